What follows belongs to an exercise in optimizing a design on an open flow for small area, a short achievable clock period and few clock cycles per item; a production flow would make more cautious choices.
At most, simulation tests tie the RTL to the original design; equivalence was not proved.
Order is by start time. A run may have started before the one above it ended, and the first run may already hold edits.
Some runs may be left out. An edit can pass the tests and still lose a function that they never use.
The RTL of runs 1 to 11, 14 to 19 and 23 was laid out without a check of its function.

==> flow/design.v <==
module scr_engine (
    input  wire        clk,
    input  wire        rst,
    input  wire        cfg_we,
    input  wire [3:0]  cfg_addr,
    input  wire [31:0] cfg_wdata,
    input  wire        in_valid,
    output reg         in_ready,
    input  wire [14:0] in_x,
    input  wire [17:0] in_y,
    input  wire [7:0]  in_value,
    input  wire [1:0]  in_tag,
    input  wire [1:0]  in_fmt,
    output reg         tone_re,
    output wire [10:0] tone_addr0,
    output wire [10:0] tone_addr1,
    input  wire [15:0] tone_rdata0,
    input  wire [15:0] tone_rdata1,
    output reg         tile_re,
    output reg  [17:0] tile_addr,
    input  wire [15:0] tile_rdata,
    output reg         out_valid,
    output reg  [3:0]  out_code,
    output reg  [11:0] out_tone,
    output reg  [7:0]  out_base,
    output reg  [7:0]  out_slope
);
    localparam R      = 3;                   
    localparam MAIN_N = (19 + R - 1) / R;    
    localparam PRE_N  = (8 + R - 1) / R;     
    localparam MW     = MAIN_N * R;
    localparam PW     = PRE_N * R;
    reg [7:0]  tile_tag;             
    reg        tone_bank;            
    reg [15:0] gain   [0:3];
    reg [15:0] offset [0:3];
    reg [7:0]  shift  [0:3];         
    reg [3:0]  sh_dirty;             
    reg [7:0]  hm1    [0:3];
    reg [7:0]  wm1    [0:3];
    reg [15:0] ph_y   [0:3];
    reg [15:0] ph_x   [0:3];
    reg [63:0] ps_map;
    wire [3:0] cfg_a1 = cfg_addr - 4'd1;
    wire [3:0] cfg_a5 = cfg_addr - 4'd5;
    wire [3:0] cfg_a9 = cfg_addr - 4'd9;
    wire [1:0] cfg_i1 = cfg_a1[1:0];
    wire [1:0] cfg_i5 = cfg_a5[1:0];
    wire [1:0] cfg_i9 = cfg_a9[1:0];
    wire       sh_wb;
    wire [1:0] sh_wb_k;
    wire [7:0] sh_wb_val;
    integer r;
    always @(posedge clk) begin
        if (rst) begin
            tile_tag  <= 8'hE4;
            tone_bank <= 1'b0;
            ps_map    <= 64'hFEDC_BA98_7654_3210;
            sh_dirty  <= 4'd0;
            for (r = 0; r < 4; r = r + 1) begin
                gain[r]   <= 16'h1000;
                offset[r] <= 16'h0000;
                shift[r]  <= 8'h00;
                hm1[r]    <= 8'hFF;
                wm1[r]    <= 8'hFF;
                ph_y[r]   <= 16'h0000;
                ph_x[r]   <= 16'h0000;
            end
        end else if (cfg_we) begin
            case (cfg_addr)
                4'd0: begin
                    tile_tag  <= cfg_wdata[15:8];
                    tone_bank <= cfg_wdata[4];
                end
                4'd1, 4'd2, 4'd3, 4'd4: begin
                    gain[cfg_i1]   <= cfg_wdata[31:16];
                    offset[cfg_i1] <= cfg_wdata[15:0];
                end
                4'd5, 4'd6, 4'd7, 4'd8: begin
                    shift[cfg_i5]    <= cfg_wdata[23:16];
                    sh_dirty[cfg_i5] <= 1'b1;
                    hm1[cfg_i5]      <= cfg_wdata[15:8];
                    wm1[cfg_i5]      <= cfg_wdata[7:0];
                end
                4'd9, 4'd10, 4'd11, 4'd12: begin
                    ph_y[cfg_i9] <= cfg_wdata[31:16];
                    ph_x[cfg_i9] <= cfg_wdata[15:0];
                end
                4'd13: ps_map[31:0]  <= cfg_wdata;
                4'd14: ps_map[63:32] <= cfg_wdata;
                default: ;
            endcase
        end else if (sh_wb) begin
            shift[sh_wb_k]    <= sh_wb_val;
            sh_dirty[sh_wb_k] <= 1'b0;
        end
    end
    reg        a_v;
    reg [14:0] a_x;
    reg [17:0] a_y;
    reg [7:0]  a_val;
    reg [1:0]  a_tag;
    reg [1:0]  a_fmt;
    always @(posedge clk) begin
        if (rst)           a_v <= 1'b0;
        else if (in_ready) a_v <= in_valid;
        if (in_ready) begin
            a_x   <= in_x;
            a_y   <= in_y;
            a_val <= in_value;
            a_tag <= in_tag;
            a_fmt <= in_fmt;
        end
    end
    wire [15:0]        a_gain = gain[a_tag];
    wire [15:0]        a_off  = offset[a_tag];
    wire [23:0]        a_prod = a_val * a_gain;
    wire signed [25:0] a_sum  = $signed({2'b00, a_prod})
                              + $signed({{6{a_off[15]}}, a_off, 4'b1000});
    wire signed [21:0] a_us   = a_sum[25:4];
    wire [15:0]        a_u    = a_us[21] ? 16'h0000 :
                                (a_us > 22'sh00FF00) ? 16'hFF00 : a_us[15:0];
    reg  [3:0]  a_j;
    always @(*) begin
        case (a_fmt)
            2'd1:    a_j = a_val[0] ? 4'd15 : 4'd0;
            2'd2:    a_j = a_val[1:0] * 4'd5;
            default: a_j = a_val[3:0];
        endcase
    end
    wire        a_ps = (a_fmt != 2'd0);
    reg [17:0] cy;                   
    reg [15:0] cx;                   
    reg [3:0]  cv;                   
    reg [7:0]  cty [0:3];
    reg [7:0]  ctx [0:3];
    wire [1:0] a_k     = tile_tag[2*a_tag +: 2];
    wire       a_line  = (a_y == cy) && ({1'b0, a_x} == cx);
    wire       a_hit   = a_ps | (a_line & cv[a_k]);
    reg        b_wait;               
    wire       a_go    = a_v & ~b_wait;
    wire       a_miss  = a_go & ~a_hit;
    wire       e_done;               
    wire [7:0] e_ty, e_tx;
    wire       adv     = (a_go & a_hit & ~a_ps) | e_done;
    reg        b_v;
    reg        b_ps;
    reg [3:0]  b_pscode;
    reg [2:0]  b_bt;                 
    reg [7:0]  b_i;
    reg [7:0]  b_i1;
    reg [7:0]  b_f;
    reg [1:0]  b_k;
    reg [7:0]  b_ty;
    reg [7:0]  b_tx;
    always @(posedge clk) begin
        if (rst) begin
            b_v    <= 1'b0;
            b_wait <= 1'b0;
        end else if (!b_wait) begin
            b_v    <= a_v;
            b_wait <= a_miss;
        end else if (e_done) begin
            b_wait <= 1'b0;
        end
        if (!b_wait) begin
            b_ps     <= a_ps;
            b_pscode <= ps_map[4*a_j +: 4];
            b_bt     <= {tone_bank, a_tag};
            b_i      <= a_u[15:8];
            b_i1     <= a_u[15:8] + 8'd1;
            b_f      <= a_u[7:0];
            b_k      <= a_k;
            tone_re  <= a_v & ~a_ps;
        end
        if (!b_wait) begin
            b_ty <= cty[a_k];
            b_tx <= ctx[a_k];
        end else if (e_done) begin
            b_ty <= e_ty;
            b_tx <= e_tx;
        end
    end
    always @(posedge clk) begin
        if (rst)          in_ready <= 1'b1;
        else if (!b_wait) in_ready <= ~a_miss;
        else if (e_done)  in_ready <= 1'b1;
    end
    assign tone_addr0 = {b_bt, b_i};
    assign tone_addr1 = {b_bt, b_i1};
    integer j;
    always @(posedge clk) begin
        if (rst || cfg_we) begin
            cv <= 4'd0;
        end else begin
            if (a_miss && !a_line) begin
                cv <= 4'd0;
                cy <= a_y;
                cx <= {1'b0, a_x};
            end else if (adv) begin
                cx <= cx + 16'd1;
            end
            if (e_done) cv[b_k] <= 1'b1;
        end
        for (j = 0; j < 4; j = j + 1) begin
            if (e_done && b_k == j[1:0]) begin
                cty[j] <= e_ty;
                ctx[j] <= (e_tx == wm1[j]) ? 8'd0 : e_tx + 8'd1;
            end else if (adv) begin
                ctx[j] <= (ctx[j] == wm1[j]) ? 8'd0 : ctx[j] + 8'd1;
            end
        end
    end
    reg          e_pre;              
    reg [2:0]    e_cnt;
    reg [MW-1:0] e_yy;               
    reg [MW-1:0] e_as;               
    reg [7:0]    e_rem;              
    reg [7:0]    e_r;                
    wire [8:0]  e_th  = {1'b0, hm1[b_k]} + 9'd1;
    wire [8:0]  e_tw  = {1'b0, wm1[b_k]} + 9'd1;
    wire [9:0]  e_tw2 = {e_tw, 1'b0};
    wire [7:0]  e_sh  = shift[b_k];
    wire [PW-1:0] e_shp = {{(PW-8){1'b0}}, e_sh};
    wire [7:0] rem_c [0:R];
    wire [7:0] r_c   [0:R];
    assign rem_c[0] = e_rem;
    assign r_c[0]   = e_r;
    genvar g;
    generate
        for (g = 0; g < R; g = g + 1) begin : row
            wire       ybit = e_pre ? 1'b0 : e_yy[MW-1-g];
            wire [8:0] t    = {rem_c[g], ybit};
            wire       qb   = (t >= e_th) & ~e_pre;
            wire [8:0] tn   = qb ? (t - e_th) : t;
            assign rem_c[g+1] = tn[7:0];
            wire       abit = e_pre ? e_shp[PW-1-R*e_cnt-g] : e_as[MW-1-g];
            wire [9:0] v    = {1'b0, r_c[g], abit} + (qb ? {2'b00, e_sh} : 10'd0);
            wire [9:0] vn   = (v >= e_tw2) ? (v - e_tw2) :
                              (v >= {1'b0, e_tw}) ? (v - {1'b0, e_tw}) : v;
            assign r_c[g+1] = vn[7:0];
        end
    endgenerate
    assign e_done    = b_wait & ~e_pre & (e_cnt == MAIN_N - 1);
    assign e_ty      = rem_c[R];
    assign e_tx      = r_c[R];
    assign sh_wb     = b_wait & e_pre & (e_cnt == PRE_N - 1);
    assign sh_wb_k   = b_k;
    assign sh_wb_val = r_c[R];
    wire [18:0] a_yy = a_y + ph_y[a_k];
    wire [16:0] a_as = a_x + ph_x[a_k];
    always @(posedge clk) begin
        if (!b_wait) begin
            e_pre <= sh_dirty[a_k];
            e_cnt <= 3'd0;
            e_yy  <= {{(MW-19){1'b0}}, a_yy};
            e_as  <= {{(MW-17){1'b0}}, a_as};
            e_rem <= 8'd0;
            e_r   <= 8'd0;
        end else if (e_pre) begin
            e_cnt <= (e_cnt == PRE_N - 1) ? 3'd0 : e_cnt + 3'd1;
            e_pre <= (e_cnt != PRE_N - 1);
            e_r   <= (e_cnt == PRE_N - 1) ? 8'd0 : r_c[R];
        end else begin
            e_cnt <= e_cnt + 3'd1;
            e_yy  <= e_yy << R;
            e_as  <= e_as << R;
            e_rem <= rem_c[R];
            e_r   <= r_c[R];
        end
    end
    reg        c_v;
    reg        c_ps;
    reg [3:0]  c_pscode;
    reg [7:0]  c_f;
    always @(posedge clk) begin
        if (rst) c_v <= 1'b0;
        else     c_v <= b_v & ~b_wait;
        c_ps      <= b_ps;
        c_pscode  <= b_pscode;
        c_f       <= b_f;
        tile_re   <= b_v & ~b_wait & ~b_ps;
        tile_addr <= {b_k, b_ty, b_tx};
    end
    reg        d_v;
    reg        d_ps;
    reg [3:0]  d_pscode;
    reg [7:0]  d_f;
    reg [11:0] d_e0;
    reg [11:0] d_e1;
    always @(posedge clk) begin
        if (rst) d_v <= 1'b0;
        else     d_v <= c_v;
        d_ps     <= c_ps;
        d_pscode <= c_pscode;
        d_f      <= c_f;
        d_e0     <= tone_rdata0[11:0];
        d_e1     <= tone_rdata1[11:0];
    end
    wire signed [12:0] d_diff = $signed({1'b0, d_e1}) - $signed({1'b0, d_e0});
    wire signed [21:0] d_prod = d_diff * $signed({1'b0, d_f}) + 22'sd128;
    wire signed [13:0] d_step = d_prod[21:8];
    wire [11:0]        d_T    = d_e0 + d_step[11:0];
    reg        e_v;
    reg        e_ps;
    reg [3:0]  e_pscode;
    reg [11:0] e_T;
    reg [7:0]  e_B;
    reg [7:0]  e_S;
    always @(posedge clk) begin
        if (rst) e_v <= 1'b0;
        else     e_v <= d_v;
        e_ps     <= d_ps;
        e_pscode <= d_pscode;
        e_T      <= d_T;
        e_B      <= tile_rdata[15:8];
        e_S      <= tile_rdata[7:0];
    end
    wire signed [13:0] e_d    = $signed({2'b00, e_T}) - $signed({2'b00, e_B, 4'b0000});
    wire [20:0]        e_rmp  = e_d[11:0] * e_S + 21'd128;
    wire [12:0]        e_c    = e_rmp[20:8];
    wire [3:0]         e_code = (e_d <= 14'sd0) ? 4'd0
                              : (e_c > 13'd15) ? 4'd15 : e_c[3:0];
    always @(posedge clk) begin
        if (rst) out_valid <= 1'b0;
        else     out_valid <= e_v;
        out_code  <= e_ps ? e_pscode : e_code;
        out_tone  <= e_ps ? 12'd0 : e_T;
        out_base  <= e_ps ? 8'd0 : e_B;
        out_slope <= e_ps ? 8'd0 : e_S;
    end
endmodule
==> flow/run.sh <==
#!/bin/bash
# synth_recipe.tcl (not shown) runs the flow's synth.tcl, then flattens the netlist and writes it again
# the make line also repeats each setting of config.mk as NAME=value (left out here)
make -C /OpenROAD-flow-scripts/flow DESIGN_CONFIG=/design/flow/config.mk WORK_HOME=/design/flow/orfs CLKGATE_MAP_FILE= SYNTH_SCRIPT=/design/flow/synth_recipe.tcl finish
==> flow/config.mk <==
export PLATFORM = sky130hd
export DESIGN_NAME = scr_engine
export DESIGN_NICKNAME = scr_engine
export VERILOG_FILES = /design/flow/design.v
export SDC_FILE = /design/flow/constraint.sdc
export NUM_CORES = 4
export LEC_CHECK = 0
export CAP_MARGIN = 20
export CORE_MARGIN = 2
export CORE_UTILIZATION = 40
export SLEW_MARGIN = 20
==> flow/constraint.sdc <==
create_clock -name core_clock -period 110.0 [get_ports {clk}]
set_input_delay 22.0000 -clock core_clock [delete_from_list [all_inputs] [get_ports {clk}]]
set_output_delay 22.0000 -clock core_clock [all_outputs]
set_load 0.01 [all_outputs]
==> reports/results.txt, run 1 <==
htree depth: 3
root buf cell: clkbuf_16
total iterations of the first detailed-routing run: 6
Port Buffers: 200
Iter 0 DRT Violations: 2731
num rows: 134
number of routed nets with antenna violations: 0
routed wire length: 140000 um
total negative slack: 0 ns
Mapped Cells: 4863
max-slew violation count: 0
Fmax achieved: 38.9 MHz
core area: 133000 sq um
Clock Sinks: 835
Primary FF master, synth: edfxtp_1
DRC Markers: 0
asr flop ratio synth: 0
total number of vias: 36.0k
Mapped Nets: 5579
critical-path maximum fanout: 29
smallest hold slack: 0.319 ns
hold_buf cts: 0
CTS Buffer Depth: 3
worst hold path class: reg -> reg
pin slew with the least headroom to its limit: 1.15 ns
share of cells above drive strength 1: 0.0908
drt wl/cell: 20.4 um
GRT overflow: 0
hpwl dp: 99400 um
WP data arrival: 26.05 ns
routability cong.: 0.948
MaxCap Viol Count: 0
largest net degree at the start of global routing: 68
initial core utilization: 0.402
final setup fails: 0
CP Launch Type: input pin
DIE AREA: 137000 sq um
Worst EP required: 110.33 ns
Min Clock Period, post-route: 25.73 ns
synth warn: 3
Tcrit/Tclk final: 0.234
CTS clk-pin slew, worst paths: 0.06 ns
syn avg cell area: 11.0 sq um
# IOs: 209
clock buffer count from CTS: 92
Fin Clk Skew: 0.0671 ns
first-pass GRT wire length: 217000 um
initial antenna violation count: 14
RSZ-0062 raised after global routing: false
nets: 5709
Rel. slew slack: 0.234
Crit. End Element: flip-flop
post-synthesis to final-layout area growth: 12.9%
area of the mapped netlist: 53500 sq um
final hold violation count: 0
Setup CP Type: in -> reg
EDFF count, synth: 582
vias in the first global route: 36.7k
# resized after CTS: 0
Tot GR Track Use: 0.206
Cell variety after synth: 91
worst skew pair latency: 0.71 ns
status: no timing/DRC/antenna violations
Storage cell area: 22500 sq um
die width: 370 um
CTS tree: done
Setup Fix Bufs, Post-CTS: 0
fill cell count: 12.4k
#FFs+latches synth: 835
DR vias/cell: 5.26
area of the multi-input gates: 28500 sq um
Die Ht: 370 um
Seq/Total Area, Yosys: 0.421
==> cells by family (layout without fill, tap and decap cells) <==
| logic type | after synthesis | after routing | synth area share |
|---|---|---|---|
| AND/OR/NAND/NOR | 1519 | 1519 | 0.149 |
| flip-flops | 835 | 835 | 0.421 |
| AO/OA/AOI/OAI | 703 | 703 | 0.0848 |
| buffers and inverters | 657 | 860 | 0.0468 |
| adder cells (fa/ha/maj) | 585 | 585 | 0.170 |
| XOR/XNOR | 371 | 371 | 0.0616 |
| multiplexers | 193 | 193 | 0.0664 |
| other | 0 | 3 | 0 |
==> metal layers <==
metal | share of wire | track usage | vias to the layer above
met3 | 0.055 | 0.0302 | 193
li1 | - | - | 17069
met1 | 0.45 | 0.281 | 17865
met5 | 0.00064 | 0 | -
met4 | 0.025 | 0.0614 | 14
met2 | 0.47 | 0.339 | 822
==> synth_stat cells (7+ instances only) <==
cell,number,area share
a21oi_1,228,0.021
nor2b_1,93,0.011
buf_1,22,0.0015
nand2_1,429,0.030
a21o_1,60,0.0084
nand4_1,26,0.0030
xnor2_1,222,0.036
o21bai_1,67,0.0094
or2_2,66,0.0077
o32ai_1,10,0.0016
or3_1,9,0.0011
a31oi_1,22,0.0026
o21ai_1,8,0.00075
xor2_1,145,0.024
nor2_1,186,0.013
o31ai_1,21,0.0029
a211o_1,13,0.0021
buf_2,7,0.00065
edfxtp_1,582,0.33
o21a_1,27,0.0038
a211oi_1,9,0.0013
mux4_2,127,0.053
and2_1,383,0.045
a22oi_1,8,0.0011
mux2i_1,42,0.0079
dfxtp_1,253,0.095
nand2b_1,60,0.0070
nand3b_1,37,0.0052
a22o_1,8,0.0013
fa_1,240,0.090
nand3_1,57,0.0053
nor3_1,47,0.0044
nor4_1,15,0.0018
inv_1,437,0.031
mux2_2,22,0.0046
o22ai_1,29,0.0034
ha_1,343,0.080
clkbuf_1,184,0.013
and3_1,81,0.0095
o21ai_0,121,0.011
==> cells in the final DEF (no fill, tap or decap), drive strengths merged, types with 81 or more instances in the layout <==
| master | count |
|---|---|
| dfxtp | 253 |
| fa | 240 |
| nor2 | 187 |
| mux4 | 127 |
| inv | 443 |
| ha | 343 |
| nand2 | 429 |
| and2 | 385 |
| nor2b | 93 |
| and3 | 81 |
| xnor2 | 224 |
| clkdlybuf4s50 | 198 |
| edfxtp | 582 |
| clkbuf | 113 |
| o21ai | 129 |
| a21oi | 231 |
| xor2 | 146 |
==> registers in the layout (all words and copies together) (netlist names), 64 cells and up, named ones only <==
name	count
gain	64
ph_y	64
ph_x	64
ps_map	64
offset	64
==> final cells by class <==
class,instances,share of cell area
multi-input cells,3371,0.472
clock inverters,54,0.00998
diodes,3,0.000124
repair buffers,255,0.0399
clock buffers,113,0.0406
well taps,1768,0.0366
flip-flops and latches,835,0.373
inverters,438,0.0272
==> worst max-delay path: stages <==
cell	delay [ns]
clkdlybuf4s50_1	0.72
inv_1	0.33
ha_1	0.29
o31ai_1	0.09
o21ai_0	0.14
and2_1	0.36
nor2b_2	0.21
buf_4	0.34
nand3_1	0.60
nand2b_1	0.94
==> through the flow <==
| stage | cell area [sq um] | std cells | utilization | worst slack (ns) |
|---|---|---|---|---|
| global route | 60400 | 6834 | 0.454 | 84.02 |
| floorplan | 53500 | 4863 | - | 85.33 |
| finish | 60400 | 6837 | 0.454 | 84.27 |
| detailed placement | 57300 | 6667 | 0.431 | 83.69 |
| CTS | 60400 | 6834 | 0.454 | 84.43 |
| global placement | 57300 | 6667 | 0.431 | 83.71 |
==> final timing paths <==
kind	start	slack (ns)	depth (start not counted)	endpoint
worst min register to register	c_f[2]	0.32	0	d_f[2]
worst max-delay path	cfg_addr[0]	84.27	10	wm1[0][0]
worst max register to register	flip-flop	91.78	68	ctx[2][7]
worst min-delay path	c_f[2]	0.32	0	d_f[2]
Power of run 1 is not shown: default switching activity piles up to over one toggle a cycle in this logic, so the estimate is an artifact.
==> inputs of run 2 (changes only) <==
--- a/flow/design.v
+++ b/flow/design.v
@@ -31,4 +31,12 @@
     localparam MW     = MAIN_N * R;
     localparam PW     = PRE_N * R;
+    reg        q_we;                 
+    reg [3:0]  q_addr;
+    reg [31:0] q_wdata;
+    always @(posedge clk) begin
+        q_we    <= cfg_we & ~rst;
+        q_addr  <= cfg_addr;
+        q_wdata <= cfg_wdata;
+    end
     reg [7:0]  tile_tag;             
     reg        tone_bank;            
@@ -42,58 +50,56 @@
     reg [15:0] ph_x   [0:3];
     reg [63:0] ps_map;
-    wire [3:0] cfg_a1 = cfg_addr - 4'd1;
-    wire [3:0] cfg_a5 = cfg_addr - 4'd5;
-    wire [3:0] cfg_a9 = cfg_addr - 4'd9;
-    wire [1:0] cfg_i1 = cfg_a1[1:0];
-    wire [1:0] cfg_i5 = cfg_a5[1:0];
-    wire [1:0] cfg_i9 = cfg_a9[1:0];
     wire       sh_wb;
     wire [1:0] sh_wb_k;
     wire [7:0] sh_wb_val;
+    wire        w_ctrl = rst | (q_we & (q_addr == 4'd0));
+    wire        w_ps0  = rst | (q_we & (q_addr == 4'd13));
+    wire        w_ps1  = rst | (q_we & (q_addr == 4'd14));
+    wire [3:0]  w_trim, w_geom, w_phase;
+    genvar gk;
+    generate
+        for (gk = 0; gk < 4; gk = gk + 1) begin : wen
+            assign w_trim[gk]  = rst | (q_we & (q_addr == 4'd1 + gk));
+            assign w_geom[gk]  = rst | (q_we & (q_addr == 4'd5 + gk));
+            assign w_phase[gk] = rst | (q_we & (q_addr == 4'd9 + gk));
+        end
+    endgenerate
+    wire [31:0] d_ctrl  = rst ? 32'h0000_E400 : q_wdata;
+    wire [31:0] d_trim  = rst ? 32'h1000_0000 : q_wdata;
+    wire [31:0] d_geom  = rst ? 32'h0000_FFFF : q_wdata;
+    wire [31:0] d_phase = rst ? 32'h0000_0000 : q_wdata;
+    wire [31:0] d_ps0   = rst ? 32'h7654_3210 : q_wdata;
+    wire [31:0] d_ps1   = rst ? 32'hFEDC_BA98 : q_wdata;
     integer r;
     always @(posedge clk) begin
-        if (rst) begin
-            tile_tag  <= 8'hE4;
-            tone_bank <= 1'b0;
-            ps_map    <= 64'hFEDC_BA98_7654_3210;
-            sh_dirty  <= 4'd0;
-            for (r = 0; r < 4; r = r + 1) begin
-                gain[r]   <= 16'h1000;
-                offset[r] <= 16'h0000;
-                shift[r]  <= 8'h00;
-                hm1[r]    <= 8'hFF;
-                wm1[r]    <= 8'hFF;
-                ph_y[r]   <= 16'h0000;
-                ph_x[r]   <= 16'h0000;
-            end
-        end else if (cfg_we) begin
-            case (cfg_addr)
-                4'd0: begin
-                    tile_tag  <= cfg_wdata[15:8];
-                    tone_bank <= cfg_wdata[4];
-                end
-                4'd1, 4'd2, 4'd3, 4'd4: begin
-                    gain[cfg_i1]   <= cfg_wdata[31:16];
-                    offset[cfg_i1] <= cfg_wdata[15:0];
-                end
-                4'd5, 4'd6, 4'd7, 4'd8: begin
-                    shift[cfg_i5]    <= cfg_wdata[23:16];
-                    sh_dirty[cfg_i5] <= 1'b1;
-                    hm1[cfg_i5]      <= cfg_wdata[15:8];
-                    wm1[cfg_i5]      <= cfg_wdata[7:0];
-                end
-                4'd9, 4'd10, 4'd11, 4'd12: begin
-                    ph_y[cfg_i9] <= cfg_wdata[31:16];
-                    ph_x[cfg_i9] <= cfg_wdata[15:0];
-                end
-                4'd13: ps_map[31:0]  <= cfg_wdata;
-                4'd14: ps_map[63:32] <= cfg_wdata;
-                default: ;
-            endcase
-        end else if (sh_wb) begin
-            shift[sh_wb_k]    <= sh_wb_val;
-            sh_dirty[sh_wb_k] <= 1'b0;
+        if (w_ctrl) begin
+            tile_tag  <= d_ctrl[15:8];
+            tone_bank <= d_ctrl[4];
+        end
+        if (w_ps0) ps_map[31:0]  <= d_ps0;
+        if (w_ps1) ps_map[63:32] <= d_ps1;
+        for (r = 0; r < 4; r = r + 1) begin
+            if (w_trim[r]) begin
+                gain[r]   <= d_trim[31:16];
+                offset[r] <= d_trim[15:0];
+            end
+            if (w_geom[r]) begin
+                hm1[r] <= d_geom[15:8];
+                wm1[r] <= d_geom[7:0];
+            end
+            if (w_phase[r]) begin
+                ph_y[r] <= d_phase[31:16];
+                ph_x[r] <= d_phase[15:0];
+            end
+            if (w_geom[r]) begin
+                shift[r]    <= d_geom[23:16];
+                sh_dirty[r] <= ~rst;
+            end else if (sh_wb && sh_wb_k == r[1:0]) begin
+                shift[r]    <= sh_wb_val;
+                sh_dirty[r] <= 1'b0;
+            end
         end
     end
+    reg        b_wait;               
     reg        a_v;
     reg [14:0] a_x;
@@ -103,7 +109,7 @@
     reg [1:0]  a_fmt;
     always @(posedge clk) begin
-        if (rst)           a_v <= 1'b0;
-        else if (in_ready) a_v <= in_valid;
-        if (in_ready) begin
+        if (rst)          a_v <= 1'b0;
+        else if (!b_wait) a_v <= in_valid;
+        if (!b_wait) begin
             a_x   <= in_x;
             a_y   <= in_y;
@@ -138,10 +144,11 @@
     wire       a_line  = (a_y == cy) && ({1'b0, a_x} == cx);
     wire       a_hit   = a_ps | (a_line & cv[a_k]);
-    reg        b_wait;               
     wire       a_go    = a_v & ~b_wait;
     wire       a_miss  = a_go & ~a_hit;
-    wire       e_done;               
+    wire       a_take  = a_go & a_hit & ~a_ps;   
+    wire       fg_done;              
+    wire       bg_done;              
     wire [7:0] e_ty, e_tx;
-    wire       adv     = (a_go & a_hit & ~a_ps) | e_done;
+    wire       adv     = a_take | fg_done;
     reg        b_v;
     reg        b_ps;
@@ -156,11 +163,14 @@
     always @(posedge clk) begin
         if (rst) begin
-            b_v    <= 1'b0;
-            b_wait <= 1'b0;
+            b_v      <= 1'b0;
+            b_wait   <= 1'b0;
+            in_ready <= 1'b1;
         end else if (!b_wait) begin
-            b_v    <= a_v;
-            b_wait <= a_miss;
-        end else if (e_done) begin
-            b_wait <= 1'b0;
+            b_v      <= a_v;
+            b_wait   <= a_miss;
+            in_ready <= ~a_miss;
+        end else if (fg_done) begin
+            b_wait   <= 1'b0;
+            in_ready <= 1'b1;
         end
         if (!b_wait) begin
@@ -177,49 +187,41 @@
             b_ty <= cty[a_k];
             b_tx <= ctx[a_k];
-        end else if (e_done) begin
+        end else if (fg_done) begin
             b_ty <= e_ty;
             b_tx <= e_tx;
         end
     end
-    always @(posedge clk) begin
-        if (rst)          in_ready <= 1'b1;
-        else if (!b_wait) in_ready <= ~a_miss;
-        else if (e_done)  in_ready <= 1'b1;
-    end
     assign tone_addr0 = {b_bt, b_i};
     assign tone_addr1 = {b_bt, b_i1};
-    integer j;
-    always @(posedge clk) begin
-        if (rst || cfg_we) begin
-            cv <= 4'd0;
-        end else begin
-            if (a_miss && !a_line) begin
-                cv <= 4'd0;
-                cy <= a_y;
-                cx <= {1'b0, a_x};
-            end else if (adv) begin
-                cx <= cx + 16'd1;
-            end
-            if (e_done) cv[b_k] <= 1'b1;
-        end
-        for (j = 0; j < 4; j = j + 1) begin
-            if (e_done && b_k == j[1:0]) begin
-                cty[j] <= e_ty;
-                ctx[j] <= (e_tx == wm1[j]) ? 8'd0 : e_tx + 8'd1;
-            end else if (adv) begin
-                ctx[j] <= (ctx[j] == wm1[j]) ? 8'd0 : ctx[j] + 8'd1;
-            end
-        end
-    end
+    reg          e_bg;               
     reg          e_pre;              
     reg [2:0]    e_cnt;
+    reg [1:0]    e_k;
     reg [MW-1:0] e_yy;               
     reg [MW-1:0] e_as;               
     reg [7:0]    e_rem;              
     reg [7:0]    e_r;                
-    wire [8:0]  e_th  = {1'b0, hm1[b_k]} + 9'd1;
-    wire [8:0]  e_tw  = {1'b0, wm1[b_k]} + 9'd1;
+    wire [3:0] want;
+    generate
+        for (gk = 0; gk < 4; gk = gk + 1) begin : wnt
+            assign want[gk] = ~cv[gk] & ((tile_tag[1:0] == gk) | (tile_tag[3:2] == gk) |
+                                         (tile_tag[5:4] == gk) | (tile_tag[7:6] == gk));
+        end
+    endgenerate
+    wire [1:0] k_bg = want[0] ? 2'd0 : want[1] ? 2'd1 : want[2] ? 2'd2 : 2'd3;
+    wire e_run    = b_wait | e_bg;
+    wire bg_keep  = e_bg & a_take & ~q_we;
+    wire bg_start = ~a_miss & ~b_wait & ~bg_keep & ~q_we & (|want) & (|cv);
+    wire e_load   = a_miss | bg_start;
+    wire [1:0]  l_k   = a_miss ? a_k : k_bg;
+    wire [3:0]  l_n   = (sh_dirty[l_k] ? PRE_N + MAIN_N : MAIN_N) + {3'd0, adv};
+    wire [17:0] l_y   = a_miss ? a_y : cy;
+    wire [15:0] l_x   = a_miss ? {1'b0, a_x} : cx + {12'd0, l_n};
+    wire [18:0] l_yy  = l_y + ph_y[l_k];
+    wire [16:0] l_as  = l_x + ph_x[l_k];
+    wire [8:0]  e_th  = {1'b0, hm1[e_k]} + 9'd1;
+    wire [8:0]  e_tw  = {1'b0, wm1[e_k]} + 9'd1;
     wire [9:0]  e_tw2 = {e_tw, 1'b0};
-    wire [7:0]  e_sh  = shift[b_k];
+    wire [7:0]  e_sh  = shift[e_k];
     wire [PW-1:0] e_shp = {{(PW-8){1'b0}}, e_sh};
     wire [7:0] rem_c [0:R];
@@ -242,18 +244,26 @@
         end
     endgenerate
-    assign e_done    = b_wait & ~e_pre & (e_cnt == MAIN_N - 1);
+    wire e_last   = ~e_pre & (e_cnt == MAIN_N - 1);
+    assign fg_done   = b_wait & e_last;
+    assign bg_done   = bg_keep & e_last;
     assign e_ty      = rem_c[R];
     assign e_tx      = r_c[R];
-    assign sh_wb     = b_wait & e_pre & (e_cnt == PRE_N - 1);
-    assign sh_wb_k   = b_k;
+    assign sh_wb     = (b_wait | bg_keep) & e_pre & (e_cnt == PRE_N - 1);
+    assign sh_wb_k   = e_k;
     assign sh_wb_val = r_c[R];
-    wire [18:0] a_yy = a_y + ph_y[a_k];
-    wire [16:0] a_as = a_x + ph_x[a_k];
     always @(posedge clk) begin
-        if (!b_wait) begin
-            e_pre <= sh_dirty[a_k];
+        if (rst) begin
+            e_bg <= 1'b0;
+        end else if (e_load) begin
+            e_bg <= ~a_miss;
+        end else if (~bg_keep | bg_done) begin
+            e_bg <= 1'b0;
+        end
+        if (e_load) begin
+            e_pre <= sh_dirty[l_k];
             e_cnt <= 3'd0;
-            e_yy  <= {{(MW-19){1'b0}}, a_yy};
-            e_as  <= {{(MW-17){1'b0}}, a_as};
+            e_k   <= l_k;
+            e_yy  <= {{(MW-19){1'b0}}, l_yy};
+            e_as  <= {{(MW-17){1'b0}}, l_as};
             e_rem <= 8'd0;
             e_r   <= 8'd0;
@@ -270,4 +280,30 @@
         end
     end
+    integer j;
+    always @(posedge clk) begin
+        if (rst || q_we) begin
+            cv <= 4'd0;
+        end else begin
+            if (a_miss && !a_line) begin
+                cv <= 4'd0;
+                cy <= a_y;
+                cx <= {1'b0, a_x};
+            end else if (adv) begin
+                cx <= cx + 16'd1;
+            end
+            if (fg_done || bg_done) cv[e_k] <= 1'b1;
+        end
+        for (j = 0; j < 4; j = j + 1) begin
+            if (bg_done && e_k == j[1:0]) begin
+                cty[j] <= e_ty;
+                ctx[j] <= e_tx;
+            end else if (fg_done && e_k == j[1:0]) begin
+                cty[j] <= e_ty;
+                ctx[j] <= (e_tx == wm1[j]) ? 8'd0 : e_tx + 8'd1;
+            end else if (adv) begin
+                ctx[j] <= (ctx[j] == wm1[j]) ? 8'd0 : ctx[j] + 8'd1;
+            end
+        end
+    end
     reg        c_v;
     reg        c_ps;
==> reports/results.txt, run 2 <==
Mapped Cells: 4882 (+0.39%)
Iter 0 DRT Violations: 2664 (-2.5%)
clock buffer count from CTS: 97 (+5.4%)
CP bufs+invs: 2 (-1)
commonest non-fill, non-tap cell in the layout: edfxtp_1
Mapped Nets: 5602 (+0.41%)
# IOs: 209 (unchanged)
pin slew with the least headroom to its limit: 1.17 ns (+0.0211 ns)
num rows: 135 (+0.75%)
slowest CP cell: a31o_2
total iterations of the first detailed-routing run: 6 (unchanged)
crit-path max cell delay: 0.92 ns (-0.02 ns)
CTS clk-pin slew, worst paths: 0.06 ns (about the same)
top post-synthesis cells by count: edfxtp_1, nand2_1, inv_1
Tcrit/Tclk final: 0.219 (-0.0150)
Min Clock Period, post-route: 24.08 ns (-1.65 ns)
htree depth: 3 (unchanged)
Rel. slew slack: 0.219 (-0.0145)
RSZ-0062 raised after global routing: false
root buf cell: clkbuf_16
top-count cell post-synth: edfxtp_1
critical-path cell list: buf_4 > buf_4 > a31o_2
DIE AREA: 138000 sq um (+1.3%)
initial antenna violation count: 7 (-7)
Die Ht: 372 um (+0.64%)
fill cell count: 12.4k (-0.016%)
Fmax achieved: 41.5 MHz (+6.9%)
die width: 372 um (+0.64%)
nets: 5776 (+1.2%)
DRC Markers: 0 (unchanged)
hold_buf cts: 0 (unchanged)
delay-heaviest family, CP: buffers and inverters
CTS tree: done
#FFs+latches synth: 871 (+4.3%)
initial core utilization: 0.402 (about the same)
MaxCap Viol Count: 0 (unchanged)
asr flop ratio synth: 0 (unchanged)
hpwl dp: 101000 um (+1.9%)
Crit. End Element: flip-flop
syn avg cell area: 11.1 sq um (+0.91%)
largest net degree at the start of global routing: 96 (+41%)
total number of vias: 36.8k (+2.2%)
Cell variety after synth: 108 (+19%)
Setup Fix Bufs, Post-CTS: 0 (unchanged)
final hold violation count: 0 (unchanged)
Fin Clk Skew: 0.0775 ns (+0.0104 ns)
Crit path top cell by count: buf_4
largest cells by area after synthesis: edfxtp_1, fa_1, ha_1
Storage cell area: 24100 sq um (+6.7%)
core area: 135000 sq um (+1.4%)
first-pass GRT wire length: 214000 um (-1.6%)
vias in the first global route: 36.5k (-0.71%)
share of cells above drive strength 1: 0.0879 (-0.00286)
CP Launch Type: input pin
Port Buffers: 200 (unchanged)
Synth top area share: 0.366 (+0.0396)
worst skew pair latency: 0.75 ns (+0.04 ns)
final setup fails: 0 (unchanged)
worst hold path class: reg -> reg
area of the mapped netlist: 54200 sq um (+1.3%)
Tot GR Track Use: 0.201 (-0.00508)
area of the multi-input gates: 27800 sq um (-2.7%)
drt wl/cell: 20.1 um (-1.6%)
Primary FF master, synth: edfxtp_1
Clock Sinks: 871 (+4.3%)
Worst EP required: 110.30 ns (-0.03 ns)
leading area contributor after synthesis: edfxtp_1
DR vias/cell: 5.31 (+0.95%)
Seq/Total Area, Yosys: 0.444 (+0.0224)
synth warn: 10 (+7)
number of routed nets with antenna violations: 0 (unchanged)
post-synthesis to final-layout area growth: 13.3%
max-slew violation count: 0 (unchanged)
routability cong.: 0.909 (-4.2%)
critical-path maximum fanout: 95 (+230%)
EDFF count, synth: 661 (+14%)
routed wire length: 139000 um (-0.34%)
WP data arrival: 24.37 ns (-1.68 ns)
most frequent cells in the layout: edfxtp_1, nand2_1, inv_1, ha_1, nor2_1
status: no timing/DRC/antenna violations
total negative slack: 0 ns (unchanged)
Setup CP Type: in -> reg
# resized after CTS: 0 (unchanged)
CTS Buffer Depth: 3 (unchanged)
GRT overflow: 0 (unchanged)
==> run 2: cell types whose count changed after synthesis, sizes merged, moves of 33 or more <==
cell	change
nor2b	+46
nand2	+92
clkbuf	-39
nand2b	-35
nand3b	-33
a31oi	+34
nor2	+69
and2	-210
edfxtp	+79
dfxtp	-43
mux4	-36
==> run 2: path summary, 6_finish.rpt <==
path | start | end | slack, ns | cells after the start
setup / recovery | rst | offset[3][9] | 85.92 | 3
hold / removal | d_pscode[0] | e_pscode[0] | 0.32 | 0
setup reg to reg | e_k[1] | ctx[3][6] | 91.77 | 62
hold reg to reg | d_pscode[0] | e_pscode[0] | 0.32 | 0
==> run 2: final cells by class <==
| cell class | instances | area share |
|---|---|---|
| multi-input cells | 3377 | 0.452 |
| clock buffers | 127 | 0.0435 |
| repair buffers | 254 | 0.0391 |
| well taps | 1781 | 0.0363 |
| clock inverters | 56 | 0.00964 |
| flip-flops and latches | 871 | 0.392 |
| inverters | 455 | 0.0279 |
| diodes | 2 | 0.0000815 |
==> run 2: cell families (layout without fill, tap and decap cells) <==
kind of cell               count (synthesis)  count (layout)  share of synthesized area
and+or+nand+nor                         1449            1449                      0.131
muxes                                    184             184                     0.0561
adders and majority gates                592             592                      0.170
AOI/OAI and AO/OA                        806             806                     0.0979
buffers and inverters                    634             892                     0.0452
xor gates and xnor gates                 346             346                     0.0565
DFF                                      871             871                      0.444
other                                      0               2                          0
==> run 2: layer usage <==
layer / track usage / share of wire / wire (um)
met1: 0.284 / 0.46 / 63500
met2: 0.323 / 0.46 / 64200
met3: 0.0278 / 0.059 / 8280
met4: 0.0525 / 0.023 / 3260
met5: 0 / 0 / 0
==> run 2: metrics by stage <==
| step | cell area [sq um] | instances | hold slack [ns] | util | worst slack (ns) |
|---|---|---|---|---|---|
| after floorplan | 54200 | 4882 | 0.310 | - | 86.16 |
| after global placement | 58100 | 6737 | 0.312 | 0.431 | 85.21 |
| after detailed placement | 58100 | 6737 | 0.312 | 0.431 | 85.22 |
| after CTS | 61400 | 6920 | 0.325 | 0.455 | 85.97 |
| after global routing | 61400 | 6921 | 0.328 | 0.455 | 85.78 |
| final | 61400 | 6923 | 0.325 | 0.455 | 85.92 |
Power of run 2 is left out for the same reason.
==> inputs of run 3 (changes only) <==
--- a/flow/design.v
+++ b/flow/design.v
@@ -34,5 +34,7 @@
     reg [3:0]  q_addr;
     reg [31:0] q_wdata;
+    reg        q_rst;                
     always @(posedge clk) begin
+        q_rst   <= rst;
         q_we    <= cfg_we & ~rst;
         q_addr  <= cfg_addr;
@@ -53,22 +55,22 @@
     wire [1:0] sh_wb_k;
     wire [7:0] sh_wb_val;
-    wire        w_ctrl = rst | (q_we & (q_addr == 4'd0));
-    wire        w_ps0  = rst | (q_we & (q_addr == 4'd13));
-    wire        w_ps1  = rst | (q_we & (q_addr == 4'd14));
+    wire        w_ctrl = q_rst | (q_we & (q_addr == 4'd0));
+    wire        w_ps0  = q_rst | (q_we & (q_addr == 4'd13));
+    wire        w_ps1  = q_rst | (q_we & (q_addr == 4'd14));
     wire [3:0]  w_trim, w_geom, w_phase;
     genvar gk;
     generate
         for (gk = 0; gk < 4; gk = gk + 1) begin : wen
-            assign w_trim[gk]  = rst | (q_we & (q_addr == 4'd1 + gk));
-            assign w_geom[gk]  = rst | (q_we & (q_addr == 4'd5 + gk));
-            assign w_phase[gk] = rst | (q_we & (q_addr == 4'd9 + gk));
+            assign w_trim[gk]  = q_rst | (q_we & (q_addr == 4'd1 + gk));
+            assign w_geom[gk]  = q_rst | (q_we & (q_addr == 4'd5 + gk));
+            assign w_phase[gk] = q_rst | (q_we & (q_addr == 4'd9 + gk));
         end
     endgenerate
-    wire [31:0] d_ctrl  = rst ? 32'h0000_E400 : q_wdata;
-    wire [31:0] d_trim  = rst ? 32'h1000_0000 : q_wdata;
-    wire [31:0] d_geom  = rst ? 32'h0000_FFFF : q_wdata;
-    wire [31:0] d_phase = rst ? 32'h0000_0000 : q_wdata;
-    wire [31:0] d_ps0   = rst ? 32'h7654_3210 : q_wdata;
-    wire [31:0] d_ps1   = rst ? 32'hFEDC_BA98 : q_wdata;
+    wire [31:0] d_ctrl  = q_rst ? 32'h0000_E400 : q_wdata;
+    wire [31:0] d_trim  = q_rst ? 32'h1000_0000 : q_wdata;
+    wire [31:0] d_geom  = q_rst ? 32'h0000_FFFF : q_wdata;
+    wire [31:0] d_phase = q_rst ? 32'h0000_0000 : q_wdata;
+    wire [31:0] d_ps0   = q_rst ? 32'h7654_3210 : q_wdata;
+    wire [31:0] d_ps1   = q_rst ? 32'hFEDC_BA98 : q_wdata;
     integer r;
     always @(posedge clk) begin
@@ -94,5 +96,5 @@
             if (w_geom[r]) begin
                 shift[r]    <= d_geom[23:16];
-                sh_dirty[r] <= ~rst;
+                sh_dirty[r] <= ~q_rst;
             end else if (sh_wb && sh_wb_k == r[1:0]) begin
                 shift[r]    <= sh_wb_val;
@@ -153,6 +155,6 @@
     reg        b_v;
     reg        b_ps;
-    reg [3:0]  b_pscode;
     reg [2:0]  b_bt;                 
+    reg [2:0]  b_bt1;                
     reg [7:0]  b_i;
     reg [7:0]  b_i1;
@@ -176,12 +178,13 @@
         if (!b_wait) begin
             b_ps     <= a_ps;
-            b_pscode <= ps_map[4*a_j +: 4];
             b_bt     <= {tone_bank, a_tag};
             b_i      <= a_u[15:8];
             b_i1     <= a_u[15:8] + 8'd1;
-            b_f      <= a_u[7:0];
+            b_f      <= a_ps ? {4'd0, ps_map[4*a_j +: 4]} : a_u[7:0];
             b_k      <= a_k;
             tone_re  <= a_v & ~a_ps;
         end
+        if (!b_wait && a_v && !a_ps)
+            b_bt1    <= {tone_bank, a_tag};
         if (!b_wait) begin
             b_ty <= cty[a_k];
@@ -193,5 +196,5 @@
     end
     assign tone_addr0 = {b_bt, b_i};
-    assign tone_addr1 = {b_bt, b_i1};
+    assign tone_addr1 = {b_bt1, b_i1};
     reg          e_bg;               
     reg          e_pre;              
@@ -308,5 +311,4 @@
     reg        c_v;
     reg        c_ps;
-    reg [3:0]  c_pscode;
     reg [7:0]  c_f;
     always @(posedge clk) begin
@@ -314,5 +316,4 @@
         else     c_v <= b_v & ~b_wait;
         c_ps      <= b_ps;
-        c_pscode  <= b_pscode;
         c_f       <= b_f;
         tile_re   <= b_v & ~b_wait & ~b_ps;
@@ -321,5 +322,4 @@
     reg        d_v;
     reg        d_ps;
-    reg [3:0]  d_pscode;
     reg [7:0]  d_f;
     reg [11:0] d_e0;
@@ -329,5 +329,4 @@
         else     d_v <= c_v;
         d_ps     <= c_ps;
-        d_pscode <= c_pscode;
         d_f      <= c_f;
         d_e0     <= tone_rdata0[11:0];
@@ -340,5 +339,4 @@
     reg        e_v;
     reg        e_ps;
-    reg [3:0]  e_pscode;
     reg [11:0] e_T;
     reg [7:0]  e_B;
@@ -348,6 +346,5 @@
         else     e_v <= d_v;
         e_ps     <= d_ps;
-        e_pscode <= d_pscode;
-        e_T      <= d_T;
+        e_T      <= d_ps ? {8'd0, d_f[3:0]} : d_T;
         e_B      <= tile_rdata[15:8];
         e_S      <= tile_rdata[7:0];
@@ -361,5 +358,5 @@
         if (rst) out_valid <= 1'b0;
         else     out_valid <= e_v;
-        out_code  <= e_ps ? e_pscode : e_code;
+        out_code  <= e_ps ? e_T[3:0] : e_code;
         out_tone  <= e_ps ? 12'd0 : e_T;
         out_base  <= e_ps ? 8'd0 : e_B;
==> reports/results.txt, run 3 <==
Tot GR Track Use: 0.203 (+0.00258)
die width: 371 um (-0.24%)
commonest non-fill, non-tap cell in the layout: edfxtp_1
R2R cell count: 70 (+13%)
GRT overflow: 0 (unchanged)
critical-path cell list: clkdlybuf4s50_1
largest cells by area after synthesis: edfxtp_1, fa_1, ha_1
total negative slack: 0 ns (unchanged)
CP Launch Type: flip-flop
CTS tree: done
routed wire length: 139000 um (+0.17%)
fill cell count: 12.2k (-1.1%)
status: no timing/DRC/antenna violations
worst hold path class: reg -> reg
drt wl/cell: 20.1 um (+0.18%)
worst skew pair latency: 0.75 ns (about the same)
WP data arrival: 1.76 ns (-22.61 ns)
initial core utilization: 0.404 (+0.00205)
Crit path depth: 1 (-2)
area of the mapped netlist: 53900 sq um (-0.48%)
htree depth: 3 (unchanged)
crit-path max cell delay: 0.58 ns (-0.34 ns)
routability cong.: 0.899 (-1.1%)
combinational family with the most area after synthesis: adder cells
largest net degree at the start of global routing: 98 (+2.1%)
hold depth: 0 (unchanged)
EDFF count, synth: 660 (-0.15%)
clock buffer count from CTS: 94 (-3.1%)
smallest hold slack: 0.322 ns (-0.00247 ns)
number of routed nets with antenna violations: 0 (unchanged)
Synth top area share: 0.367 (+0.00123)
CTS clk-pin slew, worst paths: 0.06 ns (about the same)
Setup Fix Bufs, Post-CTS: 0 (unchanged)
CTS Buffer Depth: 3 (unchanged)
post-synthesis to final-layout area growth: 13.0%
share of cells above drive strength 1: 0.0839 (-0.00402)
simple-gate share of the synthesized area: 0.137 (+0.00685)
top post-synthesis cells by count: edfxtp_1, nand2_1, inv_1
Min Clock Period, post-route: 23.76 ns (-0.319 ns)
delay-heaviest family, CP: buffers and inverters
Mapped Nets: 5623 (+0.37%)
Iter 0 DRT Violations: 2823 (+6.0%)
final setup fails: 0 (unchanged)
# IOs: 209 (unchanged)
total number of vias: 36.8k (+0.19%)
CP bufs+invs: 1 (-1)
core area: 134000 sq um (-0.99%)
syn avg cell area: 11.0 sq um (-0.91%)
critical-path maximum fanout: 2 (-98%)
hpwl dp: 103000 um (+1.3%)
Seq/Total Area, Yosys: 0.441 (-0.00248)
area of the multi-input gates: 27800 sq um (about the same)
post-synthesis compound-gate area fraction: 0.0924 (-0.00546)
initial antenna violation count: 7 (unchanged)
Cell variety after synth: 102 (-5.6%)
slowest CP cell: clkdlybuf4s50_1
mux share of post-synthesis cell area: 0.0561 (about the same)
Fin Clk Skew: 0.0796 ns (+0.00215 ns)
MaxCap Viol Count: 0 (unchanged)
DR vias/cell: 5.32 (+0.20%)
total iterations of the first detailed-routing run: 6 (unchanged)
Setup CP Type: reg -> out
RSZ-0062 raised after global routing: false
first-pass GRT wire length: 216000 um (+1.1%)
Primary FF master, synth: edfxtp_1
pin slew with the least headroom to its limit: 1.11 ns (-0.0585 ns)
Storage cell area: 23800 sq um (-1.0%)
Tcrit/Tclk final: 0.216 (-0.00290)
asr flop ratio synth: 0 (unchanged)
DRC Markers: 0 (unchanged)
top-count cell post-synth: edfxtp_1
Port Buffers: 200 (unchanged)
Worst EP required: 88.00 ns (-22.30 ns)
DIE AREA: 138000 sq um (-0.48%)
synth warn: 10 (unchanged)
#FFs+latches synth: 859 (-1.4%)
Crit. End Element: output pin
final hold violation count: 0 (unchanged)
most frequent cells in the layout: edfxtp_1, nand2_1, inv_1, ha_1, nor2_1
Fmax achieved: 42.1 MHz (+1.3%)
Mapped Cells: 4903 (+0.43%)
max-slew violation count: 0 (unchanged)
Adder-Cell Fraction of Synth Area: 0.171 (+0.00120)
Clock Sinks: 859 (-1.4%)
vias in the first global route: 36.8k (+0.90%)
hold_buf cts: 0 (unchanged)
root buf cell: clkbuf_16
# resized after CTS: 0 (unchanged)
leading area contributor after synthesis: edfxtp_1
Die Ht: 371 um (-0.24%)
nets: 5786 (+0.17%)
num rows: 134 (-0.74%)
Rel. slew slack: 0.260 (+0.0409)
XOR/XNOR Fraction of Synth Area: 0.0567 (+0.000159)
## run 3: cell type report
| type | count | share of cell area |
|---|---|---|
| antenna | 6 | 0.000246 |
| clock buffer | 129 | 0.0432 |
| clock inverter | 49 | 0.00747 |
| inverter | 447 | 0.0276 |
| multi-input combinational | 3411 | 0.455 |
| sequential | 859 | 0.391 |
| tap | 1768 | 0.0363 |
| timing repair buffer | 253 | 0.0394 |
## run 3: worst paths after layout
check                start         to  slack (ns)
hold / removal      c_f[4]     d_f[4]        0.32
setup reg to reg    e_k[1]  ctx[1][6]       90.94
hold reg to reg     c_f[4]     d_f[4]        0.32
setup / recovery  in_ready   in_ready       86.24
## run 3: worst reg2reg max path: cells and delay by family (launching register included)
family,cells,cell delay [ns]
compound gates,32,7.35
flops,1,0.32
mux,1,0.67
buf+inv,8,2.12
xor+xnor,4,1.64
fa+ha+maj,10,3.70
simple gates,15,2.98
## run 3: logic make-up after synthesis
kind of cell	count (synthesis)
compound gates	783
fa+ha+maj	594
xor+xnor	345
simple gates	1508
buf+inv	633
mux	181
flops	859
## run 3: metrics by stage
| step | util | area, sq um | std cells | setup slack, ns |
|---|---|---|---|---|
| final | 0.456 | 61000 | 6922 | 86.24 |
| after global routing | 0.456 | 60900 | 6917 | 86.19 |
| after CTS | 0.456 | 60900 | 6916 | 86.16 |
| after detailed placement | 0.433 | 57800 | 6738 | 85.68 |
| after global placement | 0.433 | 57800 | 6738 | 85.69 |
| after floorplan | - | 53900 | 4903 | 86.17 |
## run 3: routing by layer
| layer | GRT usage | vias to the layer above | share of wire |
|---|---|---|---|
| met1 | 0.282 | 18055 | 0.44 |
| li1 | - | 17443 | - |
| met4 | 0.0585 | 0 | 0.028 |
| met3 | 0.0311 | 202 | 0.064 |
| met5 | 0 | - | 0 |
| met2 | 0.330 | 1131 | 0.46 |
Power of run 3 is left out for the same reason.
==> inputs of run 4 (changes only) <==
--- a/flow/design.v
+++ b/flow/design.v
@@ -164,16 +164,8 @@
     reg [7:0]  b_tx;
     always @(posedge clk) begin
-        if (rst) begin
-            b_v      <= 1'b0;
-            b_wait   <= 1'b0;
-            in_ready <= 1'b1;
-        end else if (!b_wait) begin
-            b_v      <= a_v;
-            b_wait   <= a_miss;
-            in_ready <= ~a_miss;
-        end else if (fg_done) begin
-            b_wait   <= 1'b0;
-            in_ready <= 1'b1;
-        end
+        if (rst)          b_v <= 1'b0;
+        else if (!b_wait) b_v <= a_v;
+        b_wait   <= ~rst & (b_wait ? ~fg_done : a_miss);
+        in_ready <=  rst | (b_wait ?  fg_done : ~a_miss);
         if (!b_wait) begin
             b_ps     <= a_ps;
@@ -198,4 +190,5 @@
     assign tone_addr1 = {b_bt1, b_i1};
     reg          e_bg;               
+    reg          e_bgp;              
     reg          e_pre;              
     reg [2:0]    e_cnt;
@@ -212,13 +205,23 @@
         end
     endgenerate
-    wire [1:0] k_bg = want[0] ? 2'd0 : want[1] ? 2'd1 : want[2] ? 2'd2 : 2'd3;
-    wire e_run    = b_wait | e_bg;
-    wire bg_keep  = e_bg & a_take & ~q_we;
-    wire bg_start = ~a_miss & ~b_wait & ~bg_keep & ~q_we & (|want) & (|cv);
-    wire e_load   = a_miss | bg_start;
-    wire [1:0]  l_k   = a_miss ? a_k : k_bg;
-    wire [3:0]  l_n   = (sh_dirty[l_k] ? PRE_N + MAIN_N : MAIN_N) + {3'd0, adv};
+    wire       e_last   = ~e_pre & (e_cnt == MAIN_N - 1);
+    wire       bg_keep  = e_bg & a_take & ~q_we;
+    wire       q_geom   = q_we & (q_addr >= 4'd5) & (q_addr <= 4'd8);
+    wire       bgp_keep = e_bgp & ~a_miss & ~q_geom & ~q_rst;
+    assign     bg_done  = bg_keep & e_last;
+    wire       bgp_done = bgp_keep & (e_cnt == PRE_N - 1);
+    wire       e_free   = ~b_wait & ~a_miss & ~q_geom & ~q_rst &
+                          (~bg_keep | bg_done) & (~bgp_keep | bgp_done);
+    wire [3:0] e_k1     = 4'd1 << e_k;
+    wire [3:0] want_x   = want & ~sh_dirty & ~(bg_done ? e_k1 : 4'd0);
+    wire [3:0] dirty_x  = sh_dirty & ~(bgp_done ? e_k1 : 4'd0);
+    wire       start_m  = e_free & ~q_we & (|want_x) & (|cv);
+    wire       start_p  = e_free & ~start_m & (|dirty_x);
+    wire [1:0] k_m      = want_x[0] ? 2'd0 : want_x[1] ? 2'd1 : want_x[2] ? 2'd2 : 2'd3;
+    wire [1:0] k_p      = dirty_x[0] ? 2'd0 : dirty_x[1] ? 2'd1 : dirty_x[2] ? 2'd2 : 2'd3;
+    wire       e_load   = a_miss | start_m | start_p;
+    wire [1:0]  l_k   = a_miss ? a_k : start_m ? k_m : k_p;
+    wire [15:0] l_x   = a_miss ? {1'b0, a_x} : cx + MAIN_N + {15'd0, adv};
     wire [17:0] l_y   = a_miss ? a_y : cy;
-    wire [15:0] l_x   = a_miss ? {1'b0, a_x} : cx + {12'd0, l_n};
     wire [18:0] l_yy  = l_y + ph_y[l_k];
     wire [16:0] l_as  = l_x + ph_x[l_k];
@@ -247,22 +250,23 @@
         end
     endgenerate
-    wire e_last   = ~e_pre & (e_cnt == MAIN_N - 1);
     assign fg_done   = b_wait & e_last;
-    assign bg_done   = bg_keep & e_last;
     assign e_ty      = rem_c[R];
     assign e_tx      = r_c[R];
-    assign sh_wb     = (b_wait | bg_keep) & e_pre & (e_cnt == PRE_N - 1);
+    assign sh_wb     = (b_wait | bgp_keep) & e_pre & (e_cnt == PRE_N - 1);
     assign sh_wb_k   = e_k;
     assign sh_wb_val = r_c[R];
     always @(posedge clk) begin
         if (rst) begin
-            e_bg <= 1'b0;
+            e_bg  <= 1'b0;
+            e_bgp <= 1'b0;
         end else if (e_load) begin
-            e_bg <= ~a_miss;
-        end else if (~bg_keep | bg_done) begin
-            e_bg <= 1'b0;
+            e_bg  <= start_m;
+            e_bgp <= start_p;
+        end else begin
+            e_bg  <= bg_keep & ~bg_done;
+            e_bgp <= bgp_keep & ~bgp_done;
         end
         if (e_load) begin
-            e_pre <= sh_dirty[l_k];
+            e_pre <= a_miss ? sh_dirty[l_k] : start_p;
             e_cnt <= 3'd0;
             e_k   <= l_k;
@@ -285,5 +289,5 @@
     integer j;
     always @(posedge clk) begin
-        if (rst || q_we) begin
+        if (q_rst || q_we) begin
             cv <= 4'd0;
         end else begin
==> reports/results.txt, run 4 <==
asr flop ratio synth: 0 (unchanged)
area of the mapped netlist: 53400 sq um (-1.1%)
CTS Buffer Depth: 3 (unchanged)
wire length on met2: 63600 um (-2.0%)
Setup CP Type: reg -> out
htree depth: 3 (unchanged)
pin slew with the least headroom to its limit: 1.08 ns (-0.0273 ns)
Fin Clk Skew: 0.0548 ns (-0.0249 ns)
total number of vias: 35.6k (-3.4%)
Tcrit/Tclk final: 0.215 (-0.000882)
drt wl/cell: 20.0 um (-0.68%)
EDFF count, synth: 660 (unchanged)
utilization after layout: 0.457 (+0.000749)
crit-path max cell delay: 0.57 ns (about the same)
DIE AREA: 136000 sq um (-1.1%)
RSZ-0062 raised after global routing: false
status: no timing/DRC/antenna violations
leading area contributor after synthesis: edfxtp_1
DR WL met3: 7660 um (-15%)
Setup Fix Bufs, Post-CTS: 0 (unchanged)
root buf cell: clkbuf_16
Synth top area share: 0.371 (+0.00396)
CP bufs+invs: 1 (unchanged)
# resized after CTS: 0 (unchanged)
DRC Markers: 0 (unchanged)
Seq/Total Area, Yosys: 0.446 (+0.00514)
routability cong.: 0.882 (-1.9%)
number of routed nets with antenna violations: 0 (unchanged)
Iter 0 DRT Violations: 2441 (-14%)
share of cells above drive strength 1: 0.0937 (+0.00983)
nets: 5603 (-3.2%)
max-slew violation count: 0 (unchanged)
MaxCap Viol Count: 0 (unchanged)
final hold violation count: 0 (unchanged)
Primary FF master, synth: edfxtp_1
worst skew pair latency: 0.71 ns (-0.04 ns)
CP Launch Type: flip-flop
vias in the first global route: 35.8k (-2.8%)
Worst EP required: 88.00 ns (about the same)
commonest non-fill, non-tap cell in the layout: edfxtp_1
GRT overflow: 0 (unchanged)
largest cells by area after synthesis: edfxtp_1, fa_1, ha_1
Rel. slew slack: 0.278 (+0.0172)
slowest CP cell: clkdlybuf4s50_1
#FFs+latches synth: 860 (+0.12%)
core area: 133000 sq um (-0.50%)
most frequent cells in the layout: edfxtp_1, inv_1, nand2_1, ha_1, nor2_1
hold_buf cts: 0 (unchanged)
Die Ht: 369 um (-0.53%)
top sig layer: met5
clock buffer count from CTS: 95 (+1.1%)
Port Buffers: 200 (unchanged)
Tot GR Track Use: 0.199 (-0.00482)
syn avg cell area: 11.3 sq um (+3.1%)
hpwl dp: 99200 um (-3.3%)
post-synthesis to final-layout area growth: 13.9%
Crit. End Element: output pin
# IOs: 209 (unchanged)
largest net degree at the start of global routing: 80 (-18%)
critical-path cell list: clkdlybuf4s50_1
num rows: 134 (unchanged)
DR vias/cell: 5.28 (-0.80%)
Min Clock Period, post-route: 23.66 ns (-0.0970 ns)
total iterations of the first detailed-routing run: 6 (unchanged)
delay-heaviest family, CP: buffers and inverters
critical-path maximum fanout: 1 (-1)
CTS clk-pin slew, worst paths: 0.07 ns (about the same)
WP data arrival: 1.66 ns (-0.10 ns)
top post-synthesis cells by count: edfxtp_1, inv_1, nand2_1
M1 wire length: 60100 um (-2.7%)
synth warn: 10 (unchanged)
Mapped Cells: 4706 (-4.0%)
Storage cell area: 23800 sq um (about the same)
routed wire length: 135000 um (-3.3%)
final setup fails: 0 (unchanged)
Clock Sinks: 860 (+0.12%)
top-count cell post-synth: edfxtp_1
CTS tree: done
die width: 369 um (-0.53%)
fill cell count: 12.2k (-0.43%)
Mapped Nets: 5421 (-3.6%)
area of the multi-input gates: 27200 sq um (-2.0%)
Fmax achieved: 42.3 MHz (+0.41%)
total negative slack: 0 ns (unchanged)
first-pass GRT wire length: 209000 um (-2.9%)
initial antenna violation count: 7 (unchanged)
Cell variety after synth: 101 (-0.98%)
initial core utilization: 0.401 (-0.00229)
worst hold path class: reg -> reg
run 4: cell count changes after synthesis, moves of 9 or more:
cell,before,now
a221oi_1,1,15
a21oi_1,245,261
nor2b_1,132,121
o21ai_0,153,162
clkbuf_1,162,135
buf_2,7,20
nand2_1,494,387
a31oi_1,54,14
mux4_2,92,123
nor3_1,70,57
o31ai_1,34,17
and3_1,67,25
inv_1,438,452
run 4: kinds of logic (layout without fill, tap and decap cells):
logic type               after synthesis  in the layout  synth area share
AO/OA/AOI/OAI                        773            773            0.0922
XOR/XNOR                             335            335            0.0555
adder cells (fa/ha/maj)              587            587             0.171
buffers and inverters                628            893            0.0451
flip-flops                           860            860             0.446
multiplexers                         204            204            0.0682
other                                  0              1                 0
AND/OR/NAND/NOR                     1319           1319             0.121
run 4: cell type report:
class	instances	share of cell area
well taps	1768	0.0364
inverters	456	0.0283
diodes	1	0.0000412
repair buffers	257	0.0400
flip-flops and latches	860	0.392
multi-input cells	3218	0.448
clock buffers	116	0.0420
clock inverters	64	0.0133
run 4: routing by layer:
| metal | track usage | vias to the layer above |
|---|---|---|
| met3 | 0.0278 | 193 |
| li1 | - | 16868 |
| met4 | 0.0601 | 6 |
| met1 | 0.271 | 17508 |
| met5 | 0 | - |
| met2 | 0.327 | 1000 |
run 4: worst paths after layout:
kind              startpoint   endpoint  cells after the start  slack (ns)
hold reg to reg       c_f[2]     d_f[2]                      0        0.32
hold / removal        c_f[2]     d_f[2]                      0        0.32
setup / recovery   out_valid  out_valid                      1       86.34
setup reg to reg      e_k[1]  ctx[3][6]                     65       92.67
run 4: per-stage QoR:
stage	area (sq um)	setup slack (ns)	hold WS, ns	cells
detailed placement	57400	86.60	0.312	6558
finish	60800	86.34	0.325	6740
floorplan	53400	87.53	0.310	4706
global placement	57400	86.58	0.314	6557
global route	60700	86.25	0.329	6739
CTS	60700	86.21	0.318	6738
Power of run 4 is left out for the same reason.
==> inputs of run 5 (changes only) <==
--- a/flow/config.mk
+++ b/flow/config.mk
@@ -6,6 +6,7 @@
 export NUM_CORES = 4
 export LEC_CHECK = 0
+export ABC_AREA = 1
 export CAP_MARGIN = 20
 export CORE_MARGIN = 2
-export CORE_UTILIZATION = 40
+export CORE_UTILIZATION = 60
 export SLEW_MARGIN = 20
==> reports/results.txt, run 5 <==
status: no timing/DRC/antenna violations
area of the mapped netlist: 53400 sq um (about the same)
worst skew pair latency: 0.68 ns (-0.03 ns)
Worst EP required: 88.00 ns (about the same)
Fin Clk Skew: 0.0217 ns (-0.0331 ns)
CP Launch Type: flip-flop
RSZ-0062 raised after global routing: false
CTS Buffer Depth: 3 (unchanged)
hpwl dp: 106000 um (+7.2%)
critical-path cell list: clkdlybuf4s50_1
CTS tree: done
Mapped Cells: 5817 (+24%)
syn avg cell area: 9.18 sq um (-19%)
top post-synthesis cells by count: nand2_1, inv_1, edfxtp_1
Die Ht: 302 um (-18%)
Clock Sinks: 860 (unchanged)
nets: 6741 (+20%)
total number of vias: 40.7k (+15%)
GRT overflow: 0 (unchanged)
root buf cell: clkbuf_16
DRC Markers: 0 (unchanged)
Setup Fix Bufs, Post-CTS: 0 (unchanged)
MaxCap Viol Count: 0 (unchanged)
max-slew violation count: 0 (unchanged)
total negative slack: 0 ns (unchanged)
Setup CP Type: reg -> out
leading area contributor after synthesis: edfxtp_1
DIE AREA: 91400 sq um (-33%)
commonest non-fill, non-tap cell in the layout: nand2_1
Iter 0 DRT Violations: 3916 (+60%)
total iterations of the first detailed-routing run: 7 (+1)
worst hold path class: reg -> reg
routed wire length: 143000 um (+5.7%)
Crit. End Element: output pin
# IOs: 209 (unchanged)
slowest CP cell: clkdlybuf4s50_1
delay-heaviest family, CP: buffers and inverters
share of cells above drive strength 1: 0.0596 (-0.0341)
Mapped Nets: 6532 (+20%)
Tcrit/Tclk final: 0.214 (-0.00104)
Ant. Diodes: 0 (-1)
Cell variety after synth: 77 (-24%)
#FFs+latches synth: 860 (unchanged)
initial antenna violation count: 3 (-4)
hold_buf cts: 0 (unchanged)
asr flop ratio synth: 0 (unchanged)
DR vias/cell: 5.61 (+6.2%)
vias in the first global route: 38.9k (+8.6%)
initial core utilization: 0.605 (+0.204)
Rel. slew slack: 0.210 (-0.0679)
final hold violation count: 0 (unchanged)
crit-path max cell delay: 0.56 ns (about the same)
Tot GR Track Use: 0.312 (+0.114)
CP bufs+invs: 1 (unchanged)
Min Clock Period, post-route: 23.55 ns (-0.115 ns)
number of routed nets with antenna violations: 0 (unchanged)
die width: 302 um (-18%)
Primary FF master, synth: edfxtp_1
synth warn: 10 (unchanged)
EDFF count, synth: 660 (unchanged)
Seq/Total Area, Yosys: 0.446 (about the same)
CTS clk-pin slew, worst paths: 0.06 ns (about the same)
WP data arrival: 1.55 ns (-0.11 ns)
routability cong.: 0.966 (+9.5%)
core area: 88200 sq um (-34%)
Synth top area share: 0.371 (about the same)
final setup fails: 0 (unchanged)
first-pass GRT wire length: 218000 um (+3.9%)
post-synthesis to final-layout area growth: 12.0%
Fmax achieved: 42.5 MHz (+0.49%)
htree depth: 3 (unchanged)
num rows: 109 (-19%)
most frequent cells in the layout: nand2_1, inv_1, edfxtp_1, nor2_1, ha_1
top-count cell post-synth: nand2_1
drt wl/cell: 19.6 um (-2.0%)
# resized after CTS: 0 (unchanged)
critical-path maximum fanout: 1 (unchanged)
Port Buffers: 200 (unchanged)
largest net degree at the start of global routing: 63 (-21%)
largest cells by area after synthesis: edfxtp_1, fa_1, nand2_1
fill cell count: 7123 (-41%)
clock buffer count from CTS: 92 (-3.2%)
pin slew with the least headroom to its limit: 1.17 ns (+0.0910 ns)
[run 5: changes by cell type after synthesis, sizes merged, moves of 123 or more]
cell / previous run / this run
nand2: 387 / 1229
inv: 455 / 898
nor2: 291 / 556
o21ai: 168 / 381
nand3: 73 / 277
and2: 191 / 12
xnor2: 226 / 87
mux4: 123 / 0
[run 5: cells by family (layout without fill, tap and decap cells)]
kind of cell / Yosys count / count (layout) / synth area share
and+or+nand+nor: 2240 / 2240 / 0.177
buffers and inverters: 1055 / 1342 / 0.0774
DFF: 860 / 860 / 0.446
AOI/OAI and AO/OA: 849 / 849 / 0.0907
adders and majority gates: 582 / 582 / 0.170
xor gates and xnor gates: 229 / 229 / 0.0379
muxes: 2 / 2 / 0.000398
[run 5: area by class of cell]
cell class                      count  area (sq um)  area share
Clock buffer                      124          2650      0.0443
Timing Repair Buffer              264          2480      0.0415
Clock inverter                     48           467     0.00780
Sequential cell                   860         23800       0.398
Tap cell                         1165          1460      0.0244
Multi-Input combinational cell   3902         25500       0.427
Inverter                          906          3410      0.0571
[run 5: metrics by stage]
stage                     instances  cell area (sq um)  hold WS, ns  utilization  setup slack [ns]
final                          7269              59800        0.318        0.678             86.45
after global routing           7269              59800        0.323        0.678             86.39
after CTS                      7269              59800        0.320        0.678             86.39
after detailed placement       7097              56700        0.312        0.643             86.60
after global placement         7096              56700        0.310        0.642             86.62
after floorplan                5817              53400        0.310            -             87.52
[run 5: final timing paths]
kind	start	endpoint	slack, ns	cells past startpoint
setup reg to reg	e_k[1]	ctx[1][5]	93.17	82
hold / removal	b_tx[6]	tile_addr[6]	0.32	0
hold reg to reg	b_tx[6]	tile_addr[6]	0.32	0
setup / recovery	b_i1[0]	tone_addr1[0]	86.45	1
[run 5: routing by layer]
metal | GRT usage | wire, um | vias to the layer above
met5 | 0 | 0 | -
met4 | 0.116 | 5590 | 0
met3 | 0.0509 | 11000 | 275
met2 | 0.508 | 66700 | 1551
met1 | 0.424 | 59300 | 19336
li1 | - | - | 19583
Power of run 5 is left out for the same reason.
==> inputs of run 6 (changes only) <==
--- a/flow/config.mk
+++ b/flow/config.mk
@@ -6,7 +6,8 @@
 export NUM_CORES = 4
 export LEC_CHECK = 0
-export ABC_AREA = 1
 export CAP_MARGIN = 20
 export CORE_MARGIN = 2
 export CORE_UTILIZATION = 60
+export CTS_BUF_LIST = sky130_fd_sc_hd__clkbuf_8
+export CTS_CLUSTER_SIZE = 20
 export SLEW_MARGIN = 20
==> reports/results.txt, run 6 <==
status: no timing/DRC/antenna violations
total iterations of the first detailed-routing run: 5 (-2)
Primary FF master, synth: edfxtp_1
EDFF count, synth: 660 (unchanged)
asr flop ratio synth: 0 (unchanged)
hpwl dp: 98800 um (-7.1%)
CTS Buffer Depth: 3 (unchanged)
# IOs: 209 (unchanged)
final hold violation count: 0 (unchanged)
total negative slack: 0 ns (unchanged)
CTS tree: done
DR vias/cell: 5.82 (+3.8%)
top post-synthesis cells by count: edfxtp_1, inv_1, nand2_1
#FFs+latches synth: 860 (unchanged)
Rel. slew slack: 0.242 (+0.0324)
first-pass GRT wire length: 207000 um (-4.9%)
M1 wire length: 59900 um (+1.0%)
share of cells above drive strength 1: 0.0994 (+0.0398)
worst skew pair latency: 0.85 ns (+0.17 ns)
Seq/Total Area, Yosys: 0.446 (about the same)
largest cells by area after synthesis: edfxtp_1, fa_1, ha_1
Fmax achieved: 42.1 MHz (-0.90%)
delay-heaviest family, CP: buffers and inverters
Iter 0 DRT Violations: 3441 (-12%)
initial antenna violation count: 5 (+2)
DR WL met3: 10500 um (-5.3%)
routed wire length: 135000 um (-5.5%)
htree depth: 4 (+1)
top sig layer: met5
Clock Sinks: 860 (unchanged)
Synth top area share: 0.371 (about the same)
Tot GR Track Use: 0.300 (-0.0122)
Tcrit/Tclk final: 0.216 (+0.00195)
Die Ht: 302 um (about the same)
final setup fails: 0 (unchanged)
CP Launch Type: flip-flop
pin slew with the least headroom to its limit: 1.14 ns (-0.0362 ns)
clock buffer count from CTS: 143 (+55%)
wire length on met2: 60700 um (-8.9%)
Mapped Cells: 4706 (-19%)
routability cong.: 0.973 (+0.67%)
Worst EP required: 88.00 ns (about the same)
max-slew violation count: 0 (unchanged)
CP bufs+invs: 1 (unchanged)
MaxCap Viol Count: 0 (unchanged)
WP data arrival: 1.76 ns (+0.21 ns)
Setup Fix Bufs, Post-CTS: 0 (unchanged)
leading area contributor after synthesis: edfxtp_1
hold_buf cts: 0 (unchanged)
num rows: 109 (unchanged)
critical-path cell list: clkdlybuf4s50_1
slowest CP cell: clkdlybuf4s50_1
Min Clock Period, post-route: 23.76 ns (+0.215 ns)
vias in the first global route: 35.7k (-8.3%)
top-count cell post-synth: edfxtp_1
Fin Clk Skew: 0.0482 ns (+0.0265 ns)
crit-path max cell delay: 0.65 ns (+0.09 ns)
worst hold path class: reg -> reg
largest net degree at the start of global routing: 79 (+25%)
number of routed nets with antenna violations: 0 (unchanged)
Setup CP Type: reg -> out
total number of vias: 36.2k (-11%)
DIE AREA: 91300 sq um (about the same)
CTS clk-pin slew, worst paths: 0.06 ns (about the same)
DRC Markers: 0 (unchanged)
initial core utilization: 0.605 (about the same)
critical-path maximum fanout: 1 (unchanged)
nets: 5645 (-16%)
Port Buffers: 200 (unchanged)
RSZ-0062 raised after global routing: false
post-synthesis to final-layout area growth: 11.3%
commonest non-fill, non-tap cell in the layout: edfxtp_1
Crit. End Element: output pin
area of the mapped netlist: 53400 sq um (about the same)
root buf cell: clkbuf_8
syn avg cell area: 11.3 sq um (+24%)
Mapped Nets: 5421 (-17%)
Cell variety after synth: 101 (+31%)
# resized after CTS: 0 (unchanged)
synth warn: 10 (unchanged)
die width: 302 um (about the same)
most frequent cells in the layout: edfxtp_1, inv_1, nand2_1, ha_1, nor2_1
GRT overflow: 0 (unchanged)
core area: 88200 sq um (unchanged)
drt wl/cell: 21.7 um (+10%)
==> run 6: cell types whose count changed after synthesis, moves of 123 or more <==
cell | previous run | this run
o21ai_0 | 345 | 162
inv_1 | 880 | 452
nor2_1 | 544 | 290
mux4_2 | 0 | 123
nand2_1 | 1183 | 387
and2_1 | 11 | 191
xnor2_1 | 87 | 224
nand3_1 | 263 | 72
==> run 6: metrics by stage <==
stage	util	hold slack (ns)	cell area [sq um]	instances	setup WS [ns]
after floorplan	-	0.310	53400	4706	87.53
after global placement	0.641	0.310	56600	5950	86.79
after detailed placement	0.641	0.312	56600	5950	86.77
after CTS	0.673	0.324	59400	6216	86.16
after global routing	0.673	0.321	59400	6217	86.17
final	0.673	0.314	59400	6220	86.24
==> run 6: worst paths after layout <==
kind                    to           from  slack, ns  depth (start not counted)
min                 d_f[2]         c_f[2]       0.31                          0
min reg2reg         d_f[2]         c_f[2]       0.31                          0
max reg2reg      ctx[2][6]         e_k[1]      92.11                         69
max          tile_addr[10]  tile_addr[10]      86.24                          1
==> run 6: logic make-up after synthesis <==
group / count (synthesis) / synth area share
adder cells (fa/ha/maj): 587 / 0.171
XOR/XNOR: 335 / 0.0555
buffers and inverters: 628 / 0.0451
AND/OR/NAND/NOR: 1319 / 0.121
AO/OA/AOI/OAI: 773 / 0.0922
multiplexers: 204 / 0.0682
flip-flops: 860 / 0.446
==> run 6: final cells by class <==
class | count | area, sq um
Antenna cell | 4 | 10.0
Clock buffer | 158 | 2170
Clock inverter | 108 | 616
Fill cell | 6723 | 28800
Inverter | 456 | 1720
Multi-Input combinational cell | 3218 | 27200
Sequential cell | 860 | 23800
Tap cell | 1165 | 1460
Timing Repair Buffer | 251 | 2380
==> run 6: routing by layer <==
metal  vias to the layer above  global-route usage
met5                         -                   0
met4                         2              0.0994
met3                       207              0.0475
met2                      1399               0.463
met1                     17604               0.437
li1                      16966                   -
Power of run 6 is left out for the same reason.
==> inputs of run 7 (changes only) <==
--- a/flow/config.mk
+++ b/flow/config.mk
@@ -6,4 +6,5 @@
 export NUM_CORES = 4
 export LEC_CHECK = 0
+export ABC_AREA = 1
 export CAP_MARGIN = 20
 export CORE_MARGIN = 2
==> reports/results.txt, run 7 <==
first-pass GRT wire length: 218000 um (+5.4%)
vias in the first global route: 39.2k (+9.8%)
root buf cell: clkbuf_8
post-synthesis to final-layout area growth: 11.5%
asr flop ratio synth: 0 (unchanged)
leading area contributor after synthesis: edfxtp_1
initial core utilization: 0.605 (about the same)
Worst EP required: 88.00 ns (about the same)
number of routed nets with antenna violations: 0 (unchanged)
slowest CP cell: clkdlybuf4s50_1
share of cells above drive strength 1: 0.0664 (-0.0330)
Iter 0 DRT Violations: 4021 (+17%)
critical-path maximum fanout: 1 (unchanged)
routability cong.: 0.966 (-0.67%)
Storage cell area: 23800 sq um (about the same)
wire length on met2: 66700 um (+9.7%)
Mapped Cells: 5817 (+24%)
area of the multi-input gates: 25500 sq um (-6.2%)
core area: 88200 sq um (unchanged)
setup slack, reg-to-reg: 93.16 ns (+1.05 ns)
top sig layer: met4
DRC Markers: 0 (unchanged)
worst skew pair latency: 0.85 ns (about the same)
total number of vias: 41.0k (+13%)
nets: 6795 (+20%)
final setup fails: 0 (unchanged)
synth warn: 10 (unchanged)
syn avg cell area: 9.18 sq um (-19%)
Seq/Total Area, Yosys: 0.446 (about the same)
R2R Path Start: e_k[1]
Crit. End Element: output pin
Rel. slew slack: 0.217 (-0.0249)
Cell variety after synth: 77 (-24%)
MaxCap Viol Count: 0 (unchanged)
worst hold path class: reg -> reg
Tot GR Track Use: 0.314 (+0.0143)
Fmax achieved: 42.2 MHz (+0.27%)
Mapped Nets: 6532 (+20%)
WP data arrival: 1.70 ns (-0.06 ns)
CP bufs+invs: 1 (unchanged)
#FFs+latches synth: 860 (unchanged)
area of the mapped netlist: 53400 sq um (about the same)
DIE AREA: 91400 sq um (about the same)
Worst Hold End: d_f[2]
hpwl dp: 106000 um (+7.7%)
Tcrit/Tclk final: 0.215 (-0.000580)
CP Launch Type: flip-flop
hold depth: 0 (unchanged)
EDFF count, synth: 660 (unchanged)
delay-heaviest family, CP: buffers and inverters
Synth top area share: 0.371 (about the same)
most frequent cells in the layout: nand2_1, inv_1, edfxtp_1, nor2_1, ha_1
top post-synthesis cells by count: nand2_1, inv_1, edfxtp_1
DR vias/cell: 5.56 (-4.3%)
largest cells by area after synthesis: edfxtp_1, fa_1, nand2_1
critical-path cell list: clkdlybuf4s50_1
GRT overflow: 0 (unchanged)
drt wl/cell: 19.4 um (-10%)
Primary FF master, synth: edfxtp_1
M1 wire length: 59200 um (-1.1%)
max-slew violation count: 0 (unchanged)
fill cell count: 7231 (+7.6%)
die width: 302 um (about the same)
Crit path depth: 1 (unchanged)
Fin Clk Skew: 0.0722 ns (+0.0240 ns)
CTS Buffer Depth: 3 (unchanged)
Setup CP Type: reg -> out
routed wire length: 143000 um (+6.1%)
CTS tree: done
Setup Fix Bufs, Post-CTS: 0 (unchanged)
Clock Sinks: 860 (unchanged)
pin slew with the least headroom to its limit: 1.16 ns (+0.0250 ns)
top-count cell post-synth: nand2_1
crit-path max cell delay: 0.53 ns (-0.12 ns)
commonest non-fill, non-tap cell in the layout: nand2_1
total negative slack: 0 ns (unchanged)
Min Clock Period, post-route: 23.70 ns (-0.0638 ns)
Die Ht: 302 um (about the same)
Port Buffers: 200 (unchanged)
largest net degree at the start of global routing: 63 (-20%)
final hold violation count: 0 (unchanged)
# resized after CTS: 0 (unchanged)
initial antenna violation count: 5 (unchanged)
RSZ-0062 raised after global routing: false
hold_sp: c_f[2]
Worst R2R End: ctx[1][5]
# IOs: 209 (unchanged)
R2R cell count: 82 (+19%)
htree depth: 4 (unchanged)
num rows: 109 (unchanged)
clock buffer count from CTS: 146 (+2.1%)
status: no timing/DRC/antenna violations
CTS clk-pin slew, worst paths: 0.06 ns (about the same)
DR WL met3: 11500 um (+9.9%)
hold_buf cts: 0 (unchanged)
total iterations of the first detailed-routing run: 6 (+1)
==> run 7: cell types whose count changed after synthesis, moves of 56 or more <==
cell,previous run,this run
nor2b_1,121,0
and2_1,191,11
nor2_1,290,544
xnor2_1,224,87
nand2_1,387,1183
inv_1,452,880
mux4_2,123,0
o21ai_0,162,345
a21o_1,66,10
nand3_1,72,263
==> run 7: cells by family (layout without fill, tap and decap cells) <==
family | after synthesis | in the layout | share of synthesized area
flops | 860 | 860 | 0.446
xor+xnor | 229 | 229 | 0.0379
mux | 2 | 2 | 0.000398
buf+inv | 1055 | 1431 | 0.0774
other cells | 0 | 2 | 0
compound gates | 849 | 849 | 0.0907
fa+ha+maj | 582 | 582 | 0.170
simple gates | 2240 | 2240 | 0.177
==> run 7: through the flow <==
stage	area [sq um]	hold WS (ns)	std cells	utilization	setup WS (ns)
after CTS	59500	0.324	7358	0.675	86.22
final	59500	0.323	7360	0.675	86.30
after floorplan	53400	0.310	5817	-	87.52
after detailed placement	56700	0.312	7097	0.643	86.60
after global placement	56700	0.310	7096	0.642	86.62
after global routing	59500	0.329	7359	0.675	86.23
==> run 7: area by class of cell <==
type | count | area share
tap | 1165 | 0.0245
multi-input combinational | 3902 | 0.429
antenna | 2 | 0.0000840
inverter | 906 | 0.0573
timing repair buffer | 264 | 0.0417
clock inverter | 93 | 0.00897
clock buffer | 168 | 0.0388
sequential | 860 | 0.400
==> run 7: how the worst max path moves through the flow <==
| stage | from | to | slack, ns |
|---|---|---|---|
| after floorplan | rst | in_ready | 87.52 |
| after global placement | rst | in_ready | 86.62 |
| after detailed placement | rst | in_ready | 86.60 |
| after CTS | b_i1[0] | tone_addr1[0] | 86.22 |
| after global routing | b_bt1[2] | tone_addr1[10] | 86.23 |
| final | b_bt1[2] | tone_addr1[10] | 86.30 |
==> run 7: per-layer routing <==
metal | GRT usage | vias up
met5 | 0 | -
li1 | - | 19695
met3 | 0.0528 | 291
met1 | 0.424 | 19354
met2 | 0.508 | 1617
met4 | 0.129 | 0
Power of run 7 is left out for the same reason.
==> inputs of run 8 (changes only) <==
==> flow/design.v (replaced) <==
module scr_engine (
    input  wire        clk,
    input  wire        rst,
    input  wire        cfg_we,
    input  wire [3:0]  cfg_addr,
    input  wire [31:0] cfg_wdata,
    input  wire        in_valid,
    output reg         in_ready,
    input  wire [14:0] in_x,
    input  wire [17:0] in_y,
    input  wire [7:0]  in_value,
    input  wire [1:0]  in_tag,
    input  wire [1:0]  in_fmt,
    output reg         tone_re,
    output wire [10:0] tone_addr0,
    output wire [10:0] tone_addr1,
    input  wire [15:0] tone_rdata0,
    input  wire [15:0] tone_rdata1,
    output reg         tile_re,
    output reg  [17:0] tile_addr,
    input  wire [15:0] tile_rdata,
    output reg         out_valid,
    output reg  [3:0]  out_code,
    output reg  [11:0] out_tone,
    output reg  [7:0]  out_base,
    output reg  [7:0]  out_slope
);
    localparam R      = 3;                   
    localparam MAIN_N = (19 + R - 1) / R;    
    localparam PRE_N  = (8 + R - 1) / R;     
    localparam MW     = MAIN_N * R;
    localparam PW     = PRE_N * R;
    reg        q_we;                 
    reg [3:0]  q_addr;
    reg [31:0] q_wdata;
    reg        q_rst;                
    always @(posedge clk) begin
        q_rst   <= rst;
        q_we    <= cfg_we & ~rst;
        q_addr  <= cfg_addr;
        q_wdata <= cfg_wdata;
    end
    reg [7:0]  tile_tag;             
    reg        tone_bank;            
    reg [15:0] gain   [0:3];
    reg [15:0] offset [0:3];
    reg [7:0]  shift  [0:3];         
    reg [3:0]  sh_dirty;             
    reg [7:0]  hm1    [0:3];
    reg [7:0]  wm1    [0:3];
    reg [15:0] ph_y   [0:3];
    reg [15:0] ph_x   [0:3];
    reg [63:0] ps_map;
    wire       sh_wb;
    wire [1:0] sh_wb_k;
    wire [7:0] sh_wb_val;
    wire        w_ctrl = q_rst | (q_we & (q_addr == 4'd0));
    wire        w_ps0  = q_rst | (q_we & (q_addr == 4'd13));
    wire        w_ps1  = q_rst | (q_we & (q_addr == 4'd14));
    wire [3:0]  w_trim, w_geom, w_phase;
    genvar gk;
    generate
        for (gk = 0; gk < 4; gk = gk + 1) begin : wen
            assign w_trim[gk]  = q_rst | (q_we & (q_addr == 4'd1 + gk));
            assign w_geom[gk]  = q_rst | (q_we & (q_addr == 4'd5 + gk));
            assign w_phase[gk] = q_rst | (q_we & (q_addr == 4'd9 + gk));
        end
    endgenerate
    wire [31:0] d_ctrl  = q_rst ? 32'h0000_E400 : q_wdata;
    wire [31:0] d_trim  = q_rst ? 32'h1000_0000 : q_wdata;
    wire [31:0] d_geom  = q_rst ? 32'h0000_FFFF : q_wdata;
    wire [31:0] d_phase = q_rst ? 32'h0000_0000 : q_wdata;
    wire [31:0] d_ps0   = q_rst ? 32'h7654_3210 : q_wdata;
    wire [31:0] d_ps1   = q_rst ? 32'hFEDC_BA98 : q_wdata;
    integer r;
    always @(posedge clk) begin
        if (w_ctrl) begin
            tile_tag  <= d_ctrl[15:8];
            tone_bank <= d_ctrl[4];
        end
        if (w_ps0) ps_map[31:0]  <= d_ps0;
        if (w_ps1) ps_map[63:32] <= d_ps1;
        for (r = 0; r < 4; r = r + 1) begin
            if (w_trim[r]) begin
                gain[r]   <= d_trim[31:16];
                offset[r] <= d_trim[15:0];
            end
            if (w_geom[r]) begin
                hm1[r] <= d_geom[15:8];
                wm1[r] <= d_geom[7:0];
            end
            if (w_phase[r]) begin
                ph_y[r] <= d_phase[31:16];
                ph_x[r] <= d_phase[15:0];
            end
            if (w_geom[r]) begin
                shift[r]    <= d_geom[23:16];
                sh_dirty[r] <= ~q_rst;
            end else if (sh_wb && sh_wb_k == r[1:0]) begin
                shift[r]    <= sh_wb_val;
                sh_dirty[r] <= 1'b0;
            end
        end
    end
    reg        a_v;
    reg [14:0] a_x;
    reg [17:0] a_y;
    reg [7:0]  a_val;
    reg [1:0]  a_tag;
    reg [1:0]  a_fmt;
    wire [15:0]        a_gain = gain[a_tag];
    wire [15:0]        a_off  = offset[a_tag];
    wire [23:0]        a_prod = a_val * a_gain;
    wire signed [25:0] a_sum  = $signed({2'b00, a_prod})
                              + $signed({{6{a_off[15]}}, a_off, 4'b1000});
    wire signed [21:0] a_us   = a_sum[25:4];
    wire [15:0]        a_u    = a_us[21] ? 16'h0000 :
                                (a_us > 22'sh00FF00) ? 16'hFF00 : a_us[15:0];
    reg  [3:0]  a_j;
    always @(*) begin
        case (a_fmt)
            2'd1:    a_j = a_val[0] ? 4'd15 : 4'd0;
            2'd2:    a_j = a_val[1:0] * 4'd5;
            default: a_j = a_val[3:0];
        endcase
    end
    wire        a_ps = (a_fmt != 2'd0);
    reg [17:0] hy;                   
    reg [15:0] hx;                   
    reg [3:0]  hv;                   
    wire [1:0] a_k    = tile_tag[2*a_tag +: 2];
    wire       a_line = (a_y == hy) && ({1'b0, a_x} == hx);
    wire       a_hit  = a_ps | (a_line & hv[a_k]);
    reg          e_fgm;              
    reg          e_fgp;              
    reg          e_bgm;              
    reg          e_bgp;              
    reg          e_pre;              
    reg [2:0]    e_cnt;
    reg [1:0]    e_k;
    reg [MW-1:0] e_yy;               
    reg [MW-1:0] e_as;               
    reg [7:0]    e_rem;              
    reg [7:0]    e_r;                
    wire [7:0]   e_ty, e_tx;         
    reg        b_v;
    reg        b_fg;                 
    reg        b_job;                
    reg        b_ps;
    reg [2:0]  b_bt;                 
    reg [2:0]  b_bt1;                
    reg [7:0]  b_i;
    reg [7:0]  b_i1;
    reg [7:0]  b_f;
    reg [1:0]  b_k;
    wire       b_pend = b_v & b_fg & ~b_job;     
    wire       a_go   = a_v & ~b_pend;
    wire       a_fg   = a_go & ~a_hit;           
    wire       a_take = a_go & ~a_ps;            
    wire fgm_done = e_fgm & (e_cnt == MAIN_N - 1);
    wire fgp_done = e_fgp & (e_cnt == PRE_N - 1);
    wire fg_free  = (~e_fgm | fgm_done) & (~e_fgp | fgp_done);
    wire fg_want  = a_fg | b_pend;
    wire ld_fgm_a = a_fg & fg_free & ~sh_dirty[a_k];
    wire ld_fgm_b = b_pend & fg_free & (~sh_dirty[b_k] | fgp_done);
    wire ld_fgp_b = b_pend & fg_free & sh_dirty[b_k] & ~fgp_done;
    wire       q_geom   = q_we & (q_addr >= 4'd5) & (q_addr <= 4'd8);
    wire       bgm_keep = e_bgm & ~fg_want & ~q_we & ~q_rst;
    wire       bgp_keep = e_bgp & ~fg_want & ~q_geom & ~q_rst;
    wire       bgm_done = bgm_keep & (e_cnt == MAIN_N - 1);
    wire       bgp_done = bgp_keep & (e_cnt == PRE_N - 1);
    wire       e_free   = fg_free & ~fg_want & ~q_rst &
                          (~bgm_keep | bgm_done) & (~bgp_keep | bgp_done);
    wire [3:0] want;
    genvar gw;
    generate
        for (gw = 0; gw < 4; gw = gw + 1) begin : wnt
            assign want[gw] = ~hv[gw] & ((tile_tag[1:0] == gw) | (tile_tag[3:2] == gw) |
                                         (tile_tag[5:4] == gw) | (tile_tag[7:6] == gw));
        end
    endgenerate
    wire [3:0] e_k1    = 4'd1 << e_k;
    wire [3:0] want_x  = want & ~sh_dirty & ~(bgm_done ? e_k1 : 4'd0);
    wire [3:0] dirty_x = sh_dirty & ~((bgp_done | fgp_done) ? e_k1 : 4'd0);
    wire       st_bgm  = e_free & ~q_we & (|want_x) & (|hv);
    wire       st_bgp  = e_free & ~q_geom & ~st_bgm & (|dirty_x);
    wire [1:0] k_m     = want_x[0] ? 2'd0 : want_x[1] ? 2'd1 : want_x[2] ? 2'd2 : 2'd3;
    wire [1:0] k_p     = dirty_x[0] ? 2'd0 : dirty_x[1] ? 2'd1 : dirty_x[2] ? 2'd2 : 2'd3;
    wire       e_load  = ld_fgm_a | ld_fgm_b | ld_fgp_b | st_bgm | st_bgp;
    wire [15:0] hx_inc = hx + 16'd1;
    wire [15:0] hx_d   = a_take ? (a_line ? hx_inc : {1'b0, a_x} + 16'd1) : hx;
    wire [1:0]  l_k  = ld_fgm_a ? a_k : (ld_fgm_b | ld_fgp_b) ? b_k : st_bgm ? k_m : k_p;
    wire [17:0] l_y  = ld_fgm_a ? a_y : hy;
    wire [15:0] l_x  = ld_fgm_a ? {1'b0, a_x} : ld_fgm_b ? hx - 16'd1 : hx_d;
    wire [18:0] l_yy = l_y + ph_y[l_k];
    wire [16:0] l_as = l_x + ph_x[l_k];
    always @(posedge clk) begin
        if (rst)           a_v <= 1'b0;
        else if (in_ready) a_v <= in_valid;
        else if (a_go)     a_v <= 1'b0;
        if (in_ready) begin
            a_x   <= in_x;
            a_y   <= in_y;
            a_val <= in_value;
            a_tag <= in_tag;
            a_fmt <= in_fmt;
        end
    end
    always @(posedge clk) begin
        if (rst) begin
            b_v   <= 1'b0;
            b_job <= 1'b0;
        end else if (!b_pend) begin
            b_v   <= a_v;
            b_job <= ld_fgm_a;
        end else begin
            b_job <= ld_fgm_b;
        end
        if (!b_pend) begin
            b_fg     <= ~a_hit;
            b_ps     <= a_ps;
            b_bt     <= {tone_bank, a_tag};
            b_i      <= a_u[15:8];
            b_i1     <= a_u[15:8] + 8'd1;
            b_f      <= a_ps ? {4'd0, ps_map[4*a_j +: 4]} : a_u[7:0];
            b_k      <= a_k;
            tone_re  <= a_v & ~a_ps;
        end
        if (!b_pend && a_v && !a_ps)
            b_bt1    <= {tone_bank, a_tag};
    end
    assign tone_addr0 = {b_bt, b_i};
    assign tone_addr1 = {b_bt1, b_i1};
    wire a_v_n   = in_ready | (a_v & ~a_go);
    wire b_pend_n = b_pend ? ~ld_fgm_b : (a_fg & ~ld_fgm_a);
    always @(posedge clk) begin
        in_ready <= rst | ~(a_v_n & b_pend_n);
    end
    always @(posedge clk) begin
        if (q_rst || q_we) begin
            hv <= 4'd0;
        end else begin
            if (a_take && !a_line) begin
                hy <= a_y;
                hv <= 4'd1 << a_k;
            end else if (a_take) begin
                hv[a_k] <= 1'b1;
            end
            if (bgm_done) hv[e_k] <= 1'b1;
        end
        hx <= hx_d;
    end
    wire [8:0]  e_th  = {1'b0, hm1[e_k]} + 9'd1;
    wire [8:0]  e_tw  = {1'b0, wm1[e_k]} + 9'd1;
    wire [9:0]  e_tw2 = {e_tw, 1'b0};
    wire [7:0]  e_sh  = shift[e_k];
    wire [PW-1:0] e_shp = {{(PW-8){1'b0}}, e_sh};
    wire [7:0] rem_c [0:R];
    wire [7:0] r_c   [0:R];
    assign rem_c[0] = e_rem;
    assign r_c[0]   = e_r;
    genvar g;
    generate
        for (g = 0; g < R; g = g + 1) begin : row
            wire       ybit = e_pre ? 1'b0 : e_yy[MW-1-g];
            wire [8:0] t    = {rem_c[g], ybit};
            wire       qb   = (t >= e_th) & ~e_pre;
            wire [8:0] tn   = qb ? (t - e_th) : t;
            assign rem_c[g+1] = tn[7:0];
            wire       abit = e_pre ? e_shp[PW-1-R*e_cnt-g] : e_as[MW-1-g];
            wire [9:0] v    = {1'b0, r_c[g], abit} + (qb ? {2'b00, e_sh} : 10'd0);
            wire [9:0] vn   = (v >= e_tw2) ? (v - e_tw2) :
                              (v >= {1'b0, e_tw}) ? (v - {1'b0, e_tw}) : v;
            assign r_c[g+1] = vn[7:0];
        end
    endgenerate
    assign e_ty      = rem_c[R];
    assign e_tx      = r_c[R];
    assign sh_wb     = fgp_done | bgp_done;
    assign sh_wb_k   = e_k;
    assign sh_wb_val = r_c[R];
    always @(posedge clk) begin
        if (rst) begin
            e_fgm <= 1'b0;
            e_fgp <= 1'b0;
            e_bgm <= 1'b0;
            e_bgp <= 1'b0;
        end else if (e_load) begin
            e_fgm <= ld_fgm_a | ld_fgm_b;
            e_fgp <= ld_fgp_b;
            e_bgm <= st_bgm;
            e_bgp <= st_bgp;
        end else begin
            e_fgm <= e_fgm & ~fgm_done;
            e_fgp <= e_fgp & ~fgp_done;
            e_bgm <= bgm_keep & ~bgm_done;
            e_bgp <= bgp_keep & ~bgp_done;
        end
        if (e_load) begin
            e_pre <= ld_fgp_b | st_bgp;
            e_cnt <= 3'd0;
            e_k   <= l_k;
            e_yy  <= {{(MW-19){1'b0}}, l_yy};
            e_as  <= {{(MW-17){1'b0}}, l_as};
            e_rem <= 8'd0;
            e_r   <= 8'd0;
        end else if (e_pre) begin
            e_cnt <= e_cnt + 3'd1;
            e_r   <= r_c[R];
        end else begin
            e_cnt <= e_cnt + 3'd1;
            e_yy  <= e_yy << R;
            e_as  <= e_as << R;
            e_rem <= rem_c[R];
            e_r   <= r_c[R];
        end
    end
    reg        p1_v, p1_fg, p1_ps;
    reg [1:0]  p1_k;
    reg [7:0]  p1_f;
    reg        p2_v, p2_fg, p2_ps;
    reg [1:0]  p2_k;
    reg [7:0]  p2_f;
    reg [11:0] p2_e0, p2_e1;
    always @(posedge clk) begin
        if (rst) begin
            p1_v <= 1'b0;
            p2_v <= 1'b0;
        end else begin
            p1_v <= b_v & ~b_pend;
            p2_v <= p1_v;
        end
        p1_fg <= b_fg;
        p1_ps <= b_ps;
        p1_k  <= b_k;
        p1_f  <= b_f;
        p2_fg <= p1_fg;
        p2_ps <= p1_ps;
        p2_k  <= p1_k;
        p2_f  <= p1_f;
        p2_e0 <= tone_rdata0[11:0];
        p2_e1 <= tone_rdata1[11:0];
    end
    wire signed [12:0] p2_diff = $signed({1'b0, p2_e1}) - $signed({1'b0, p2_e0});
    wire signed [21:0] p2_prod = p2_diff * $signed({1'b0, p2_f}) + 22'sd128;
    wire signed [13:0] p2_step = p2_prod[21:8];
    wire [11:0]        p2_T    = p2_ps ? {8'd0, p2_f[3:0]} : p2_e0 + p2_step[11:0];
    reg [3:6]  pv, pfg, pps;
    reg [1:0]  pk  [3:6];
    reg [11:0] pT  [3:6];
    integer s;
    always @(posedge clk) begin
        if (rst) begin
            pv[3] <= 1'b0; pv[4] <= 1'b0; pv[5] <= 1'b0; pv[6] <= 1'b0;
        end else begin
            pv[3] <= p2_v; pv[4] <= pv[3]; pv[5] <= pv[4]; pv[6] <= pv[5];
        end
        pfg[3] <= p2_fg; pps[3] <= p2_ps; pk[3] <= p2_k; pT[3] <= p2_T;
        for (s = 4; s <= 6; s = s + 1) begin
            pfg[s] <= pfg[s-1]; pps[s] <= pps[s-1]; pk[s] <= pk[s-1]; pT[s] <= pT[s-1];
        end
    end
    reg [7:0]  cty [0:3];
    reg [7:0]  ctx [0:3];
    wire       t_v    = pv[6];
    wire       t_take = t_v & ~pps[6];
    wire       t_fg   = pfg[6];
    wire [1:0] t_k    = pk[6];
    integer j;
    always @(posedge clk) begin
        for (j = 0; j < 4; j = j + 1) begin
            if (t_take && t_fg && t_k == j[1:0]) begin
                cty[j] <= e_ty;
                ctx[j] <= (e_tx == wm1[j]) ? 8'd0 : e_tx + 8'd1;
            end else if (bgm_done && e_k == j[1:0]) begin
                cty[j] <= e_ty;
                ctx[j] <= e_tx;
            end else if (t_take) begin
                ctx[j] <= (ctx[j] == wm1[j]) ? 8'd0 : ctx[j] + 8'd1;
            end
        end
    end
    reg        p7_v, p7_ps;
    reg [11:0] p7_T;
    reg        p8_v, p8_ps;
    reg [11:0] p8_T;
    always @(posedge clk) begin
        if (rst) begin
            p7_v <= 1'b0;
            p8_v <= 1'b0;
        end else begin
            p7_v <= t_v;
            p8_v <= p7_v;
        end
        tile_re   <= t_take;
        tile_addr <= {t_k, t_fg ? e_ty : cty[t_k], t_fg ? e_tx : ctx[t_k]};
        p7_ps <= pps[6];
        p7_T  <= pT[6];
        p8_ps <= p7_ps;
        p8_T  <= p7_T;
    end
    reg        p9_v, p9_ps;
    reg [11:0] p9_T;
    reg [7:0]  p9_B, p9_S;
    always @(posedge clk) begin
        if (rst) p9_v <= 1'b0;
        else     p9_v <= p8_v;
        p9_ps <= p8_ps;
        p9_T  <= p8_T;
        p9_B  <= tile_rdata[15:8];
        p9_S  <= tile_rdata[7:0];
    end
    wire signed [13:0] p9_d    = $signed({2'b00, p9_T}) - $signed({2'b00, p9_B, 4'b0000});
    wire [20:0]        p9_rmp  = p9_d[11:0] * p9_S + 21'd128;
    wire [12:0]        p9_c    = p9_rmp[20:8];
    wire [3:0]         p9_code = (p9_d <= 14'sd0) ? 4'd0
                               : (p9_c > 13'd15) ? 4'd15 : p9_c[3:0];
    always @(posedge clk) begin
        if (rst) out_valid <= 1'b0;
        else     out_valid <= p9_v;
        out_code  <= p9_ps ? p9_T[3:0] : p9_code;
        out_tone  <= p9_ps ? 12'd0 : p9_T;
        out_base  <= p9_ps ? 8'd0 : p9_B;
        out_slope <= p9_ps ? 8'd0 : p9_S;
    end
endmodule
--- a/flow/config.mk
+++ b/flow/config.mk
@@ -6,9 +6,9 @@
 export NUM_CORES = 4
 export LEC_CHECK = 0
-export ABC_AREA = 1
 export CAP_MARGIN = 20
 export CORE_MARGIN = 2
 export CORE_UTILIZATION = 60
-export CTS_BUF_LIST = sky130_fd_sc_hd__clkbuf_8
-export CTS_CLUSTER_SIZE = 20
+export CTS_BUF_LIST = sky130_fd_sc_hd__clkbuf_16
+export CTS_CLUSTER_DIAMETER = 45
+export CTS_CLUSTER_SIZE = 30
 export SLEW_MARGIN = 20
==> reports/results.txt, run 8 <==
CP Launch Type: flip-flop
Fin Clk Skew: 0.0658 ns (-0.00636 ns)
routability cong.: 0.921 (-4.7%)
largest net degree at the start of global routing: 87 (+38%)
DIE AREA: 95400 sq um (+4.4%)
worst hold path class: reg -> reg
number of routed nets with antenna violations: 0 (unchanged)
final hold violation count: 0 (unchanged)
hpwl dp: 97100 um (-8.7%)
CTS tree: done
placed insts: 6241 (-12%)
crit-path max cell delay: 0.61 ns (+0.08 ns)
max-slew violation count: 0 (unchanged)
Mapped Nets: 5630 (-14%)
initial antenna violation count: 7 (+2)
largest cells by area after synthesis: edfxtp_1, dfxtp_1, fa_1
total iterations of the first detailed-routing run: 5 (-1)
Mapped Cells: 4917 (-15%)
Tcrit/Tclk final: 0.217 (+0.00147)
met2 Track Usage GR: 0.465 (-0.0422)
top post-synthesis cells by count: edfxtp_1, inv_1, nand2_1
Synth top area share: 0.339 (-0.0321)
Port Buffers: 200 (unchanged)
# IOs: 209 (unchanged)
clock buffer count from CTS: 104 (-29%)
routed wire length: 131000 um (-8.4%)
Min Clock Period, post-route: 23.86 ns (+0.162 ns)
Seq/Total Area, Yosys: 0.454 (+0.00735)
Fmax achieved: 41.9 MHz (-0.68%)
first-pass GRT wire length: 206000 um (-5.6%)
root buf cell: clkbuf_16
total number of vias: 37.3k (-9.0%)
critical-path cell list: clkdlybuf4s50_1
MaxCap Viol Count: 0 (unchanged)
final setup fails: 0 (unchanged)
die width: 309 um (+2.2%)
Ant. Diodes: 0 (-2)
pin slew with the least headroom to its limit: 1.13 ns (-0.0364 ns)
most frequent cells in the layout: edfxtp_1, inv_1, nand2_1, ha_1, nor2_1
leading area contributor after synthesis: edfxtp_1
total negative slack: 0 ns (unchanged)
met3 usage in global routing: 0.0373 (-0.0155)
Clock Sinks: 949 (+10%)
asr flop ratio synth: 0 (unchanged)
synth warn: 12 (+2)
core area: 91900 sq um (+4.2%)
CTS Buffer Depth: 3 (unchanged)
#FFs+latches synth: 949 (+10%)
Rel. slew slack: 0.250 (+0.0324)
fill cell count: 6944 (-4.0%)
CP bufs+invs: 1 (unchanged)
commonest non-fill, non-tap cell in the layout: edfxtp_1
DRC Markers: 0 (unchanged)
delay-heaviest family, CP: buffers and inverters
num rows: 111 (+1.8%)
Setup Fix Bufs, Post-CTS: 0 (unchanged)
Cell variety after synth: 102 (+32%)
area of the mapped netlist: 55800 sq um (+4.5%)
R2R cell count: 66 (-20%)
EDFF count, synth: 630 (-4.5%)
vias in the first global route: 37.0k (-5.5%)
hold depth: 0 (unchanged)
Iter 0 DRT Violations: 3286 (-18%)
drt wl/cell: 20.3 um (+4.7%)
syn avg cell area: 11.3 sq um (+24%)
WP data arrival: 1.86 ns (+0.16 ns)
RSZ-0062 raised after global routing: false
Primary FF master, synth: edfxtp_1
gr busiest metal: met2
met1 Resource Use GR: 0.390 (-0.0345)
nets: 5819 (-14%)
GRT overflow: 0 (unchanged)
slowest CP cell: clkdlybuf4s50_1
status: no timing/DRC/antenna violations
DR vias/cell: 5.79 (+4.0%)
top-count cell post-synth: edfxtp_1
worst skew pair latency: 0.72 ns (-0.13 ns)
Die Ht: 309 um (+2.2%)
fin cells: 6440 (-13%)
Worst EP required: 88.00 ns (about the same)
Setup CP Type: reg -> out
htree depth: 3 (-1)
setup slack, reg-to-reg: 91.20 ns (-1.96 ns)
hold_buf cts: 0 (unchanged)
post-synthesis to final-layout area growth: 12.8%
initial core utilization: 0.607 (+0.00175)
critical-path maximum fanout: 3 (+2)
share of cells above drive strength 1: 0.0954 (+0.0291)
Tot GR Track Use: 0.280 (-0.0344)
# resized after CTS: 0 (unchanged)
CTS clk-pin slew, worst paths: 0.09 ns (+0.03 ns)
Crit. End Element: output pin
Crit path depth: 1 (unchanged)
run 8: cell types whose count changed after synthesis, moves of 136 or more:
cell,delta
nand3_1,-206
nor2_1,-219
nand2_1,-766
o21ai_0,-219
nor2b_1,+136
inv_1,-447
and2_1,+185
run 8: final timing paths:
check / startpoint / endpoint
setup / recovery: in_ready / in_ready
hold / removal: pT[4][5] / pT[5][5]
setup reg to reg: e_k[1] / ctx[2][6]
hold reg to reg: pT[4][5] / pT[5][5]
run 8: metrics by stage:
step	cell area, sq um	setup WS (ns)	util	hold WS [ns]
2_1_floorplan	55800	86.64	-	0.310
3_3_place_gp	59100	86.67	0.643	0.310
3_5_place_dp	59100	86.67	0.643	0.312
4_1_cts	62900	86.06	0.684	0.317
5_1_grt	62900	86.08	0.684	0.312
6_report	62900	86.14	0.684	0.317
run 8: logic make-up (layout without fill, tap and decap cells):
group	count (synthesis)	in the layout	synth area share
flops	949	949	0.454
mux	197	197	0.0642
simple gates	1429	1429	0.127
xor+xnor	358	358	0.0574
buf+inv	611	891	0.0421
fa+ha+maj	584	584	0.163
compound gates	789	789	0.0930
run 8: layer usage:
metal  routed length (um)  vias up
li1                     -    17623
met1                56300    18206
met2                62700     1233
met3                 8600      217
met4                 3380        0
met5                    0        -
run 8: final cells by class:
cell class	count	area (sq um)	area share
repair buffers	256	2450	0.0389
well taps	1243	1560	0.0247
multi-input cells	3357	28200	0.448
clock inverters	91	1110	0.0177
flip-flops and latches	949	25300	0.402
inverters	438	1640	0.0261
clock buffers	106	2650	0.0422
Power of run 8 is left out for the same reason.
==> inputs of run 9 (changes only) <==
--- a/flow/config.mk
+++ b/flow/config.mk
@@ -10,5 +10,5 @@
 export CORE_UTILIZATION = 60
 export CTS_BUF_LIST = sky130_fd_sc_hd__clkbuf_16
-export CTS_CLUSTER_DIAMETER = 45
-export CTS_CLUSTER_SIZE = 30
+export CTS_CLUSTER_DIAMETER = 60
+export CTS_CLUSTER_SIZE = 24
 export SLEW_MARGIN = 20
==> reports/results.txt, run 9 <==
Primary FF master, synth: edfxtp_1
DR vias/cell: 5.78 (-0.20%)
Crit. End Element: output pin
commonest non-fill, non-tap cell in the layout: edfxtp_1
hold_sp: pT[5][0]
hold_buf cts: 0 (unchanged)
initial antenna violation count: 8 (+1)
CTS clk-pin slew, worst paths: 0.08 ns (about the same)
# IOs: 209 (unchanged)
max-slew violation count: 0 (unchanged)
CTS tree: done
Iter 0 DRT Violations: 3165 (-3.7%)
num rows: 111 (unchanged)
#FFs+latches synth: 949 (unchanged)
Worst Hold End: pT[6][0]
Final Worst Setup Slack: 86.22 ns (+0.0787 ns)
core area: 91900 sq um (unchanged)
R2R Path Start: e_k[1]
Setup CP Type: reg -> out
GRT overflow: 0 (unchanged)
total number of vias: 36.9k (-1.0%)
area of the mapped netlist: 55800 sq um (unchanged)
Min Clock Period, post-route: 23.78 ns (-0.0787 ns)
asr flop ratio synth: 0 (unchanged)
Worst R2R End: ctx[1][6]
top-count cell post-synth: edfxtp_1
worst hold path class: reg -> reg
hold depth: 0 (unchanged)
leading area contributor after synthesis: edfxtp_1
Rel. slew slack: 0.257 (+0.00787)
status: no timing/DRC/antenna violations
Synth top area share: 0.339 (unchanged)
Clock Sinks: 949 (unchanged)
share of cells above drive strength 1: 0.0864 (-0.00908)
syn avg cell area: 11.3 sq um (unchanged)
total negative slack: 0 ns (unchanged)
initial core utilization: 0.607 (unchanged)
first-pass GRT wire length: 205000 um (-0.64%)
largest net degree at the start of global routing: 87 (unchanged)
RSZ-0062 raised after global routing: false
pin slew with the least headroom to its limit: 1.11 ns (-0.0118 ns)
drt wl/cell: 20.5 um (+0.61%)
Worst EP required: 88.00 ns (about the same)
final setup fails: 0 (unchanged)
placed insts: 6241 (unchanged)
fin cells: 6386 (-0.84%)
# resized after CTS: 0 (unchanged)
Fmax achieved: 42.1 MHz (+0.33%)
vias in the first global route: 36.6k (-1.2%)
CP bufs+invs: 1 (unchanged)
routed wire length: 131000 um (-0.23%)
Tot GR Track Use: 0.279 (-0.00128)
nets: 5792 (-0.46%)
R2R cell count: 66 (unchanged)
worst skew pair latency: 0.66 ns (-0.06 ns)
routability cong.: 0.921 (unchanged)
Tcrit/Tclk final: 0.216 (-0.000715)
Mapped Cells: 4917 (unchanged)
synth warn: 12 (unchanged)
dpl ws: 86.67 ns (unchanged)
MaxCap Viol Count: 0 (unchanged)
delay-heaviest family, CP: buffers and inverters
htree depth: 3 (unchanged)
DRC Markers: 0 (unchanged)
DIE AREA: 95400 sq um (unchanged)
slowest CP cell: clkdlybuf4s50_1
post-synthesis to final-layout area growth: 11.0%
Seq/Total Area, Yosys: 0.454 (unchanged)
total iterations of the first detailed-routing run: 7 (+2)
EDFF count, synth: 630 (unchanged)
crit-path max cell delay: 0.61 ns (about the same)
top post-synthesis cells by count: edfxtp_1, inv_1, nand2_1
Port Buffers: 200 (unchanged)
crit path from: in_ready
WP data arrival: 1.78 ns (-0.08 ns)
critical-path cell list: clkdlybuf4s50_1
die width: 309 um (unchanged)
critical-path maximum fanout: 3 (unchanged)
Mapped Nets: 5630 (unchanged)
Die Ht: 309 um (unchanged)
Fin Clk Skew: 0.0346 ns (-0.0312 ns)
hpwl dp: 97100 um (unchanged)
Setup Fix Bufs, Post-CTS: 0 (unchanged)
most frequent cells in the layout: edfxtp_1, inv_1, nand2_1, ha_1, nor2_1
CTS Buffer Depth: 3 (unchanged)
number of routed nets with antenna violations: 0 (unchanged)
largest cells by area after synthesis: edfxtp_1, dfxtp_1, fa_1
setup slack, reg-to-reg: 91.28 ns (+0.08 ns)
root buf cell: clkbuf_16
Cell variety after synth: 102 (unchanged)
CP Launch Type: flip-flop
final hold violation count: 0 (unchanged)
clock buffer count from CTS: 77 (-26%)
[run 9: changes by cell type in the layout (fill, tap and decap cells not counted), moves of 4 or more]
cell       before  now
inv_6          13    9
clkbuf_16     106   79
clkinv_2       11    4
clkinv_8        9   13
inv_12          9    5
inv_8          16    9
[run 9: how the worst max path moves through the flow]
stage,cells after the start,endpoint,slack [ns]
2_1_floorplan,0,in_ready,86.64
3_3_place_gp,2,in_ready,86.67
3_5_place_dp,2,in_ready,86.67
4_1_cts,1,in_ready,86.12
5_1_grt,1,in_ready,86.12
6_report,1,in_ready,86.22
[run 9: kinds of logic (layout without fill, tap and decap cells)]
| group | count (synthesis) | count (layout) | synth area share |
|---|---|---|---|
| simple gates | 1429 | 1429 | 0.127 |
| flops | 949 | 949 | 0.454 |
| compound gates | 789 | 789 | 0.0930 |
| buf+inv | 611 | 835 | 0.0421 |
| fa+ha+maj | 584 | 584 | 0.163 |
| xor+xnor | 358 | 358 | 0.0574 |
| mux | 197 | 197 | 0.0642 |
| other cells | 0 | 2 | 0 |
[run 9: metrics by stage]
stage,hold WS (ns),utilization,instance area [sq um]
2_1_floorplan,0.310,-,55800
3_3_place_gp,0.310,0.643,59100
3_5_place_dp,0.312,0.643,59100
4_1_cts,0.316,0.673,61900
5_1_grt,0.312,0.674,61900
6_report,0.318,0.674,62000
[run 9: metal layers]
layer | share of wire | vias to the layer above | global-route usage
met3 | 0.068 | 193 | 0.0380
met1 | 0.43 | 17969 | 0.387
met4 | 0.027 | 0 | 0.0748
met2 | 0.48 | 1200 | 0.464
met5 | 0 | - | 0
li1 | - | 17529 | -
[run 9: cell type report]
class	instances	area, sq um
Fill cell	7031	30000
Multi-Input combinational cell	3357	28200
Sequential cell	949	25300
Timing Repair Buffer	256	2450
Clock buffer	79	1980
Inverter	438	1640
Tap cell	1243	1560
Clock inverter	62	812
Antenna cell	2	5.00
Power of run 9 is left out for the same reason.
==> inputs of run 10 (changes only) <==
--- a/flow/design.v
+++ b/flow/design.v
@@ -165,4 +165,5 @@
     wire ld_fgm_b = b_pend & fg_free & (~sh_dirty[b_k] | fgp_done);
     wire ld_fgp_b = b_pend & fg_free & sh_dirty[b_k] & ~fgp_done;
+    wire ld_fgp_a = a_fg & fg_free & sh_dirty[a_k];
     wire       q_geom   = q_we & (q_addr >= 4'd5) & (q_addr <= 4'd8);
     wire       bgm_keep = e_bgm & ~fg_want & ~q_we & ~q_rst;
@@ -187,8 +188,7 @@
     wire [1:0] k_m     = want_x[0] ? 2'd0 : want_x[1] ? 2'd1 : want_x[2] ? 2'd2 : 2'd3;
     wire [1:0] k_p     = dirty_x[0] ? 2'd0 : dirty_x[1] ? 2'd1 : dirty_x[2] ? 2'd2 : 2'd3;
-    wire       e_load  = ld_fgm_a | ld_fgm_b | ld_fgp_b | st_bgm | st_bgp;
-    wire [15:0] hx_inc = hx + 16'd1;
-    wire [15:0] hx_d   = a_take ? (a_line ? hx_inc : {1'b0, a_x} + 16'd1) : hx;
-    wire [1:0]  l_k  = ld_fgm_a ? a_k : (ld_fgm_b | ld_fgp_b) ? b_k : st_bgm ? k_m : k_p;
+    wire       e_load  = ld_fgm_a | ld_fgp_a | ld_fgm_b | ld_fgp_b | st_bgm | st_bgp;
+    wire [15:0] hx_d   = a_take ? {1'b0, a_x} + 16'd1 : hx;
+    wire [1:0]  l_k  = (ld_fgm_a | ld_fgp_a) ? a_k : (ld_fgm_b | ld_fgp_b) ? b_k : st_bgm ? k_m : k_p;
     wire [17:0] l_y  = ld_fgm_a ? a_y : hy;
     wire [15:0] l_x  = ld_fgm_a ? {1'b0, a_x} : ld_fgm_b ? hx - 16'd1 : hx_d;
@@ -288,5 +288,5 @@
         end else if (e_load) begin
             e_fgm <= ld_fgm_a | ld_fgm_b;
-            e_fgp <= ld_fgp_b;
+            e_fgp <= ld_fgp_a | ld_fgp_b;
             e_bgm <= st_bgm;
             e_bgp <= st_bgp;
@@ -298,5 +298,5 @@
         end
         if (e_load) begin
-            e_pre <= ld_fgp_b | st_bgp;
+            e_pre <= ld_fgp_a | ld_fgp_b | st_bgp;
             e_cnt <= 3'd0;
             e_k   <= l_k;
--- a/flow/config.mk
+++ b/flow/config.mk
@@ -10,5 +10,5 @@
 export CORE_UTILIZATION = 60
 export CTS_BUF_LIST = sky130_fd_sc_hd__clkbuf_16
-export CTS_CLUSTER_DIAMETER = 60
-export CTS_CLUSTER_SIZE = 24
+export CTS_CLUSTER_DIAMETER = 90
+export CTS_CLUSTER_SIZE = 28
 export SLEW_MARGIN = 20
==> reports/results.txt, run 10 <==
DIE AREA: 95900 sq um (+0.53%)
met3 usage in global routing: 0.0357 (-0.00223)
Tot GR Track Use: 0.276 (-0.00255)
Port Buffers: 200 (unchanged)
CP endpoint: in_ready
htree depth: 2 (-1)
post-synthesis compound-gate area fraction: 0.0950 (+0.00205)
Fmax achieved: 41.6 MHz (-1.0%)
Worst EP required: 88.00 ns (about the same)
num rows: 112 (+0.90%)
RSZ-0062 raised after global routing: false
largest net degree at the start of global routing: 98 (+13%)
Die Ht: 310 um (+0.26%)
DR vias/cell: 5.78 (+0.10%)
EDFF count, synth: 630 (unchanged)
CP Launch Type: flip-flop
critical-path maximum fanout: 19 (+16)
Mapped Nets: 5690 (+1.1%)
Synth top area share: 0.337 (-0.00179)
XOR/XNOR Fraction of Synth Area: 0.0547 (-0.00269)
first-pass GRT wire length: 204000 um (-0.34%)
final hold violation count: 0 (unchanged)
combinational family with the most area after synthesis: adder cells
Min Clock Period, post-route: 24.03 ns (+0.248 ns)
total negative slack: 0 ns (unchanged)
crit path from: in_ready
DRC Markers: 0 (unchanged)
slowest CP cell: clkdlybuf4s50_1
status: no timing/DRC/antenna violations
Iter 0 DRT Violations: 3149 (-0.51%)
Crit. End Element: output pin
critical-path cell list: buf_4 > clkdlybuf4s50_1
area of the mapped netlist: 56100 sq um (+0.53%)
root buf cell: clkbuf_16
GRT overflow: 0 (unchanged)
largest cells by area after synthesis: edfxtp_1, dfxtp_1, fa_1
Tcrit/Tclk final: 0.218 (+0.00226)
R2R Path Start: e_k[1]
top-count cell post-synth: edfxtp_1
met1 Resource Use GR: 0.382 (-0.00556)
initial core utilization: 0.604 (-0.00313)
commonest non-fill, non-tap cell in the layout: edfxtp_1
# resized after CTS: 0 (unchanged)
Adder-Cell Fraction of Synth Area: 0.162 (-0.000729)
Setup Fix Bufs, Post-CTS: 0 (unchanged)
post-synthesis to final-layout area growth: 8.70%
pin slew with the least headroom to its limit: 1.07 ns (-0.0463 ns)
gr busiest metal: met2
nets: 5822 (+0.52%)
worst hold path class: reg -> reg
synth warn: 12 (unchanged)
simple-gate share of the synthesized area: 0.124 (-0.00239)
drt wl/cell: 20.4 um (-0.29%)
hold_buf cts: 0 (unchanged)
Setup CP Type: reg -> out
CTS clk-pin slew, worst paths: 0.11 ns (+0.03 ns)
vias in the first global route: 36.3k (-0.81%)
Clock Sinks: 949 (unchanged)
clock buffer count from CTS: 46 (-40%)
routed wire length: 131000 um (about the same)
total number of vias: 37.0k (+0.36%)
share of cells above drive strength 1: 0.0686 (-0.0177)
setup slack, reg-to-reg: 90.85 ns (-0.43 ns)
crit-path max cell delay: 0.64 ns (+0.03 ns)
#FFs+latches synth: 949 (unchanged)
CTS tree: done
CTS Buffer Depth: 3 (unchanged)
MaxCap Viol Count: 0 (unchanged)
Rel. slew slack: 0.286 (+0.0286)
# IOs: 209 (unchanged)
Primary FF master, synth: edfxtp_1
hpwl dp: 96900 um (-0.23%)
top post-synthesis cells by count: edfxtp_1, inv_1, nand2_1
Worst R2R End: ctx[2][6]
leading area contributor after synthesis: edfxtp_1
Seq/Total Area, Yosys: 0.451 (-0.00240)
routability cong.: 0.918 (-0.26%)
most frequent cells in the layout: edfxtp_1, inv_1, nand2_1, ha_1, dfxtp_1
worst skew pair latency: 0.72 ns (+0.06 ns)
max-slew violation count: 0 (unchanged)
met2 Track Usage GR: 0.464 (+0.000787)
die width: 310 um (+0.26%)
core area: 92900 sq um (+1.1%)
Mapped Cells: 4977 (+1.2%)
asr flop ratio synth: 0 (unchanged)
number of routed nets with antenna violations: 0 (unchanged)
mux share of post-synthesis cell area: 0.0698 (+0.00557)
R2R cell count: 66 (unchanged)
WP data arrival: 2.03 ns (+0.25 ns)
syn avg cell area: 11.3 sq um (-0.68%)
final setup fails: 0 (unchanged)
initial antenna violation count: 14 (+6)
total iterations of the first detailed-routing run: 5 (-2)
Fin Clk Skew: 0.0836 ns (+0.0490 ns)
Cell variety after synth: 105 (+2.9%)
-- run 10: layout make-up --
cell class	instances	area, sq um
fillers	7252	31900
diodes	4	10.0
clock inverters	37	380
repair buffers	245	2340
multi-input cells	3405	28500
clock buffers	46	1150
well taps	1254	1570
flip-flops and latches	949	25300
inverters	462	1730
-- run 10: how the worst min path moves through the flow --
stage | start | end | slack, ns | cells after the start
2_1_floorplan | p1_f[0] | p2_f[0] | 0.31 | 0
3_3_place_gp | pT[3][2] | pT[4][2] | 0.31 | 0
3_5_place_dp | pT[3][7] | pT[4][7] | 0.31 | 0
4_1_cts | pT[5][7] | pT[6][7] | 0.33 | 0
5_1_grt | pT[3][0] | pT[4][0] | 0.34 | 0
6_report | pT[3][7] | pT[4][7] | 0.33 | 0
-- run 10: logic make-up after synthesis --
family | count (synthesis)
and+or+nand+nor | 1401
DFF | 949
adders and majority gates | 585
xor gates and xnor gates | 343
AOI/OAI and AO/OA | 810
buffers and inverters | 623
muxes | 266
-- run 10: worst max-delay path, delay by kind of cell, from the launching register on --
| family | cells | cell delay [ns] |
|---|---|---|
| buf+inv | 2 | 0.95 |
| flops | 1 | 0.33 |
-- run 10: metrics by stage --
step	util	area (sq um)	hold WS, ns	instances	setup WS, ns
3_5_place_dp	0.640	59400	0.312	6315	86.43
5_1_grt	0.656	61000	0.338	6399	85.88
3_3_place_gp	0.640	59400	0.310	6315	86.46
2_1_floorplan	-	56100	0.310	4977	86.64
4_1_cts	0.656	60900	0.330	6398	85.91
6_report	0.656	61000	0.329	6402	85.97
-- run 10: layer usage --
metal,wire length (um),vias up
met2,62800,1090
met4,2960,2
met5,13,-
met1,56100,18075
met3,8630,178
li1,-,17677
Power of run 10 is left out for the same reason.
==> inputs of run 11 (changes only) <==
--- a/flow/config.mk
+++ b/flow/config.mk
@@ -6,4 +6,5 @@
 export NUM_CORES = 4
 export LEC_CHECK = 0
+export ABC_AREA = 1
 export CAP_MARGIN = 20
 export CORE_MARGIN = 2
==> reports/results.txt, run 11 <==
largest net degree at the start of global routing: 64 (-35%)
Setup CP Type: reg -> out
slowest CP cell: dfxtp_4
clock buffer count from CTS: 47 (+2.2%)
DRC Markers: 0 (unchanged)
MaxCap Viol Count: 0 (unchanged)
Tot GR Track Use: 0.309 (+0.0324)
GRT overflow: 0 (unchanged)
nets: 6878 (+18%)
core area: 91500 sq um (-1.5%)
vias in the first global route: 40.1k (+11%)
# resized after CTS: 0 (unchanged)
root buf cell: clkbuf_16
WP data arrival: 2.14 ns (+0.11 ns)
total negative slack: 0 ns (unchanged)
area of the mapped netlist: 55300 sq um (-1.5%)
Port Buffers: 200 (unchanged)
Setup Fix Bufs, Post-CTS: 0 (unchanged)
Cell variety after synth: 65 (-38%)
Seq/Total Area, Yosys: 0.458 (+0.00664)
first-pass GRT wire length: 224000 um (+9.8%)
routed wire length: 145000 um (+11%)
crit-path max cell delay: 0.73 ns (+0.09 ns)
worst hold path class: reg -> reg
num rows: 111 (-0.89%)
Tcrit/Tclk final: 0.219 (+0.00102)
delay-heaviest family, CP: flip-flops
CP Launch Type: flip-flop
critical-path cell list: clkdlybuf4s50_1
drt wl/cell: 19.6 um (-4.1%)
Mapped Nets: 6723 (+18%)
Min Clock Period, post-route: 24.14 ns (+0.112 ns)
syn avg cell area: 9.20 sq um (-18%)
initial core utilization: 0.604 (about the same)
EDFF count, synth: 630 (unchanged)
Fmax achieved: 41.4 MHz (-0.46%)
leading area contributor after synthesis: edfxtp_1
initial antenna violation count: 4 (-10)
total number of vias: 41.4k (+12%)
DIE AREA: 94600 sq um (-1.4%)
post-synthesis to final-layout area growth: 8.99%
CP bufs+invs: 1 (-1)
Synth top area share: 0.342 (+0.00496)
CTS tree: done
max-slew violation count: 0 (unchanged)
area of the multi-input gates: 25900 sq um (-8.9%)
RSZ-0062 raised after global routing: false
pin slew with the least headroom to its limit: 1.18 ns (+0.114 ns)
#FFs+latches synth: 949 (unchanged)
hold_buf cts: 0 (unchanged)
die width: 308 um (-0.72%)
Rel. slew slack: 0.209 (-0.0766)
hpwl dp: 108000 um (+11%)
Fin Clk Skew: 0.0649 ns (-0.0186 ns)
Storage cell area: 25300 sq um (unchanged)
synth warn: 12 (unchanged)
htree depth: 2 (unchanged)
CTS clk-pin slew, worst paths: 0.10 ns (about the same)
Worst EP required: 88.00 ns (about the same)
Crit. End Element: output pin
fill cell count: 7614 (+5.0%)
critical-path maximum fanout: 32 (+13)
most frequent cells in the layout: nand2_1, inv_1, edfxtp_1, nor2_1, ha_1
Die Ht: 308 um (-0.72%)
worst skew pair latency: 0.71 ns (about the same)
top-count cell post-synth: nand2_1
status: no timing/DRC/antenna violations
asr flop ratio synth: 0 (unchanged)
commonest non-fill, non-tap cell in the layout: nand2_1
top post-synthesis cells by count: nand2_1, inv_1, edfxtp_1
share of cells above drive strength 1: 0.0438 (-0.0248)
largest cells by area after synthesis: edfxtp_1, dfxtp_1, nand2_1
Mapped Cells: 6010 (+21%)
Clock Sinks: 949 (unchanged)
total iterations of the first detailed-routing run: 6 (+1)
CTS Buffer Depth: 3 (unchanged)
final hold violation count: 0 (unchanged)
Iter 0 DRT Violations: 3860 (+23%)
routability cong.: 0.961 (+4.7%)
Primary FF master, synth: edfxtp_1
final setup fails: 0 (unchanged)
# IOs: 209 (unchanged)
DR vias/cell: 5.60 (-3.2%)
number of routed nets with antenna violations: 0 (unchanged)
run 11: per-layer routing:
layer,vias up,part of all wire,track usage
li1,19958,-,-
met1,19811,0.42,0.411
met2,1325,0.47,0.511
met3,271,0.069,0.0412
met4,6,0.046,0.128
met5,-,0.00028,0
run 11: layout make-up:
type	instances	area share
Tap cell	1186	0.0246
Multi-Input combinational cell	3980	0.430
Sequential cell	949	0.420
Clock inverter	40	0.00694
Inverter	938	0.0585
Antenna cell	1	0.0000415
Clock buffer	48	0.0199
Timing Repair Buffer	249	0.0393
run 11: stage by stage:
step,cell area (sq um),hold slack [ns],setup slack [ns],util,cells
floorplan,55300,0.310,86.67,-,6010
global placement,58600,0.311,86.58,0.640,7302
detailed placement,58600,0.312,86.57,0.640,7302
CTS,60200,0.327,85.78,0.658,7390
global route,60200,0.324,85.76,0.658,7390
finish,60200,0.326,85.86,0.658,7391
run 11: cells by family (layout without fill, tap and decap cells):
group,after synthesis,in the layout,share of synthesized area
DFF,949,949,0.458
adders and majority gates,580,580,0.164
other,0,1,0
xor gates and xnor gates,226,226,0.0359
buffers and inverters,1081,1275,0.0748
and+or+nand+nor,2343,2343,0.179
AOI/OAI and AO/OA,831,831,0.0889
run 11: final timing paths:
kind | endpoint | slack [ns] | depth (start not counted) | from
worst min register to register | p8_T[10] | 0.33 | 0 | p7_T[10]
worst min-delay path | p8_T[10] | 0.33 | 0 | p7_T[10]
worst max register to register | ctx[0][0] | 93.12 | 81 | e_k[0]
worst max-delay path | in_ready | 85.86 | 1 | in_ready
Power of run 11 is left out for the same reason.
==> inputs of run 12 (changes only) <==
--- a/flow/design.v
+++ b/flow/design.v
@@ -195,9 +195,10 @@
     wire [18:0] l_yy = l_y + ph_y[l_k];
     wire [16:0] l_as = l_x + ph_x[l_k];
+    wire a_free = ~a_v | ~b_pend;
     always @(posedge clk) begin
         if (rst)           a_v <= 1'b0;
         else if (in_ready) a_v <= in_valid;
         else if (a_go)     a_v <= 1'b0;
-        if (in_ready) begin
+        if (a_free) begin
             a_x   <= in_x;
             a_y   <= in_y;
==> flow/flow/run.sh (new file) <==
#!/bin/bash
# The standard layout (standard.sh, all steps), except that the buffers
# placed on the input and output ports are buf_2 cells instead of the slow
# delay buffer buffer_ports picks by default. Each port still gets its own
# buffer; the clock, constraints and everything else are unchanged.
set -e
export BUFFER_PORTS_ARGS="-buffer_cell sky130_fd_sc_hd__buf_2"
bash standard.sh > standard.log 2>&1
==> flow/standard.sh (new file) <==
#!/bin/bash
# synth_recipe.tcl (not shown) runs the flow's synth.tcl, then flattens the netlist and writes it again
# the make line also repeats each setting of config.mk as NAME=value (left out here)
make -C /OpenROAD-flow-scripts/flow DESIGN_CONFIG=/design/flow/config.mk WORK_HOME=/design/flow/orfs CLKGATE_MAP_FILE= SYNTH_SCRIPT=/design/flow/synth_recipe.tcl "${@:-finish}"
removed: flow/run.sh
==> reports/results.txt, run 12 <==
Tcrit/Tclk final: 0.212 (-0.00754)
die width: 307 um (-0.21%)
combinational family with the most area after synthesis: simple AND/OR/NAND/NOR gates
share of cells above drive strength 1: 0.0754 (+0.0316)
worst skew pair latency: 0.69 ns (-0.02 ns)
first-pass GRT wire length: 221000 um (-1.6%)
number of routed nets with antenna violations: 0 (unchanged)
Crit. End Element: output pin
Mapped Nets: 6668 (-0.82%)
slowest CP cell: edfxtp_1
syn avg cell area: 9.24 sq um (+0.48%)
root buf cell: clkbuf_16
final setup fails: 0 (unchanged)
clock buffer count from CTS: 46 (-2.1%)
hpwl dp: 107000 um (-1.0%)
core area: 91200 sq um (-0.30%)
# resized after CTS: 0 (unchanged)
DRC Markers: 0 (unchanged)
initial core utilization: 0.603 (-0.000794)
max-slew violation count: 0 (unchanged)
# IOs: 209 (unchanged)
MaxCap Viol Count: 0 (unchanged)
delay-heaviest family, CP: flip-flops
DR vias/cell: 5.59 (-0.12%)
num rows: 111 (unchanged)
most frequent cells in the layout: nand2_1, inv_1, edfxtp_1, nor2_1, o21ai_0
total number of vias: 41.0k (-0.81%)
Primary FF master, synth: edfxtp_1
htree depth: 2 (unchanged)
routability cong.: 0.952 (-0.98%)
Iter 0 DRT Violations: 3808 (-1.3%)
Seq/Total Area, Yosys: 0.460 (+0.00200)
top post-synthesis cells by count: nand2_1, inv_1, edfxtp_1
XOR/XNOR Fraction of Synth Area: 0.0372 (+0.00129)
dpl ws: 87.17 ns (+0.605 ns)
initial antenna violation count: 2 (-2)
drt wl/cell: 19.5 um (-0.49%)
nets: 6828 (-0.73%)
Worst EP required: 88.00 ns (about the same)
GRT overflow: 0 (unchanged)
post-synthesis to final-layout area growth: 7.29%
area of the mapped netlist: 55000 sq um (-0.43%)
vias in the first global route: 38.7k (-3.5%)
Min Clock Period, post-route: 23.31 ns (-0.830 ns)
simple-gate share of the synthesized area: 0.172 (-0.00661)
mux share of post-synthesis cell area: 0 (unchanged)
crit-path max cell delay: 0.45 ns (-0.28 ns)
Fmax achieved: 42.9 MHz (+3.6%)
RSZ-0062 raised after global routing: false
synth warn: 12 (unchanged)
CTS Buffer Depth: 3 (unchanged)
Setup Fix Bufs, Post-CTS: 0 (unchanged)
commonest non-fill, non-tap cell in the layout: nand2_1
largest cells by area after synthesis: edfxtp_1, dfxtp_1, fa_1
WP data arrival: 1.31 ns (-0.83 ns)
DIE AREA: 94200 sq um (-0.43%)
critical-path cell list: buf_2
Tot GR Track Use: 0.304 (-0.00428)
leading area contributor after synthesis: edfxtp_1
critical-path maximum fanout: 1 (-97%)
CTS clk-pin slew, worst paths: 0.11 ns (about the same)
post-synthesis compound-gate area fraction: 0.0904 (+0.00155)
largest net degree at the start of global routing: 64 (unchanged)
status: no timing/DRC/antenna violations
asr flop ratio synth: 0 (unchanged)
#FFs+latches synth: 949 (unchanged)
top-count cell post-synth: nand2_1
CTS tree: done
pin slew with the least headroom to its limit: 1.11 ns (-0.0762 ns)
final hold violation count: 0 (unchanged)
Port Buffers: 200 (unchanged)
total iterations of the first detailed-routing run: 6 (unchanged)
worst hold path class: reg -> reg
Rel. slew slack: 0.255 (+0.0460)
Setup CP Type: reg -> out
Final Worst Setup Slack: 86.69 ns (+0.830 ns)
CP bufs+invs: 1 (unchanged)
CP Launch Type: flip-flop
total negative slack: 0 ns (unchanged)
Clock Sinks: 949 (unchanged)
Fin Clk Skew: 0.0562 ns (-0.00875 ns)
EDFF count, synth: 630 (unchanged)
Synth top area share: 0.344 (+0.00149)
Die Ht: 307 um (-0.21%)
routed wire length: 143000 um (-1.2%)
Adder-Cell Fraction of Synth Area: 0.165 (+0.000715)
Cell variety after synth: 66 (+1.5%)
Mapped Cells: 5955 (-0.92%)
hold_buf cts: 0 (unchanged)
## run 12: path summary, 6_finish.rpt
| path | start | endpoint | slack [ns] | cells past startpoint |
|---|---|---|---|---|
| worst min-delay path | pT[5][7] | pT[6][7] | 0.33 | 0 |
| worst max register to register | e_k[1] | ctx[2][3] | 93.16 | 77 |
| worst max-delay path | tone_re | tone_re | 86.69 | 1 |
| worst min register to register | pT[5][7] | pT[6][7] | 0.33 | 0 |
## run 12: kinds of logic after synthesis
kind of cell    count (synthesis)
simple gates                 2249
buf+inv                      1094
flops                         949
compound gates                849
fa+ha+maj                     580
xor+xnor                      234
## run 12: metal layers
metal | part of all wire | up-vias | GRT usage
met5 | 0 | - | 0
met4 | 0.029 | 0 | 0.0870
met3 | 0.073 | 166 | 0.0349
met2 | 0.45 | 1442 | 0.485
met1 | 0.45 | 19544 | 0.442
li1 | - | 19884 | -
## run 12: layout make-up
| cell class | instances | area (sq um) |
|---|---|---|
| antenna | 1 | 2.50 |
| clock buffer | 48 | 1200 |
| clock inverter | 38 | 347 |
| fill | 7673 | 32200 |
| inverter | 945 | 3550 |
| multi-input combinational | 3912 | 25700 |
| sequential | 949 | 25300 |
| tap | 1186 | 1480 |
| timing repair buffer | 261 | 1480 |
## run 12: metrics by stage
stage,hold WS (ns),cells,instance area [sq um],util
floorplan,0.310,5955,55000,-
global placement,0.310,7250,57400,0.629
detailed placement,0.312,7252,57500,0.630
CTS,0.330,7338,59000,0.647
global route,0.332,7339,59000,0.647
finish,0.327,7340,59000,0.647
Testbench counts for the RTL of run 12, summed over its fixed seeds: cycles 31,782, items 30,805.
Power of run 12 is left out for the same reason.
==> inputs of run 13 (changes only) <==
==> flow/run.sh (new file) <==
#!/bin/bash
# synth_recipe.tcl (not shown) runs the flow's synth.tcl, then flattens the netlist and writes it again
# the make line also repeats each setting of config.mk as NAME=value (left out here)
make -C /OpenROAD-flow-scripts/flow DESIGN_CONFIG=/design/flow/config.mk WORK_HOME=/design/flow/orfs CLKGATE_MAP_FILE= SYNTH_SCRIPT=/design/flow/synth_recipe.tcl finish
removed: flow/flow/run.sh
removed: flow/standard.sh
==> reports/results.txt, run 13 <==
asr flop ratio synth: 0 (unchanged)
Cell variety after synth: 66 (unchanged)
max-slew violation count: 0 (unchanged)
Crit path depth: 1 (unchanged)
Tcrit/Tclk final: 0.215 (+0.00352)
status: no timing/DRC/antenna violations
Primary FF master, synth: edfxtp_1
area of the mapped netlist: 55000 sq um (unchanged)
delay-heaviest family, CP: buffers and inverters
GRT overflow: 0 (unchanged)
DIE AREA: 94200 sq um (unchanged)
critical-path maximum fanout: 2 (+1)
crit-path max cell delay: 0.56 ns (+0.11 ns)
Synth top area share: 0.344 (unchanged)
leading area contributor after synthesis: edfxtp_1
root buf cell: clkbuf_16
CTS clk-pin slew, worst paths: 0.11 ns (about the same)
top post-synthesis cells by count: nand2_1, inv_1, edfxtp_1
Fmax achieved: 42.2 MHz (-1.6%)
MaxCap Viol Count: 0 (unchanged)
initial antenna violation count: 3 (+1)
Rel. slew slack: 0.195 (-0.0608)
hpwl dp: 107000 um (+0.38%)
DRC Markers: 0 (unchanged)
initial core utilization: 0.603 (unchanged)
Seq/Total Area, Yosys: 0.460 (unchanged)
DR vias/cell: 5.58 (-0.20%)
total number of vias: 40.9k (-0.24%)
hold depth: 0 (unchanged)
routed wire length: 143000 um (about the same)
largest cells by area after synthesis: edfxtp_1, dfxtp_1, fa_1
Min Clock Period, post-route: 23.70 ns (+0.388 ns)
core area: 91200 sq um (unchanged)
hold_buf cts: 0 (unchanged)
slowest CP cell: clkdlybuf4s50_1
RSZ-0062 raised after global routing: false
WP data arrival: 1.70 ns (+0.39 ns)
post-synthesis to final-layout area growth: 9.06%
design area: 60000 sq um (+1.7%)
fill cell count: 7547 (-1.6%)
top-count cell post-synth: nand2_1
first-pass GRT wire length: 222000 um (+0.46%)
Setup Fix Bufs, Post-CTS: 0 (unchanged)
Clock Sinks: 949 (unchanged)
total iterations of the first detailed-routing run: 8 (+2)
routability cong.: 0.952 (about the same)
CTS Buffer Depth: 3 (unchanged)
Fin Clk Skew: 0.0583 ns (+0.00210 ns)
die width: 307 um (unchanged)
vias in the first global route: 39.2k (+1.2%)
EDFF count, synth: 630 (unchanged)
clock buffer count from CTS: 46 (unchanged)
largest net degree at the start of global routing: 64 (unchanged)
num rows: 111 (unchanged)
number of routed nets with antenna violations: 0 (unchanged)
# resized after CTS: 0 (unchanged)
CP Launch Type: flip-flop
R2R cell count: 83 (+7.8%)
share of cells above drive strength 1: 0.0421 (-0.0333)
Worst EP required: 88.00 ns (about the same)
#FFs+latches synth: 949 (unchanged)
drt wl/cell: 19.5 um (about the same)
Crit. End Element: output pin
Port Buffers: 200 (unchanged)
CP bufs+invs: 1 (unchanged)
Mapped Nets: 6668 (unchanged)
# IOs: 209 (unchanged)
CTS tree: done
commonest non-fill, non-tap cell in the layout: nand2_1
Mapped Cells: 5955 (unchanged)
pin slew with the least headroom to its limit: 1.20 ns (+0.0988 ns)
critical-path cell list: clkdlybuf4s50_1
htree depth: 2 (unchanged)
worst skew pair latency: 0.71 ns (+0.02 ns)
syn avg cell area: 9.24 sq um (unchanged)
final hold violation count: 0 (unchanged)
Cell Area, Placed: 58400 sq um (+1.7%)
worst hold path class: reg -> reg
most frequent cells in the layout: nand2_1, inv_1, edfxtp_1, nor2_1, o21ai_0
Iter 0 DRT Violations: 3778 (-0.79%)
synth warn: 12 (unchanged)
Setup CP Type: reg -> out
total negative slack: 0 ns (unchanged)
Tot GR Track Use: 0.305 (+0.000704)
nets: 6826 (-0.029%)
final setup fails: 0 (unchanged)
Die Ht: 307 um (unchanged)
run 13: cell counts after synthesis:
Identical to the previous run, type by type.
run 13: final cells by class:
cell class	instances	area, sq um	share of cell area
antenna	2	5.00	0.0000834
clock buffer	46	1150	0.0192
clock inverter	38	402	0.00669
inverter	945	3550	0.0591
multi-input combinational	3912	25700	0.427
sequential	949	25300	0.422
tap	1186	1480	0.0247
timing repair buffer	259	2460	0.0411
run 13: per-stage QoR:
| step | std cells | hold slack [ns] | utilization | setup WS, ns |
|---|---|---|---|---|
| after floorplan | 5955 | 0.310 | - | 87.33 |
| after global placement | 7249 | 0.310 | 0.640 | 86.48 |
| after detailed placement | 7251 | 0.312 | 0.640 | 86.48 |
| after CTS | 7335 | 0.328 | 0.657 | 86.27 |
| after global routing | 7335 | 0.329 | 0.658 | 86.27 |
| final | 7337 | 0.328 | 0.658 | 86.30 |
run 13: final timing paths:
check	slack [ns]	endpoint	start
worst min register to register	0.33	p9_T[8]	p8_T[8]
worst max register to register	93.16	ctx[0][6]	e_k[1]
worst max-delay path	86.30	in_ready	in_ready
worst min-delay path	0.33	p9_T[8]	p8_T[8]
run 13: cell families after synthesis:
group           synth area share
fa+ha+maj                  0.165
buf+inv                   0.0758
simple gates               0.172
compound gates            0.0904
flops                      0.460
xor+xnor                  0.0372
run 13: per-layer routing:
metal,routed length [um],vias to the layer above,GRT usage
li1,-,19861,-
met2,64400,1522,0.484
met1,62800,19366,0.442
met5,0,-,0
met3,11500,187,0.0401
met4,4130,0,0.0862
Power of run 13 is left out for the same reason.
==> inputs of run 14 (changes only) <==
--- a/flow/design.v
+++ b/flow/design.v
@@ -27,5 +27,5 @@
 );
     localparam R      = 3;                   
-    localparam MAIN_N = (19 + R - 1) / R;    
+    localparam MAIN_N = (18 + R - 1) / R;    
     localparam PRE_N  = (8 + R - 1) / R;     
     localparam MW     = MAIN_N * R;
@@ -166,7 +166,8 @@
     wire ld_fgp_b = b_pend & fg_free & sh_dirty[b_k] & ~fgp_done;
     wire ld_fgp_a = a_fg & fg_free & sh_dirty[a_k];
-    wire       q_geom   = q_we & (q_addr >= 4'd5) & (q_addr <= 4'd8);
+    wire [3:0] q_a5     = q_addr - 4'd5;
+    wire       q_geom_k = q_we & (q_addr >= 4'd5) & (q_addr <= 4'd8) & (q_a5[1:0] == e_k);
     wire       bgm_keep = e_bgm & ~fg_want & ~q_we & ~q_rst;
-    wire       bgp_keep = e_bgp & ~fg_want & ~q_geom & ~q_rst;
+    wire       bgp_keep = e_bgp & ~fg_want & ~q_geom_k & ~q_rst;
     wire       bgm_done = bgm_keep & (e_cnt == MAIN_N - 1);
     wire       bgp_done = bgp_keep & (e_cnt == PRE_N - 1);
@@ -185,5 +186,5 @@
     wire [3:0] dirty_x = sh_dirty & ~((bgp_done | fgp_done) ? e_k1 : 4'd0);
     wire       st_bgm  = e_free & ~q_we & (|want_x) & (|hv);
-    wire       st_bgp  = e_free & ~q_geom & ~st_bgm & (|dirty_x);
+    wire       st_bgp  = e_free & ~st_bgm & (|dirty_x);
     wire [1:0] k_m     = want_x[0] ? 2'd0 : want_x[1] ? 2'd1 : want_x[2] ? 2'd2 : 2'd3;
     wire [1:0] k_p     = dirty_x[0] ? 2'd0 : dirty_x[1] ? 2'd1 : dirty_x[2] ? 2'd2 : 2'd3;
@@ -195,4 +196,6 @@
     wire [18:0] l_yy = l_y + ph_y[l_k];
     wire [16:0] l_as = l_x + ph_x[l_k];
+    wire        l_th1 = (hm1[l_k] == 8'd0);
+    wire        l_pre = ld_fgp_a | ld_fgp_b | st_bgp;
     wire a_free = ~a_v | ~b_pend;
     always @(posedge clk) begin
@@ -299,11 +302,11 @@
         end
         if (e_load) begin
-            e_pre <= ld_fgp_a | ld_fgp_b | st_bgp;
+            e_pre <= l_pre;
             e_cnt <= 3'd0;
             e_k   <= l_k;
-            e_yy  <= {{(MW-19){1'b0}}, l_yy};
+            e_yy  <= {{(MW-18){1'b0}}, l_yy[17:0]};
             e_as  <= {{(MW-17){1'b0}}, l_as};
-            e_rem <= 8'd0;
-            e_r   <= 8'd0;
+            e_rem <= {7'd0, l_yy[18] & ~l_th1};
+            e_r   <= (l_yy[18] & l_th1 & ~l_pre) ? shift[l_k] : 8'd0;
         end else if (e_pre) begin
             e_cnt <= e_cnt + 3'd1;
@@ -346,17 +349,18 @@
     wire signed [21:0] p2_prod = p2_diff * $signed({1'b0, p2_f}) + 22'sd128;
     wire signed [13:0] p2_step = p2_prod[21:8];
-    wire [11:0]        p2_T    = p2_ps ? {8'd0, p2_f[3:0]} : p2_e0 + p2_step[11:0];
-    reg [3:6]  pv, pfg, pps;
-    reg [1:0]  pk  [3:6];
-    reg [11:0] pT  [3:6];
+    wire [11:0]        p2_Ti   = p2_e0 + p2_step[11:0];
+    wire [11:0]        p2_T    = {p2_Ti[11:4], p2_ps ? p2_f[3:0] : p2_Ti[3:0]};
+    reg [3:5]  pv, pfg, pps;
+    reg [1:0]  pk  [3:5];
+    reg [11:0] pT  [3:5];
     integer s;
     always @(posedge clk) begin
         if (rst) begin
-            pv[3] <= 1'b0; pv[4] <= 1'b0; pv[5] <= 1'b0; pv[6] <= 1'b0;
+            pv[3] <= 1'b0; pv[4] <= 1'b0; pv[5] <= 1'b0;
         end else begin
-            pv[3] <= p2_v; pv[4] <= pv[3]; pv[5] <= pv[4]; pv[6] <= pv[5];
+            pv[3] <= p2_v; pv[4] <= pv[3]; pv[5] <= pv[4];
         end
         pfg[3] <= p2_fg; pps[3] <= p2_ps; pk[3] <= p2_k; pT[3] <= p2_T;
-        for (s = 4; s <= 6; s = s + 1) begin
+        for (s = 4; s <= 5; s = s + 1) begin
             pfg[s] <= pfg[s-1]; pps[s] <= pps[s-1]; pk[s] <= pk[s-1]; pT[s] <= pT[s-1];
         end
@@ -364,8 +368,8 @@
     reg [7:0]  cty [0:3];
     reg [7:0]  ctx [0:3];
-    wire       t_v    = pv[6];
-    wire       t_take = t_v & ~pps[6];
-    wire       t_fg   = pfg[6];
-    wire [1:0] t_k    = pk[6];
+    wire       t_v    = pv[5];
+    wire       t_take = t_v & ~pps[5];
+    wire       t_fg   = pfg[5];
+    wire [1:0] t_k    = pk[5];
     integer j;
     always @(posedge clk) begin
@@ -396,6 +400,6 @@
         tile_re   <= t_take;
         tile_addr <= {t_k, t_fg ? e_ty : cty[t_k], t_fg ? e_tx : ctx[t_k]};
-        p7_ps <= pps[6];
-        p7_T  <= pT[6];
+        p7_ps <= pps[5];
+        p7_T  <= pT[5];
         p8_ps <= p7_ps;
         p8_T  <= p7_T;
==> flow/flow/run.sh (new file) <==
#!/bin/bash
# The standard layout (standard.sh, all steps), except that the buffers
# placed on the input and output ports are buf_2 cells instead of the slow
# delay buffer buffer_ports picks by default. Each port still gets its own
# buffer; the clock, constraints and everything else are unchanged.
set -e
export BUFFER_PORTS_ARGS="-buffer_cell sky130_fd_sc_hd__buf_2"
bash standard.sh > standard.log 2>&1
==> flow/standard.sh (new file) <==
#!/bin/bash
# synth_recipe.tcl (not shown) runs the flow's synth.tcl, then flattens the netlist and writes it again
# the make line also repeats each setting of config.mk as NAME=value (left out here)
make -C /OpenROAD-flow-scripts/flow DESIGN_CONFIG=/design/flow/config.mk WORK_HOME=/design/flow/orfs CLKGATE_MAP_FILE= SYNTH_SCRIPT=/design/flow/synth_recipe.tcl "${@:-finish}"
removed: flow/run.sh
==> reports/results.txt, run 14 <==
syn avg cell area: 9.22 sq um (-0.27%)
vias in the first global route: 39.5k (+0.74%)
Cell variety after synth: 73 (+11%)
Setup CP Type: reg -> out
Synth top area share: 0.343 (-0.000609)
EDFF count, synth: 630 (unchanged)
MaxCap Viol Count: 0 (unchanged)
area of the multi-input gates: 26200 sq um (+2.2%)
critical-path maximum fanout: 1 (-1)
most frequent cells in the layout: nand2_1, inv_1, edfxtp_1, nor2_1, ha_1
RSZ-0062 raised after global routing: false
Setup Fix Bufs, Post-CTS: 0 (unchanged)
fill cell count: 7704 (+2.1%)
Min Clock Period, post-route: 23.42 ns (-0.283 ns)
hpwl dp: 106000 um (-1.1%)
Storage cell area: 24800 sq um (-1.8%)
R2R cell count: 81 (-2.4%)
hold_buf cts: 0 (unchanged)
worst hold path class: reg -> reg
GRT overflow: 0 (unchanged)
Rel. slew slack: 0.184 (-0.0103)
Seq/Total Area, Yosys: 0.451 (-0.00917)
share of cells above drive strength 1: 0.0778 (+0.0357)
hold depth: 0 (unchanged)
Mapped Nets: 6701 (+0.49%)
drt wl/cell: 19.3 um (-0.74%)
largest net degree at the start of global routing: 66 (+3.1%)
pin slew with the least headroom to its limit: 1.21 ns (+0.00675 ns)
crit path from: tone_re
Mapped Cells: 5982 (+0.45%)
Die Ht: 307 um (about the same)
R2R Path Start: e_k[0]
final hold violation count: 0 (unchanged)
# IOs: 209 (unchanged)
num rows: 111 (unchanged)
initial core utilization: 0.603 (about the same)
Worst EP required: 88.00 ns (about the same)
nets: 6852 (+0.38%)
die width: 307 um (about the same)
CTS Buffer Depth: 3 (unchanged)
number of routed nets with antenna violations: 0 (unchanged)
Iter 0 DRT Violations: 3652 (-3.3%)
top post-synthesis cells by count: nand2_1, inv_1, edfxtp_1
Fmax achieved: 42.7 MHz (+1.2%)
CP endpoint: tone_re
final setup fails: 0 (unchanged)
CP bufs+invs: 1 (unchanged)
Fin Clk Skew: 0.0498 ns (-0.00851 ns)
total negative slack: 0 ns (unchanged)
synth warn: 12 (unchanged)
CP Launch Type: flip-flop
fin cells: 7354 (+0.23%)
crit-path max cell delay: 0.54 ns (-0.02 ns)
max-slew violation count: 0 (unchanged)
Crit. End Element: output pin
delay-heaviest family, CP: flip-flops
htree depth: 2 (unchanged)
slowest CP cell: edfxtp_1
core area: 91400 sq um (+0.15%)
Ant. Diodes: 0 (-2)
Tot GR Track Use: 0.301 (-0.00358)
Worst R2R End: ctx[0][4]
Primary FF master, synth: edfxtp_1
WP data arrival: 1.42 ns (-0.28 ns)
clock buffer count from CTS: 46 (unchanged)
routed wire length: 142000 um (-0.51%)
total number of vias: 41.1k (+0.32%)
critical-path cell list: buf_2
first-pass GRT wire length: 220000 um (-0.75%)
asr flop ratio synth: 0 (unchanged)
status: no timing/DRC/antenna violations
top-count cell post-synth: nand2_1
setup slack, reg-to-reg: 93.40 ns (+0.24 ns)
Crit path depth: 1 (unchanged)
root buf cell: clkbuf_16
Clock Sinks: 926 (-2.4%)
Port Buffers: 200 (unchanged)
total iterations of the first detailed-routing run: 7 (-1)
Tcrit/Tclk final: 0.213 (-0.00257)
DR vias/cell: 5.58 (about the same)
area of the mapped netlist: 55100 sq um (+0.18%)
leading area contributor after synthesis: edfxtp_1
DRC Markers: 0 (unchanged)
placed insts: 7269 (+0.25%)
CTS clk-pin slew, worst paths: 0.11 ns (about the same)
worst skew pair latency: 0.69 ns (-0.02 ns)
# resized after CTS: 0 (unchanged)
post-synthesis to final-layout area growth: 7.07%
CTS tree: done
largest cells by area after synthesis: edfxtp_1, dfxtp_1, fa_1
commonest non-fill, non-tap cell in the layout: nand2_1
DIE AREA: 94300 sq um (+0.17%)
#FFs+latches synth: 926 (-2.4%)
routability cong.: 0.944 (-0.88%)
initial antenna violation count: 1 (-2)
run 14: changes by cell type in the layout (fill, tap and decap cells not counted), sizes merged, moves of 8 or more:
cell,before,now
inv,959,950
clkdlybuf4s50,200,0
nand3,334,288
xor2,135,152
buf,59,255
nand2,1236,1279
nor4,14,26
xnor2,99,91
dfxtp,319,296
run 14: worst register-to-register path: cells and delay by family (launching register included):
family / cells / cell delay (ns)
AND/OR/NAND/NOR: 36 / 5.20
AO/OA/AOI/OAI: 19 / 4.26
adder cells (fa/ha/maj): 10 / 3.23
XOR/XNOR: 5 / 1.64
buffers and inverters: 11 / 1.40
flip-flops: 1 / 0.74
run 14: metal layers:
metal	track usage	up-vias	share of wire
li1	-	19955	-
met4	0.107	0	0.036
met2	0.495	1447	0.47
met1	0.414	19413	0.43
met5	0	-	0
met3	0.0380	252	0.068
run 14: per-stage QoR:
stage | setup WS (ns) | utilization | instance area (sq um) | hold slack (ns)
2_1_floorplan | 87.56 | - | 55100 | 0.310
3_3_place_gp | 87.18 | 0.629 | 57400 | 0.310
3_5_place_dp | 87.18 | 0.629 | 57400 | 0.312
4_1_cts | 86.56 | 0.645 | 59000 | 0.334
5_1_grt | 86.56 | 0.646 | 59000 | 0.337
6_report | 86.58 | 0.646 | 59000 | 0.333
run 14: worst min path at each step:
stage,from,to
floorplan,p1_f[0],p2_f[0]
global placement,pT[5][7],p7_T[7]
detailed placement,p1_f[1],p2_f[1]
CTS,p8_T[1],p9_T[1]
global route,pfg[3],pfg[4]
finish,pT[5][1],p7_T[1]
run 14: cells by family (layout without fill, tap and decap cells):
| group | after synthesis | count (layout) | synth area share |
|---|---|---|---|
| simple gates | 2264 | 2264 | 0.175 |
| flops | 926 | 926 | 0.451 |
| compound gates | 878 | 878 | 0.0938 |
| xor+xnor | 243 | 243 | 0.0389 |
| fa+ha+maj | 586 | 586 | 0.166 |
| buf+inv | 1085 | 1271 | 0.0760 |
run 14: area by class of cell:
type	count	area share
clock inverters	36	0.00587
flip-flops and latches	926	0.421
multi-input cells	3971	0.444
repair buffers	255	0.0246
clock buffers	47	0.0199
inverters	933	0.0594
well taps	1186	0.0251
Power of run 14 is left out for the same reason.
==> inputs of run 15 (changes only) <==
--- a/flow/config.mk
+++ b/flow/config.mk
@@ -7,5 +7,5 @@
 export LEC_CHECK = 0
 export ABC_AREA = 1
-export CAP_MARGIN = 20
+export CAP_MARGIN = 5
 export CORE_MARGIN = 2
 export CORE_UTILIZATION = 60
@@ -13,3 +13,3 @@
 export CTS_CLUSTER_DIAMETER = 90
 export CTS_CLUSTER_SIZE = 28
-export SLEW_MARGIN = 20
+export SLEW_MARGIN = 5
==> reports/results.txt, run 15 <==
drt wl/cell: 19.3 um (-0.18%)
design area: 59000 sq um (about the same)
status: no timing/DRC/antenna violations
total number of vias: 41.0k (-0.054%)
combinational family with the most area after synthesis: simple AND/OR/NAND/NOR gates
Tot GR Track Use: 0.301 (unchanged)
synth warn: 12 (unchanged)
nets: 6850 (-0.029%)
Setup CP Type: reg -> out
Crit. End Element: output pin
Cell Area, Placed: 57400 sq um (about the same)
Iter 0 DRT Violations: 3549 (-2.8%)
GRT overflow: 0 (unchanged)
largest cells by area after synthesis: edfxtp_1, dfxtp_1, fa_1
Tcrit/Tclk final: 0.213 (about the same)
leading area contributor after synthesis: edfxtp_1
DR vias/cell: 5.58 (about the same)
largest net degree at the start of global routing: 66 (unchanged)
Cell variety after synth: 73 (unchanged)
CP bufs+invs: 1 (unchanged)
critical-path maximum fanout: 1 (unchanged)
max-slew violation count: 0 (unchanged)
share of cells above drive strength 1: 0.0772 (-0.000623)
RSZ-0062 raised after global routing: false
CTS clk-pin slew, worst paths: 0.11 ns (about the same)
smallest hold slack: 0.333 ns (-0.000230 ns)
#FFs+latches synth: 926 (unchanged)
routed wire length: 142000 um (-0.20%)
initial antenna violation count: 1 (unchanged)
delay-heaviest family, CP: flip-flops
Setup Fix Bufs, Post-CTS: 0 (unchanged)
worst skew pair latency: 0.69 ns (about the same)
top-count cell post-synth: nand2_1
Min Clock Period, post-route: 23.42 ns (+0.00100 ns)
htree depth: 2 (unchanged)
commonest non-fill, non-tap cell in the layout: nand2_1
Mapped Cells: 5982 (unchanged)
crit-path max cell delay: 0.54 ns (about the same)
num rows: 111 (unchanged)
core area: 91400 sq um (unchanged)
MaxCap Viol Count: 0 (unchanged)
asr flop ratio synth: 0 (unchanged)
Synth top area share: 0.343 (unchanged)
CTS tree: done
final hold violation count: 0 (unchanged)
total iterations of the first detailed-routing run: 6 (-1)
CP Launch Type: flip-flop
hold_buf cts: 0 (unchanged)
top post-synthesis cells by count: nand2_1, inv_1, edfxtp_1
first-pass GRT wire length: 220000 um (unchanged)
Adder-Cell Fraction of Synth Area: 0.166 (unchanged)
EDFF count, synth: 630 (unchanged)
root buf cell: clkbuf_16
DRC Markers: 0 (unchanged)
slowest CP cell: edfxtp_1
hpwl dp: 106000 um (about the same)
# resized after CTS: 0 (unchanged)
Die Ht: 307 um (unchanged)
Seq/Total Area, Yosys: 0.451 (unchanged)
clock buffer count from CTS: 46 (unchanged)
Port Buffers: 200 (unchanged)
worst hold path class: reg -> reg
area of the mapped netlist: 55100 sq um (unchanged)
initial core utilization: 0.603 (unchanged)
most frequent cells in the layout: nand2_1, inv_1, edfxtp_1, nor2_1, ha_1
mux share of post-synthesis cell area: 0 (unchanged)
CTS Buffer Depth: 3 (unchanged)
number of routed nets with antenna violations: 0 (unchanged)
simple-gate share of the synthesized area: 0.175 (unchanged)
Fin Clk Skew: 0.0463 ns (-0.00350 ns)
vias in the first global route: 39.5k (unchanged)
final setup fails: 0 (unchanged)
DIE AREA: 94300 sq um (unchanged)
syn avg cell area: 9.22 sq um (unchanged)
Fmax achieved: 42.7 MHz (about the same)
Primary FF master, synth: edfxtp_1
WP data arrival: 1.42 ns (about the same)
Mapped Nets: 6701 (unchanged)
Clock Sinks: 926 (unchanged)
# IOs: 209 (unchanged)
Worst EP required: 88.00 ns (about the same)
pin slew with the least headroom to its limit: 1.17 ns (-0.0401 ns)
post-synthesis to final-layout area growth: 6.96% (about the same)
routability cong.: 0.944 (unchanged)
die width: 307 um (unchanged)
XOR/XNOR Fraction of Synth Area: 0.0389 (unchanged)
post-synthesis compound-gate area fraction: 0.0938 (unchanged)
Rel. slew slack: 0.214 (+0.0300)
total negative slack: 0 ns (unchanged)
critical-path cell list: buf_2
-- run 15: layout make-up --
type	instances	area, sq um
fill	7716	32400
multi-input combinational	3971	26200
sequential	926	24800
inverter	933	3510
tap	1186	1480
timing repair buffer	253	1400
clock buffer	47	1180
clock inverter	36	347
antenna	1	2.50
-- run 15: worst paths after layout --
path	slack, ns	to	start	cells past startpoint
worst max-delay path	86.58	tone_re	tone_re	1
worst min-delay path	0.33	p7_T[1]	pT[5][1]	0
worst max register to register	93.39	ctx[0][4]	e_k[0]	81
worst min register to register	0.33	p7_T[1]	pT[5][1]	0
-- run 15: routing by layer --
layer	vias to the layer above	part of all wire	track usage
met5	-	0	0
met4	0	0.036	0.107
met3	250	0.068	0.0380
met2	1404	0.47	0.495
met1	19436	0.43	0.414
li1	19955	-	-
-- run 15: metrics by stage --
step / instances / setup WS (ns) / utilization
floorplan: 5982 / 87.56 / -
global placement: 7269 / 87.18 / 0.629
detailed placement: 7269 / 87.18 / 0.629
CTS: 7352 / 86.56 / 0.645
global route: 7352 / 86.56 / 0.645
finish: 7353 / 86.58 / 0.645
-- run 15: cells by family (layout without fill, tap and decap cells) --
group                      after synthesis  after routing
AOI/OAI and AO/OA                      878            878
xor gates and xnor gates               243            243
adders and majority gates              586            586
buffers and inverters                 1085           1269
DFF                                    926            926
other                                    0              1
and+or+nand+nor                       2264           2264
Power of run 15 is left out for the same reason.
==> inputs of run 16 (changes only) <==
--- a/flow/config.mk
+++ b/flow/config.mk
@@ -7,9 +7,9 @@
 export LEC_CHECK = 0
 export ABC_AREA = 1
-export CAP_MARGIN = 5
+export CAP_MARGIN = 20
 export CORE_MARGIN = 2
-export CORE_UTILIZATION = 60
+export CORE_UTILIZATION = 70
 export CTS_BUF_LIST = sky130_fd_sc_hd__clkbuf_16
 export CTS_CLUSTER_DIAMETER = 90
 export CTS_CLUSTER_SIZE = 28
-export SLEW_MARGIN = 5
+export SLEW_MARGIN = 20
==> reports/results.txt, run 16 <==
drt wl/cell: 19.1 um (-1.2%)
top-count cell post-synth: nand2_1
R2R cell count: 81 (unchanged)
Rel. slew slack: 0.188 (-0.0258)
htree depth: 2 (unchanged)
area of the mapped netlist: 55100 sq um (unchanged)
Mapped Cells: 5982 (unchanged)
#FFs+latches synth: 926 (unchanged)
MaxCap Viol Count: 0 (unchanged)
Primary FF master, synth: edfxtp_1
Min Clock Period, post-route: 23.31 ns (-0.107 ns)
area of the multi-input gates: 26200 sq um (-0.11%)
Crit path depth: 1 (unchanged)
critical-path maximum fanout: 2 (+1)
final setup fails: 0 (unchanged)
commonest non-fill, non-tap cell in the layout: nand2_1
max-slew violation count: 0 (unchanged)
CTS tree: done
slowest CP cell: dfxtp_1
Tot GR Track Use: 0.338 (+0.0366)
Fin Clk Skew: 0.0578 ns (+0.0116 ns)
worst hold path class: reg -> reg
total number of vias: 41.8k (+1.9%)
die width: 285 um (-7.3%)
most frequent cells in the layout: nand2_1, inv_1, edfxtp_1, nor2_1, ha_1
routability cong.: 1.00 (+6.1%)
post-synthesis to final-layout area growth: 6.58%
share of cells above drive strength 1: 0.0773 (+0.000125)
pin slew with the least headroom to its limit: 1.21 ns (+0.0385 ns)
routed wire length: 138000 um (-3.1%)
critical-path cell list: buf_2
delay-heaviest family, CP: flip-flops
Die Ht: 285 um (-7.3%)
CP Launch Type: flip-flop
Synth top area share: 0.343 (unchanged)
Crit. End Element: output pin
Iter 0 DRT Violations: 4233 (+19%)
DIE AREA: 81000 sq um (-14%)
status: no timing/DRC/antenna violations
hpwl dp: 103000 um (-3.2%)
number of routed nets with antenna violations: 0 (unchanged)
wire length on met2: 64300 um (-2.8%)
Seq/Total Area, Yosys: 0.451 (unchanged)
total iterations of the first detailed-routing run: 12 (+6)
syn avg cell area: 9.22 sq um (unchanged)
Tcrit/Tclk final: 0.212 (-0.000975)
top sig layer: met5
Setup CP Type: reg -> out
post-synthesis compound-gate area fraction: 0.0938 (unchanged)
Adder-Cell Fraction of Synth Area: 0.166 (unchanged)
largest cells by area after synthesis: edfxtp_1, dfxtp_1, fa_1
CTS clk-pin slew, worst paths: 0.11 ns (about the same)
fill cell count: 5514 (-29%)
GRT overflow: 0 (unchanged)
hold depth: 0 (unchanged)
num rows: 102 (-8.1%)
Mapped Nets: 6701 (unchanged)
Storage cell area: 24800 sq um (unchanged)
Fmax achieved: 42.9 MHz (+0.46%)
root buf cell: clkbuf_16
largest net degree at the start of global routing: 69 (+4.5%)
initial core utilization: 0.709 (+0.106)
core area: 77700 sq um (-15%)
mux share of post-synthesis cell area: 0 (unchanged)
asr flop ratio synth: 0 (unchanged)
clock buffer count from CTS: 45 (-2.2%)
DR WL met3: 12700 um (+32%)
Clock Sinks: 926 (unchanged)
top post-synthesis cells by count: nand2_1, inv_1, edfxtp_1
CTS Buffer Depth: 3 (unchanged)
# IOs: 209 (unchanged)
# resized after CTS: 0 (unchanged)
Worst EP required: 88.00 ns (about the same)
vias in the first global route: 40.4k (+2.2%)
CP bufs+invs: 1 (unchanged)
XOR/XNOR Fraction of Synth Area: 0.0389 (unchanged)
total negative slack: 0 ns (unchanged)
Setup Fix Bufs, Post-CTS: 0 (unchanged)
crit-path max cell delay: 0.48 ns (-0.06 ns)
final hold violation count: 0 (unchanged)
leading area contributor after synthesis: edfxtp_1
EDFF count, synth: 630 (unchanged)
Cell variety after synth: 73 (unchanged)
worst skew pair latency: 0.66 ns (-0.03 ns)
Port Buffers: 200 (unchanged)
RSZ-0062 raised after global routing: false
synth warn: 12 (unchanged)
WP data arrival: 1.31 ns (-0.11 ns)
combinational family with the most area after synthesis: simple AND/OR/NAND/NOR gates
simple-gate share of the synthesized area: 0.175 (unchanged)
initial antenna violation count: 4 (+3)
DR vias/cell: 5.80 (+3.9%)
DRC Markers: 0 (unchanged)
nets: 6853 (+0.044%)
M1 wire length: 54200 um (-11%)
first-pass GRT wire length: 214000 um (-2.6%)
hold_buf cts: 0 (unchanged)
## run 16: cell families (layout without fill, tap and decap cells)
kind of cell             Yosys count  after routing
AO/OA/AOI/OAI                    878            878
XOR/XNOR                         243            243
adder cells (fa/ha/maj)          586            586
buffers and inverters           1085           1272
flip-flops                       926            926
other                              0              1
AND/OR/NAND/NOR                 2264           2264
## run 16: worst paths after layout
kind                                  end  startpoint  slack [ns]
worst max register to register  ctx[2][4]      e_k[0]       93.56
worst min register to register    p7_T[1]    pT[5][1]        0.32
worst max-delay path             in_ready    in_ready       86.69
worst min-delay path              p7_T[1]    pT[5][1]        0.32
## run 16: layout make-up
class,instances,share of cell area
clock buffers,46,0.0196
flip-flops and latches,926,0.423
well taps,1040,0.0221
clock inverters,36,0.00583
multi-input cells,3971,0.446
inverters,933,0.0597
diodes,1,0.0000426
repair buffers,257,0.0243
## run 16: routing by layer
metal / vias up / GRT usage
met5: - / 0
met4: 2 / 0.140
met3: 356 / 0.0453
met2: 1913 / 0.557
met1: 19588 / 0.454
li1: 19968 / -
## run 16: through the flow
stage / util / cells / setup WS (ns) / instance area (sq um) / hold WS, ns
after floorplan: - / 5982 / 87.56 / 55100 / 0.310
after global placement: 0.737 / 7127 / 87.29 / 57300 / 0.310
after detailed placement: 0.737 / 7127 / 87.29 / 57300 / 0.312
after CTS: 0.756 / 7209 / 86.70 / 58700 / 0.326
after global routing: 0.756 / 7209 / 86.69 / 58800 / 0.330
final: 0.756 / 7210 / 86.69 / 58800 / 0.325
Power of run 16 is left out for the same reason.
==> inputs of run 17 (changes only) <==
--- a/flow/design.v
+++ b/flow/design.v
@@ -229,6 +229,6 @@
             b_f      <= a_ps ? {4'd0, ps_map[4*a_j +: 4]} : a_u[7:0];
             b_k      <= a_k;
-            tone_re  <= a_v & ~a_ps;
         end
+        tone_re  <= b_pend | (a_v & ~a_ps);
         if (!b_pend && a_v && !a_ps)
             b_bt1    <= {tone_bank, a_tag};
@@ -309,7 +309,4 @@
             e_rem <= {7'd0, l_yy[18] & ~l_th1};
             e_r   <= (l_yy[18] & l_th1 & ~l_pre) ? shift[l_k] : 8'd0;
-        end else if (e_pre) begin
-            e_cnt <= e_cnt + 3'd1;
-            e_r   <= r_c[R];
         end else begin
             e_cnt <= e_cnt + 3'd1;
--- a/flow/config.mk
+++ b/flow/config.mk
@@ -9,5 +9,5 @@
 export CAP_MARGIN = 20
 export CORE_MARGIN = 2
-export CORE_UTILIZATION = 70
+export CORE_UTILIZATION = 60
 export CTS_BUF_LIST = sky130_fd_sc_hd__clkbuf_16
 export CTS_CLUSTER_DIAMETER = 90
==> reports/results.txt, run 17 <==
status: no timing/DRC/antenna violations
routability cong.: 0.944 (-5.8%)
nets: 6897 (+0.64%)
# IOs: 209 (unchanged)
Port Buffers: 200 (unchanged)
drt wl/cell: 18.9 um (-1.2%)
synth warn: 12 (unchanged)
GRT overflow: 0 (unchanged)
hold_sp: pT[4][5]
CTS clk-pin slew, worst paths: 0.10 ns (about the same)
routed wire length: 139000 um (+1.3%)
top-count cell post-synth: nand2_1
num rows: 110 (+7.8%)
top post-synthesis cells by count: nand2_1, inv_1, edfxtp_1
worst hold path class: reg -> reg
#FFs+latches synth: 926 (unchanged)
total iterations of the first detailed-routing run: 6 (-6)
fill cell count: 7629 (+38%)
share of cells above drive strength 1: 0.0758 (-0.00149)
WP data arrival: 1.36 ns (+0.05 ns)
RSZ-0062 raised after global routing: false
worst skew pair latency: 0.67 ns (about the same)
number of routed nets with antenna violations: 0 (unchanged)
DR vias/cell: 5.54 (-4.5%)
leading area contributor after synthesis: edfxtp_1
pin slew with the least headroom to its limit: 1.18 ns (-0.0339 ns)
DRC Markers: 0 (unchanged)
die width: 306 um (+7.5%)
area of the multi-input gates: 26100 sq um (-0.23%)
Storage cell area: 24500 sq um (-1.5%)
Clock Sinks: 926 (unchanged)
total number of vias: 40.9k (-2.2%)
Fmax achieved: 42.8 MHz (-0.21%)
Mapped Cells: 6023 (+0.69%)
Iter 0 DRT Violations: 3437 (-19%)
Primary FF master, synth: edfxtp_1
max-slew violation count: 0 (unchanged)
CTS Buffer Depth: 3 (unchanged)
syn avg cell area: 9.08 sq um (-1.5%)
Mapped Nets: 6742 (+0.61%)
Worst EP required: 88.00 ns (about the same)
initial antenna violation count: 0 (-4)
largest net degree at the start of global routing: 67 (-2.9%)
Tcrit/Tclk final: 0.212 (+0.000447)
MaxCap Viol Count: 0 (unchanged)
post-synthesis to final-layout area growth: 7.08%
hpwl dp: 104000 um (+1.7%)
commonest non-fill, non-tap cell in the layout: nand2_1
Cell variety after synth: 73 (unchanged)
# resized after CTS: 0 (unchanged)
most frequent cells in the layout: nand2_1, inv_1, edfxtp_1, nor2_1, ha_1
critical-path cell list: buf_2
critical-path maximum fanout: 2 (unchanged)
EDFF count, synth: 593 (-5.9%)
core area: 90100 sq um (+16%)
Die Ht: 306 um (+7.5%)
R2R cell count: 85 (+4.9%)
vias in the first global route: 39.3k (-2.6%)
Seq/Total Area, Yosys: 0.447 (-0.00317)
Worst Hold End: pT[5][5]
Fin Clk Skew: 0.0253 ns (-0.0325 ns)
CTS tree: done
area of the mapped netlist: 54700 sq um (-0.79%)
slowest CP cell: dfxtp_1
hold_buf cts: 0 (unchanged)
Crit. End Element: output pin
delay-heaviest family, CP: flip-flops
first-pass GRT wire length: 217000 um (+1.5%)
Tot GR Track Use: 0.299 (-0.0388)
htree depth: 2 (unchanged)
total negative slack: 0 ns (unchanged)
Setup Fix Bufs, Post-CTS: 0 (unchanged)
setup slack, reg-to-reg: 93.97 ns (+0.41 ns)
root buf cell: clkbuf_16
R2R Path Start: e_k[0]
Crit path depth: 1 (unchanged)
asr flop ratio synth: 0 (unchanged)
Setup CP Type: reg -> out
Worst R2R End: ctx[1][6]
largest cells by area after synthesis: edfxtp_1, dfxtp_1, nand2_1
Min Clock Period, post-route: 23.36 ns (+0.0492 ns)
CP bufs+invs: 1 (unchanged)
clock buffer count from CTS: 45 (unchanged)
initial core utilization: 0.607 (-0.103)
final hold violation count: 0 (unchanged)
hold depth: 0 (unchanged)
crit-path max cell delay: 0.50 ns (+0.02 ns)
Rel. slew slack: 0.214 (+0.0251)
CP Launch Type: flip-flop
Synth top area share: 0.326 (-0.0176)
final setup fails: 0 (unchanged)
DIE AREA: 93600 sq um (+16%)
-- run 17: cell families after synthesis --
family / count (synthesis) / synth area share
buf+inv: 1092 / 0.0766
flops: 926 / 0.447
simple gates: 2344 / 0.182
xor+xnor: 222 / 0.0357
fa+ha+maj: 586 / 0.167
compound gates: 853 / 0.0913
-- run 17: routing by layer --
| metal | GRT usage | wire (um) |
|---|---|---|
| met5 | 0 | 0 |
| met4 | 0.0998 | 4640 |
| met3 | 0.0326 | 9400 |
| met2 | 0.500 | 65300 |
| met1 | 0.409 | 60000 |
-- run 17: worst max-delay path by stage --
stage | start | endpoint | slack (ns)
final | in_ready | in_ready | 86.64
after detailed placement | rst | in_ready | 87.19
after floorplan | rst | b_job | 87.56
after global placement | rst | in_ready | 87.19
after CTS | in_ready | in_ready | 86.65
after global routing | in_ready | in_ready | 86.65
-- run 17: stage by stage --
step / setup slack [ns] / hold WS (ns) / area (sq um) / util / instances
final: 86.64 / 0.325 / 58600 / 0.650 / 7389
after global routing: 86.65 / 0.330 / 58600 / 0.650 / 7387
after CTS: 86.65 / 0.328 / 58600 / 0.650 / 7387
after detailed placement: 87.19 / 0.312 / 57000 / 0.633 / 7307
after global placement: 87.19 / 0.310 / 57000 / 0.633 / 7307
after floorplan: 87.56 / 0.310 / 54700 / - / 6023
-- run 17: area by class of cell --
| type | instances | share of cell area |
|---|---|---|
| multi-input cells | 4005 | 0.446 |
| clock inverters | 32 | 0.00547 |
| clock buffers | 48 | 0.0205 |
| well taps | 1176 | 0.0251 |
| inverters | 943 | 0.0605 |
| diodes | 2 | 0.0000855 |
| flip-flops and latches | 926 | 0.418 |
| repair buffers | 257 | 0.0244 |
Power of run 17 is left out for the same reason.
==> inputs of run 18 (changes only) <==
--- a/flow/design.v
+++ b/flow/design.v
@@ -344,7 +344,7 @@
     end
     wire signed [12:0] p2_diff = $signed({1'b0, p2_e1}) - $signed({1'b0, p2_e0});
-    wire signed [21:0] p2_prod = p2_diff * $signed({1'b0, p2_f}) + 22'sd128;
-    wire signed [13:0] p2_step = p2_prod[21:8];
-    wire [11:0]        p2_Ti   = p2_e0 + p2_step[11:0];
+    wire signed [21:0] p2_acc  = p2_diff * $signed({1'b0, p2_f})
+                               + $signed({2'b00, p2_e0, 8'h80});
+    wire [11:0]        p2_Ti   = p2_acc[19:8];
     wire [11:0]        p2_T    = {p2_Ti[11:4], p2_ps ? p2_f[3:0] : p2_Ti[3:0]};
     reg [3:5]  pv, pfg, pps;
--- a/flow/config.mk
+++ b/flow/config.mk
@@ -9,5 +9,5 @@
 export CAP_MARGIN = 20
 export CORE_MARGIN = 2
-export CORE_UTILIZATION = 60
+export CORE_UTILIZATION = 70
 export CTS_BUF_LIST = sky130_fd_sc_hd__clkbuf_16
 export CTS_CLUSTER_DIAMETER = 90
==> reports/results.txt, run 18 <==
worst skew pair latency: 0.64 ns (-0.03 ns)
simple-gate share of the synthesized area: 0.180 (-0.00183)
mux share of post-synthesis cell area: 0.000184 (+0.000184)
RSZ-0062 raised after global routing: false
largest net degree at the start of global routing: 61 (-9.0%)
critical-path cell list: buf_2
Tcrit/Tclk final: 0.212 (-0.000492)
Final Worst Setup Slack: 86.69 ns (+0.0541 ns)
DIE AREA: 79900 sq um (-15%)
drt wl/cell: 18.9 um (+0.48%)
placed insts: 7117 (-2.6%)
R2R Path Start: e_k[0]
CTS tree: done
slowest CP cell: edfxtp_1
Crit. End Element: output pin
vias in the first global route: 40.1k (+1.9%)
GRT overflow: 0 (unchanged)
Tot GR Track Use: 0.342 (+0.0427)
critical-path maximum fanout: 1 (-1)
routed wire length: 136000 um (-2.2%)
R2R cell count: 72 (-15%)
core area: 77200 sq um (-14%)
Cell variety after synth: 70 (-4.1%)
total iterations of the first detailed-routing run: 6 (unchanged)
total negative slack: 0 ns (unchanged)
largest cells by area after synthesis: edfxtp_1, dfxtp_1, fa_1
hold_sp: pT[5][0]
setup slack, reg-to-reg: 93.67 ns (-0.30 ns)
asr flop ratio synth: 0 (unchanged)
Mapped Cells: 5972 (-0.85%)
dpl ws: 87.18 ns (-0.00680 ns)
hold depth: 0 (unchanged)
num rows: 102 (-7.3%)
initial core utilization: 0.704 (+0.0973)
Port Buffers: 200 (unchanged)
final setup fails: 0 (unchanged)
Iter 0 DRT Violations: 3911 (+14%)
status: no timing/DRC/antenna violations
# IOs: 209 (unchanged)
first-pass GRT wire length: 212000 um (-2.6%)
syn avg cell area: 9.10 sq um (+0.24%)
clock buffer count from CTS: 42 (-6.7%)
EDFF count, synth: 593 (unchanged)
WP data arrival: 1.31 ns (-0.05 ns)
#FFs+latches synth: 926 (unchanged)
number of routed nets with antenna violations: 0 (unchanged)
hpwl dp: 102000 um (-1.8%)
XOR/XNOR Fraction of Synth Area: 0.0344 (-0.00130)
root buf cell: clkbuf_16
top post-synthesis cells by count: nand2_1, inv_1, edfxtp_1
Die Ht: 283 um (-7.6%)
CP bufs+invs: 1 (unchanged)
Fin Clk Skew: 0.0302 ns (+0.00492 ns)
Setup CP Type: reg -> out
top-count cell post-synth: nand2_1
nets: 6829 (-0.99%)
Fmax achieved: 42.9 MHz (+0.23%)
CTS clk-pin slew, worst paths: 0.10 ns (about the same)
htree depth: 2 (unchanged)
post-synthesis to final-layout area growth: 6.34%
CP Launch Type: flip-flop
synth warn: 12 (unchanged)
Worst Hold End: p7_T[0]
post-synthesis compound-gate area fraction: 0.0913 (about the same)
Mapped Nets: 6679 (-0.93%)
delay-heaviest family, CP: flip-flops
combinational family with the most area after synthesis: simple AND/OR/NAND/NOR gates
area of the mapped netlist: 54400 sq um (-0.61%)
die width: 283 um (-7.6%)
routability cong.: 0.984 (+4.3%)
Worst EP required: 88.00 ns (about the same)
hold_buf cts: 0 (unchanged)
Seq/Total Area, Yosys: 0.450 (+0.00274)
MaxCap Viol Count: 0 (unchanged)
commonest non-fill, non-tap cell in the layout: nand2_1
Worst R2R End: ctx[1][4]
share of cells above drive strength 1: 0.0718 (-0.00400)
Synth top area share: 0.328 (+0.00199)
initial antenna violation count: 1 (+1)
Primary FF master, synth: edfxtp_1
DR vias/cell: 5.82 (+5.1%)
max-slew violation count: 0 (unchanged)
total number of vias: 41.9k (+2.4%)
Min Clock Period, post-route: 23.31 ns (-0.0541 ns)
DRC Markers: 0 (unchanged)
leading area contributor after synthesis: edfxtp_1
crit path from: b_bt[2]
Rel. slew slack: 0.222 (+0.00881)
crit-path max cell delay: 0.49 ns (about the same)
Setup Fix Bufs, Post-CTS: 0 (unchanged)
Clock Sinks: 926 (unchanged)
pin slew with the least headroom to its limit: 1.15 ns (-0.0211 ns)
final hold violation count: 0 (unchanged)
smallest hold slack: 0.317 ns (-0.00849 ns)
worst hold path class: reg -> reg
fin cells: 7194 (-2.6%)
most frequent cells in the layout: nand2_1, inv_1, edfxtp_1, nor2_1, dfxtp_1
CTS Buffer Depth: 3 (unchanged)
Adder-Cell Fraction of Synth Area: 0.167 (-0.000359)
# resized after CTS: 0 (unchanged)
==> run 18: cell types whose count changed after synthesis, sizes merged, moves of 9 or more <==
cell and delta:
nand2 -30, nand3 +25, ha -22, xnor2 -16, or2 -11, a211oi -10
clkbuf +10, fa +10, nand4 +9
==> run 18: cell families (layout without fill, tap and decap cells) <==
family	count (synthesis)	count (layout)
AND/OR/NAND/NOR	2327	2327
buffers and inverters	1088	1269
flip-flops	926	926
AO/OA/AOI/OAI	845	845
adder cells (fa/ha/maj)	574	574
XOR/XNOR	211	211
multiplexers	1	1
other	0	1
==> run 18: per-stage QoR <==
step / util / instance area, sq um
6_report: 0.749 / 57800
5_1_grt: 0.749 / 57800
4_1_cts: 0.748 / 57800
3_5_place_dp: 0.731 / 56500
3_3_place_gp: 0.731 / 56500
2_1_floorplan: - / 54400
==> run 18: area by class of cell <==
cell class	count	area (sq um)
Tap cell	1040	1300
Inverter	936	3520
Clock inverter	32	229
Antenna cell	1	2.50
Timing Repair Buffer	258	1440
Clock buffer	43	1080
Fill cell	5659	19400
Sequential cell	926	24500
Multi-Input combinational cell	3958	25800
==> run 18: layer usage <==
layer,track usage,share of wire,routed length (um)
met1,0.451,0.39,53300
met2,0.564,0.47,64300
met3,0.0544,0.093,12700
met4,0.145,0.045,6090
met5,0,0,0
==> run 18: worst max-delay path by stage <==
stage	endpoint	slack (ns)	cells after the start
6_report	tone_addr0[10]	86.69	1
5_1_grt	tone_addr1[10]	86.66	1
4_1_cts	tone_addr1[10]	86.68	1
3_5_place_dp	a_v	87.18	3
3_3_place_gp	a_v	87.20	3
2_1_floorplan	b_job	87.56	2
Power of run 18 is left out for the same reason.
==> inputs of run 19 (changes only) <==
--- a/flow/design.v
+++ b/flow/design.v
@@ -414,8 +414,25 @@
     end
     wire signed [13:0] p9_d    = $signed({2'b00, p9_T}) - $signed({2'b00, p9_B, 4'b0000});
-    wire [20:0]        p9_rmp  = p9_d[11:0] * p9_S + 21'd128;
-    wire [12:0]        p9_c    = p9_rmp[20:8];
+    wire [11:0]        p9_dd   = p9_d[11:0];
+    wire [14:0]        p9_t [0:7];
+    wire [7:0]         p9_h;
+    genvar gs;
+    generate
+        for (gs = 0; gs < 8; gs = gs + 1) begin : rmp
+            wire [11:0] rowl = p9_dd << gs;
+            assign p9_t[gs] = p9_S[gs] ? {3'd0, rowl} : 15'd0;
+            if (gs == 0) begin : h0
+                assign p9_h[gs] = 1'b0;
+            end else begin : hn
+                assign p9_h[gs] = p9_S[gs] & (|p9_dd[11:12-gs]);
+            end
+        end
+    endgenerate
+    wire [14:0]        p9_lo   = p9_t[0] + p9_t[1] + p9_t[2] + p9_t[3]
+                               + p9_t[4] + p9_t[5] + p9_t[6] + p9_t[7];
+    wire [14:0]        p9_rnd  = p9_lo + 15'd128;
+    wire               p9_sat  = (|p9_h) | (p9_lo >= 15'd3968);
     wire [3:0]         p9_code = (p9_d <= 14'sd0) ? 4'd0
-                               : (p9_c > 13'd15) ? 4'd15 : p9_c[3:0];
+                               : p9_sat ? 4'd15 : p9_rnd[11:8];
     always @(posedge clk) begin
         if (rst) out_valid <= 1'b0;
==> reports/results.txt, run 19 <==
status: no timing/DRC/antenna violations
drt wl/cell: 18.9 um (-0.11%)
clock buffer count from CTS: 42 (unchanged)
design area: 56700 sq um (-1.9%)
nets: 6610 (-3.2%)
die width: 280 um (-0.82%)
Min Clock Period, post-route: 23.30 ns (-0.00530 ns)
#FFs+latches synth: 926 (unchanged)
total negative slack: 0 ns (unchanged)
Die Ht: 280 um (-0.82%)
worst skew pair latency: 0.63 ns (about the same)
hold depth: 0 (unchanged)
slowest CP cell: edfxtp_1
RSZ-0062 raised after global routing: false
DIE AREA: 78600 sq um (-1.6%)
num rows: 101 (-0.98%)
Crit path depth: 1 (unchanged)
hpwl dp: 97900 um (-4.4%)
vias in the first global route: 38.9k (-3.0%)
Ant. Diodes: 0 (-1)
DR WL met3: 12000 um (-5.2%)
Worst EP required: 88.00 ns (about the same)
top post-synthesis cells by count: nand2_1, inv_1, edfxtp_1
largest net degree at the start of global routing: 61 (unchanged)
critical-path cell list: buf_2
top-count cell post-synth: nand2_1
post-synthesis to final-layout area growth: 6.04%
Worst Hold End: pT[5][2]
Synth top area share: 0.333 (+0.00550)
Crit. End Element: output pin
number of routed nets with antenna violations: 0 (unchanged)
Fin Clk Skew: 0.0303 ns (+0.0000721 ns)
htree depth: 2 (unchanged)
Iter 0 DRT Violations: 4277 (+9.4%)
asr flop ratio synth: 0 (unchanged)
max-slew violation count: 0 (unchanged)
hold_buf cts: 0 (unchanged)
hold_sp: pT[4][2]
# resized after CTS: 0 (unchanged)
Tot GR Track Use: 0.337 (-0.00475)
leading area contributor after synthesis: edfxtp_1
smallest hold slack: 0.324 ns (+0.00690 ns)
M1 wire length: 52300 um (-1.9%)
worst hold path class: reg -> reg
root buf cell: clkbuf_16
top sig layer: met4
CTS Buffer Depth: 3 (unchanged)
commonest non-fill, non-tap cell in the layout: nand2_1
total iterations of the first detailed-routing run: 9 (+3)
placed insts: 6880 (-3.3%)
initial core utilization: 0.705 (+0.00105)
fin cells: 6954 (-3.3%)
CTS tree: done
delay-heaviest family, CP: flip-flops
first-pass GRT wire length: 206000 um (-2.5%)
GRT overflow: 0 (unchanged)
wire length on met2: 62300 um (-3.1%)
routed wire length: 132000 um (-3.4%)
critical-path maximum fanout: 1 (unchanged)
share of cells above drive strength 1: 0.0790 (+0.00715)
Setup Fix Bufs, Post-CTS: 0 (unchanged)
CP Launch Type: flip-flop
Cell Area, Placed: 55400 sq um (-1.9%)
Clock Sinks: 926 (unchanged)
final setup fails: 0 (unchanged)
Worst R2R End: ctx[0][4]
DRC Markers: 0 (unchanged)
CP bufs+invs: 1 (unchanged)
Tcrit/Tclk final: 0.212 (about the same)
CTS clk-pin slew, worst paths: 0.10 ns (about the same)
WP data arrival: 1.30 ns (about the same)
R2R Path Start: e_k[0]
Primary FF master, synth: edfxtp_1
final hold violation count: 0 (unchanged)
setup slack, reg-to-reg: 94.06 ns (+0.39 ns)
pin slew with the least headroom to its limit: 1.15 ns (-0.00559 ns)
Mapped Cells: 5802 (-2.8%)
# IOs: 209 (unchanged)
total number of vias: 40.4k (-3.6%)
Rel. slew slack: 0.226 (+0.00377)
crit-path max cell delay: 0.49 ns (about the same)
Seq/Total Area, Yosys: 0.458 (+0.00757)
Mapped Nets: 6466 (-3.2%)
DR vias/cell: 5.81 (-0.26%)
most frequent cells in the layout: nand2_1, inv_1, edfxtp_1, nor2_1, o21ai_0
synth warn: 12 (unchanged)
EDFF count, synth: 593 (unchanged)
Setup CP Type: reg -> out
Port Buffers: 200 (unchanged)
Fmax achieved: 42.9 MHz (about the same)
area of the mapped netlist: 53500 sq um (-1.7%)
syn avg cell area: 9.21 sq um (+1.2%)
initial antenna violation count: 3 (+2)
MaxCap Viol Count: 0 (unchanged)
Cell variety after synth: 74 (+5.7%)
core area: 75800 sq um (-1.8%)
R2R cell count: 80 (+11%)
routability cong.: 0.972 (-1.3%)
largest cells by area after synthesis: edfxtp_1, dfxtp_1, fa_1
[run 19: cell types whose count changed after synthesis, moves of 13 or more]
cell	previous run	this run
nand2_1	1274	1222
inv_1	915	868
nor2_1	530	497
ha_1	324	294
a21oi_1	244	221
xor2_1	134	149
fa_1	250	237
or2_2	23	36
xnor2_1	75	62
[run 19: final cells by class]
class	count	area, sq um
multi-input combinational	3838	25000
sequential	926	24500
fill	5526	19100
inverter	890	3350
timing repair buffer	248	1360
tap	978	1220
clock buffer	43	1080
clock inverter	31	210
[run 19: through the flow]
stage                      util  worst slack [ns]
after global routing      0.748             86.68
after global placement    0.730             87.22
after detailed placement  0.730             87.21
after CTS                 0.747             86.70
final                     0.748             86.70
after floorplan               -             87.56
[run 19: worst max-delay path by stage]
stage / end / slack [ns] / from
floorplan: b_v / 87.56 / rst
global placement: a_v / 87.22 / rst
detailed placement: e_fgp / 87.21 / rst
CTS: tone_addr0[10] / 86.70 / b_bt[2]
global route: tone_addr1[10] / 86.68 / b_bt1[2]
finish: tone_addr0[10] / 86.70 / b_bt[2]
[run 19: cell families after synthesis]
logic type | after synthesis | share of synthesized area
buf+inv | 1038 | 0.0762
xor+xnor | 215 | 0.0359
flops | 926 | 0.458
compound gates | 849 | 0.0941
mux | 1 | 0.000187
simple gates | 2242 | 0.178
fa+ha+maj | 531 | 0.158
[run 19: layer usage]
layer	GRT usage	vias to the layer above
li1	-	19344
met1	0.457	18998
met2	0.558	1784
met3	0.0474	266
met4	0.122	0
met5	0	-
Power of run 19 is left out for the same reason.
==> inputs of run 20 (changes only) <==
--- a/flow/design.v
+++ b/flow/design.v
@@ -140,4 +140,5 @@
     reg [1:0]    e_k;
     reg [MW-1:0] e_yy;               
+    reg          e_y18;              
     reg [MW-1:0] e_as;               
     reg [7:0]    e_rem;              
@@ -196,5 +197,4 @@
     wire [18:0] l_yy = l_y + ph_y[l_k];
     wire [16:0] l_as = l_x + ph_x[l_k];
-    wire        l_th1 = (hm1[l_k] == 8'd0);
     wire        l_pre = ld_fgp_a | ld_fgp_b | st_bgp;
     wire a_free = ~a_v | ~b_pend;
@@ -262,6 +262,8 @@
     wire [7:0] rem_c [0:R];
     wire [7:0] r_c   [0:R];
-    assign rem_c[0] = e_rem;
-    assign r_c[0]   = e_r;
+    wire       e_first = (e_cnt == 3'd0) & ~e_pre;
+    wire       e_th1   = (hm1[e_k] == 8'd0);
+    assign rem_c[0] = e_first ? {7'd0, e_y18 & ~e_th1} : e_rem;
+    assign r_c[0]   = e_first ? ((e_y18 & e_th1) ? e_sh : 8'd0) : e_r;
     genvar g;
     generate
@@ -306,7 +308,8 @@
             e_k   <= l_k;
             e_yy  <= {{(MW-18){1'b0}}, l_yy[17:0]};
+            e_y18 <= l_yy[18];
             e_as  <= {{(MW-17){1'b0}}, l_as};
-            e_rem <= {7'd0, l_yy[18] & ~l_th1};
-            e_r   <= (l_yy[18] & l_th1 & ~l_pre) ? shift[l_k] : 8'd0;
+            e_rem <= 8'd0;
+            e_r   <= 8'd0;
         end else begin
             e_cnt <= e_cnt + 3'd1;
--- a/flow/config.mk
+++ b/flow/config.mk
@@ -9,5 +9,5 @@
 export CAP_MARGIN = 20
 export CORE_MARGIN = 2
-export CORE_UTILIZATION = 70
+export CORE_UTILIZATION = 80
 export CTS_BUF_LIST = sky130_fd_sc_hd__clkbuf_16
 export CTS_CLUSTER_DIAMETER = 90
==> reports/results.txt, run 20 <==
met3 usage in global routing: 0.150 (+0.102)
critical-path cell list: buf_2
Mapped Nets: 6475 (+0.14%)
post-synthesis to final-layout area growth: 6.15% (about the same)
CTS Buffer Depth: 3 (unchanged)
largest cells by area after synthesis: edfxtp_1, dfxtp_1, nand2_1
area of the mapped netlist: 53200 sq um (-0.46%)
met1 Resource Use GR: 0.588 (+0.131)
final setup fails: 0 (unchanged)
max-slew violation count: 0 (unchanged)
die width: 262 um (-6.6%)
hold_sp: p8_T[7]
DR vias/cell: 6.62 (+14%)
critical-path maximum fanout: 2 (+1)
synth warn: 12 (unchanged)
slowest CP cell: dfxtp_1
Setup CP Type: reg -> out
commonest non-fill, non-tap cell in the layout: nand2_1
Iter 0 DRT Violations: 8204 (+92%)
Tcrit/Tclk final: 0.212 (-0.000247)
CP Launch Type: flip-flop
Fmax achieved: 43.0 MHz (+0.12%)
CTS clk-pin slew, worst paths: 0.11 ns (about the same)
Fin Clk Skew: 0.0581 ns (+0.0278 ns)
core area: 65900 sq um (-13%)
share of cells above drive strength 1: 0.0760 (-0.00300)
#FFs+latches synth: 927 (+0.11%)
drt wl/cell: 23.9 um (+26%)
Mapped Cells: 5804 (+0.034%)
CTS tree: done
setup slack, reg-to-reg: 92.17 ns (-1.89 ns)
Setup Fix Bufs, Post-CTS: 0 (unchanged)
initial antenna violation count: 6 (+3)
hpwl dp: 114000 um (+16%)
R2R cell count: 86 (+7.5%)
Synth top area share: 0.335 (+0.00210)
Rel. slew slack: 0.198 (-0.0281)
Seq/Total Area, Yosys: 0.460 (+0.00267)
asr flop ratio synth: 0 (unchanged)
hold depth: 0 (unchanged)
DRC Markers: 0 (unchanged)
num rows: 94 (-6.9%)
Cell variety after synth: 66 (-11%)
# IOs: 209 (unchanged)
crit-path max cell delay: 0.46 ns (-0.03 ns)
gr busiest metal: met2
EDFF count, synth: 594 (+0.17%)
clock buffer count from CTS: 42 (unchanged)
worst hold path class: reg -> reg
# resized after CTS: 0 (unchanged)
number of routed nets with antenna violations: 0 (unchanged)
RSZ-0062 raised after global routing: false
delay-heaviest family, CP: flip-flops
Min Clock Period, post-route: 23.27 ns (-0.0272 ns)
top post-synthesis cells by count: nand2_1, inv_1, edfxtp_1
CP bufs+invs: 1 (unchanged)
Primary FF master, synth: edfxtp_1
total negative slack: 0 ns (unchanged)
syn avg cell area: 9.17 sq um (-0.49%)
final hold violation count: 0 (unchanged)
Clock Sinks: 927 (+0.11%)
Worst EP required: 88.00 ns (about the same)
nets: 6626 (+0.24%)
total number of vias: 45.4k (+12%)
pin slew with the least headroom to its limit: 1.20 ns (+0.0498 ns)
Crit. End Element: output pin
root buf cell: clkbuf_16
initial core utilization: 0.808 (+0.103)
DIE AREA: 68600 sq um (-13%)
Tot GR Track Use: 0.473 (+0.135)
Die Ht: 262 um (-6.6%)
top-count cell post-synth: nand2_1
total iterations of the first detailed-routing run: 13 (+4)
leading area contributor after synthesis: edfxtp_1
hold_buf cts: 0 (unchanged)
Worst R2R End: ctx[0][2]
MaxCap Viol Count: 0 (unchanged)
routability cong.: 0.969 (-0.30%)
worst skew pair latency: 0.67 ns (+0.04 ns)
first-pass GRT wire length: 244000 um (+18%)
vias in the first global route: 44.6k (+15%)
R2R Path Start: e_k[1]
WP data arrival: 1.27 ns (-0.03 ns)
largest net degree at the start of global routing: 62 (+1.6%)
status: no timing/DRC/antenna violations
most frequent cells in the layout: nand2_1, inv_1, edfxtp_1, nor2_1, dfxtp_1
Worst Hold End: p9_T[7]
htree depth: 2 (unchanged)
Port Buffers: 200 (unchanged)
met2 Track Usage GR: 0.729 (+0.171)
GRT overflow: 0 (unchanged)
routed wire length: 164000 um (+24%)
==> run 20: cell count changes after synthesis, sizes merged, moves of 8 or more <==
cell,change
nand4,-15
xor2,-10
buf,-10
or2,+15
nand2,+23
inv,+20
xnor2,+19
o21ai,-24
nor4,-11
clkbuf,+11
a221oi,+8
==> run 20: per-stage QoR <==
stage,setup WS (ns),cell area [sq um],cells,utilization,hold slack [ns]
2_1_floorplan,87.56,53200,5804,-,0.310
3_3_place_gp,87.29,55100,6773,0.837,0.310
3_5_place_dp,87.24,55100,6773,0.837,0.312
4_1_cts,86.73,56400,6850,0.857,0.330
5_1_grt,86.68,56500,6852,0.858,0.338
6_report,86.73,56500,6854,0.858,0.333
==> run 20: worst max-delay path by stage <==
| stage | startpoint | to | slack, ns | depth (start not counted) |
|---|---|---|---|---|
| floorplan | rst | b_job | 87.56 | 2 |
| global placement | rst | a_v | 87.29 | 3 |
| detailed placement | rst | a_v | 87.24 | 3 |
| CTS | in_ready | in_ready | 86.73 | 1 |
| global route | in_ready | in_ready | 86.68 | 1 |
| finish | in_ready | in_ready | 86.73 | 1 |
==> run 20: layout make-up <==
type,instances,area [sq um]
diodes,2,5.00
clock buffers,44,1100
inverters,913,3430
flip-flops and latches,927,24500
fillers,3213,9380
multi-input cells,3817,24700
repair buffers,254,1410
clock inverters,33,228
well taps,864,1080
==> run 20: cell families (layout without fill, tap and decap cells) <==
family | count (synthesis) | after routing | share of synthesized area
AND/OR/NAND/NOR | 2244 | 2244 | 0.176
buffers and inverters | 1060 | 1244 | 0.0768
multiplexers | 2 | 2 | 0.000376
flip-flops | 927 | 927 | 0.460
AO/OA/AOI/OAI | 810 | 810 | 0.0897
adder cells (fa/ha/maj) | 538 | 538 | 0.160
other | 0 | 2 | 0
XOR/XNOR | 223 | 223 | 0.0370
==> run 20: layer usage <==
layer	wire length, um	share of wire	up-vias
met5	80	0.00049	-
met4	12000	0.073	6
met3	25400	0.16	1173
met2	72500	0.44	4246
met1	53700	0.33	20734
li1	-	-	19242
Testbench counts for the RTL of run 20, summed over its fixed seeds: cycles 31,609, items 30,805.
Power of run 20 is left out for the same reason.
==> inputs of run 21 (changes only) <==
--- a/flow/config.mk
+++ b/flow/config.mk
@@ -9,5 +9,5 @@
 export CAP_MARGIN = 20
 export CORE_MARGIN = 2
-export CORE_UTILIZATION = 80
+export CORE_UTILIZATION = 70
 export CTS_BUF_LIST = sky130_fd_sc_hd__clkbuf_16
 export CTS_CLUSTER_DIAMETER = 90
==> reports/results.txt, run 21 <==
worst hold path class: reg -> reg
CTS clk-pin slew, worst paths: 0.10 ns (about the same)
clock buffer count from CTS: 44 (+4.8%)
drt wl/cell: 19.4 um (-19%)
Iter 0 DRT Violations: 4428 (-46%)
Crit. End Element: output pin
critical-path maximum fanout: 2 (unchanged)
wire length on met2: 60500 um (-17%)
CP bufs+invs: 1 (unchanged)
CTS Buffer Depth: 3 (unchanged)
vias in the first global route: 38.5k (-14%)
DR vias/cell: 5.83 (-12%)
smallest hold slack: 0.335 ns (+0.00195 ns)
fin cells: 6969 (+1.7%)
initial antenna violation count: 0 (-6)
post-synthesis to final-layout area growth: 6.54%
R2R cell count: 88 (+2.3%)
Mapped Nets: 6475 (unchanged)
hold_buf cts: 0 (unchanged)
Mapped Cells: 5804 (unchanged)
Min Clock Period, post-route: 23.26 ns (-0.0111 ns)
top post-synthesis cells by count: nand2_1, inv_1, edfxtp_1
# resized after CTS: 0 (unchanged)
share of cells above drive strength 1: 0.0766 (+0.000630)
first-pass GRT wire length: 208000 um (-15%)
Fin Clk Skew: 0.0375 ns (-0.0206 ns)
leading area contributor after synthesis: edfxtp_1
Tcrit/Tclk final: 0.211 (about the same)
asr flop ratio synth: 0 (unchanged)
CTS tree: done
placed insts: 6885 (+1.7%)
routability cong.: 0.988 (+2.0%)
Ant. Diodes: 0 (-2)
Crit path depth: 1 (unchanged)
DR WL met3: 14500 um (-43%)
Primary FF master, synth: edfxtp_1
pin slew with the least headroom to its limit: 1.26 ns (+0.0617 ns)
slowest CP cell: dfxtp_1
Rel. slew slack: 0.157 (-0.0413)
hold depth: 0 (unchanged)
Die Ht: 280 um (+6.8%)
nets: 6626 (unchanged)
Synth top area share: 0.335 (unchanged)
final hold violation count: 0 (unchanged)
RSZ-0062 raised after global routing: false
root buf cell: clkbuf_16
DIE AREA: 78200 sq um (+14%)
Seq/Total Area, Yosys: 0.460 (unchanged)
crit-path max cell delay: 0.45 ns (about the same)
Port Buffers: 200 (unchanged)
hpwl dp: 101000 um (-11%)
commonest non-fill, non-tap cell in the layout: nand2_1
die width: 280 um (+6.8%)
WP data arrival: 1.26 ns (about the same)
top sig layer: met4
Clock Sinks: 927 (unchanged)
largest cells by area after synthesis: edfxtp_1, dfxtp_1, nand2_1
syn avg cell area: 9.17 sq um (unchanged)
delay-heaviest family, CP: flip-flops
core area: 75600 sq um (+15%)
status: no timing/DRC/antenna violations
max-slew violation count: 0 (unchanged)
number of routed nets with antenna violations: 0 (unchanged)
DRC Markers: 0 (unchanged)
total negative slack: 0 ns (unchanged)
routed wire length: 135000 um (-17%)
worst skew pair latency: 0.65 ns (-0.02 ns)
# IOs: 209 (unchanged)
GRT overflow: 0 (unchanged)
Worst EP required: 88.00 ns (about the same)
M1 wire length: 55500 um (+3.4%)
Final Worst Setup Slack: 86.74 ns (+0.0111 ns)
synth warn: 12 (unchanged)
critical-path cell list: buf_2
Cell variety after synth: 66 (unchanged)
htree depth: 2 (unchanged)
num rows: 101 (+7.4%)
Tot GR Track Use: 0.344 (-0.129)
CP Launch Type: flip-flop
#FFs+latches synth: 927 (unchanged)
Fmax achieved: 43.0 MHz (about the same)
Setup CP Type: reg -> out
area of the mapped netlist: 53200 sq um (unchanged)
top-count cell post-synth: nand2_1
Setup Fix Bufs, Post-CTS: 0 (unchanged)
total number of vias: 40.6k (-10%)
MaxCap Viol Count: 0 (unchanged)
most frequent cells in the layout: nand2_1, inv_1, edfxtp_1, nor2_1, dfxtp_1
largest net degree at the start of global routing: 59 (-4.8%)
dpl ws: 87.23 ns (-0.0102 ns)
final setup fails: 0 (unchanged)
initial core utilization: 0.704 (-0.104)
EDFF count, synth: 594 (unchanged)
total iterations of the first detailed-routing run: 9 (-4)
[run 21: cell counts after synthesis]
No cell type changed its count.
[run 21: final timing paths]
| check | slack (ns) | startpoint | end |
|---|---|---|---|
| worst min-delay path | 0.33 | p1_f[4] | p2_f[4] |
| worst max register to register | 91.77 | e_k[0] | ctx[0][2] |
| worst max-delay path | 86.74 | in_ready | in_ready |
| worst min register to register | 0.33 | p1_f[4] | p2_f[4] |
[run 21: kinds of logic (layout without fill, tap and decap cells)]
logic type | after synthesis | count (layout) | synth area share
buffers and inverters | 1060 | 1247 | 0.0768
XOR/XNOR | 223 | 223 | 0.0370
flip-flops | 927 | 927 | 0.460
AND/OR/NAND/NOR | 2244 | 2244 | 0.176
AO/OA/AOI/OAI | 810 | 810 | 0.0897
multiplexers | 2 | 2 | 0.000376
adder cells (fa/ha/maj) | 538 | 538 | 0.160
[run 21: worst reg2reg max path, delay by kind of cell, from the launching register on]
family / cells / cell delay, ns
fa+ha+maj: 10 / 3.23
buf+inv: 10 / 2.11
compound gates: 26 / 5.58
xor+xnor: 3 / 0.98
flops: 1 / 0.92
simple gates: 39 / 5.25
[run 21: stage by stage]
stage	utilization	area (sq um)
finish	0.750	56700
global route	0.750	56700
CTS	0.750	56700
detailed placement	0.731	55200
global placement	0.731	55200
floorplan	-	53200
[run 21: metal layers]
metal  GRT usage  vias to the layer above
met5           0                        -
met4       0.112                        0
met3      0.0639                      242
met2       0.534                     1998
met1       0.492                    19153
li1            -                    19242
[run 21: cell type report]
type	count	area (sq um)
fillers	5501	18900
clock inverters	37	313
repair buffers	252	1400
clock buffers	45	1130
flip-flops and latches	927	24500
multi-input cells	3817	24700
well taps	978	1220
inverters	913	3430
Power of run 21 is left out for the same reason.
==> inputs of run 22 (changes only) <==
==> flow/flow/run.sh (replaced) <==
#!/bin/bash
# The standard layout (standard.sh, all steps), except that the buffers
# placed on the input and output ports are buf_1 cells instead of the slow
# delay buffer buffer_ports picks by default. Each port still gets its own
# buffer; the clock, constraints and everything else are unchanged.
set -e
export BUFFER_PORTS_ARGS="-buffer_cell sky130_fd_sc_hd__buf_1"
bash standard.sh > standard.log 2>&1
==> reports/results.txt, run 22 <==
area of the multi-input gates: 24700 sq um (about the same)
Seq/Total Area, Yosys: 0.460 (unchanged)
placed insts: 6891 (+0.087%)
WP data arrival: 1.31 ns (+0.05 ns)
root buf cell: clkbuf_16
total number of vias: 40.6k (-0.047%)
Ant. Diodes: 0 (unchanged)
Fin Clk Skew: 0.0386 ns (+0.00106 ns)
total negative slack: 0 ns (unchanged)
CP bufs+invs: 1 (unchanged)
Final Worst Setup Slack: 86.69 ns (-0.0448 ns)
setup slack, reg-to-reg: 92.26 ns (+0.49 ns)
slowest CP cell: dfxtp_1
Mapped Cells: 5804 (unchanged)
die width: 280 um (unchanged)
Adder-Cell Fraction of Synth Area: 0.160 (unchanged)
CP Launch Type: flip-flop
final hold violation count: 0 (unchanged)
hpwl dp: 102000 um (+0.68%)
drt wl/cell: 19.5 um (+0.34%)
DRC Markers: 0 (unchanged)
Fmax achieved: 42.9 MHz (-0.19%)
Die Ht: 280 um (unchanged)
share of cells above drive strength 1: 0.0444 (-0.0323)
status: no timing/DRC/antenna violations
area of the mapped netlist: 53200 sq um (unchanged)
Primary FF master, synth: edfxtp_1
hold_buf cts: 0 (unchanged)
Setup CP Type: reg -> out
fill cell count: 5463 (-0.69%)
max-slew violation count: 0 (unchanged)
Clock Sinks: 927 (unchanged)
Mapped Nets: 6475 (unchanged)
DR vias/cell: 5.82 (-0.12%)
Synth top area share: 0.335 (unchanged)
DIE AREA: 78200 sq um (unchanged)
num rows: 101 (unchanged)
core area: 75600 sq um (unchanged)
CTS clk-pin slew, worst paths: 0.11 ns (about the same)
MaxCap Viol Count: 0 (unchanged)
dpl ws: 87.26 ns (+0.0245 ns)
# IOs: 209 (unchanged)
critical-path maximum fanout: 2 (unchanged)
Port Buffers: 200 (unchanged)
worst hold path class: reg -> reg
post-synthesis to final-layout area growth: 6.23%
Rel. slew slack: 0.220 (+0.0634)
mux share of post-synthesis cell area: 0.000376 (unchanged)
clock buffer count from CTS: 44 (unchanged)
EDFF count, synth: 594 (unchanged)
routability cong.: 0.991 (+0.24%)
commonest non-fill, non-tap cell in the layout: nand2_1
Storage cell area: 24500 sq um (unchanged)
Worst EP required: 88.00 ns (about the same)
crit-path max cell delay: 0.47 ns (+0.02 ns)
worst skew pair latency: 0.65 ns (about the same)
initial antenna violation count: 2 (+2)
Iter 0 DRT Violations: 4601 (+3.9%)
GRT overflow: 0 (unchanged)
total iterations of the first detailed-routing run: 6 (-3)
number of routed nets with antenna violations: 0 (unchanged)
top-count cell post-synth: nand2_1
Cell variety after synth: 66 (unchanged)
vias in the first global route: 38.1k (-0.93%)
CTS Buffer Depth: 3 (unchanged)
XOR/XNOR Fraction of Synth Area: 0.0370 (unchanged)
most frequent cells in the layout: nand2_1, inv_1, edfxtp_1, nor2_1, dfxtp_1
Tot GR Track Use: 0.344 (+0.000374)
top post-synthesis cells by count: nand2_1, inv_1, edfxtp_1
first-pass GRT wire length: 208000 um (-0.39%)
delay-heaviest family, CP: flip-flops
asr flop ratio synth: 0 (unchanged)
combinational family with the most area after synthesis: simple AND/OR/NAND/NOR gates
#FFs+latches synth: 927 (unchanged)
# resized after CTS: 0 (unchanged)
fin cells: 6974 (+0.072%)
pin slew with the least headroom to its limit: 1.14 ns (-0.120 ns)
nets: 6631 (+0.075%)
synth warn: 12 (unchanged)
largest cells by area after synthesis: edfxtp_1, dfxtp_1, nand2_1
largest net degree at the start of global routing: 59 (unchanged)
RSZ-0062 raised after global routing: false
critical-path cell list: buf_1
CTS tree: done
Min Clock Period, post-route: 23.31 ns (+0.0448 ns)
Tcrit/Tclk final: 0.212 (+0.000407)
initial core utilization: 0.704 (unchanged)
leading area contributor after synthesis: edfxtp_1
final setup fails: 0 (unchanged)
routed wire length: 136000 um (+0.41%)
htree depth: 2 (unchanged)
syn avg cell area: 9.17 sq um (unchanged)
Setup Fix Bufs, Post-CTS: 0 (unchanged)
Crit. End Element: output pin
simple-gate share of the synthesized area: 0.176 (unchanged)
post-synthesis compound-gate area fraction: 0.0897 (unchanged)
==> run 22: cell counts after synthesis <==
Identical to the previous run, type by type.
==> run 22: logic make-up after synthesis <==
logic type | count (synthesis)
adders and majority gates | 538
buffers and inverters | 1060
xor gates and xnor gates | 223
and+or+nand+nor | 2244
DFF | 927
AOI/OAI and AO/OA | 810
muxes | 2
==> run 22: per-stage QoR <==
step	hold WS, ns	instance area (sq um)	util
floorplan	0.310	53200	-
global route	0.330	56500	0.748
CTS	0.315	56500	0.748
finish	0.311	56500	0.748
detailed placement	0.312	55000	0.728
global placement	0.310	55000	0.728
==> run 22: final timing paths <==
check | from | to | depth (start not counted)
min | p7_T[1] | p8_T[1] | 0
max | in_ready | in_ready | 1
max reg2reg | e_k[1] | ctx[0][2] | 83
min reg2reg | p7_T[1] | p8_T[1] | 0
==> run 22: cell type report <==
class | count | share of cell area
well taps | 978 | 0.0216
flip-flops and latches | 927 | 0.433
repair buffers | 257 | 0.0208
clock buffers | 47 | 0.0208
clock inverters | 35 | 0.00538
multi-input cells | 3817 | 0.437
inverters | 913 | 0.0606
==> run 22: layer usage <==
metal / global-route usage / share of wire / vias to the layer above
li1: - / - / 19266
met1: 0.491 / 0.41 / 19164
met2: 0.539 / 0.45 / 1941
met3: 0.0571 / 0.11 / 245
met4: 0.119 / 0.037 / 0
met5: 0 / 0 / -
Power of run 22 is left out for the same reason.
==> inputs of run 23 (changes only) <==
--- a/flow/design.v
+++ b/flow/design.v
@@ -199,8 +199,8 @@
     wire        l_pre = ld_fgp_a | ld_fgp_b | st_bgp;
     wire a_free = ~a_v | ~b_pend;
+    wire a_v_n  = a_free ? in_valid : a_v;
     always @(posedge clk) begin
-        if (rst)           a_v <= 1'b0;
-        else if (in_ready) a_v <= in_valid;
-        else if (a_go)     a_v <= 1'b0;
+        if (rst) a_v <= 1'b0;
+        else     a_v <= a_v_n;
         if (a_free) begin
             a_x   <= in_x;
@@ -236,5 +236,4 @@
     assign tone_addr0 = {b_bt, b_i};
     assign tone_addr1 = {b_bt1, b_i1};
-    wire a_v_n   = in_ready | (a_v & ~a_go);
     wire b_pend_n = b_pend ? ~ld_fgm_b : (a_fg & ~ld_fgm_a);
     always @(posedge clk) begin
==> flow/flow/run.sh (replaced) <==
#!/bin/bash
# The standard layout (standard.sh, all steps), except that the buffers
# placed on the input and output ports are buf_2 cells instead of the slow
# delay buffer buffer_ports picks by default. Each port still gets its own
# buffer; the clock, constraints and everything else are unchanged.
set -e
export BUFFER_PORTS_ARGS="-buffer_cell sky130_fd_sc_hd__buf_2"
bash standard.sh > standard.log 2>&1
==> reports/results.txt, run 23 <==
root buf cell: clkbuf_16
final hold violation count: 0 (unchanged)
clock buffer count from CTS: 42 (-4.5%)
num rows: 101 (unchanged)
delay-heaviest family, CP: flip-flops
top post-synthesis cells by count: nand2_1, inv_1, edfxtp_1
#FFs+latches synth: 927 (unchanged)
Seq/Total Area, Yosys: 0.460 (-0.000692)
total iterations of the first detailed-routing run: 6 (unchanged)
number of routed nets with antenna violations: 0 (unchanged)
# IOs: 209 (unchanged)
hold depth: 0 (unchanged)
Rel. slew slack: 0.188 (-0.0321)
GRT overflow: 0 (unchanged)
wire length on met2: 59600 um (-2.2%)
initial antenna violation count: 3 (+1)
crit path from: b_i1[2]
largest net degree at the start of global routing: 60 (+1.7%)
nets: 6630 (-0.015%)
vias in the first global route: 37.9k (-0.52%)
routed wire length: 133000 um (-1.8%)
hpwl dp: 99200 um (-2.4%)
post-synthesis to final-layout area growth: 6.28% (about the same)
Port Buffers: 200 (unchanged)
fill cell count: 5590 (+2.3%)
# resized after CTS: 0 (unchanged)
DR WL met3: 14200 um (-0.82%)
Mapped Nets: 6486 (+0.17%)
Setup CP Type: reg -> out
Crit. End Element: output pin
hold_buf cts: 0 (unchanged)
CTS tree: done
Worst EP required: 88.00 ns (about the same)
placed insts: 6891 (unchanged)
M1 wire length: 55500 um (-0.22%)
CP Launch Type: flip-flop
htree depth: 2 (unchanged)
DRC Markers: 0 (unchanged)
Ant. Diodes: 0 (unchanged)
final setup fails: 0 (unchanged)
Mapped Cells: 5813 (+0.16%)
critical-path maximum fanout: 1 (-1)
largest cells by area after synthesis: edfxtp_1, dfxtp_1, nand2_1
commonest non-fill, non-tap cell in the layout: nand2_1
setup slack, reg-to-reg: 92.61 ns (+0.35 ns)
Tot GR Track Use: 0.341 (-0.00345)
Min Clock Period, post-route: 23.18 ns (-0.123 ns)
die width: 280 um (about the same)
CTS clk-pin slew, worst paths: 0.11 ns (about the same)
share of cells above drive strength 1: 0.0748 (+0.0304)
core area: 75700 sq um (+0.17%)
Tcrit/Tclk final: 0.211 (-0.00112)
Fmax achieved: 43.1 MHz (+0.53%)
most frequent cells in the layout: nand2_1, inv_1, edfxtp_1, nor2_1, dfxtp_1
top sig layer: met5
CP bufs+invs: 1 (unchanged)
first-pass GRT wire length: 206000 um (-0.58%)
Synth top area share: 0.335 (-0.000504)
Setup Fix Bufs, Post-CTS: 0 (unchanged)
pin slew with the least headroom to its limit: 1.21 ns (+0.0649 ns)
Fin Clk Skew: 0.0440 ns (+0.00535 ns)
Iter 0 DRT Violations: 4546 (-1.2%)
total negative slack: 0 ns (unchanged)
EDFF count, synth: 594 (unchanged)
slowest CP cell: edfxtp_1
CTS Buffer Depth: 3 (unchanged)
max-slew violation count: 0 (unchanged)
synth warn: 12 (unchanged)
Cell variety after synth: 68 (+3.0%)
RSZ-0062 raised after global routing: false
hold_sp: pT[4][0]
leading area contributor after synthesis: edfxtp_1
fin cells: 6968 (-0.086%)
worst skew pair latency: 0.65 ns (about the same)
R2R Path Start: e_k[1]
R2R cell count: 82 (-1.2%)
crit-path max cell delay: 0.40 ns (-0.07 ns)
syn avg cell area: 9.17 sq um (about the same)
drt wl/cell: 19.2 um (-1.7%)
total number of vias: 40.5k (-0.39%)
asr flop ratio synth: 0 (unchanged)
DIE AREA: 78400 sq um (+0.15%)
area of the mapped netlist: 53300 sq um (+0.15%)
MaxCap Viol Count: 0 (unchanged)
WP data arrival: 1.18 ns (-0.13 ns)
worst hold path class: reg -> reg
critical-path cell list: buf_2
initial core utilization: 0.704 (about the same)
Crit path depth: 1 (unchanged)
Primary FF master, synth: edfxtp_1
DR vias/cell: 5.81 (-0.31%)
top-count cell post-synth: nand2_1
routability cong.: 1.00 (+1.3%)
Clock Sinks: 927 (unchanged)
Die Ht: 280 um (about the same)
status: no timing/DRC/antenna violations
==> run 23: cell types whose count changed after synthesis, sizes merged, moves of 10 or more <==
cell and change:
inv -12, nand2 +10, clkbuf -10, nor2 +28
nand3 -23, o21ai +13, o211ai +16, o221ai -12
xor2 +11, buf +12
==> run 23: routing by layer <==
metal,global-route usage,vias to the layer above
li1,-,19231
met1,0.501,19108
met2,0.528,1877
met3,0.0549,239
met4,0.0986,2
met5,0,-
==> run 23: area by class of cell <==
type,instances,area [sq um],share of cell area
multi-input cells,3840,24800,0.438
flip-flops and latches,927,24500,0.433
inverters,897,3370,0.0594
repair buffers,249,1370,0.0242
well taps,978,1220,0.0216
clock buffers,44,1100,0.0194
clock inverters,33,259,0.00457
==> run 23: per-stage QoR <==
stage / cell area, sq um / setup slack, ns / utilization / hold WS, ns
detailed placement: 55300 / 87.30 / 0.730 / 0.312
global placement: 55300 / 87.34 / 0.730 / 0.310
floorplan: 53300 / 87.33 / - / 0.310
global route: 56600 / 86.78 / 0.748 / 0.334
finish: 56600 / 86.82 / 0.748 / 0.320
CTS: 56600 / 86.77 / 0.748 / 0.324
==> run 23: worst paths after layout <==
kind | end
max reg2reg | ctx[1][6]
max | tone_addr1[2]
min | pT[5][0]
min reg2reg | pT[5][0]
==> run 23: cells by family after synthesis <==
kind of cell | Yosys count | share of synthesized area
AND/OR/NAND/NOR | 2253 | 0.176
buffers and inverters | 1046 | 0.0760
flip-flops | 927 | 0.460
XOR/XNOR | 228 | 0.0379
adder cells (fa/ha/maj) | 540 | 0.160
AO/OA/AOI/OAI | 816 | 0.0896
multiplexers | 3 | 0.000563
Power of run 23 is left out for the same reason.
==> inputs of run 24 (changes only) <==
--- a/flow/design.v
+++ b/flow/design.v
@@ -319,8 +319,8 @@
         end
     end
-    reg        p1_v, p1_fg, p1_ps;
+    reg        p1_v, p1_ps;
     reg [1:0]  p1_k;
     reg [7:0]  p1_f;
-    reg        p2_v, p2_fg, p2_ps;
+    reg        p2_v, p2_ps;
     reg [1:0]  p2_k;
     reg [7:0]  p2_f;
@@ -334,9 +334,7 @@
             p2_v <= p1_v;
         end
-        p1_fg <= b_fg;
         p1_ps <= b_ps;
         p1_k  <= b_k;
         p1_f  <= b_f;
-        p2_fg <= p1_fg;
         p2_ps <= p1_ps;
         p2_k  <= p1_k;
@@ -350,5 +348,5 @@
     wire [11:0]        p2_Ti   = p2_acc[19:8];
     wire [11:0]        p2_T    = {p2_Ti[11:4], p2_ps ? p2_f[3:0] : p2_Ti[3:0]};
-    reg [3:5]  pv, pfg, pps;
+    reg [3:5]  pv, pps;
     reg [1:0]  pk  [3:5];
     reg [11:0] pT  [3:5];
@@ -360,7 +358,7 @@
             pv[3] <= p2_v; pv[4] <= pv[3]; pv[5] <= pv[4];
         end
-        pfg[3] <= p2_fg; pps[3] <= p2_ps; pk[3] <= p2_k; pT[3] <= p2_T;
+        pps[3] <= p2_ps; pk[3] <= p2_k; pT[3] <= p2_T;
         for (s = 4; s <= 5; s = s + 1) begin
-            pfg[s] <= pfg[s-1]; pps[s] <= pps[s-1]; pk[s] <= pk[s-1]; pT[s] <= pT[s-1];
+            pps[s] <= pps[s-1]; pk[s] <= pk[s-1]; pT[s] <= pT[s-1];
         end
     end
@@ -369,10 +367,10 @@
     wire       t_v    = pv[5];
     wire       t_take = t_v & ~pps[5];
-    wire       t_fg   = pfg[5];
+    wire       t_fg   = fgm_done;
     wire [1:0] t_k    = pk[5];
     integer j;
     always @(posedge clk) begin
         for (j = 0; j < 4; j = j + 1) begin
-            if (t_take && t_fg && t_k == j[1:0]) begin
+            if (t_fg && t_k == j[1:0]) begin
                 cty[j] <= e_ty;
                 ctx[j] <= (e_tx == wm1[j]) ? 8'd0 : e_tx + 8'd1;
==> reports/results.txt, run 24 <==
Min Clock Period, post-route: 23.18 ns (-0.00530 ns)
CTS clk-pin slew, worst paths: 0.11 ns (about the same)
largest net degree at the start of global routing: 60 (unchanged)
hold_buf cts: 0 (unchanged)
design area: 56500 sq um (-0.31%)
gr busiest metal: met2
hpwl dp: 100000 um (+1.1%)
slowest CP cell: edfxtp_1
top-count cell post-synth: nand2_1
die width: 279 um (-0.29%)
clock buffer count from CTS: 45 (+7.1%)
Worst R2R End: ctx[3][6]
critical-path maximum fanout: 1 (unchanged)
#FFs+latches synth: 922 (-0.54%)
Synth top area share: 0.337 (+0.00198)
synth warn: 12 (unchanged)
Seq/Total Area, Yosys: 0.461 (+0.000825)
Worst Hold End: p7_T[0]
GRT overflow: 0 (unchanged)
Setup Fix Bufs, Post-CTS: 0 (unchanged)
# resized after CTS: 0 (unchanged)
syn avg cell area: 9.16 sq um (-0.14%)
met1 Resource Use GR: 0.493 (-0.00746)
DRC Markers: 0 (unchanged)
CTS tree: done
Tot GR Track Use: 0.347 (+0.00575)
DIE AREA: 77900 sq um (-0.58%)
number of routed nets with antenna violations: 0 (unchanged)
first-pass GRT wire length: 210000 um (+1.5%)
delay-heaviest family, CP: flip-flops
Tcrit/Tclk final: 0.211 (about the same)
initial antenna violation count: 3 (unchanged)
R2R Path Start: e_k[1]
largest cells by area after synthesis: edfxtp_1, dfxtp_1, fa_1
RSZ-0062 raised after global routing: false
Port Buffers: 200 (unchanged)
Mapped Nets: 6460 (-0.40%)
root buf cell: clkbuf_16
most frequent cells in the layout: nand2_1, inv_1, edfxtp_1, nor2_1, dfxtp_1
# IOs: 209 (unchanged)
Fin Clk Skew: 0.0404 ns (-0.00361 ns)
worst skew pair latency: 0.65 ns (about the same)
setup slack, reg-to-reg: 92.59 ns (-0.02 ns)
CP bufs+invs: 1 (unchanged)
met3 usage in global routing: 0.0637 (+0.00880)
WP data arrival: 1.18 ns (about the same)
final setup fails: 0 (unchanged)
area of the mapped netlist: 53000 sq um (-0.59%)
MaxCap Viol Count: 0 (unchanged)
Rel. slew slack: 0.198 (+0.00965)
commonest non-fill, non-tap cell in the layout: nand2_1
nets: 6605 (-0.38%)
routability cong.: 1.00 (about the same)
leading area contributor after synthesis: edfxtp_1
Die Ht: 279 um (-0.29%)
hold_sp: pT[5][0]
vias in the first global route: 38.5k (+1.6%)
total number of vias: 40.4k (-0.19%)
num rows: 100 (-0.99%)
Iter 0 DRT Violations: 4297 (-5.5%)
share of cells above drive strength 1: 0.0737 (-0.00108)
total iterations of the first detailed-routing run: 8 (+2)
status: no timing/DRC/antenna violations
top post-synthesis cells by count: nand2_1, inv_1, edfxtp_1
Clock Sinks: 922 (-0.54%)
CP Launch Type: flip-flop
max-slew violation count: 0 (unchanged)
Mapped Cells: 5787 (-0.45%)
worst hold path class: reg -> reg
initial core utilization: 0.709 (+0.00524)
met2 Track Usage GR: 0.546 (+0.0187)
asr flop ratio synth: 0 (unchanged)
routed wire length: 135000 um (+1.2%)
fill cell count: 5403 (-3.3%)
final hold violation count: 0 (unchanged)
Crit. End Element: output pin
htree depth: 2 (unchanged)
Cell Area, Placed: 55000 sq um (-0.55%)
Primary FF master, synth: edfxtp_1
hold depth: 0 (unchanged)
Worst EP required: 88.00 ns (about the same)
critical-path cell list: buf_2
R2R cell count: 89 (+8.5%)
Fmax achieved: 43.1 MHz (about the same)
core area: 74700 sq um (-1.3%)
Setup CP Type: reg -> out
CTS Buffer Depth: 3 (unchanged)
post-synthesis to final-layout area growth: 6.58%
total negative slack: 0 ns (unchanged)
crit-path max cell delay: 0.38 ns (-0.02 ns)
Cell variety after synth: 67 (-1.5%)
drt wl/cell: 19.5 um (+1.7%)
pin slew with the least headroom to its limit: 1.20 ns (-0.00434 ns)
EDFF count, synth: 594 (unchanged)
DR vias/cell: 5.82 (+0.24%)
Ant. Diodes: 0 (unchanged)
==> run 24: changes by cell type after synthesis, sizes merged, moves of 6 or more <==
| cell | previous run | this run |
|---|---|---|
| nand2 | 1299 | 1273 |
| a21oi | 218 | 226 |
| xor2 | 153 | 141 |
| o211ai | 46 | 32 |
| nand3 | 257 | 271 |
| inv | 890 | 900 |
| o21ai | 357 | 370 |
| clkbuf | 105 | 111 |
| nor4 | 18 | 25 |
| nor2 | 537 | 517 |
| buf | 44 | 36 |
| or2 | 51 | 35 |
==> run 24: logic make-up (layout without fill, tap and decap cells) <==
kind of cell,after synthesis,count (layout),synth area share
AND/OR/NAND/NOR,2209,2209,0.173
buffers and inverters,1056,1238,0.0765
flip-flops,922,922,0.461
AO/OA/AOI/OAI,838,838,0.0921
adder cells (fa/ha/maj),540,540,0.161
XOR/XNOR,221,221,0.0368
multiplexers,1,1,0.000189
==> run 24: through the flow <==
stage / hold slack [ns] / util / instances / setup slack, ns
floorplan: 0.310 / - / 5787 / 87.33
global placement: 0.310 / 0.736 / 6853 / 87.33
detailed placement: 0.312 / 0.736 / 6853 / 87.32
CTS: 0.309 / 0.756 / 6937 / 86.79
global route: 0.313 / 0.756 / 6938 / 86.77
finish: 0.316 / 0.756 / 6938 / 86.82
==> run 24: area by class of cell <==
type | instances | area [sq um] | area share
clock buffer | 45 | 1130 | 0.0199
inverter | 909 | 3410 | 0.0604
clock inverter | 39 | 354 | 0.00627
sequential | 922 | 24400 | 0.432
tap | 969 | 1210 | 0.0215
timing repair buffer | 245 | 1340 | 0.0237
multi-input combinational | 3809 | 24600 | 0.436
==> run 24: per-layer routing <==
layer	share of wire	vias up	routed length, um
li1	-	19199	-
met1	0.41	18995	55500
met2	0.45	1939	60800
met3	0.11	247	14500
met4	0.032	0	4310
met5	0	-	0
==> run 24: worst max path at each step <==
stage | from | endpoint | slack, ns | depth (start not counted)
floorplan | rst | b_v | 87.33 | 3
finish | b_bt1[2] | tone_addr1[10] | 86.82 | 1
global route | b_bt[0] | tone_addr0[8] | 86.77 | 1
detailed placement | rst | in_ready | 87.32 | 3
CTS | b_bt1[1] | tone_addr1[9] | 86.79 | 1
global placement | rst | e_fgm | 87.33 | 4
Testbench counts for the RTL of run 24, summed over its fixed seeds: cycles 31,609, items 30,805.
Power of run 24 is left out for the same reason.
==> inputs of run 25 (changes only) <==
==> flow/flow/run.sh (replaced) <==
#!/bin/bash
# The standard layout (standard.sh, all steps), except that the buffers
# placed on the input and output ports are buf_1 cells instead of the slow
# delay buffer buffer_ports picks by default. Each port still gets its own
# buffer; the clock, constraints and everything else are unchanged.
set -e
export BUFFER_PORTS_ARGS="-buffer_cell sky130_fd_sc_hd__buf_1"
bash standard.sh > standard.log 2>&1
==> reports/results.txt, run 25 <==
largest cells by area after synthesis: edfxtp_1, dfxtp_1, fa_1
htree depth: 2 (unchanged)
Seq/Total Area, Yosys: 0.461 (unchanged)
total negative slack: 0 ns (unchanged)
EDFF count, synth: 594 (unchanged)
routed wire length: 134000 um (-1.0%)
Setup Fix Bufs, Post-CTS: 0 (unchanged)
final setup fails: 0 (unchanged)
critical-path cell list: buf_1
met1 Resource Use GR: 0.492 (-0.00152)
CTS Buffer Depth: 3 (unchanged)
slowest CP cell: edfxtp_1
vias in the first global route: 38.4k (-0.46%)
Mapped Nets: 6460 (unchanged)
GRT overflow: 0 (unchanged)
largest net degree at the start of global routing: 60 (unchanged)
utilization after layout: 0.753 (-0.00338)
CTS clk-pin slew, worst paths: 0.10 ns (about the same)
CP Launch Type: flip-flop
initial antenna violation count: 2 (-1)
die width: 279 um (unchanged)
Cell Area, Placed: 54700 sq um (-0.44%)
root buf cell: clkbuf_16
gr busiest metal: met2
clock buffer count from CTS: 44 (-2.2%)
total iterations of the first detailed-routing run: 9 (+1)
Worst EP required: 88.00 ns (about the same)
most frequent cells in the layout: nand2_1, inv_1, edfxtp_1, nor2_1, dfxtp_1
Rel. slew slack: 0.205 (+0.00685)
# IOs: 209 (unchanged)
syn avg cell area: 9.16 sq um (unchanged)
CP bufs+invs: 1 (unchanged)
Tot GR Track Use: 0.344 (-0.00257)
met3 usage in global routing: 0.0694 (+0.00569)
area of the mapped netlist: 53000 sq um (unchanged)
# resized after CTS: 0 (unchanged)
WP data arrival: 1.20 ns (+0.02 ns)
Iter 0 DRT Violations: 4368 (+1.7%)
worst hold path class: reg -> reg
Primary FF master, synth: edfxtp_1
Crit. End Element: output pin
worst skew pair latency: 0.66 ns (about the same)
Die Ht: 279 um (unchanged)
Synth top area share: 0.337 (unchanged)
leading area contributor after synthesis: edfxtp_1
total number of vias: 40.4k (+0.087%)
Min Clock Period, post-route: 23.20 ns (+0.0234 ns)
MaxCap Viol Count: 0 (unchanged)
pin slew with the least headroom to its limit: 1.18 ns (-0.0202 ns)
number of routed nets with antenna violations: 0 (unchanged)
first-pass GRT wire length: 208000 um (-0.60%)
Port Buffers: 200 (unchanged)
hpwl dp: 98900 um (-1.5%)
top post-synthesis cells by count: nand2_1, inv_1, edfxtp_1
Cell variety after synth: 67 (unchanged)
Fin Clk Skew: 0.0552 ns (+0.0149 ns)
nets: 6606 (+0.015%)
core area: 74700 sq um (unchanged)
synth warn: 12 (unchanged)
routability cong.: 0.984 (-1.9%)
CTS tree: done
Mapped Cells: 5787 (unchanged)
Setup CP Type: reg -> out
RSZ-0062 raised after global routing: false
post-synthesis to final-layout area growth: 6.10%
design area: 56200 sq um (-0.45%)
initial core utilization: 0.709 (unchanged)
Tcrit/Tclk final: 0.211 (+0.000213)
DR vias/cell: 5.82 (about the same)
commonest non-fill, non-tap cell in the layout: nand2_1
DIE AREA: 77900 sq um (unchanged)
status: no timing/DRC/antenna violations
share of cells above drive strength 1: 0.0400 (-0.0337)
asr flop ratio synth: 0 (unchanged)
delay-heaviest family, CP: flip-flops
num rows: 100 (unchanged)
max-slew violation count: 0 (unchanged)
drt wl/cell: 19.3 um (-1.0%)
hold_buf cts: 0 (unchanged)
met2 Track Usage GR: 0.530 (-0.0168)
final hold violation count: 0 (unchanged)
DRC Markers: 0 (unchanged)
crit-path max cell delay: 0.42 ns (+0.04 ns)
#FFs+latches synth: 922 (unchanged)
Fmax achieved: 43.1 MHz (-0.10%)
critical-path maximum fanout: 1 (unchanged)
Clock Sinks: 922 (unchanged)
top-count cell post-synth: nand2_1
run 25: cell counts after synthesis:
Identical to the previous run, type by type.
run 25: worst paths after layout:
check           from  slack [ns]            end  cells after the start
max          b_i1[4]       86.80  tone_addr1[4]                      1
min          p8_T[6]        0.33        p9_T[6]                      0
max reg2reg   e_k[0]       92.10      ctx[0][2]                     90
min reg2reg  p8_T[6]        0.33        p9_T[6]                      0
run 25: cells by family after synthesis:
logic type	synth area share
flops	0.461
mux	0.000189
xor+xnor	0.0368
buf+inv	0.0765
fa+ha+maj	0.161
simple gates	0.173
compound gates	0.0921
run 25: layer usage:
metal,routed length [um],vias to the layer above
li1,-,19212
met1,54900,19050
met2,59600,1889
met3,14500,264
met4,4770,0
met5,0,-
run 25: stage by stage:
step | hold slack [ns] | setup slack, ns | instances
after detailed placement | 0.312 | 86.97 | 6855
after global placement | 0.310 | 86.98 | 6855
after CTS | 0.332 | 86.77 | 6937
final | 0.332 | 86.80 | 6940
after floorplan | 0.310 | 87.33 | 5787
after global routing | 0.335 | 86.75 | 6938
run 25: cell type report:
class	count	area, sq um
Clock inverter	38	345
Multi-Input combinational cell	3809	24600
Antenna cell	2	5.00
Inverter	909	3410
Timing Repair Buffer	247	1120
Tap cell	969	1210
Sequential cell	922	24400
Fill cell	5479	18500
Clock buffer	44	1100
Power of run 25 is left out for the same reason.
==> inputs of run 26 (changes only) <==
--- a/flow/config.mk
+++ b/flow/config.mk
@@ -13,3 +13,5 @@
 export CTS_CLUSTER_DIAMETER = 90
 export CTS_CLUSTER_SIZE = 28
+export GPL_ROUTABILITY_DRIVEN = 0
+export GPL_TIMING_DRIVEN = 0
 export SLEW_MARGIN = 20
==> reports/results.txt, run 26 <==
initial antenna violation count: 4 (+2)
post-synthesis to final-layout area growth: 7.28%
Fmax achieved: 43.2 MHz (+0.13%)
Setup Fix Bufs, Post-CTS: 0 (unchanged)
smallest hold slack: 0.316 ns (-0.0153 ns)
CTS tree: done
vias in the first global route: 39.4k (+2.8%)
largest cells by area after synthesis: edfxtp_1, dfxtp_1, fa_1
share of cells above drive strength 1: 0.0373 (-0.00270)
Rel. slew slack: 0.188 (-0.0167)
drt wl/cell: 19.6 um (+1.5%)
crit-path max cell delay: 0.39 ns (-0.03 ns)
critical-path cell list: buf_1
delay-heaviest family, CP: flip-flops
DRC Markers: 0 (unchanged)
commonest non-fill, non-tap cell in the layout: nand2_1
crit path from: b_bt1[0]
Clock Sinks: 922 (unchanged)
hold_sp: pT[5][0]
EDFF count, synth: 594 (unchanged)
dpl ws: 86.90 ns (-0.0694 ns)
placed insts: 6969 (+1.7%)
total number of vias: 41.5k (+2.7%)
RSZ-0062 raised after global routing: false
htree depth: 2 (unchanged)
WP data arrival: 1.17 ns (-0.03 ns)
core area: 74700 sq um (unchanged)
Mapped Nets: 6460 (unchanged)
#FFs+latches synth: 922 (unchanged)
routed wire length: 138000 um (+3.2%)
status: no timing/DRC/antenna violations
Seq/Total Area, Yosys: 0.461 (unchanged)
area of the multi-input gates: 24700 sq um (+0.25%)
Tot GR Track Use: 0.354 (+0.0100)
Crit. End Element: output pin
Synth top area share: 0.337 (unchanged)
CTS Buffer Depth: 3 (unchanged)
root buf cell: clkbuf_16
CTS clk-pin slew, worst paths: 0.10 ns (about the same)
fin cells: 7051 (+1.6%)
worst hold path class: reg -> reg
Setup CP Type: reg -> out
Iter 0 DRT Violations: 4851 (+11%)
top post-synthesis cells by count: nand2_1, inv_1, edfxtp_1
Min Clock Period, post-route: 23.17 ns (-0.0292 ns)
setup slack, reg-to-reg: 91.88 ns (-0.22 ns)
top-count cell post-synth: nand2_1
die width: 279 um (unchanged)
number of routed nets with antenna violations: 0 (unchanged)
clock buffer count from CTS: 44 (unchanged)
Worst Hold End: p7_T[0]
num rows: 100 (unchanged)
largest net degree at the start of global routing: 47 (-22%)
R2R cell count: 90 (unchanged)
worst skew pair latency: 0.65 ns (about the same)
critical-path maximum fanout: 1 (unchanged)
Worst EP required: 88.00 ns (about the same)
hold depth: 0 (unchanged)
R2R Path Start: e_k[0]
DIE AREA: 77900 sq um (unchanged)
first-pass GRT wire length: 213000 um (+2.3%)
Storage cell area: 24400 sq um (about the same)
most frequent cells in the layout: nand2_1, inv_1, edfxtp_1, nor2_1, dfxtp_1
Worst R2R End: ctx[3][7]
MaxCap Viol Count: 0 (unchanged)
hpwl dp: 106000 um (+6.9%)
Tcrit/Tclk final: 0.211 (-0.000265)
Primary FF master, synth: edfxtp_1
Final Worst Setup Slack: 86.83 ns (+0.0292 ns)
syn avg cell area: 9.16 sq um (unchanged)
GRT overflow: 0 (unchanged)
pin slew with the least headroom to its limit: 1.21 ns (+0.0247 ns)
area of the mapped netlist: 53000 sq um (unchanged)
Die Ht: 279 um (unchanged)
CP bufs+invs: 1 (unchanged)
CP Launch Type: flip-flop
total iterations of the first detailed-routing run: 8 (-1)
final hold violation count: 0 (unchanged)
initial core utilization: 0.709 (unchanged)
fill cell count: 5389 (-1.6%)
total negative slack: 0 ns (unchanged)
slowest CP cell: edfxtp_1
# IOs: 209 (unchanged)
asr flop ratio synth: 0 (unchanged)
nets: 6719 (+1.7%)
final setup fails: 0 (unchanged)
hold_buf cts: 0 (unchanged)
DR vias/cell: 5.89 (+1.1%)
# resized after CTS: 0 (unchanged)
synth warn: 12 (unchanged)
Port Buffers: 200 (unchanged)
Fin Clk Skew: 0.0545 ns (-0.000703 ns)
Cell variety after synth: 67 (unchanged)
max-slew violation count: 0 (unchanged)
Mapped Cells: 5787 (unchanged)
leading area contributor after synthesis: edfxtp_1
run 26: cell count changes in the layout (fill, tap and decap cells not counted), moves of 5 or more:
cell,delta
buf_2,+15
buf_16,+9
o21ai_1,+6
buf_1,+11
o21ai_4,+10
clkbuf_2,+5
clkbuf_1,+106
buf_4,-43
o21ai_2,-15
buf_6,+8
run 26: worst max-delay path by stage:
stage,end,slack (ns),cells after the start
after detailed placement,p9_v,86.90,4
after floorplan,b_v,87.33,3
after CTS,tone_addr1[7],86.81,1
final,tone_addr1[8],86.83,1
after global placement,pv[5],86.88,4
after global routing,tone_addr1[7],86.80,1
run 26: metrics by stage:
step | util | instance area, sq um
global route | 0.761 | 56800
CTS | 0.761 | 56800
global placement | 0.736 | 54900
floorplan | - | 53000
finish | 0.761 | 56800
detailed placement | 0.742 | 55400
run 26: kinds of logic (layout without fill, tap and decap cells):
kind of cell / after synthesis / in the layout / share of synthesized area
other: 0 / 3 / 0
xor gates and xnor gates: 221 / 221 / 0.0368
and+or+nand+nor: 2209 / 2209 / 0.173
adders and majority gates: 540 / 540 / 0.161
DFF: 922 / 922 / 0.461
AOI/OAI and AO/OA: 838 / 838 / 0.0921
muxes: 1 / 1 / 0.000189
buffers and inverters: 1056 / 1348 / 0.0765
run 26: per-layer routing:
| metal | vias up | track usage | routed length [um] |
|---|---|---|---|
| met3 | 302 | 0.0773 | 16100 |
| li1 | 19440 | - | - |
| met2 | 2191 | 0.551 | 61400 |
| met1 | 19567 | 0.497 | 55400 |
| met4 | 0 | 0.120 | 5140 |
| met5 | - | 0 | 0 |
run 26: layout make-up:
class,instances,area share
sequential,922,0.429
timing repair buffer,213,0.0188
clock buffer,44,0.0194
tap,969,0.0213
clock inverter,35,0.00555
multi-input combinational,3809,0.434
buffer,147,0.0113
inverter,909,0.0600
antenna,3,0.000132
Power of run 26 is left out for the same reason.
==> inputs of run 27 (changes only) <==
--- a/flow/config.mk
+++ b/flow/config.mk
@@ -11,7 +11,5 @@
 export CORE_UTILIZATION = 70
 export CTS_BUF_LIST = sky130_fd_sc_hd__clkbuf_16
-export CTS_CLUSTER_DIAMETER = 90
-export CTS_CLUSTER_SIZE = 28
-export GPL_ROUTABILITY_DRIVEN = 0
-export GPL_TIMING_DRIVEN = 0
+export CTS_CLUSTER_DIAMETER = 80
+export CTS_CLUSTER_SIZE = 32
 export SLEW_MARGIN = 20
==> reports/results.txt, run 27 <==
vias in the first global route: 38.3k (-2.7%)
first-pass GRT wire length: 208000 um (-2.5%)
hpwl dp: 98900 um (-6.5%)
Fin Clk Skew: 0.0522 ns (-0.00233 ns)
die width: 279 um (unchanged)
DIE AREA: 77900 sq um (unchanged)
total negative slack: 0 ns (unchanged)
Fmax achieved: 43.1 MHz (-0.10%)
slowest CP cell: edfxtp_1
most frequent cells in the layout: nand2_1, inv_1, edfxtp_1, nor2_1, dfxtp_1
htree depth: 2 (unchanged)
DR vias/cell: 5.81 (-1.4%)
top-count cell post-synth: nand2_1
setup slack, reg-to-reg: 92.11 ns (+0.23 ns)
post-synthesis to final-layout area growth: 6.42%
num rows: 100 (unchanged)
routability cong.: 0.984
initial core utilization: 0.709 (unchanged)
fill cell count: 5446 (+1.1%)
Clock Sinks: 922 (unchanged)
share of cells above drive strength 1: 0.0409 (+0.00354)
dpl ws: 86.97 ns (+0.0694 ns)
pin slew with the least headroom to its limit: 1.19 ns (-0.0140 ns)
clock buffer count from CTS: 44 (unchanged)
Worst R2R End: ctx[3][4]
status: no timing/DRC/antenna violations
Primary FF master, synth: edfxtp_1
Crit. End Element: output pin
Seq/Total Area, Yosys: 0.461 (unchanged)
Rel. slew slack: 0.205 (+0.0170)
leading area contributor after synthesis: edfxtp_1
CP Launch Type: flip-flop
total iterations of the first detailed-routing run: 5 (-3)
Min Clock Period, post-route: 23.20 ns (+0.0240 ns)
syn avg cell area: 9.16 sq um (unchanged)
final setup fails: 0 (unchanged)
Synth top area share: 0.337 (unchanged)
top post-synthesis cells by count: nand2_1, inv_1, edfxtp_1
# IOs: 209 (unchanged)
largest cells by area after synthesis: edfxtp_1, dfxtp_1, fa_1
final hold violation count: 0 (unchanged)
Die Ht: 279 um (unchanged)
worst hold path class: reg -> reg
hold_buf cts: 0 (unchanged)
hold_sp: pT[5][0]
Mapped Nets: 6460 (unchanged)
Tot GR Track Use: 0.344 (-0.0105)
crit-path max cell delay: 0.39 ns (about the same)
Final Worst Setup Slack: 86.80 ns (-0.0240 ns)
CTS Buffer Depth: 3 (unchanged)
Worst EP required: 88.00 ns (about the same)
total number of vias: 40.3k (-2.9%)
CTS clk-pin slew, worst paths: 0.11 ns (about the same)
# resized after CTS: 0 (unchanged)
routed wire length: 133000 um (-3.4%)
Setup CP Type: reg -> out
area of the mapped netlist: 53000 sq um (unchanged)
CTS tree: done
CP bufs+invs: 1 (unchanged)
root buf cell: clkbuf_16
nets: 6606 (-1.7%)
Setup Fix Bufs, Post-CTS: 0 (unchanged)
MaxCap Viol Count: 0 (unchanged)
Iter 0 DRT Violations: 4536 (-6.5%)
GRT overflow: 0 (unchanged)
asr flop ratio synth: 0 (unchanged)
Mapped Cells: 5787 (unchanged)
core area: 74700 sq um (unchanged)
worst skew pair latency: 0.66 ns (about the same)
largest net degree at the start of global routing: 60 (+28%)
#FFs+latches synth: 922 (unchanged)
Tcrit/Tclk final: 0.211 (+0.000218)
R2R cell count: 90 (unchanged)
Port Buffers: 200 (unchanged)
number of routed nets with antenna violations: 0 (unchanged)
critical-path maximum fanout: 1 (unchanged)
max-slew violation count: 0 (unchanged)
commonest non-fill, non-tap cell in the layout: nand2_1
drt wl/cell: 19.2 um (-1.8%)
initial antenna violation count: 4 (unchanged)
delay-heaviest family, CP: flip-flops
smallest hold slack: 0.328 ns (+0.0118 ns)
Worst Hold End: p7_T[0]
DRC Markers: 0 (unchanged)
RSZ-0062 raised after global routing: false
hold depth: 0 (unchanged)
Cell variety after synth: 67 (unchanged)
R2R Path Start: e_k[0]
EDFF count, synth: 594 (unchanged)
synth warn: 12 (unchanged)
critical-path cell list: buf_1
WP data arrival: 1.20 ns (+0.03 ns)
## run 27: cell counts after synthesis
Identical to the previous run, type by type.
## run 27: stage by stage
step	util	area, sq um	cells
2_1_floorplan	-	53000	5787
3_3_place_gp	0.733	54700	6855
3_5_place_dp	0.733	54700	6855
4_1_cts	0.754	56400	6937
5_1_grt	0.755	56400	6938
6_report	0.755	56400	6939
## run 27: worst max-delay path by stage
stage	start	end	slack [ns]	depth (start not counted)
finish	b_i1[7]	tone_addr1[7]	86.80	1
global route	b_i1[5]	tone_addr1[5]	86.76	1
CTS	b_i1[5]	tone_addr1[5]	86.77	1
detailed placement	rst	e_fgm	86.97	4
global placement	rst	e_fgm	86.98	4
floorplan	rst	b_v	87.33	3
## run 27: layout make-up
type / count / area, sq um / share of cell area
flip-flops and latches: 922 / 24400 / 0.433
multi-input cells: 3809 / 24600 / 0.436
well taps: 969 / 1210 / 0.0215
clock buffers: 47 / 1180 / 0.0209
clock inverters: 35 / 443 / 0.00786
inverters: 909 / 3410 / 0.0605
repair buffers: 247 / 1120 / 0.0199
diodes: 1 / 2.50 / 0.0000444
## run 27: cells by family (layout without fill, tap and decap cells)
| group | Yosys count | in the layout | synth area share |
|---|---|---|---|
| adder cells (fa/ha/maj) | 540 | 540 | 0.161 |
| flip-flops | 922 | 922 | 0.461 |
| AO/OA/AOI/OAI | 838 | 838 | 0.0921 |
| multiplexers | 1 | 1 | 0.000189 |
| other | 0 | 1 | 0 |
| AND/OR/NAND/NOR | 2209 | 2209 | 0.173 |
| buffers and inverters | 1056 | 1238 | 0.0765 |
| XOR/XNOR | 221 | 221 | 0.0368 |
## run 27: worst reg2reg max path, delay by kind of cell, from the launching register on
| family | cells | cell delay [ns] |
|---|---|---|
| buffers and inverters | 13 | 2.09 |
| XOR/XNOR | 4 | 1.05 |
| adder cells (fa/ha/maj) | 9 | 2.81 |
| flip-flops | 1 | 0.39 |
| AO/OA/AOI/OAI | 28 | 6.01 |
| AND/OR/NAND/NOR | 36 | 5.25 |
## run 27: routing by layer
layer  vias to the layer above  GRT usage  part of all wire
li1                      19194          -                 -
met1                     19018      0.493              0.41
met2                      1837      0.527              0.44
met3                       229     0.0689              0.11
met4                         4      0.116             0.035
met5                         -          0           0.00012
Power of run 27 is left out for the same reason.
==> inputs of run 28 (changes only) <==
--- a/flow/config.mk
+++ b/flow/config.mk
@@ -11,5 +11,5 @@
 export CORE_UTILIZATION = 70
 export CTS_BUF_LIST = sky130_fd_sc_hd__clkbuf_16
-export CTS_CLUSTER_DIAMETER = 80
-export CTS_CLUSTER_SIZE = 32
+export CTS_CLUSTER_DIAMETER = 120
+export CTS_CLUSTER_SIZE = 24
 export SLEW_MARGIN = 20
==> reports/results.txt, run 28 <==
routability cong.: 0.984 (unchanged)
share of cells above drive strength 1: 0.0380 (-0.00285)
RSZ-0062 raised after global routing: false
delay-heaviest family, CP: flip-flops
Fin Clk Skew: 0.0546 ns (+0.00245 ns)
worst hold path class: reg -> reg
top-count cell post-synth: nand2_1
# resized after CTS: 0 (unchanged)
status: no timing/DRC/antenna violations
Iter 0 DRT Violations: 4548 (+0.26%)
worst skew pair latency: 0.66 ns (about the same)
#FFs+latches synth: 922 (unchanged)
Tcrit/Tclk final: 0.211 (about the same)
Rel. slew slack: 0.226 (+0.0206)
vias in the first global route: 38.4k (+0.099%)
total iterations of the first detailed-routing run: 8 (+3)
R2R Path Start: e_k[1]
DRC Markers: 0 (unchanged)
Primary FF master, synth: edfxtp_1
fin cells: 6940 (+0.014%)
Clock Sinks: 922 (unchanged)
Storage cell area: 24400 sq um (unchanged)
Port Buffers: 200 (unchanged)
area of the mapped netlist: 53000 sq um (unchanged)
leading area contributor after synthesis: edfxtp_1
routed wire length: 134000 um (+0.59%)
clock buffer count from CTS: 45 (+2.3%)
die width: 279 um (unchanged)
total negative slack: 0 ns (unchanged)
Crit path depth: 1 (unchanged)
Mapped Nets: 6460 (unchanged)
final hold violation count: 0 (unchanged)
pin slew with the least headroom to its limit: 1.16 ns (-0.0309 ns)
Worst EP required: 88.00 ns (about the same)
drt wl/cell: 19.3 um (+0.58%)
first-pass GRT wire length: 209000 um (+0.37%)
crit-path max cell delay: 0.39 ns (about the same)
Tot GR Track Use: 0.345 (+0.00168)
final setup fails: 0 (unchanged)
WP data arrival: 1.19 ns (about the same)
commonest non-fill, non-tap cell in the layout: nand2_1
EDFF count, synth: 594 (unchanged)
CP bufs+invs: 1 (unchanged)
Die Ht: 279 um (unchanged)
crit path from: b_i1[7]
Setup CP Type: reg -> out
placed insts: 6855 (unchanged)
max-slew violation count: 0 (unchanged)
GRT overflow: 0 (unchanged)
Setup Fix Bufs, Post-CTS: 0 (unchanged)
most frequent cells in the layout: nand2_1, inv_1, edfxtp_1, nor2_1, dfxtp_1
Crit. End Element: output pin
num rows: 100 (unchanged)
total number of vias: 40.3k (+0.089%)
Synth top area share: 0.337 (unchanged)
CTS Buffer Depth: 3 (unchanged)
Fmax achieved: 43.1 MHz (about the same)
hpwl dp: 98900 um (unchanged)
setup slack, reg-to-reg: 91.88 ns (-0.23 ns)
core area: 74700 sq um (unchanged)
Worst R2R End: ctx[3][3]
DR vias/cell: 5.81 (about the same)
number of routed nets with antenna violations: 0 (unchanged)
Cell variety after synth: 67 (unchanged)
root buf cell: clkbuf_16
critical-path maximum fanout: 1 (unchanged)
CP endpoint: tone_addr1[7]
CTS tree: done
critical-path cell list: buf_1
htree depth: 2 (unchanged)
nets: 6607 (+0.015%)
# IOs: 209 (unchanged)
largest net degree at the start of global routing: 60 (unchanged)
Mapped Cells: 5787 (unchanged)
fill cell count: 5497 (+0.94%)
largest cells by area after synthesis: edfxtp_1, dfxtp_1, fa_1
hold_buf cts: 0 (unchanged)
post-synthesis to final-layout area growth: 5.87%
initial antenna violation count: 4 (unchanged)
initial core utilization: 0.709 (unchanged)
slowest CP cell: edfxtp_1
CP Launch Type: flip-flop
top post-synthesis cells by count: nand2_1, inv_1, edfxtp_1
syn avg cell area: 9.16 sq um (unchanged)
Seq/Total Area, Yosys: 0.461 (unchanged)
R2R cell count: 89 (-1.1%)
Min Clock Period, post-route: 23.19 ns (-0.00570 ns)
area of the multi-input gates: 24600 sq um (unchanged)
DIE AREA: 77900 sq um (unchanged)
CTS clk-pin slew, worst paths: 0.11 ns (about the same)
MaxCap Viol Count: 0 (unchanged)
asr flop ratio synth: 0 (unchanged)
synth warn: 12 (unchanged)
## run 28: changes by cell type in the layout (fill, tap and decap cells not counted), moves of 2 or more
cell and delta:
clkinv_16 -5, clkbuf_16 -2, inv_12 -3, inv_1 +19, clkinv_8 -2
## run 28: cell type report
class | count | share of cell area
multi-input cells | 3809 | 0.439
flip-flops and latches | 922 | 0.435
inverters | 909 | 0.0608
well taps | 969 | 0.0216
clock buffers | 45 | 0.0201
repair buffers | 247 | 0.0200
clock inverters | 38 | 0.00359
diodes | 1 | 0.0000446
## run 28: per-layer routing
layer  wire [um]  GRT usage  vias up  part of all wire
met5           8          0        -          0.000060
met4        4260      0.107        2             0.032
met3       14500     0.0664      231              0.11
met2       60000      0.533     1889              0.45
met1       55400      0.498    18988              0.41
li1            -          -    19208                 -
## run 28: cell families after synthesis
logic type,Yosys count,share of synthesized area
compound gates,838,0.0921
xor+xnor,221,0.0368
fa+ha+maj,540,0.161
buf+inv,1056,0.0765
flops,922,0.461
mux,1,0.000189
simple gates,2209,0.173
## run 28: worst min path at each step
stage                         end  cells past startpoint    start  slack [ns]
after detailed placement  p8_T[0]                      0  p7_T[0]        0.31
after CTS                 p8_T[0]                      0  p7_T[0]        0.33
after global routing      p9_T[1]                      0  p8_T[1]        0.33
after floorplan           p2_f[0]                      0  p1_f[0]        0.31
after global placement    p9_T[2]                      0  p8_T[2]        0.31
final                     p8_T[0]                      0  p7_T[0]        0.32
## run 28: stage by stage
stage | hold slack, ns | setup WS, ns | utilization | instance area [sq um]
floorplan | 0.310 | 87.33 | - | 53000
global placement | 0.310 | 86.98 | 0.733 | 54700
detailed placement | 0.312 | 86.97 | 0.733 | 54700
CTS | 0.326 | 86.79 | 0.751 | 56100
global route | 0.334 | 86.76 | 0.751 | 56100
finish | 0.322 | 86.81 | 0.751 | 56100
Power of run 28 is left out for the same reason.

[re-timing with driven ports]
No port has a modelled driver above. Below, the same layouts with a new extraction and two added sets of constraints. Step 1 (the two cells are an assumption about what drives the block):
set clk [get_ports {clk}]
set_driving_cell -lib_cell sky130_fd_sc_hd__clkbuf_16 $clk
set_driving_cell -lib_cell sky130_fd_sc_hd__buf_2 [delete_from_list [all_inputs] $clk]
Step 2 moves the port delays by t, midway between the first and last clock arrival at a register: inputs arrive t later, outputs are due t later. That takes back most of the time a late clock gives input paths. Three values: ideal, step 1, step 2; two values: the first two.
run | shift t [ns] | setup WS [ns] | hold slack, ns | slew at the worst register clock pin (ns)
run 1 | 0.754 | 84.272 / 84.257 / 83.503 | 0.319 / 0.319 / 0.319 | 0.07 / 0.07
run 2 | 0.786 | 85.922 / 85.974 / 85.188 | 0.325 / 0.325 / 0.325 | 0.07 / 0.07
run 3 | 0.785 | 86.242 / 86.166 / 85.652 | 0.322 / 0.322 / 0.322 | 0.07 / 0.07
run 4 | 0.758 | 86.339 / 86.267 / 86.499 | 0.325 / 0.325 / 0.325 | 0.07 / 0.07
run 5 | 0.742 | 86.453 / 86.382 / 86.579 | 0.318 / 0.318 / 0.318 | 0.07 / 0.07
run 6 | 0.886 | 86.238 / 86.173 / 86.766 | 0.314 / 0.314 / 0.314 | 0.07 / 0.07
run 7 | 0.876 | 86.302 / 86.236 / 86.548 | 0.323 / 0.323 / 0.323 | 0.07 / 0.07
run 8 | 0.758 | 86.140 / 86.068 / 86.703 | 0.317 / 0.317 / 0.317 | 0.09 / 0.09
run 9 | 0.720 | 86.219 / 86.146 / 86.692 | 0.318 / 0.318 / 0.318 | 0.09 / 0.09
run 10 | 0.748 | 85.971 / 85.896 / 86.488 | 0.329 / 0.329 / 0.329 | 0.11 / 0.11
run 11 | 0.744 | 85.859 / 85.790 / 86.534 | 0.326 / 0.326 / 0.326 | 0.12 / 0.12
run 12 | 0.737 | 86.688 / 86.615 / 87.175 | 0.327 / 0.327 / 0.327 | 0.11 / 0.11
run 13 | 0.753 | 86.301 / 86.229 / 86.482 | 0.328 / 0.328 / 0.328 | 0.11 / 0.11
run 14 | 0.742 | 86.584 / 86.508 / 87.194 | 0.333 / 0.333 / 0.333 | 0.12 / 0.12
run 15 | 0.738 | 86.582 / 86.507 / 87.192 | 0.333 / 0.333 / 0.333 | 0.12 / 0.12
run 16 | 0.711 | 86.690 / 86.619 / 87.153 | 0.325 / 0.325 / 0.325 | 0.11 / 0.11
run 17 | 0.726 | 86.640 / 86.568 / 87.172 | 0.325 / 0.325 / 0.325 | 0.11 / 0.11
run 18 | 0.691 | 86.695 / 86.624 / 87.143 | 0.317 / 0.317 / 0.317 | 0.11 / 0.11
run 19 | 0.687 | 86.700 / 86.630 / 87.207 | 0.324 / 0.324 / 0.324 | 0.11 / 0.11
run 20 | 0.724 | 86.727 / 86.648 / 87.129 | 0.333 / 0.333 / 0.333 | 0.12 / 0.12
run 21 | 0.697 | 86.738 / 86.669 / 87.188 | 0.335 / 0.335 / 0.335 | 0.11 / 0.11
run 22 | 0.697 | 86.693 / 86.624 / 87.240 | 0.311 / 0.311 / 0.311 | 0.11 / 0.11
run 23 | 0.697 | 86.817 / 86.746 / 87.284 | 0.320 / 0.320 / 0.320 | 0.12 / 0.12
run 24 | 0.703 | 86.822 / 86.752 / 87.305 | 0.316 / 0.316 / 0.316 | 0.11 / 0.11
run 25 | 0.709 | 86.799 / 86.725 / 86.963 | 0.332 / 0.332 / 0.332 | 0.11 / 0.11
run 26 | 0.694 | 86.828 / 86.760 / 86.856 | 0.316 / 0.316 / 0.316 | 0.12 / 0.12
run 27 | 0.695 | 86.804 / 86.737 / 86.955 | 0.328 / 0.328 / 0.328 | 0.12 / 0.12
run 28 | 0.699 | 86.810 / 86.741 / 86.927 | 0.322 / 0.322 / 0.322 | 0.11 / 0.11
After both steps every run listed still meets setup and hold. The setup slack of run 1, which loses most, moves by -0.015 ns with the drivers and by -0.769 ns with both steps.
